Source: an optimization exercise on an open RTL-to-GDS flow (aim: small area and a short achievable clock period). Production flows keep margins and buffers that such runs may drop.
RTL that was checked went through simulation tests only; none was proved equivalent to the original.
The runs stand in the order in which they began. Some may have run side by side, so a run need not build on the results above it, and the first need not be the original design.
Some runs may be left out. An edit can pass the tests and still lose a function that they never use.
Function not checked in runs 2 to 6, 11, 14, 17 and 22: the RTL went through the layout flow alone.

==> design/flow/design.v <==
module arb_bank (
    input  wire        clk,
    input  wire        rst,           
    input  wire [18:0] req_valid,
    input  wire [75:0] req_len,       
    input  wire [5:0]  req_lnk_rt,    
    output wire [18:0] req_ready,
    input  wire        cfg_we,
    input  wire [4:0]  cfg_addr,      
    input  wire [15:0] cfg_wdata,
    output reg         gnt_valid,     
    output reg  [4:0]  gnt_id,
    output reg  [4:0]  owner,         
    output reg  [3:0]  rt_run,
    output reg  [15:0] floor_cnt,
    output reg  [15:0] lfsr
);
    localparam N = 19;
    reg  [31:0] now;
    reg  [N-1:0] pend;
    reg  [N-1:0] pend_rt;
    reg  [31:0] stamp [0:N-1];
    reg  [3:0]  plen  [0:N-1];
    reg  [7:0]  ticket [0:N-1];
    assign req_ready = ~pend;
    function is_rt_id;
        input integer id;
        input [5:0] lnk_rt;
        begin
            if (id >= 6 && id <= 9)
                is_rt_id = 1'b1;
            else if (id >= 10 && id <= 15)
                is_rt_id = lnk_rt[id-10];
            else
                is_rt_id = 1'b0;
        end
    endfunction
    function [7:0] ticket_reset;
        input integer id;
        begin
            if (id <= 3)       ticket_reset = 8'd32;
            else if (id <= 5)  ticket_reset = 8'd64;
            else if (id <= 9)  ticket_reset = 8'd0;
            else if (id <= 17) ticket_reset = 8'd16;
            else               ticket_reset = 8'd32;
        end
    endfunction
    reg        busy;
    reg [3:0]  beats_left;    
    wire boundary = !busy || (beats_left == 4'd0);
    reg [31:0] age [0:N-1];
    reg        rt_any, be_any;
    reg [4:0]  old_rt, old_be;
    reg [31:0] best_rt_age, best_be_age;
    integer i;
    always @* begin
        rt_any = 1'b0;
        be_any = 1'b0;
        old_rt = 5'd0;
        old_be = 5'd0;
        best_rt_age = 32'd0;
        best_be_age = 32'd0;
        for (i = 0; i < N; i = i + 1) begin
            age[i] = now - stamp[i];
            if (pend[i] && pend_rt[i]) begin
                if (!rt_any || age[i] > best_rt_age) begin
                    old_rt = i[4:0];
                    best_rt_age = age[i];
                end
                rt_any = 1'b1;
            end
            if (pend[i] && !pend_rt[i]) begin
                if (!be_any || age[i] > best_be_age) begin
                    old_be = i[4:0];
                    best_be_age = age[i];
                end
                be_any = 1'b1;
            end
        end
    end
    reg [15:0] lfsr_next;    
    reg        fb;
    always @* begin
        lfsr_next = lfsr;
        for (i = 0; i < 16; i = i + 1) begin
            fb = lfsr_next[15] ^ lfsr_next[13] ^ lfsr_next[12] ^ lfsr_next[10];
            lfsr_next = {lfsr_next[14:0], fb};
        end
    end
    reg [11:0] tsum;
    reg [27:0] prod;
    reg [11:0] r;
    reg [11:0] run;
    reg        lot_found;
    reg [4:0]  lot_win;
    always @* begin
        tsum = 12'd0;
        for (i = 0; i < N; i = i + 1)
            if (pend[i] && !pend_rt[i])
                tsum = tsum + {4'd0, ticket[i]};
        prod = lfsr_next * tsum;
        r = prod[27:16];
        run = 12'd0;
        lot_found = 1'b0;
        lot_win = 5'd0;
        for (i = 0; i < N; i = i + 1) begin
            if (pend[i] && !pend_rt[i]) begin
                run = run + {4'd0, ticket[i]};
                if (!lot_found && run > r) begin
                    lot_found = 1'b1;
                    lot_win = i[4:0];
                end
            end
        end
    end
    wire decide   = boundary && (rt_any || be_any);
    wire pick_rt  = rt_any && (!be_any || rt_run < 4'd15);
    wire [4:0] win = pick_rt ? old_rt : ((tsum == 12'd0) ? old_be : lot_win);
    always @(posedge clk)
        now <= now + 32'd1;
    always @(posedge clk) begin
        if (rst) begin
            pend       <= {N{1'b0}};
            pend_rt    <= {N{1'b0}};
            busy       <= 1'b0;
            beats_left <= 4'd0;
            gnt_valid  <= 1'b0;
            gnt_id     <= 5'd0;
            owner      <= 5'd31;
            rt_run     <= 4'd0;
            floor_cnt  <= 16'd0;
            lfsr       <= 16'hACE1;
            for (i = 0; i < N; i = i + 1)
                ticket[i] <= ticket_reset(i);
        end else begin
            gnt_valid <= 1'b0;
            if (decide) begin
                busy       <= 1'b1;
                beats_left <= plen[win];
                gnt_valid  <= 1'b1;
                gnt_id     <= win;
                owner      <= win;
                pend[win]  <= 1'b0;
                if (pick_rt) begin
                    rt_run <= be_any ? rt_run + 4'd1 : 4'd0;
                end else begin
                    rt_run <= 4'd0;
                    lfsr   <= lfsr_next;
                    if (rt_any && floor_cnt != 16'hFFFF)
                        floor_cnt <= floor_cnt + 16'd1;
                end
            end else if (boundary) begin
                busy  <= 1'b0;
                owner <= 5'd31;
            end else begin
                beats_left <= beats_left - 4'd1;
            end
            for (i = 0; i < N; i = i + 1) begin
                if (req_valid[i] && !pend[i]) begin
                    pend[i]    <= 1'b1;
                    pend_rt[i] <= is_rt_id(i, req_lnk_rt);
                    stamp[i]   <= now;
                    plen[i]    <= req_len[4*i +: 4];
                end
            end
            if (cfg_we) begin
                if (cfg_addr == 5'd31) begin
                    if (cfg_wdata != 16'd0)
                        lfsr <= cfg_wdata;
                end else if (cfg_addr == 5'd30) begin
                    floor_cnt <= cfg_wdata;
                end else begin
                    for (i = 0; i < N; i = i + 1)
                        if (cfg_addr == i[4:0] && !(i >= 6 && i <= 9))
                            ticket[i] <= cfg_wdata[7:0];
                end
            end
        end
    end
endmodule
==> design/flow/run.sh <==
#!/bin/bash
# synth_recipe.tcl (not shown) runs the flow's synth.tcl, then flattens the netlist and writes it again
# the make line also repeats each setting of config.mk as NAME=value (left out here)
make -C /OpenROAD-flow-scripts/flow DESIGN_CONFIG=/design/flow/config.mk WORK_HOME=/design/flow/orfs CLKGATE_MAP_FILE= SYNTH_SCRIPT=/design/flow/synth_recipe.tcl finish
==> design/flow/config.mk <==
export PLATFORM = sky130hd
export DESIGN_NAME = arb_bank
export DESIGN_NICKNAME = arb_bank
export VERILOG_FILES = /design/flow/design.v
export SDC_FILE = /design/flow/constraint.sdc
export NUM_CORES = 4
export LEC_CHECK = 0
export CAP_MARGIN = 40
export CORE_MARGIN = 2
export CORE_UTILIZATION = 40
export SLEW_MARGIN = 40
==> design/flow/constraint.sdc <==
create_clock -name core_clock -period 62.0 [get_ports {clk}]
set_input_delay 12.4000 -clock core_clock [delete_from_list [all_inputs] [get_ports {clk}]]
set_output_delay 12.4000 -clock core_clock [all_outputs]
set_load 0.01 [all_outputs]
==> results of run 1 <==
-- final cells by class --
class / instances / area [µm²] / area share, %
multi-input combinational: 9706 / 73700 / 62.8
sequential: 917 / 25300 / 21.5
inverter: 1557 / 5870 / 5.00
tap: 3515 / 4400 / 3.75
timing repair buffer: 463 / 4180 / 3.56
clock buffer: 153 / 3230 / 2.75
clock inverter: 66 / 767 / 0.653
antenna: 12 / 30.0 / 0.0256
-- worst min-delay path by stage --
stage,start,end,slack (ps),cells after the start
final,gnt_id[3],gnt_id[3],470,2
after global routing,now[0],now[0],490,1
after CTS,now[0],now[0],460,1
after detailed placement,now[0],now[0],450,1
after global placement,now[0],now[0],440,1
after floorplan,ticket[15][4],ticket[15][4],450,2
-- Yosys cell counts (18+ instances only) --
library cell	instances
mux2_2	140
ha_1	1805
mux2i_1	341
a31oi_1	46
clkbuf_1	210
a2111oi_0	23
or3_1	68
nor2_1	1126
edfxtp_1	684
a21oi_1	936
and3_1	88
nand4_1	231
o41ai_1	21
buf_1	34
a211oi_1	84
nor2b_1	277
a311oi_1	23
o21a_1	162
o21ai_1	19
o211ai_1	36
and2_1	71
a211o_1	23
o21bai_1	93
nand3_1	187
and4_1	20
xnor2_1	518
nor4_1	45
nor3_1	220
o311ai_0	20
nand2_1	933
o21ai_0	709
fa_1	172
nand2b_1	225
o31ai_1	34
a21boi_0	134
xor2_1	175
dfxtp_1	233
a21o_1	347
or2_2	49
a31o_2	18
inv_1	1545
-- flip-flops by register name (all words and copies together), names as in the netlist --
name and cells:
rt_run 4, pend 19, pend_rt 10, plen 76, busy 1, lfsr 16
floor_cnt 16, gnt_id 5, ticket 120, now 32, stamp 608, gnt_valid 1
beats_left 4, owner 5
-- stage by stage --
step	TNS, ps	utilization [%]
after floorplan	0	-
after global routing	-698	44.8
after global placement	0	42.9
after detailed placement	-6910	43.0
after CTS	0	44.5
final	0	44.8
-- worst reg2reg max path, delay by kind of cell, from the launching register on --
kind	cells	cell delay, ps
adders and majority gates	21	6540
DFF	1	310
muxes	7	1750
and+or+nand+nor	95	14960
xor gates and xnor gates	1	200
buffers and inverters	32	5090
AOI/OAI and AO/OA	152	29410
-- routing by layer --
metal  track usage (%)  vias up  share of wire, %
met3              3.14      538               7.2
met5                 0        -                 0
met2              41.5     3088                43
li1                  -    44600                 -
met1              38.0    43600                46
met4              9.40        0               4.0
-- cells by family after synthesis --
logic type                 count (synthesis)
AOI/OAI and AO/OA                       2931
adders and majority gates               1977
other                                      1
and+or+nand+nor                         3602
xor gates and xnor gates                 704
buffers and inverters                   1830
DFF                                      917
muxes                                    489
-- what timing repair did --
| action | in CTS | in global routing |
|---|---|---|
| gates cloned | 0 | 4 |
| setup buffers | 2 | 29 |
| pin swaps | 2 | 15 |
| gates resized for setup | 7 | 111 |
| endpoints found under the setup margin | 23 | 33 |
==> impl_metrics.toml, run 1 <==
[sta]
hold_viol_final = 0
min_period_ps = 58460
drv_slew = 0
hold_ws_ps = 471
worst_slack_ps = 3540
timing.fmax_ghz = 0.0171
clock_skew_ps = 61.2
worst_pin_slew_ps = 935
finalSetupViolCount = 0
finalCritPeriodShare_pct = 94.3
maxSlewHeadroom_pct = 37.2

[cells_and_area]
final_common_cell = "ha_1"
drive_gt1_share_pct = 6.98
nets = 14900
mostFrequentLayoutCells = "ha_1, inv_1, nor2_1, nand2_1, a21oi_1"
fin_cells = 16400
nFillCells = 25700
area_delta_synth_final_pct = 11.8
final_area_mm2 = 0.117

[place]
placed_cell_area_mm2 = 0.113
hpwlAfterDp_um = 295000
dp.cells = 16100
place_congestion = 0.971
pre_cts_ws_ps = -618
numPortBuffers = 190

[flow_run]
cap_violations = 0

[synthesis]
ys_seq_elements = 917
synth_cell_types = 121
yosysTopAreaCell = "ha_1"
synth_edf_count = 684
netlist.area_leader.share_pct = 21.5
syn-num-nets = 14600
synth_ff_type = "edfxtp_1"
synthXorXnorAreaFrac_pct = 5.99
synth_cells = 12500
synth_compound_area_share_pct = 17.5
synth_comb_area_leader = "adder cells"
synth.cell_area_mm2 = 0.105
muxShareOfSynthArea_pct = 4.87
synthSimpleGateAreaFrac_pct = 16.2
yosys-top-cells-area = "ha_1, edfxtp_1, inv_1, a21oi_1, dfxtp_1"
ys_async_sr_fraction_pct = 0
yosys.area_share.adder_pct = 24.8
synth_warnings = 5
syn_area_per_cell_um2 = 8.44
ys_seq_area_share_pct = 24.0

[floorplanning]
rows = 188
die_x_um = 516
start_util_pct = 40.1
die_y_um = 516
die_area_mm2 = 0.267
design.core.area_mm2 = 0.262
ios = 191

[clock_network]
clock-root-buffer = "clkbuf_16"
cts_tree = "done"
path_clk_slew_ps = 60
htreeDepth = 3
cts_made_buffers = 118
holdBufCountCts = 0
clock-sinks = 917
clockBufferDepth = 3
worst_skew_pair.late_latency_ps = 810

[route]
drc = 0
drt_iter0_drc = 8136
antenna_left = 0
vias_per_cell = 5.60
firstDrtPassIters = 6
num_vias = 91800
wirelength_um = 367000
wl_per_cell_um = 22.4

[setup_path]
critical_path.startpoint = "now[0]"
crit_required_ps = 62650
critPathLaunchType = "flop"
crit_path_end = "beats_left[0]"
reg2reg_from = "now[0]"
critPathMaxFanout = 50
cpPeakStageDelay_ps = 630
path_depth = 308
reg2regPathDepth = 308
slowest_stage = "or4b_2"
cpLargestDelayFamily = "compound AO/OA/AOI/OAI gates"
reg2reg_to = "beats_left[0]"
regToRegSetupSlack_ps = 3540
crit_buf_inv = 32
crit_type = "flop to flop"
cp-end-kind = "flop"
arrival_ps = 59110
cp_common_cell = "a21oi_1"

[status]
status = "finished clean"

[min_path]
hp-class = "flop to flop"

[global_routing]
grt.total_usage_pct = 26.7
antenna_found_initial = 16
overflow = 0
grt_max_degree = 66
grt_pass1_wl_um = 541000
first_global_vias = 86100
Power of run 1 is left out: the tool's default activity adds up to more than one toggle a clock period on the data nets, which glitch-free logic cannot reach.
==> inputs of run 2 (changes only) <==
==> design/flow/design.v (replaced) <==
module arb_bank (
    input  wire        clk,
    input  wire        rst,           
    input  wire [18:0] req_valid,
    input  wire [75:0] req_len,       
    input  wire [5:0]  req_lnk_rt,    
    output wire [18:0] req_ready,
    input  wire        cfg_we,
    input  wire [4:0]  cfg_addr,      
    input  wire [15:0] cfg_wdata,
    output reg         gnt_valid,
    output reg  [4:0]  gnt_id,
    output reg  [4:0]  owner,         
    output reg  [3:0]  rt_run,
    output reg  [15:0] floor_cnt,
    output reg  [15:0] lfsr
);
    localparam N = 19;
    function can_rt;
        input integer id;
        can_rt = (id >= 6 && id <= 15);
    endfunction
    function can_be;
        input integer id;
        can_be = !(id >= 6 && id <= 9);
    endfunction
    function [7:0] ticket_reset;
        input integer id;
        begin
            if (id <= 3)       ticket_reset = 8'd32;
            else if (id <= 5)  ticket_reset = 8'd64;
            else if (id <= 17) ticket_reset = 8'd16;
            else               ticket_reset = 8'd32;
        end
    endfunction
    wire [N-1:0] prt;         
    wire [N-1:0] pbe;         
    wire [N-1:0] pend = prt | pbe;
    wire [N-1:0] take = req_valid & ~pend;
    wire [N-1:0] gsel;        
    wire         decide;
    wire [N-1:0] grant = gsel & {N{decide}};
    assign req_ready = ~pend;
    reg  [3:0] plen [0:N-1];
    wire [7:0] tk   [0:N-1];
    genvar gi, gj;
    generate
        for (gi = 0; gi < N; gi = gi + 1) begin : slot
            always @(posedge clk)
                if (take[gi]) plen[gi] <= req_len[4*gi +: 4];
            if (can_rt(gi)) begin : rt
                reg p;
                wire cls = (gi >= 10) ? req_lnk_rt[(gi >= 10) ? gi-10 : 0] : 1'b1;
                always @(posedge clk)
                    if (rst) p <= 1'b0;
                    else if (take[gi]) p <= cls;
                    else if (grant[gi]) p <= 1'b0;
                assign prt[gi] = p;
            end else begin : nrt
                assign prt[gi] = 1'b0;
            end
            if (can_be(gi)) begin : be
                reg p;
                wire cls = (gi >= 10 && gi <= 15) ? ~req_lnk_rt[(gi >= 10 && gi <= 15) ? gi-10 : 0] : 1'b1;
                reg [7:0] t;
                always @(posedge clk)
                    if (rst) p <= 1'b0;
                    else if (take[gi]) p <= cls;
                    else if (grant[gi]) p <= 1'b0;
                always @(posedge clk)
                    if (rst) t <= ticket_reset(gi);
                    else if (cfg_we && cfg_addr == gi) t <= cfg_wdata[7:0];
                assign pbe[gi] = p;
                assign tk[gi] = t;
            end else begin : nbe
                assign pbe[gi] = 1'b0;
                assign tk[gi] = 8'd0;
            end
        end
    endgenerate
    wire [N*N-1:0] ordm;     
    generate
        for (gi = 0; gi < N; gi = gi + 1) begin : row
            for (gj = 0; gj < N; gj = gj + 1) begin : col
                if (gi < gj && ((can_rt(gi) && can_rt(gj)) || (can_be(gi) && can_be(gj)))) begin : o
                    reg b;
                    always @(posedge clk)
                        if (take[gj]) b <= 1'b1;
                        else if (take[gi]) b <= 1'b0;
                    assign ordm[gi*N+gj] = b;
                end else if (gi > gj && ((can_rt(gi) && can_rt(gj)) || (can_be(gi) && can_be(gj)))) begin : tr
                    assign ordm[gi*N+gj] = ~row[gj].col[gi].o.b;
                end else begin : n
                    assign ordm[gi*N+gj] = 1'b1;
                end
            end
        end
    endgenerate
    wire [N-1:0] ort, obe;    
    generate
        for (gi = 0; gi < N; gi = gi + 1) begin : old
            assign ort[gi] = prt[gi] & &(ordm[gi*N +: N] | ~prt);
            assign obe[gi] = pbe[gi] & &(ordm[gi*N +: N] | ~pbe);
        end
    endgenerate
    wire rt_any = |prt;
    wire be_any = |pbe;
    reg [15:0] lfsr_next;
    reg        fb;
    integer i;
    always @* begin
        lfsr_next = lfsr;
        for (i = 0; i < 16; i = i + 1) begin
            fb = lfsr_next[15] ^ lfsr_next[13] ^ lfsr_next[12] ^ lfsr_next[10];
            lfsr_next = {lfsr_next[14:0], fb};
        end
    end
    reg [11:0] psum [0:N-1];    
    reg [11:0] run;
    always @* begin
        run = 12'd0;
        for (i = 0; i < N; i = i + 1) begin
            run = run + (pbe[i] ? {4'd0, tk[i]} : 12'd0);
            psum[i] = run;
        end
    end
    wire [11:0] tsum = psum[N-1];
    wire [27:0] prod = lfsr_next * tsum;
    wire [11:0] r = prod[27:16];
    wire [N-1:0] gt;
    wire [N-1:0] lot;
    generate
        for (gi = 0; gi < N; gi = gi + 1) begin : lt
            assign gt[gi] = psum[gi] > r;
            if (gi == 0) begin : f
                assign lot[gi] = gt[gi];
            end else begin : n
                assign lot[gi] = gt[gi] & ~gt[gi-1];
            end
        end
    endgenerate
    wire boundary = (beats_left == 4'd0);    
    reg [3:0] beats_left;
    assign decide = boundary && (rt_any || be_any);
    wire pick_rt  = rt_any && (!be_any || rt_run != 4'd15);
    wire tzero    = (tsum == 12'd0);
    assign gsel   = pick_rt ? ort : (tzero ? obe : lot);
    reg [4:0] win;
    reg [3:0] wlen;
    always @* begin
        win = 5'd0;
        wlen = 4'd0;
        for (i = 0; i < N; i = i + 1)
            if (gsel[i]) begin
                win  = win | i[4:0];
                wlen = wlen | plen[i];
            end
    end
    always @(posedge clk) begin
        if (rst) begin
            beats_left <= 4'd0;
            gnt_valid  <= 1'b0;
            gnt_id     <= 5'd0;
            owner      <= 5'd31;
            rt_run     <= 4'd0;
            floor_cnt  <= 16'd0;
            lfsr       <= 16'hACE1;
        end else begin
            gnt_valid <= decide;
            if (decide) begin
                beats_left <= wlen;
                gnt_id     <= win;
                owner      <= win;
                if (pick_rt) begin
                    rt_run <= be_any ? rt_run + 4'd1 : 4'd0;
                end else begin
                    rt_run <= 4'd0;
                    lfsr   <= lfsr_next;
                    if (rt_any && floor_cnt != 16'hFFFF)
                        floor_cnt <= floor_cnt + 16'd1;
                end
            end else if (boundary) begin
                owner <= 5'd31;
            end else begin
                beats_left <= beats_left - 4'd1;
            end
            if (cfg_we) begin
                if (cfg_addr == 5'd31) begin
                    if (cfg_wdata != 16'd0)
                        lfsr <= cfg_wdata;
                end else if (cfg_addr == 5'd30) begin
                    floor_cnt <= cfg_wdata;
                end
            end
        end
    end
endmodule
==> run 2 against run 1 <==
  * Critical path depth fell by 221
  * Hold slack got worse by 13 ps
  * Register-to-register slack improved by 35000 ps
  * Core utilization rose by 1.6 points
  * Cell count fell by 69%
  * Routed wire length fell by 68%
  * First-iteration DRC count fell by 69%
==> impl_metrics.toml, run 2 <==
[status]
status = "finished clean"

[global_routing]
grt_max_degree = 113
grt.total_usage_pct = 26.6
antenna_found_initial = 2
overflow = 0
grt_pass1_wl_um = 176000
first_global_vias = 28700

[setup_path]
crit_type = "flop to flop"
regToRegSetupSlack_ps = 38510
reg2reg_to = "beats_left[2]"
critPathMaxFanout = 11
cp_common_cell = "ha_1"
cpPeakStageDelay_ps = 540
crit_required_ps = 62460
critPathLaunchType = "flop"
arrival_ps = 23950
cp-end-kind = "flop"
slowest_stage = "fa_1"
reg2reg_from = "slot[1].be.p"
reg2regPathDepth = 87

[clock_network]
clock-root-buffer = "clkbuf_16"
clock-sinks = 407
worst_skew_pair.late_latency_ps = 630
path_clk_slew_ps = 60
clockBufferDepth = 3
post-cts-setup-buffer-count = 0
holdBufCountCts = 0
cts_tree = "done"
cts_made_buffers = 47
htreeDepth = 2
cts_resized = 0

[cells_and_area]
largest_reg_flops = 135
drive_gt1_share_pct = 5.51
fin_util_pct = 46.4
nFillCells = 8124
mostFrequentLayoutCells = "nand2_1, inv_1, nor2_1, ha_1, dfxtp_1"
regMostFlops = "row.col.o.b"
nets = 4655
final_common_cell = "nand2_1"
area_delta_synth_final_pct = 14.9
top_regs = "row.col.o.b (135), slot.be.t (120), plen (76)"

[floorplanning]
ios = 191
rows = 105
die_area_mm2 = 0.0855
die_x_um = 292
design.core.area_mm2 = 0.0822
start_util_pct = 40.4
die_y_um = 292

[place]
hpwlAfterDp_um = 87600
pre_cts_ws_ps = 38570
numPortBuffers = 190
place_congestion = 0.965

[synthesis]
yosys-top-cells-area = "dfxtp_1, ha_1, fa_1, edfxtp_1, nand2_1"
synth_ff_type = "dfxtp_1"
netlist.area_leader.share_pct = 19.9
syn-num-nets = 4502
synth_warnings = 3
ys_seq_elements = 407
ys_seq_area_share_pct = 26.8
ys_async_sr_fraction_pct = 0
yosysTopAreaCell = "dfxtp_1"
syn_area_per_cell_um2 = 8.54
synth_cells = 3892
synth.cell_area_mm2 = 0.0333
synth_edf_count = 76
synthTopCellsByCount = "nand2_1, inv_1, nor2_1"
yosysMostFrequentCell = "nand2_1"
synth_cell_types = 107

[sta]
worst_pin_slew_ps = 895
hold_viol_final = 0
finalSetupTns_ps = 0
worst_slack_ps = 38510
hold_ws_ps = 458
clock_skew_ps = 51.2
finalCritPeriodShare_pct = 37.9
finalSetupViolCount = 0
rsz0062_at_grt = "no"
timing.fmax_ghz = 0.0426
min_period_ps = 23490
maxSlewHeadroom_pct = 40.1
drv_slew = 0

[min_path]
min_to = "row[2].col[18].o.b"
hp-class = "flop to flop"
holdCritStartpoint = "row[2].col[18].o.b"
whs_path_depth = 2

[route]
firstDrtPassIters = 8
wirelength_um = 116000
num_vias = 29400
drt_iter0_drc = 2483
vias_per_cell = 5.71
drc = 0
antenna_left = 0
wl_per_cell_um = 22.4

[flow_run]
cap_violations = 0
run 2: cell count changes in the layout (fill, tap and decap cells not counted), moves of 536 or more:
cell / before / now
a21oi_1: 922 / 158
edfxtp_1: 684 / 76
ha_1: 1803 / 332
inv_1: 1541 / 357
nor2_1: 1115 / 354
o21ai_0: 690 / 154
run 2: per-stage QoR:
stage / instance area [µm²] / instances
global placement: 36500 / 5065
CTS: 38100 / 5153
global route: 38200 / 5153
finish: 38200 / 5154
detailed placement: 36600 / 5066
floorplan: 33300 / 3892
run 2: layout make-up:
cell class                 instances  area (µm²)  area share, %
timing repair buffer             262        2440           6.40
inverter                         366        1370           3.60
clock buffer                      63        1350           3.53
sequential                       407        8910           23.3
tap                             1070        1340           3.50
antenna                            1        2.50        0.00655
clock inverter                    24         241          0.632
multi-input combinational       2961       22500           59.0
run 2: cells by family (layout without fill, tap and decap cells):
group | after synthesis | count (layout) | share of synthesized area (%)
and+or+nand+nor | 1335 | 1335 | 18.8
DFF | 407 | 407 | 26.8
adders and majority gates | 513 | 513 | 22.5
muxes | 109 | 109 | 3.36
buffers and inverters | 524 | 715 | 5.93
AOI/OAI and AO/OA | 784 | 784 | 16.2
xor gates and xnor gates | 219 | 219 | 6.38
other | 1 | 2 | 0.0113
run 2: layer usage:
metal	GRT usage [%]	up-vias	routed length [µm]
met5	0	-	0
met4	10.4	0	4940
met3	3.99	283	8800
met2	43.6	1247	52900
met1	35.3	14100	49100
li1	-	13800	-
run 2: worst max path at each step:
stage	startpoint	endpoint	depth (start not counted)
finish	slot[1].be.p	beats_left[2]	87
global route	slot[1].be.p	beats_left[2]	84
CTS	slot[1].be.p	beats_left[2]	84
detailed placement	slot[1].be.p	beats_left[2]	84
global placement	slot[0].be.p	beats_left[2]	85
floorplan	slot[0].be.p	beats_left[2]	93
run 2: critical path, delay by kind of cell (launching register included):
kind / cells / cell delay (ps)
AOI/OAI and AO/OA: 31 / 7560
xor gates and xnor gates: 10 / 2740
adders and majority gates: 22 / 7990
buffers and inverters: 5 / 1000
DFF: 1 / 360
and+or+nand+nor: 19 / 3620
Power of run 2 is left out for the same reason.
==> inputs of run 3 (changes only) <==
--- a/design/flow/design.v
+++ b/design/flow/design.v
@@ -115,28 +115,82 @@
             lfsr_next = {lfsr_next[14:0], fb};
         end
     end
-    reg [11:0] psum [0:N-1];    
-    reg [11:0] run;
-    always @* begin
-        run = 12'd0;
-        for (i = 0; i < N; i = i + 1) begin
-            run = run + (pbe[i] ? {4'd0, tk[i]} : 12'd0);
-            psum[i] = run;
-        end
-    end
-    wire [11:0] tsum = psum[N-1];
+    function [11:0] rca;
+        input [11:0] a, b;
+        integer k;
+        reg c;
+        begin
+            c = 1'b0;
+            for (k = 0; k < 12; k = k + 1) begin
+                rca[k] = a[k] ^ b[k] ^ c;
+                c = (a[k] & b[k]) | (c & (a[k] ^ b[k]));
+            end
+        end
+    endfunction
+    function gtr;
+        input [11:0] a, b;
+        integer k;
+        reg c;
+        begin
+            c = 1'b0;
+            for (k = 0; k < 12; k = k + 1)
+                c = (a[k] & ~b[k]) | (c & (a[k] | ~b[k]));
+            gtr = c;
+        end
+    endfunction
+    wire [11:0] m [0:14];
+    generate
+        for (gi = 0; gi < 15; gi = gi + 1) begin : msk
+            localparam integer ID = (gi < 6) ? gi : gi + 4;
+            assign m[gi] = pbe[ID] ? {4'd0, tk[ID]} : 12'd0;
+        end
+    endgenerate
+    wire [11:0] s01   = rca(m[0], m[1]);
+    wire [11:0] s23   = rca(m[2], m[3]);
+    wire [11:0] s45   = rca(m[4], m[5]);
+    wire [11:0] s67   = rca(m[6], m[7]);
+    wire [11:0] s89   = rca(m[8], m[9]);
+    wire [11:0] s1011 = rca(m[10], m[11]);
+    wire [11:0] s1213 = rca(m[12], m[13]);
+    wire [11:0] s0_3  = rca(s01, s23);
+    wire [11:0] s4_7  = rca(s45, s67);
+    wire [11:0] s8_11 = rca(s89, s1011);
+    wire [11:0] s12_14 = rca(s1213, m[14]);
+    wire [11:0] s0_7  = rca(s0_3, s4_7);
+    wire [11:0] s8_14 = rca(s8_11, s12_14);
+    wire [11:0] tsum  = rca(s0_7, s8_14);
+    wire [11:0] P [0:14];
+    assign P[0]  = m[0];
+    assign P[1]  = s01;
+    assign P[2]  = rca(s01, m[2]);
+    assign P[3]  = s0_3;
+    assign P[4]  = rca(s0_3, m[4]);
+    assign P[5]  = rca(s0_3, s45);
+    assign P[6]  = rca(P[5], m[6]);
+    assign P[7]  = s0_7;
+    assign P[8]  = rca(s0_7, m[8]);
+    assign P[9]  = rca(s0_7, s89);
+    assign P[10] = rca(P[9], m[10]);
+    assign P[11] = rca(s0_7, s8_11);
+    assign P[12] = rca(P[11], m[12]);
+    assign P[13] = rca(P[11], s1213);
+    assign P[14] = tsum;
     wire [27:0] prod = lfsr_next * tsum;
     wire [11:0] r = prod[27:16];
-    wire [N-1:0] gt;
+    wire [14:0] gt;
     wire [N-1:0] lot;
     generate
-        for (gi = 0; gi < N; gi = gi + 1) begin : lt
-            assign gt[gi] = psum[gi] > r;
+        for (gi = 0; gi < 15; gi = gi + 1) begin : lt
+            localparam integer ID = (gi < 6) ? gi : gi + 4;
+            assign gt[gi] = gtr(P[gi], r);
             if (gi == 0) begin : f
-                assign lot[gi] = gt[gi];
+                assign lot[ID] = gt[gi];
             end else begin : n
-                assign lot[gi] = gt[gi] & ~gt[gi-1];
-            end
+                assign lot[ID] = gt[gi] & ~gt[gi-1];
+            end
+        end
+        for (gi = 6; gi < 10; gi = gi + 1) begin : lz
+            assign lot[gi] = 1'b0;
         end
     endgenerate
     wire boundary = (beats_left == 4'd0);    
==> design/flow/flow/run.sh (new file) <==
#!/bin/bash
# Standard ORFS layout, with repair_timing aiming for setup slack of at least 47 ns
# at the design's clock period (the SDC is unchanged).
set -euo pipefail
bash standard.sh SETUP_SLACK_MARGIN=47 finish > layout_make.log 2>&1
==> design/flow/standard.sh (new file) <==
#!/bin/bash
# synth_recipe.tcl (not shown) runs the flow's synth.tcl, then flattens the netlist and writes it again
# the make line also repeats each setting of config.mk as NAME=value (left out here)
make -C /OpenROAD-flow-scripts/flow DESIGN_CONFIG=/design/flow/config.mk WORK_HOME=/design/flow/orfs CLKGATE_MAP_FILE= SYNTH_SCRIPT=/design/flow/synth_recipe.tcl "${@:-finish}"
removed: design/flow/run.sh
==> run 3 against run 2 <==
  * Maximum frequency up 57%
  * Hold slack worse by 7.6 ps
  * Sequential share of layout area about the same
  * Cell count down 3.3%
  * Cell area about the same
  * Clock skew down 21 ps
  * Routed wire length up 7.9%
  * Critical path depth down 84
  * Sequential cell count unchanged
  * Largest cell class unchanged
==> impl_metrics.toml, run 3 <==
[cells_and_area]
fin_util_pct = 47.7
area_delta_synth_final_pct = 18.5
nets = 4447
drive_gt1_share_pct = 9.92
top_regs = "row.col.o.b (135), slot.be.t (120), plen (76)"
mostFrequentLayoutCells = "nand2_1, inv_1, dfxtp_1, fa_1, nor2_1"
largest_reg_flops = 135
final_common_cell = "nand2_1"
regMostFlops = "row.col.o.b"

[setup_path]
critical_path.startpoint = "slot[18].be.p"
crit_type = "flop to primary output"
cp-end-kind = "primary output"
critPathMaxFanout = 11
reg2reg_from = "slot[0].be.p"
regToRegSetupSlack_ps = 47290
reg2regPathDepth = 49
crit_required_ps = 49600
arrival_ps = 2520
reg2reg_to = "slot[14].be.p"
critPathLaunchType = "flop"

[synthesis]
synth_edf_count = 76
yosysTopAreaCell = "dfxtp_1"
syn_area_per_cell_um2 = 8.70
syn-num-nets = 4266
synth_cell_types = 103
yosys-top-cells-area = "dfxtp_1, fa_1, edfxtp_1, nand2_1, inv_1"
ys_async_sr_fraction_pct = 0
ys_seq_elements = 407
netlist.area_leader.share_pct = 20.5
synth.cell_area_mm2 = 0.0323
synthTopCellsByCount = "nand2_1, inv_1, dfxtp_1"
yosysMostFrequentCell = "nand2_1"
synth_ff_type = "dfxtp_1"
synth_warnings = 2
synth_cells = 3707
ys_seq_area_share_pct = 27.6

[global_routing]
first_global_vias = 28900
grt_pass1_wl_um = 185000
grt.total_usage_pct = 29.7
antenna_found_initial = 1
grt_max_degree = 94
overflow = 0

[sta]
rsz0062_at_grt = "no"
finalSetupViolCount = 0
clock_skew_ps = 30.3
finalSetupTns_ps = 0
finalCritPeriodShare_pct = 24.1
maxSlewHeadroom_pct = 37.3
drv_slew = 0
min_period_ps = 14920
worst_pin_slew_ps = 917
hold_ws_ps = 451
hold_viol_final = 0
timing.fmax_ghz = 0.0670
worst_slack_ps = 47080

[status]
status = "finished clean"

[clock_network]
clock-root-buffer = "clkbuf_16"
clock-sinks = 407
cts_made_buffers = 44
path_clk_slew_ps = 60
worst_skew_pair.late_latency_ps = 610
cts_tree = "done"
htreeDepth = 2
clockBufferDepth = 3

[floorplanning]
die_area_mm2 = 0.0829
ios = 191
die_x_um = 288
design.core.area_mm2 = 0.0802
rows = 104
die_y_um = 288
start_util_pct = 40.3

[min_path]
whs_path_depth = 2
holdCritStartpoint = "slot[0].be.t[0]"
hp-class = "flop to flop"
min_to = "slot[0].be.t[0]"

[place]
pre_cts_ws_ps = 45680
place_congestion = 0.989
hpwlAfterDp_um = 95500
numPortBuffers = 190

[route]
wl_per_cell_um = 25.1
vias_per_cell = 5.88
drc = 0
firstDrtPassIters = 8
wirelength_um = 125000
num_vias = 29300
antenna_left = 0
drt_iter0_drc = 3292

[flow_run]
cap_violations = 0
==> run 3: cell types whose count changed after synthesis, sizes merged, moves of 37 or more <==
| cell | before | now |
|---|---|---|
| ha | 332 | 108 |
| fa | 153 | 326 |
| xnor2 | 148 | 33 |
| inv | 362 | 473 |
| nor2 | 357 | 287 |
| nand2 | 494 | 562 |
| nor2b | 55 | 18 |
==> run 3: worst max-delay path, stage by stage, from the launching register on <==
cell and delay (ps):
dfxtp_2 490, buf_4 310, clkinv_1 420, clkdlybuf4s50_1 680
==> run 3: how the worst max path moves through the flow <==
stage                          endpoint  slack [ps]
after CTS                      owner[0]       46980
final                     req_ready[18]       47080
after detailed placement       owner[0]       45680
after global placement         owner[0]       45760
after floorplan                owner[0]       47130
after global routing           owner[3]       46950
==> run 3: what timing repair did <==
item	CTS	global route
hold buffers	0	0
gates resized for setup	61	131
pin swaps	6	34
setup endpoints to repair	35	30
gates cloned	3	3
setup buffers	10	29
==> run 3: logic make-up after synthesis <==
| group | share of synthesized area (%) |
|---|---|
| buffers and inverters | 7.87 |
| AOI/OAI and AO/OA | 16.5 |
| adders and majority gates | 25.2 |
| xor gates and xnor gates | 1.95 |
| and+or+nand+nor | 17.9 |
| DFF | 27.6 |
| muxes | 2.94 |
==> run 3: layout make-up <==
cell class	instances	area, µm²
multi-input cells	2634	21600
fillers	7744	41900
clock inverters	23	263
repair inverters	1	7.51
flip-flops and latches	407	8920
inverters	477	1800
diodes	1	2.50
well taps	1060	1330
clock buffers	57	1210
repair buffers	323	3050
==> run 3: per-layer routing <==
| layer | global-route usage [%] | wire length (µm) | up-vias |
|---|---|---|---|
| li1 | - | - | 13000 |
| met1 | 39.6 | 51500 | 14600 |
| met2 | 48.2 | 57700 | 1421 |
| met3 | 4.73 | 10100 | 284 |
| met4 | 11.6 | 5610 | 2 |
| met5 | 0 | 13 | - |
==> run 3: through the flow <==
step / instances / instance area, µm²
finish: 4983 / 38200
detailed placement: 4857 / 35600
global placement: 4857 / 35500
floorplan: 3707 / 32300
global route: 4982 / 38200
CTS: 4950 / 37400
Power of run 3 is left out for the same reason.
==> inputs of run 4 (changes only) <==
==> design/flow/flow/run.sh (replaced) <==
#!/bin/bash
# Standard ORFS layout, with repair_timing aiming for setup slack of at least 49 ns
# at the design's clock period (the SDC is unchanged).
set -euo pipefail
bash standard.sh SETUP_SLACK_MARGIN=49 finish > layout_make.log 2>&1
==> run 4 against run 3 <==
  * Clock skew rose by 15 ps
  * Global-route usage rose by 2.9 points
  * Routed wire length rose by 11%
  * Critical endpoint is now owner[0]
  * Sequential cell count did not move
  * Maximum frequency rose by 6.3%
  * First-iteration DRC count rose by 10%
==> impl_metrics.toml, run 4 <==
[status]
status = "finished clean"

[cells_and_area]
top_regs = "row.col.o.b (135), slot.be.t (120), plen (76)"
multiInputGateArea_mm2 = 0.0240
nets = 4765
fin_cells = 5300
nFillCells = 7106
mostFrequentLayoutCells = "nand2_1, inv_1, buf_4, dfxtp_1, fa_1"
drive_gt1_share_pct = 28.6
area_delta_synth_final_pct = 37.2
ff_latch_area_mm2 = 0.00911
largest_reg_flops = 135
regMostFlops = "row.col.o.b"
final_common_cell = "nand2_1"

[global_routing]
overflow = 0
grt.total_usage_pct = 32.6
first_global_vias = 31000
antenna_found_initial = 4
grt_max_degree = 45
grt_pass1_wl_um = 201000

[synthesis]
yosysTopAreaCell = "dfxtp_1"
synth_edf_count = 76
synthXorXnorAreaFrac_pct = 1.95
synthTopCellsByCount = "nand2_1, inv_1, dfxtp_1"
yosysMostFrequentCell = "nand2_1"
synth_comb_area_leader = "adder cells"
synth_cells = 3707
synth_warnings = 2
yosys.area_share.adder_pct = 25.2
syn_area_per_cell_um2 = 8.70
synth_compound_area_share_pct = 16.5
synth_cell_types = 103
synth_ff_type = "dfxtp_1"
ys_seq_area_share_pct = 27.6
netlist.area_leader.share_pct = 20.5
ys_seq_elements = 407
muxShareOfSynthArea_pct = 2.94
synthSimpleGateAreaFrac_pct = 17.9
yosys-top-cells-area = "dfxtp_1, fa_1, edfxtp_1, nand2_1, inv_1"
ys_async_sr_fraction_pct = 0
syn-num-nets = 4266
synth.cell_area_mm2 = 0.0323

[setup_path]
cp-end-kind = "flop"
crit_type = "flop to flop"
slowest_stage = "fa_2"
arrival_ps = 14540
crit_required_ps = 62510
cpPeakStageDelay_ps = 690
cp_common_cell = "fa_2"
critPathLaunchType = "flop"
critPathMaxFanout = 7

[sta]
timing.fmax_ghz = 0.0713
clock_skew_ps = 45.0
rsz0062_at_grt = "yes"
worst_pin_slew_ps = 942
drv_slew = 0
hold_viol_final = 0
finalCritPeriodShare_pct = 22.6
min_period_ps = 14030
maxSlewHeadroom_pct = 37.0
finalSetupTns_ps = 0
finalSetupViolCount = 0

[clock_network]
clockBufferDepth = 3
htreeDepth = 2
clock-root-buffer = "clkbuf_16"
cts_made_buffers = 45
worst_skew_pair.late_latency_ps = 620
path_clk_slew_ps = 60
clock-sinks = 407
holdBufCountCts = 0
cts_tree = "done"

[route]
drt_iter0_drc = 3622
antenna_left = 0
wirelength_um = 138000
num_vias = 31500
vias_per_cell = 5.95
wl_per_cell_um = 26.1
drc = 0
firstDrtPassIters = 8

[floorplanning]
start_util_pct = 40.3
design.core.area_mm2 = 0.0802
die_y_um = 288
ios = 191
die_x_um = 288
rows = 104
die_area_mm2 = 0.0829

[flow_run]
cap_violations = 0

[place]
dp.cells = 4835
hpwlAfterDp_um = 95500
place_congestion = 1.01
numPortBuffers = 190

[min_path]
hp-class = "flop to flop"
run 4: worst paths after layout:
path / to / cells after the start / startpoint / slack (ps)
worst max-delay path: owner[0] / 44 / slot[10].be.p / 47970
worst min-delay path: row[9].col[15].o.b / 1 / row[9].col[15].o.b / 460
worst max register to register: owner[0] / 44 / slot[10].be.p / 47970
worst min register to register: row[9].col[15].o.b / 1 / row[9].col[15].o.b / 460
run 4: kinds of logic after synthesis:
family	count (synthesis)
simple gates	1270
compound gates	746
buf+inv	669
fa+ha+maj	459
flops	407
mux	94
xor+xnor	62
run 4: area by class of cell:
| class | instances | share of cell area, % |
|---|---|---|
| multi-input cells | 2643 | 54.1 |
| repair buffers | 631 | 14.6 |
| clock inverters | 22 | 0.517 |
| inverters | 477 | 4.37 |
| diodes | 2 | 0.0113 |
| repair inverters | 1 | 0.0141 |
| well taps | 1060 | 3.00 |
| clock buffers | 57 | 2.78 |
| flip-flops and latches | 407 | 20.6 |
run 4: critical path, delay by kind of cell, from the launching register on:
family                     cells  cell delay, ps
AOI/OAI and AO/OA              8            1600
adders and majority gates     20            8780
DFF                            1             350
and+or+nand+nor                9            2580
buffers and inverters          7             580
run 4: routing by layer:
layer | vias to the layer above | track usage [%] | routed length, µm
met4 | 6 | 17.7 | 9440
li1 | 13700 | - | -
met1 | 15600 | 41.2 | 52400
met2 | 1812 | 52.1 | 63300
met3 | 476 | 6.79 | 13100
met5 | - | 0 | 41
run 4: what timing repair did:
item,CTS,global route
hold endpoints to repair,0,0
cloned,24,4
pin swaps,174,108
endpoints found under the setup margin,382,271
setup buffers,299,57
resized for setup,1017,181
run 4: stage by stage:
stage	area, µm²	hold WS (ps)	util (%)	setup slack [ps]
2_1_floorplan	33800	426	-	48340
3_3_place_gp	36200	439	45.2	46570
3_5_place_dp	36300	443	45.3	46690
4_1_cts	42900	454	53.5	48080
5_1_grt	44300	467	55.2	47680
6_report	44300	462	55.2	47970
Power of run 4 is left out for the same reason.
==> inputs of run 5 (changes only) <==
--- a/design/flow/design.v
+++ b/design/flow/design.v
@@ -175,7 +175,31 @@
     assign P[12] = rca(P[11], m[12]);
     assign P[13] = rca(P[11], s1213);
     assign P[14] = tsum;
-    wire [27:0] prod = lfsr_next * tsum;
+    wire [17:0] ms1 = {2'b00, lfsr_next};
+    wire [17:0] ms2 = {1'b0, lfsr_next, 1'b0};
+    wire [17:0] ms3 = ms1 + ms2;
+    wire [27:0] pp [0:5];
+    generate
+        for (gi = 0; gi < 6; gi = gi + 1) begin : ppr
+            wire [1:0] d = tsum[2*gi +: 2];
+            wire [17:0] row = ({18{d == 2'd1}} & ms1) | ({18{d == 2'd2}} & ms2) |
+                              ({18{d == 2'd3}} & ms3);
+            assign pp[gi] = {10'd0, row} << (2*gi);
+        end
+    endgenerate
+    function [27:0] csa_s;
+        input [27:0] x, y, z;
+        csa_s = x ^ y ^ z;
+    endfunction
+    function [27:0] csa_c;
+        input [27:0] x, y, z;
+        csa_c = ((x & y) | (x & z) | (y & z)) << 1;
+    endfunction
+    wire [27:0] ca1 = csa_s(pp[0], pp[1], pp[2]), cb1 = csa_c(pp[0], pp[1], pp[2]);
+    wire [27:0] ca2 = csa_s(pp[3], pp[4], pp[5]), cb2 = csa_c(pp[3], pp[4], pp[5]);
+    wire [27:0] ca3 = csa_s(ca1, cb1, ca2),       cb3 = csa_c(ca1, cb1, ca2);
+    wire [27:0] ca4 = csa_s(ca3, cb3, cb2),       cb4 = csa_c(ca3, cb3, cb2);
+    wire [27:0] prod = ca4 + cb4;
     wire [11:0] r = prod[27:16];
     wire [14:0] gt;
     wire [N-1:0] lot;
@@ -199,17 +223,28 @@
     wire pick_rt  = rt_any && (!be_any || rt_run != 4'd15);
     wire tzero    = (tsum == 12'd0);
     assign gsel   = pick_rt ? ort : (tzero ? obe : lot);
-    reg [4:0] win;
-    reg [3:0] wlen;
+    reg [4:0] win_rt, win_be, win_lot;
+    reg [3:0] len_rt, len_be, len_lot;
     always @* begin
-        win = 5'd0;
-        wlen = 4'd0;
-        for (i = 0; i < N; i = i + 1)
-            if (gsel[i]) begin
-                win  = win | i[4:0];
-                wlen = wlen | plen[i];
-            end
+        win_rt = 5'd0; win_be = 5'd0; win_lot = 5'd0;
+        len_rt = 4'd0; len_be = 4'd0; len_lot = 4'd0;
+        for (i = 0; i < N; i = i + 1) begin
+            if (ort[i]) begin
+                win_rt = win_rt | i[4:0];
+                len_rt = len_rt | plen[i];
+            end
+            if (obe[i]) begin
+                win_be = win_be | i[4:0];
+                len_be = len_be | plen[i];
+            end
+            if (lot[i]) begin
+                win_lot = win_lot | i[4:0];
+                len_lot = len_lot | plen[i];
+            end
+        end
     end
+    wire [4:0] win  = pick_rt ? win_rt : (tzero ? win_be : win_lot);
+    wire [3:0] wlen = pick_rt ? len_rt : (tzero ? len_be : len_lot);
     always @(posedge clk) begin
         if (rst) begin
             beats_left <= 4'd0;
==> design/flow/flow/run.sh (replaced) <==
#!/bin/bash
set -euo pipefail
bash standard.sh SETUP_SLACK_MARGIN=47 BUFFER_PORTS_ARGS='-buffer_cell sky130_fd_sc_hd__buf_1' finish > layout_make.log 2>&1
==> run 5 against run 4 <==
  * Core utilization decreased by 10 points
  * Hold slack got worse by 1.5 ps
  * Clock skew increased by 6.8 ps
  * Die area decreased by 2.7%
  * Critical path depth increased by 4
  * Routed wire length decreased by 9.6%
  * Count of clock-buffer cells in the layout increased by 8
  * Sequential cell count unchanged
  * Synthesized cell count increased by 0.32%
  * Via count decreased by 5.9%
  * Critical path type unchanged
==> impl_metrics.toml, run 5 <==
[clock_network]
worst_skew_pair.late_latency_ps = 640
path_clk_slew_ps = 60
clock-sinks = 407
holdBufCountCts = 0
clock-root-buffer = "clkbuf_16"
cts_made_buffers = 46
htreeDepth = 2
cts_tree = "done"
clockBufferDepth = 3

[route]
drc = 0
drt_iter0_drc = 3516
antenna_left = 0
num_vias = 29700
vias_per_cell = 6.05
firstDrtPassIters = 9
wirelength_um = 125000
wl_per_cell_um = 25.5

[setup_path]
cpPeakStageDelay_ps = 640
arrival_ps = 15010
critPathMaxFanout = 25
cp-end-kind = "flop"
crit_required_ps = 62490
cp_common_cell = "fa_1"
critPathLaunchType = "flop"
crit_type = "flop to flop"
regToRegSetupSlack_ps = 47480
slowest_stage = "fa_2"

[synthesis]
synth_cells = 3719
synth_edf_count = 76
synth_cell_types = 95
synth.cell_area_mm2 = 0.0314
syn-num-nets = 4190
synth_ff_type = "dfxtp_1"
yosys-top-cells-area = "dfxtp_1, fa_1, edfxtp_1, nand2_1, inv_1"
syn_area_per_cell_um2 = 8.44
synth_warnings = 2
netlist.area_leader.share_pct = 21.1
yosysTopAreaCell = "dfxtp_1"
synthTopCellsByCount = "nand2_1, inv_1, dfxtp_1"
ys_seq_elements = 407
ys_seq_area_share_pct = 28.4
ys_async_sr_fraction_pct = 0
yosysMostFrequentCell = "nand2_1"

[cells_and_area]
largest_reg_flops = 135
ff_latch_area_mm2 = 0.00891
multiInputGateArea_mm2 = 0.0205
regMostFlops = "row.col.o.b"
area_delta_synth_final_pct = 11.8
top_regs = "row.col.o.b (135), slot.be.t (120), plen (76)"
mostFrequentLayoutCells = "nand2_1, inv_1, dfxtp_1, nor2_1, fa_1"
nFillCells = 7852
drive_gt1_share_pct = 6.98
final_common_cell = "nand2_1"
n_antenna_cell = 0
nets = 4309

[sta]
finalCritPeriodShare_pct = 23.4
rsz0062_at_grt = "no"
drv_slew = 0
min_period_ps = 14520
finalSetupTns_ps = 0
timing.fmax_ghz = 0.0689
maxSlewHeadroom_pct = 37.4
hold_ws_ps = 460
worst_pin_slew_ps = 935
hold_viol_final = 0
clock_skew_ps = 51.8
finalSetupViolCount = 0

[floorplanning]
die_area_mm2 = 0.0807
die_x_um = 284
ios = 191
design.core.area_mm2 = 0.0776
start_util_pct = 40.5
die_y_um = 284
rows = 102

[global_routing]
overflow = 0
first_global_vias = 29700
grt_pass1_wl_um = 187000
grt_max_degree = 85
antenna_found_initial = 1
grt.total_usage_pct = 30.3

[place]
numPortBuffers = 190
hpwlAfterDp_um = 96000
place_congestion = 0.973

[flow_run]
cap_violations = 0

[status]
status = "finished clean"

[min_path]
hp-class = "flop to flop"
run 5: repair_timing:
item                       CTS  global route
resized for setup            8            47
setup buffers                0             7
setup endpoints to repair   28            34
pin swaps                    0             4
hold endpoints to repair     0             0
run 5: per-stage QoR:
stage	util [%]	setup WS, ps	instances	instance area, µm²
after global routing	45.2	46930	4910	35100
after CTS	44.9	47000	4903	34900
final	45.2	47480	4910	35100
after detailed placement	43.0	46340	4823	33400
after floorplan	-	47760	3719	31400
after global placement	42.9	46440	4823	33300
run 5: cell type report:
type / count / area share (%)
tap: 1040 / 3.71
inverter: 381 / 4.08
clock buffer: 65 / 3.71
sequential: 407 / 25.4
timing repair buffer: 285 / 4.14
clock inverter: 15 / 0.517
multi-input combinational: 2717 / 58.5
run 5: cells by family (layout without fill, tap and decap cells):
group	after synthesis	count (layout)	synth area share (%)
simple gates	1220	1220	17.3
buf+inv	595	746	7.21
flops	407	407	28.4
compound gates	941	941	20.9
mux	115	115	3.67
xor+xnor	76	76	2.31
fa+ha+maj	365	365	20.2
run 5: critical path: cells and delay by family, from the launching register on:
kind,cells,cell delay [ps]
adder cells (fa/ha/maj),18,7490
AO/OA/AOI/OAI,12,3000
AND/OR/NAND/NOR,7,1830
buffers and inverters,10,1420
flip-flops,1,310
multiplexers,1,260
run 5: worst paths after layout:
check                      from                  to  depth (start not counted)
min          row[2].col[18].o.b  row[2].col[18].o.b                          2
min reg2reg  row[2].col[18].o.b  row[2].col[18].o.b                          2
max reg2reg        slot[1].be.p       slot[13].be.p                         48
max                slot[1].be.p       slot[13].be.p                         48
run 5: routing by layer:
layer | vias up | track usage [%] | wire length (µm)
met2 | 1598 | 49.1 | 57200
met3 | 417 | 4.61 | 9980
li1 | 13300 | - | -
met5 | - | 0 | 15
met4 | 2 | 18.1 | 8640
met1 | 14400 | 38.3 | 49200
Power of run 5 is left out for the same reason.
==> inputs of run 6 (changes only) <==
--- a/design/flow/config.mk
+++ b/design/flow/config.mk
@@ -8,4 +8,5 @@
 export CAP_MARGIN = 40
 export CORE_MARGIN = 2
 export CORE_UTILIZATION = 40
+export CTS_BUF_LIST = sky130_fd_sc_hd__clkbuf_4
 export SLEW_MARGIN = 40
==> run 6 against run 5 <==
  * Sequential cell count did not move
  * Cell area barely moved
  * Cell count rose by 2.6%
  * Clock skew rose by 63 ps
  * Critical path depth fell by 45
  * Register-to-register slack got worse by 40 ps
  * Global-route usage rose by 0.13 points
  * Synthesized cell count did not move
  * Die area did not move
  * Worst setup slack got worse by 250 ps
  * Hold slack barely moved
  * Critical path type is now flop to primary output
==> impl_metrics.toml, run 6 <==
[status]
status = "finished clean"

[synthesis]
yosysMostFrequentCell = "nand2_1"
synth_edf_count = 76
synth_warnings = 2
synth_cell_types = 95
synth_cells = 3719
yosys-top-cells-area = "dfxtp_1, fa_1, edfxtp_1, nand2_1, inv_1"
synth.cell_area_mm2 = 0.0314
ys_seq_elements = 407
ys_seq_area_share_pct = 28.4
synth_ff_type = "dfxtp_1"
netlist.area_leader.share_pct = 21.1
syn_area_per_cell_um2 = 8.44
ys_async_sr_fraction_pct = 0
synthTopCellsByCount = "nand2_1, inv_1, dfxtp_1"
yosysTopAreaCell = "dfxtp_1"
syn-num-nets = 4190

[cells_and_area]
mostFrequentLayoutCells = "nand2_1, inv_1, dfxtp_1, nor2_1, fa_1"
nets = 4375
fin_util_pct = 45.2
regMostFlops = "row.col.o.b"
largest_reg_flops = 135
top_regs = "row.col.o.b (135), slot.be.t (120), plen (76)"
area_delta_synth_final_pct = 11.7
drive_gt1_share_pct = 9.55
final_common_cell = "nand2_1"

[clock_network]
clock-sinks = 407
cts_made_buffers = 109
clock-root-buffer = "clkbuf_4"
clockBufferDepth = 3
path_clk_slew_ps = 70
cts_tree = "done"
holdBufCountCts = 0
worst_skew_pair.late_latency_ps = 970
htreeDepth = 3

[setup_path]
cpPeakStageDelay_ps = 540
crit_required_ps = 49600
critPathLaunchType = "flop"
arrival_ps = 2370
slowest_stage = "dfxtp_1"
cp-end-kind = "primary output"
critPathMaxFanout = 14
critical_path.cell_chain = "buf_4 -> inv_1 -> buf_1"
crit_type = "flop to primary output"

[sta]
finalCritPeriodShare_pct = 23.8
timing.fmax_ghz = 0.0677
hold_ws_ps = 461
worst_pin_slew_ps = 896
finalSetupTns_ps = 0
finalSetupViolCount = 0
maxSlewHeadroom_pct = 40.0
hold_viol_final = 0
rsz0062_at_grt = "no"
drv_slew = 0
worst_slack_ps = 47230
min_period_ps = 14770
clock_skew_ps = 115

[global_routing]
grt_max_degree = 85
antenna_found_initial = 3
first_global_vias = 30100
grt_pass1_wl_um = 188000
grt.total_usage_pct = 30.4
overflow = 0

[route]
num_vias = 30300
wl_per_cell_um = 24.9
antenna_left = 0
vias_per_cell = 6.01
drt_iter0_drc = 3572
drc = 0
firstDrtPassIters = 7
wirelength_um = 125000

[floorplanning]
start_util_pct = 40.5
rows = 102
die_y_um = 284
die_area_mm2 = 0.0807
design.core.area_mm2 = 0.0776
die_x_um = 284
ios = 191

[place]
numPortBuffers = 190
hpwlAfterDp_um = 96000
place_congestion = 0.973
pre_cts_ws_ps = 46340

[flow_run]
cap_violations = 0

[min_path]
hp-class = "flop to flop"
run 6: cell counts after synthesis:
No cell type changed its count.
run 6: cell families after synthesis:
kind of cell               synth area share, %
and+or+nand+nor                           17.3
AOI/OAI and AO/OA                         20.9
buffers and inverters                     7.21
DFF                                       28.4
adders and majority gates                 20.2
muxes                                     3.67
xor gates and xnor gates                  2.31
run 6: worst paths after layout:
| kind | start | endpoint | slack (ps) | depth (start not counted) |
|---|---|---|---|---|
| min reg2reg | row[2].col[18].o.b | row[2].col[18].o.b | 460 | 2 |
| max | slot[18].be.p | req_ready[18] | 47230 | 3 |
| min | row[2].col[18].o.b | row[2].col[18].o.b | 460 | 2 |
| max reg2reg | slot[1].be.p | beats_left[1] | 47440 | 47 |
run 6: worst max-delay path, delay by kind of cell (launching register included):
kind	cells	cell delay [ps]
flip-flops	1	540
buffers and inverters	3	910
run 6: per-layer routing:
layer | vias up | wire (µm) | GRT usage (%) | part of all wire (%)
met2 | 1693 | 57600 | 49.1 | 46
met1 | 14700 | 49200 | 38.2 | 39
met4 | 0 | 8450 | 18.5 | 6.7
li1 | 13500 | - | - | -
met5 | - | 0 | 0 | 0
met3 | 398 | 9910 | 5.05 | 7.9
run 6: what timing repair did:
item,4_1_cts,5_1_grt
pin swaps,0,5
resized for setup,9,41
setup buffers,0,9
cloned,0,0
endpoints found under the setup margin,30,35
run 6: cell type report:
cell class / count / area, µm²
Fill cell: 7914 / 42500
Multi-Input combinational cell: 2717 / 20500
Inverter: 381 / 1430
Clock buffer: 168 / 1260
Antenna cell: 6 / 15.0
Sequential cell: 407 / 8910
Timing Repair Buffer: 288 / 1470
Tap cell: 1040 / 1300
Clock inverter: 30 / 179
run 6: metrics by stage:
stage                     cell area (µm²)  cells
after floorplan                     31400   3719
after global placement              33300   4823
after detailed placement            33400   4823
after CTS                           34800   5021
after global routing                35100   5035
final                               35100   5037
Power of run 6 is left out for the same reason.
==> inputs of run 7 (changes only) <==
--- a/design/flow/design.v
+++ b/design/flow/design.v
@@ -177,7 +177,18 @@
     assign P[14] = tsum;
     wire [17:0] ms1 = {2'b00, lfsr_next};
     wire [17:0] ms2 = {1'b0, lfsr_next, 1'b0};
-    wire [17:0] ms3 = ms1 + ms2;
+    wire [17:0] ms3;
+    reg         mc;
+    integer     k;
+    reg  [17:0] ms3_r;
+    always @* begin
+        mc = 1'b0;
+        for (k = 0; k < 18; k = k + 1) begin
+            ms3_r[k] = ms1[k] ^ ms2[k] ^ mc;
+            mc = (ms1[k] & ms2[k]) | (mc & (ms1[k] ^ ms2[k]));
+        end
+    end
+    assign ms3 = ms3_r;
     wire [27:0] pp [0:5];
     generate
         for (gi = 0; gi < 6; gi = gi + 1) begin : ppr
@@ -222,20 +233,18 @@
     assign decide = boundary && (rt_any || be_any);
     wire pick_rt  = rt_any && (!be_any || rt_run != 4'd15);
     wire tzero    = (tsum == 12'd0);
-    assign gsel   = pick_rt ? ort : (tzero ? obe : lot);
-    reg [4:0] win_rt, win_be, win_lot;
-    reg [3:0] len_rt, len_be, len_lot;
+    wire         use_old = pick_rt | tzero;
+    wire [N-1:0] osel    = pick_rt ? ort : obe;
+    assign gsel = use_old ? osel : lot;
+    reg [4:0] win_old, win_lot;
+    reg [3:0] len_old, len_lot;
     always @* begin
-        win_rt = 5'd0; win_be = 5'd0; win_lot = 5'd0;
-        len_rt = 4'd0; len_be = 4'd0; len_lot = 4'd0;
+        win_old = 5'd0; win_lot = 5'd0;
+        len_old = 4'd0; len_lot = 4'd0;
         for (i = 0; i < N; i = i + 1) begin
-            if (ort[i]) begin
-                win_rt = win_rt | i[4:0];
-                len_rt = len_rt | plen[i];
-            end
-            if (obe[i]) begin
-                win_be = win_be | i[4:0];
-                len_be = len_be | plen[i];
+            if (osel[i]) begin
+                win_old = win_old | i[4:0];
+                len_old = len_old | plen[i];
             end
             if (lot[i]) begin
                 win_lot = win_lot | i[4:0];
@@ -243,8 +252,8 @@
             end
         end
     end
-    wire [4:0] win  = pick_rt ? win_rt : (tzero ? win_be : win_lot);
-    wire [3:0] wlen = pick_rt ? len_rt : (tzero ? len_be : len_lot);
+    wire [4:0] win  = use_old ? win_old : win_lot;
+    wire [3:0] wlen = use_old ? len_old : len_lot;
     always @(posedge clk) begin
         if (rst) begin
             beats_left <= 4'd0;
--- a/design/flow/config.mk
+++ b/design/flow/config.mk
@@ -8,5 +8,4 @@
 export CAP_MARGIN = 40
 export CORE_MARGIN = 2
 export CORE_UTILIZATION = 40
-export CTS_BUF_LIST = sky130_fd_sc_hd__clkbuf_4
 export SLEW_MARGIN = 40
==> run 7 against run 6 <==
  * Still clean on timing, DRC and antenna
  * Hold slack worse by 0.58 ps
  * Die area down 1.3%
  * Cell area fell by 1.3%
  * Cell count decreased by 5.6%
  * Via count decreased by 5.4%
  * Critical path depth increased by 41
  * Register-to-register slack better by 20 ps
  * Count of clock-buffer cells in the layout decreased by 112
  * Routed wire length decreased by 4.9%
  * Sequential cell count is the same
  * Area after synthesis is 1.3% lower
  * Non-clock buffer count decreased by 12
==> impl_metrics.toml, run 7 <==
[status]
status = "finished clean"

[global_routing]
grt_pass1_wl_um = 176000
antenna_found_initial = 1
overflow = 0
grt.total_usage_pct = 29.5
grt_max_degree = 89
first_global_vias = 27900

[place]
numPortBuffers = 190
hpwlAfterDp_um = 91300
place_congestion = 1.01

[sta]
finalSetupViolCount = 0
finalCritPeriodShare_pct = 23.5
timing.fmax_ghz = 0.0688
finalSetupTns_ps = 0
drv_slew = 0
min_period_ps = 14540
rsz0062_at_grt = "yes"
maxSlewHeadroom_pct = 43.8
hold_ws_ps = 460
hold_viol_final = 0
worst_pin_slew_ps = 839
clock_skew_ps = 38.3

[synthesis]
synth.cell_area_mm2 = 0.0310
ys_async_sr_fraction_pct = 0
synth_cells = 3566
synth_ff_type = "dfxtp_1"
syn-num-nets = 4036
synthTopCellsByCount = "nand2_1, inv_1, dfxtp_1"
yosys.area_share.adder_pct = 21.2
synth_cell_types = 113
synth_compound_area_share_pct = 19.3
synth_warnings = 2
synth_comb_area_leader = "adder cells"
synthXorXnorAreaFrac_pct = 2.06
muxShareOfSynthArea_pct = 4.28
yosysMostFrequentCell = "nand2_1"
yosys-top-cells-area = "dfxtp_1, fa_1, edfxtp_1, nand2_1, inv_1"
yosysTopAreaCell = "dfxtp_1"
ys_seq_area_share_pct = 28.8
netlist.area_leader.share_pct = 21.4
ys_seq_elements = 407
syn_area_per_cell_um2 = 8.69
synthSimpleGateAreaFrac_pct = 17.2
synth_edf_count = 76

[cells_and_area]
top_regs = "row.col.o.b (135), slot.be.t (120), plen (76)"
nFillCells = 7749
nets = 4151
multiInputGateArea_mm2 = 0.0202
regMostFlops = "row.col.o.b"
drive_gt1_share_pct = 8.15
mostFrequentLayoutCells = "nand2_1, inv_1, dfxtp_1, nor2_1, fa_1"
ff_latch_area_mm2 = 0.00891
largest_reg_flops = 135
final_common_cell = "nand2_1"
area_delta_synth_final_pct = 11.7

[route]
vias_per_cell = 6.02
firstDrtPassIters = 6
antenna_left = 0
drt_iter0_drc = 3186
num_vias = 28600
drc = 0
wl_per_cell_um = 25.0
wirelength_um = 119000

[setup_path]
critPathLaunchType = "flop"
arrival_ps = 15020
crit_type = "flop to flop"
slowest_stage = "fa_1"
critPathMaxFanout = 27
cp-end-kind = "flop"
reg2regPathDepth = 44
cpPeakStageDelay_ps = 790
crit_required_ps = 62480
path_depth = 44
cp_common_cell = "fa_1"
crit_buf_inv = 9
cpLargestDelayFamily = "adder cells"

[clock_network]
clock-sinks = 407
holdBufCountCts = 0
clockBufferDepth = 3
cts_made_buffers = 43
cts_tree = "done"
clock-root-buffer = "clkbuf_16"
htreeDepth = 2
worst_skew_pair.late_latency_ps = 600
path_clk_slew_ps = 70

[min_path]
whs_path_depth = 2
hp-class = "flop to flop"

[floorplanning]
rows = 102
start_util_pct = 40.2
design.core.area_mm2 = 0.0771
die_y_um = 282
die_x_um = 282
die_area_mm2 = 0.0797
ios = 191

[flow_run]
cap_violations = 0
-- run 7: layout make-up --
| type | count | area share [%] |
|---|---|---|
| antenna | 1 | 0.00723 |
| clock buffer | 56 | 3.34 |
| clock inverter | 24 | 0.788 |
| inverter | 372 | 4.04 |
| multi-input combinational | 2581 | 58.4 |
| sequential | 407 | 25.8 |
| tap | 1040 | 3.76 |
| timing repair buffer | 276 | 3.96 |
-- run 7: kinds of logic (layout without fill, tap and decap cells) --
group                    count (synthesis)  count (layout)
multiplexers                           130             130
other                                    0               1
AND/OR/NAND/NOR                       1164            1164
adder cells (fa/ha/maj)                375             375
buffers and inverters                  578             728
flip-flops                             407             407
XOR/XNOR                                60              60
AO/OA/AOI/OAI                          852             852
-- run 7: final timing paths --
kind / from / to / slack [ps]
worst max-delay path: slot[11].be.p / owner[0] / 47460
worst min-delay path: slot[0].be.t[2] / slot[0].be.t[2] / 460
worst max register to register: slot[11].be.p / owner[0] / 47460
worst min register to register: slot[0].be.t[2] / slot[0].be.t[2] / 460
-- run 7: worst reg2reg max path, delay by kind of cell (launching register included) --
kind,cells,cell delay (ps)
adders and majority gates,17,7810
and+or+nand+nor,10,2440
AOI/OAI and AO/OA,8,2340
buffers and inverters,9,1430
DFF,1,420
-- run 7: metal layers --
layer | up-vias | track usage, % | wire (µm)
met3 | 409 | 3.41 | 8780
li1 | 12700 | - | -
met5 | - | 0 | 0
met1 | 14000 | 36.7 | 45600
met2 | 1557 | 48.8 | 56100
met4 | 0 | 18.3 | 8530
-- run 7: stage by stage --
stage          utilization (%)  std cells  setup WS, ps  cell area [µm²]
2_1_floorplan                -       3566         47700            31000
3_3_place_gp              42.5       4666         46440            32800
3_5_place_dp              42.6       4666         46410            32800
4_1_cts                   44.5       4746         47010            34300
5_1_grt                   44.9       4756         46920            34600
6_report                  44.9       4757         47460            34600
-- run 7: timing repair --
item / CTS / global route
hold endpoints to repair: 0 / 0
pin swaps: 0 / 8
setup buffers: 0 / 10
gates resized for setup: 11 / 50
endpoints found under the setup margin: 25 / 34
Power of run 7 is left out for the same reason.
==> inputs of run 8 (changes only) <==
==> design/flow/flow/run.sh (replaced) <==
#!/bin/bash
set -euo pipefail
bash standard.sh SETUP_SLACK_MARGIN=48 BUFFER_PORTS_ARGS='-buffer_cell sky130_fd_sc_hd__buf_1' finish > layout_make.log 2>&1
==> run 8 against run 7 <==
  * Die area did not move
  * First-iteration DRC count rose by 2.4%
  * Clock skew barely moved
  * Worst setup slack improved by 560 ps
  * Register-to-register slack improved by 790 ps
  * Count of clock-buffer cells in the layout rose by 1
  * Sequential share of layout area fell by 1.0 points
  * Sequential cell count did not move
  * Hold slack improved by 1.8 ps
  * Routed wire length rose by 1.8%
  * Synthesized cell count did not move
==> impl_metrics.toml, run 8 <==
[synthesis]
muxShareOfSynthArea_pct = 4.28
yosysTopAreaCell = "dfxtp_1"
yosys.area_share.adder_pct = 21.2
ys_seq_elements = 407
netlist.area_leader.share_pct = 21.4
ys_seq_area_share_pct = 28.8
ys_async_sr_fraction_pct = 0
synth.cell_area_mm2 = 0.0310
yosys-top-cells-area = "dfxtp_1, fa_1, edfxtp_1, nand2_1, inv_1"
synth_compound_area_share_pct = 19.3
syn-num-nets = 4036
synth_ff_type = "dfxtp_1"
yosysMostFrequentCell = "nand2_1"
synth_warnings = 2
synthXorXnorAreaFrac_pct = 2.06
synth_cells = 3566
synthTopCellsByCount = "nand2_1, inv_1, dfxtp_1"
synth_cell_types = 113
synth_edf_count = 76
synth_comb_area_leader = "adder cells"
synthSimpleGateAreaFrac_pct = 17.2
syn_area_per_cell_um2 = 8.69

[cells_and_area]
mostFrequentLayoutCells = "nand2_1, inv_1, dfxtp_1, nor2_1, fa_1"
ff_latch_area_mm2 = 0.00894
fin_cells = 4829
regMostFlops = "row.col.o.b"
top_regs = "row.col.o.b (135), slot.be.t (120), plen (76)"
largest_reg_flops = 135
multiInputGateArea_mm2 = 0.0209
drive_gt1_share_pct = 13.4
nFillCells = 7553
nets = 4225
area_delta_synth_final_pct = 16.6
final_common_cell = "nand2_1"

[sta]
rsz0062_at_grt = "yes"
clock_skew_ps = 38.6
drv_slew = 0
finalCritPeriodShare_pct = 22.5
finalSetupTns_ps = 0
worst_slack_ps = 48020
maxSlewHeadroom_pct = 41.1
min_period_ps = 13980
worst_pin_slew_ps = 881
hold_viol_final = 0
timing.fmax_ghz = 0.0715
finalSetupViolCount = 0

[floorplanning]
start_util_pct = 40.2
die_area_mm2 = 0.0797
rows = 102
die_y_um = 282
design.core.area_mm2 = 0.0771
ios = 191
die_x_um = 282

[route]
drt_iter0_drc = 3261
wl_met1_um = 46000
vias_per_cell = 6.03
top_layer = "met5"
num_vias = 29100
antenna_left = 0
firstDrtPassIters = 9
drc = 0
wl_per_cell_um = 25.1
wl_met2_um = 57400
wirelength_um = 121000
met3_length_um = 9390

[clock_network]
clock-root-buffer = "clkbuf_16"
cts_made_buffers = 42
path_clk_slew_ps = 60
worst_skew_pair.late_latency_ps = 610
htreeDepth = 2
cts_tree = "done"
holdBufCountCts = 0
clockBufferDepth = 3
clock-sinks = 407

[min_path]
whs_path_depth = 1
hp-class = "flop to flop"

[global_routing]
grt_max_degree = 99
antenna_found_initial = 2
first_global_vias = 27800
grt_pass1_wl_um = 177000
grt.total_usage_pct = 29.6
overflow = 0

[setup_path]
crit_type = "flop to primary output"
critical_path.cell_chain = "buf_8 -> clkinvlp_4 -> buf_1"
slowest_stage = "dfxtp_2"
path_depth = 3
crit_required_ps = 49600
crit_buf_inv = 3
arrival_ps = 1580
regToRegSetupSlack_ps = 48250
critPathLaunchType = "flop"
cpPeakStageDelay_ps = 410
critPathMaxFanout = 17
cp-end-kind = "primary output"
cpLargestDelayFamily = "buffers and inverters"
reg2regPathDepth = 46

[status]
status = "finished clean"

[flow_run]
cap_violations = 0

[place]
dp.cells = 4664
place_congestion = 0.970
numPortBuffers = 190
pre_cts_ws_ps = 46820
hpwlAfterDp_um = 91000
## run 8: cell counts after synthesis
Identical to the previous run, type by type.
## run 8: routing by layer
layer  up-vias  track usage [%]
li1      12900                -
met1     14200             36.5
met2      1617             49.4
met3       416             3.90
met4         2             17.6
met5         -                0
## run 8: cell families (layout without fill, tap and decap cells)
family | Yosys count | after routing
compound gates | 852 | 852
xor+xnor | 60 | 60
fa+ha+maj | 375 | 375
buf+inv | 578 | 798
flops | 407 | 407
mux | 130 | 130
other cells | 0 | 1
simple gates | 1164 | 1166
## run 8: final cells by class
type | instances | share of cell area [%]
timing repair buffer | 349 | 5.69
tap | 1040 | 3.60
clock inverter | 20 | 0.804
inverter | 372 | 3.93
clock buffer | 57 | 3.34
multi-input combinational | 2583 | 57.9
sequential | 407 | 24.8
antenna | 1 | 0.00693
## run 8: final timing paths
path	from	to
max reg2reg	slot[12].be.p	owner[0]
min	slot[17].be.t[4]	slot[17].be.t[4]
max	slot[5].be.p	req_ready[5]
min reg2reg	slot[17].be.t[4]	slot[17].be.t[4]
## run 8: per-stage QoR
step	instance area, µm²	hold WS, ps	util (%)
2_1_floorplan	31000	427	-
3_3_place_gp	32800	445	42.5
3_5_place_dp	32800	450	42.6
4_1_cts	35000	463	45.4
5_1_grt	36100	485	46.9
6_report	36100	462	46.9
## run 8: repair_timing
item | in CTS | in global routing
setup buffers | 28 | 56
endpoints found under the setup margin | 45 | 58
gates cloned | 1 | 2
pin swaps | 22 | 38
gates resized for setup | 113 | 151
Power of run 8 is left out for the same reason.
==> inputs of run 9 (changes only) <==
--- a/design/flow/design.v
+++ b/design/flow/design.v
@@ -68,8 +68,8 @@
                     else if (take[gi]) p <= cls;
                     else if (grant[gi]) p <= 1'b0;
                 always @(posedge clk)
-                    if (rst) t <= ticket_reset(gi);
-                    else if (cfg_we && cfg_addr == gi) t <= cfg_wdata[7:0];
+                    if (rst || (cfg_we && cfg_addr == gi))
+                        t <= rst ? ticket_reset(gi) : cfg_wdata[7:0];
                 assign pbe[gi] = p;
                 assign tk[gi] = t;
             end else begin : nbe
==> run 9 against run 8 <==
  * Routed wire length shrank 6.5%
  * Register-to-register slack improved by 160 ps
  * Non-clock buffer count down 17
  * First-iteration DRC count hardly changed
  * Die area shrank 2.9%
  * Cell count shrank 7.3%
  * Count of clock-buffer cells in the layout rose by 9
  * Cell area is 2.8% lower
  * Critical path depth did not move
  * Worst setup slack worse by 6.8 ps
  * Hold slack about the same
  * Via count decreased by 8.1%
==> impl_metrics.toml, run 9 <==
[route]
drc = 0
wirelength_um = 113000
num_vias = 26800
firstDrtPassIters = 10
vias_per_cell = 5.98
wl_per_cell_um = 25.3
drt_iter0_drc = 3259
antenna_left = 0

[setup_path]
crit_required_ps = 49600
regToRegSetupSlack_ps = 48410
reg2reg_to = "owner[0]"
crit_buf_inv = 2
critPathMaxFanout = 19
critical_path.cell_chain = "buf_8 -> nor2_4 -> clkbuf_2"
reg2reg_from = "slot[11].be.p"
cpLargestDelayFamily = "flip-flops"
cpPeakStageDelay_ps = 400
arrival_ps = 1580
critPathLaunchType = "flop"
crit_type = "flop to primary output"
reg2regPathDepth = 48
cp-end-kind = "primary output"
slowest_stage = "dfxtp_4"

[cells_and_area]
top_regs = "row.col.o.b (135), slot.be.t (120), plen (76)"
largest_reg_flops = 135
fin_util_pct = 47.1
area_delta_synth_final_pct = 16.7
nets = 3941
drive_gt1_share_pct = 14.0
final_common_cell = "nand2_1"
mostFrequentLayoutCells = "nand2_1, inv_1, edfxtp_1, dfxtp_1, buf_1"
regMostFlops = "row.col.o.b"

[sta]
clock_skew_ps = 25.0
worst_pin_slew_ps = 933
hold_viol_final = 0
min_period_ps = 13980
rsz0062_at_grt = "yes"
finalSetupViolCount = 0
hold_ws_ps = 462
drv_slew = 0
maxSlewHeadroom_pct = 37.4
worst_slack_ps = 48020
finalCritPeriodShare_pct = 22.6
timing.fmax_ghz = 0.0715
finalSetupTns_ps = 0

[floorplanning]
die_x_um = 278
design.core.area_mm2 = 0.0744
die_area_mm2 = 0.0774
ios = 191
start_util_pct = 40.4
die_y_um = 278
rows = 100

[global_routing]
antenna_found_initial = 1
first_global_vias = 26300
overflow = 0
grt_pass1_wl_um = 167000
grt.total_usage_pct = 28.6
grt_max_degree = 42

[synthesis]
syn-num-nets = 3736
synth_ff_type = "dfxtp_1"
synthTopCellsByCount = "nand2_1, inv_1, fa_1"
synth.cell_area_mm2 = 0.0301
synth_cells = 3266
syn_area_per_cell_um2 = 9.21
synth_warnings = 2
ys_async_sr_fraction_pct = 0
netlist.area_leader.share_pct = 19.6
ys_seq_elements = 407
yosys-top-cells-area = "edfxtp_1, fa_1, dfxtp_1, nand2_1, inv_1"
synth_edf_count = 196
synth_cell_types = 95
yosysMostFrequentCell = "nand2_1"
yosysTopAreaCell = "edfxtp_1"
ys_seq_area_share_pct = 33.6

[clock_network]
cts_made_buffers = 45
clockBufferDepth = 3
clock-root-buffer = "clkbuf_16"
cts_tree = "done"
worst_skew_pair.late_latency_ps = 610
clock-sinks = 407
htreeDepth = 2
path_clk_slew_ps = 60

[min_path]
whs_path_depth = 2
hp-class = "flop to flop"
min_to = "row[13].col[16].o.b"
holdCritStartpoint = "row[13].col[16].o.b"

[place]
place_congestion = 0.979
numPortBuffers = 190
pre_cts_ws_ps = 46390
hpwlAfterDp_um = 85200

[flow_run]
cap_violations = 0

[status]
status = "finished clean"
==> run 9: cell count changes after synthesis, sizes merged, moves of 11 or more <==
cell    delta
a211o     -20
a211oi    -18
buf       -21
dfxtp    -120
edfxtp   +120
mux2i     -92
nand2     +11
nand3     -15
nor2     -123
nor3      -19
nor4      -19
o21ai     +33
o31ai     -11
xor2      +11
==> run 9: per-stage QoR <==
step / instance area, µm² / instances
finish: 35100 / 4477
detailed placement: 32000 / 4318
floorplan: 30100 / 3266
CTS: 34200 / 4437
global placement: 31900 / 4318
global route: 35100 / 4476
==> run 9: area by class of cell <==
| type | instances | area, µm² |
|---|---|---|
| flip-flops and latches | 407 | 10200 |
| fillers | 7133 | 39300 |
| clock buffers | 66 | 1310 |
| diodes | 2 | 5.00 |
| well taps | 969 | 1210 |
| repair buffers | 332 | 2040 |
| clock inverters | 16 | 214 |
| inverters | 371 | 1420 |
| multi-input cells | 2314 | 18700 |
==> run 9: worst max-delay path by stage <==
stage / endpoint / from / cells past startpoint / slack (ps)
after floorplan: owner[0] / slot[1].be.p / 46 / 47990
final: req_ready[13] / slot[13].be.p / 3 / 48020
after global placement: beats_left[1] / slot[0].be.p / 46 / 46440
after detailed placement: beats_left[1] / slot[0].be.p / 46 / 46390
after global routing: owner[0] / slot[10].be.p / 47 / 47970
after CTS: beats_left[1] / rst / 10 / 47960
==> run 9: repair_timing <==
action,4_1_cts,5_1_grt
cloned,1,6
setup endpoints to repair,75,45
resized for setup,124,141
hold buffers,0,0
pin swaps,28,57
setup buffers,36,32
==> run 9: tightest hold or removal path, stage by stage, from the launching register on <==
cell	delay, ps
dfxtp_1	320
nand2_1	60
nand2_1	40
==> run 9: cell families after synthesis <==
group / share of synthesized area (%)
AOI/OAI and AO/OA: 18.8
DFF: 33.6
xor gates and xnor gates: 2.37
adders and majority gates: 22.1
muxes: 1.50
and+or+nand+nor: 14.8
buffers and inverters: 6.85
==> run 9: layer usage <==
layer | GRT usage, % | up-vias | part of all wire (%)
li1 | - | 11900 | -
met1 | 36.6 | 13100 | 39
met2 | 46.7 | 1449 | 47
met3 | 4.56 | 343 | 8.3
met4 | 15.0 | 0 | 6.2
met5 | 0 | - | 0
Power of run 9 is left out for the same reason.
==> inputs of run 10 (changes only) <==
--- a/design/flow/config.mk
+++ b/design/flow/config.mk
@@ -7,5 +7,5 @@
 export LEC_CHECK = 0
 export CAP_MARGIN = 40
 export CORE_MARGIN = 2
-export CORE_UTILIZATION = 40
+export CORE_UTILIZATION = 60
 export SLEW_MARGIN = 40
==> run 10 against run 9 <==
  * Still clean
  * Clock skew grew 16 ps
  * Global-route usage grew 14 points
  * Via count grew 4.5%
==> impl_metrics.toml, run 10 <==
[status]
status = "finished clean"

[sta]
timing.fmax_ghz = 0.0715
worst_pin_slew_ps = 953
drv_slew = 0
maxSlewHeadroom_pct = 36.2
finalCritPeriodShare_pct = 22.6
rsz0062_at_grt = "no"
min_period_ps = 13990
finalSetupViolCount = 0
hold_viol_final = 0
finalSetupTns_ps = 0
clock_skew_ps = 41.4

[clock_network]
clockBufferDepth = 3
path_clk_slew_ps = 60
worst_skew_pair.late_latency_ps = 620
cts_tree = "done"
clock-root-buffer = "clkbuf_16"
cts_made_buffers = 44
htreeDepth = 2
clock-sinks = 407

[floorplanning]
start_util_pct = 60.3
rows = 82
die_y_um = 228
die_area_mm2 = 0.0519
die_x_um = 228
design.core.area_mm2 = 0.0499
ios = 191

[cells_and_area]
largest_reg_flops = 135
nets = 3937
final_common_cell = "nand2_1"
regMostFlops = "row.col.o.b"
fin_cells = 4176
mostFrequentLayoutCells = "nand2_1, inv_1, edfxtp_1, dfxtp_1, buf_1"
drive_gt1_share_pct = 14.6
area_delta_synth_final_pct = 15.8
top_regs = "row.col.o.b (135), slot.be.t (120), plen (76)"

[place]
dp.cells = 4014
numPortBuffers = 190
hpwlAfterDp_um = 83300
place_congestion = 1.05

[synthesis]
netlist.area_leader.share_pct = 19.6
syn_area_per_cell_um2 = 9.21
yosys-top-cells-area = "edfxtp_1, fa_1, dfxtp_1, nand2_1, inv_1"
synthTopCellsByCount = "nand2_1, inv_1, fa_1"
ys_seq_area_share_pct = 33.6
yosysTopAreaCell = "edfxtp_1"
ys_seq_elements = 407
ys_async_sr_fraction_pct = 0
synth.cell_area_mm2 = 0.0301
synth_warnings = 2
syn-num-nets = 3736
synth_cells = 3266
synth_ff_type = "dfxtp_1"
synth_edf_count = 196
yosysMostFrequentCell = "nand2_1"
synth_cell_types = 95

[route]
wl_per_cell_um = 27.2
drc = 0
antenna_left = 0
num_vias = 28000
drt_iter0_drc = 4221
vias_per_cell = 6.70
wirelength_um = 114000
firstDrtPassIters = 9

[setup_path]
reg2regPathDepth = 47
critPathLaunchType = "flop"
reg2reg_to = "owner[0]"
crit_required_ps = 49600
critPathMaxFanout = 12
regToRegSetupSlack_ps = 48240
reg2reg_from = "slot[12].be.p"
arrival_ps = 1590
crit_type = "flop to primary output"
cp-end-kind = "primary output"

[global_routing]
antenna_found_initial = 1
first_global_vias = 27300
grt.total_usage_pct = 42.5
grt_max_degree = 58
grt_pass1_wl_um = 168000
overflow = 0

[min_path]
whs_path_depth = 2
min_to = "row[13].col[16].o.b"
hp-class = "flop to flop"
holdCritStartpoint = "row[13].col[16].o.b"

[flow_run]
cap_violations = 0
run 10: worst max path at each step:
stage	from	to	slack, ps	cells after the start
2_1_floorplan	slot[1].be.p	owner[0]	47990	46
3_3_place_gp	slot[15].be.p	beats_left[0]	46600	46
3_5_place_dp	slot[15].be.p	beats_left[1]	46280	46
4_1_cts	lfsr[14]	owner[0]	47990	52
5_1_grt	slot[4].be.p	owner[2]	47910	48
6_report	slot[0].be.p	req_ready[0]	48010	3
run 10: cell families (layout without fill, tap and decap cells):
logic type	Yosys count	count (layout)	share of synthesized area, %
adder cells (fa/ha/maj)	384	384	22.1
AND/OR/NAND/NOR	989	990	14.8
buffers and inverters	547	783	6.85
flip-flops	407	407	33.6
other	0	1	0
AO/OA/AOI/OAI	826	826	18.8
multiplexers	42	42	1.50
XOR/XNOR	71	71	2.37
run 10: critical path, cell delays in order (launching register included):
cell and delay (ps):
dfxtp_4 370, buf_12 150, inv_1 260, buf_1 210
run 10: timing repair:
action                                  CTS  global route
gates cloned                              1             6
setup buffers                            30            42
endpoints found under the hold margin     0             0
pin swaps                                34            65
hold buffers                              0             0
gates resized for setup                 116           179
endpoints found under the setup margin   53            53
run 10: layout make-up:
type	count	area, µm²
Inverter	371	1400
Clock inverter	28	270
Antenna cell	1	2.50
Sequential cell	407	10200
Multi-Input combinational cell	2313	18800
Clock buffer	54	1210
Timing Repair Buffer	330	2110
Fill cell	3856	15000
Tap cell	672	841
run 10: routing by layer:
layer | vias up | part of all wire (%) | GRT usage (%)
met5 | - | 0.014 | 0
li1 | 11900 | - | -
met3 | 509 | 11 | 8.09
met2 | 2019 | 46 | 67.9
met4 | 2 | 7.3 | 24.3
met1 | 13600 | 37 | 54.5
run 10: stage by stage:
stage	setup WS (ps)	utilization (%)	hold slack, ps	cell area (µm²)
after floorplan	47990	-	431	30100
after global placement	46600	63.1	441	31500
after detailed placement	46280	63.3	452	31600
after CTS	47990	67.7	461	33800
after global routing	47910	69.9	469	34800
final	48010	69.9	462	34800
Power of run 10 is left out for the same reason.
==> inputs of run 11 (changes only) <==
--- a/design/flow/design.v
+++ b/design/flow/design.v
@@ -158,7 +158,7 @@
     wire [11:0] s12_14 = rca(s1213, m[14]);
     wire [11:0] s0_7  = rca(s0_3, s4_7);
     wire [11:0] s8_14 = rca(s8_11, s12_14);
-    wire [11:0] tsum  = rca(s0_7, s8_14);
+    wire [11:0] tsum  = s0_7 + s8_14;
     wire [11:0] P [0:14];
     assign P[0]  = m[0];
     assign P[1]  = s01;
@@ -239,18 +239,24 @@
     reg [4:0] win_old, win_lot;
     reg [3:0] len_old, len_lot;
     always @* begin
-        win_old = 5'd0; win_lot = 5'd0;
+        win_old = 5'd0;
         len_old = 4'd0; len_lot = 4'd0;
         for (i = 0; i < N; i = i + 1) begin
             if (osel[i]) begin
                 win_old = win_old | i[4:0];
                 len_old = len_old | plen[i];
             end
-            if (lot[i]) begin
-                win_lot = win_lot | i[4:0];
+            if (lot[i])
                 len_lot = len_lot | plen[i];
-            end
-        end
+        end
+    end
+    always @* begin
+        win_lot[4] = ~gt[11];
+        win_lot[3] = ~gt[5] & gt[11];
+        win_lot[2] = (~gt[3] & gt[5]) | (~gt[7] & gt[11]);
+        win_lot[1] = (~gt[1] & gt[3]) | (~gt[5] & gt[7]) | (~gt[9] & gt[11]) | ~gt[13];
+        win_lot[0] = (gt[1] & ~gt[0]) | (gt[3] & ~gt[2]) | (gt[5] & ~gt[4]) | (gt[7] & ~gt[6]) |
+                     (gt[9] & ~gt[8]) | (gt[11] & ~gt[10]) | (gt[13] & ~gt[12]);
     end
     wire [4:0] win  = use_old ? win_old : win_lot;
     wire [3:0] wlen = use_old ? len_old : len_lot;
--- a/design/flow/config.mk
+++ b/design/flow/config.mk
@@ -7,5 +7,5 @@
 export LEC_CHECK = 0
 export CAP_MARGIN = 40
 export CORE_MARGIN = 2
-export CORE_UTILIZATION = 60
+export CORE_UTILIZATION = 40
 export SLEW_MARGIN = 40
==> run 11 against run 10 <==
  * First-iteration DRC count is 19% lower
  * Area after synthesis is 1.5% higher
  * Count of clock-buffer cells in the layout is 4 higher
  * Cell count is 10% higher
  * Cell area is 2.7% higher
  * Non-clock buffer count is 16 higher
  * Global-route usage is 12 points lower
  * Register-to-register slack better by 110 ps
  * Hold slack worse by 17 ps
  * Critical path type unchanged
  * Largest cell class unchanged
==> impl_metrics.toml, run 11 <==
[status]
status = "finished clean"

[setup_path]
critPathMaxFanout = 13
crit_type = "flop to primary output"
critPathLaunchType = "flop"
arrival_ps = 1650
cp-end-kind = "primary output"
reg2reg_from = "slot[4].be.p"
critical_path.startpoint = "slot[16].be.p"
crit_required_ps = 49600

[route]
num_vias = 28200
drt_iter0_drc = 3404
drc = 0
antenna_left = 0
wirelength_um = 122000
firstDrtPassIters = 9
wl_per_cell_um = 26.5
vias_per_cell = 6.13

[cells_and_area]
multiInputGateArea_mm2 = 0.0194
ff_latch_area_mm2 = 0.0102
largest_reg_flops = 135
area_delta_synth_final_pct = 17.3
mostFrequentLayoutCells = "nand2_1, inv_1, nor2_1, fa_1, edfxtp_1"
nFillCells = 7223
regMostFlops = "row.col.o.b"
top_regs = "row.col.o.b (135), slot.be.t (120), plen (76)"
nets = 4058
fin_cells = 4601
drive_gt1_share_pct = 13.1
final_common_cell = "nand2_1"

[min_path]
hp-class = "flop to flop"
holdCritStartpoint = "row[10].col[11].o.b"

[global_routing]
grt_max_degree = 53
grt_pass1_wl_um = 177000
met1_usage_pct = 37.5
first_global_vias = 27600
overflow = 0
grt.total_usage_pct = 30.2
grt.met3_usage_pct = 3.71
antenna_found_initial = 3
busiest_layer = "met2"
use_met2_pct = 50.6

[flow_run]
cap_violations = 0

[place]
hpwlAfterDp_um = 92200
dp.cells = 4453
place_congestion = 1.00
pre_cts_ws_ps = 46400
numPortBuffers = 190

[clock_network]
path_clk_slew_ps = 60
clockBufferDepth = 3
worst_skew_pair.late_latency_ps = 570
cts_made_buffers = 41
clock-sinks = 407
htreeDepth = 2
clock-root-buffer = "clkbuf_16"
cts_tree = "done"

[synthesis]
synth_cells = 3363
ys_seq_area_share_pct = 33.1
ys_seq_elements = 407
yosysTopAreaCell = "edfxtp_1"
syn-num-nets = 3834
synth_edf_count = 196
synth_cell_types = 98
yosys-top-cells-area = "edfxtp_1, fa_1, dfxtp_1, nand2_1, inv_1"
synth.cell_area_mm2 = 0.0305
syn_area_per_cell_um2 = 9.07
synth_ff_type = "dfxtp_1"
ys_async_sr_fraction_pct = 0
synthTopCellsByCount = "nand2_1, inv_1, fa_1"
netlist.area_leader.share_pct = 19.3
synth_warnings = 2
yosysMostFrequentCell = "nand2_1"

[sta]
rsz0062_at_grt = "yes"
finalSetupTns_ps = 0
worst_slack_ps = 47950
finalSetupViolCount = 0
min_period_ps = 14050
finalCritPeriodShare_pct = 22.7
clock_skew_ps = 17.6
worst_pin_slew_ps = 952
maxSlewHeadroom_pct = 36.1
drv_slew = 0
hold_viol_final = 0
timing.fmax_ghz = 0.0712

[floorplanning]
die_area_mm2 = 0.0785
start_util_pct = 40.3
ios = 191
die_x_um = 280
design.core.area_mm2 = 0.0757
rows = 101
die_y_um = 280
==> run 11: changes by cell type after synthesis, moves of 10 or more <==
cell      delta
a21oi_1     +37
nand2_1     +10
a211oi_1    +17
ha_1        +10
o211ai_1    -12
o22ai_1     +23
mux2_2      -15
nor3_1      +11
nor2_1      +49
o21ai_0     -27
a22oi_1     -26
==> run 11: logic make-up (layout without fill, tap and decap cells) <==
| group | Yosys count | in the layout | synth area share [%] |
|---|---|---|---|
| flops | 407 | 407 | 33.1 |
| other cells | 0 | 4 | 0 |
| simple gates | 1058 | 1059 | 15.5 |
| xor+xnor | 82 | 82 | 2.79 |
| fa+ha+maj | 378 | 378 | 21.3 |
| buf+inv | 536 | 791 | 6.63 |
| mux | 19 | 19 | 0.660 |
| compound gates | 883 | 883 | 20.0 |
==> run 11: layer usage <==
layer	part of all wire (%)	wire, µm
met1	38	45900
met2	47	57200
met3	8.3	10100
met4	7.1	8640
met5	0	0
==> run 11: through the flow <==
| step | cell area (µm²) | hold slack [ps] | util, % |
|---|---|---|---|
| after global placement | 32600 | 431 | 43.1 |
| after global routing | 35800 | 481 | 47.3 |
| after CTS | 34700 | 446 | 45.9 |
| final | 35800 | 445 | 47.3 |
| after floorplan | 30600 | 422 | - |
| after detailed placement | 32700 | 436 | 43.2 |
==> run 11: layout make-up <==
type                            instances  share of cell area [%]
Antenna cell                            4                  0.0280
Tap cell                              978                    3.42
Clock inverter                         17                   0.640
Timing Repair Buffer                  346                    5.81
Sequential cell                       407                    28.4
Clock buffer                           58                    3.48
Inverter                              370                    3.94
Multi-Input combinational cell       2421                    54.3
==> run 11: timing repair <==
action | CTS | global route
gates resized for setup | 109 | 145
setup buffers | 21 | 42
pin swaps | 18 | 43
hold buffers | 0 | 0
cloned | 2 | 4
endpoints found under the setup margin | 42 | 43
==> run 11: critical path, cell delays in order (launching register included) <==
cell,delay (ps)
dfxtp_4,410
buf_4,140
clkinvlp_4,300
buf_1,230
==> run 11: final timing paths <==
kind	to	slack, ps	cells after the start
min reg2reg	row[10].col[11].o.b	450	2
max reg2reg	beats_left[0]	48350	50
max	req_ready[16]	47950	3
min	row[10].col[11].o.b	450	2
Power of run 11 is left out for the same reason.
==> inputs of run 12 (changes only) <==
--- a/design/flow/design.v
+++ b/design/flow/design.v
@@ -158,7 +158,7 @@
     wire [11:0] s12_14 = rca(s1213, m[14]);
     wire [11:0] s0_7  = rca(s0_3, s4_7);
     wire [11:0] s8_14 = rca(s8_11, s12_14);
-    wire [11:0] tsum  = s0_7 + s8_14;
+    wire [11:0] tsum  = rca(s0_7, s8_14);
     wire [11:0] P [0:14];
     assign P[0]  = m[0];
     assign P[1]  = s01;
@@ -239,24 +239,18 @@
     reg [4:0] win_old, win_lot;
     reg [3:0] len_old, len_lot;
     always @* begin
-        win_old = 5'd0;
+        win_old = 5'd0; win_lot = 5'd0;
         len_old = 4'd0; len_lot = 4'd0;
         for (i = 0; i < N; i = i + 1) begin
             if (osel[i]) begin
                 win_old = win_old | i[4:0];
                 len_old = len_old | plen[i];
             end
-            if (lot[i])
+            if (lot[i]) begin
+                win_lot = win_lot | i[4:0];
                 len_lot = len_lot | plen[i];
-        end
-    end
-    always @* begin
-        win_lot[4] = ~gt[11];
-        win_lot[3] = ~gt[5] & gt[11];
-        win_lot[2] = (~gt[3] & gt[5]) | (~gt[7] & gt[11]);
-        win_lot[1] = (~gt[1] & gt[3]) | (~gt[5] & gt[7]) | (~gt[9] & gt[11]) | ~gt[13];
-        win_lot[0] = (gt[1] & ~gt[0]) | (gt[3] & ~gt[2]) | (gt[5] & ~gt[4]) | (gt[7] & ~gt[6]) |
-                     (gt[9] & ~gt[8]) | (gt[11] & ~gt[10]) | (gt[13] & ~gt[12]);
+            end
+        end
     end
     wire [4:0] win  = use_old ? win_old : win_lot;
     wire [3:0] wlen = use_old ? len_old : len_lot;
==> design/flow/flow/run.sh (replaced) <==
#!/bin/bash
set -euo pipefail
bash standard.sh SETUP_SLACK_MARGIN=48.5 BUFFER_PORTS_ARGS='-buffer_cell sky130_fd_sc_hd__buf_1' finish > layout_make.log 2>&1
--- a/design/flow/config.mk
+++ b/design/flow/config.mk
@@ -5,6 +5,7 @@
 export SDC_FILE = /design/flow/constraint.sdc
 export NUM_CORES = 4
 export LEC_CHECK = 0
+export ABC_AREA = 1
 export CAP_MARGIN = 40
 export CORE_MARGIN = 2
 export CORE_UTILIZATION = 40
==> run 12 against run 11 <==
  * Sequential share of layout area grew 0.18 points
  * Core utilization grew 0.35 points
  * First-iteration DRC count shrank 16%
  * Area after synthesis shrank 0.39%
  * Count of clock-buffer cells in the layout shrank 10
  * Highest routed layer unchanged
  * Routed wire length shrank 6.9%
  * Global-route usage shrank 2.0 points
  * Critical endpoint is now req_ready[18]
==> impl_metrics.toml, run 12 <==
[sta]
clock_skew_ps = 20.7
worst_pin_slew_ps = 903
maxSlewHeadroom_pct = 39.7
hold_viol_final = 0
hold_ws_ps = 467
drv_slew = 0
rsz0062_at_grt = "yes"
finalSetupViolCount = 0
finalCritPeriodShare_pct = 22.1
timing.fmax_ghz = 0.0729
min_period_ps = 13720
finalSetupTns_ps = 0

[cells_and_area]
mostFrequentLayoutCells = "nand2_1, inv_1, fa_1, edfxtp_1, o21ai_0"
area_delta_synth_final_pct = 18.4
drive_gt1_share_pct = 16.1
largest_reg_flops = 135
multiInputGateArea_mm2 = 0.0177
n_antenna_cell = 0
ff_latch_area_mm2 = 0.0103
top_regs = "row.col.o.b (135), slot.be.t (120), plen (76)"
final_common_cell = "nand2_1"
nets = 4513
nFillCells = 7391
regMostFlops = "row.col.o.b"
fin_util_pct = 47.6

[global_routing]
grt_pass1_wl_um = 167000
overflow = 0
first_global_vias = 27100
grt.total_usage_pct = 28.3
antenna_found_initial = 0
grt_max_degree = 37

[clock_network]
cts_made_buffers = 40
clockBufferDepth = 3
clock-root-buffer = "clkbuf_16"
htreeDepth = 2
worst_skew_pair.late_latency_ps = 570
path_clk_slew_ps = 70
clock-sinks = 407
cts_tree = "done"

[setup_path]
cpPeakStageDelay_ps = 340
cpLargestDelayFamily = "buffers and inverters"
crit_buf_inv = 3
reg2regPathDepth = 62
arrival_ps = 1320
critical_path.startpoint = "slot[18].be.p"
crit_path_end = "req_ready[18]"
reg2reg_to = "owner[2]"
crit_type = "flop to primary output"
path_depth = 3
reg2reg_from = "slot[10].be.p"
crit_required_ps = 49600
critical_path.cell_chain = "buf_12 -> clkinvlp_4 -> buf_6"
cp-end-kind = "primary output"
slowest_stage = "dfxtp_2"
critPathLaunchType = "flop"
regToRegSetupSlack_ps = 48980
critPathMaxFanout = 2

[route]
firstDrtPassIters = 7
num_vias = 28000
drc = 0
antenna_left = 0
vias_per_cell = 5.54
wirelength_um = 113000
drt_iter0_drc = 2855
wl_per_cell_um = 22.5

[floorplanning]
die_x_um = 280
design.core.area_mm2 = 0.0756
die_area_mm2 = 0.0782
ios = 191
start_util_pct = 40.2
rows = 101
die_y_um = 280

[synthesis]
ys_seq_area_share_pct = 33.3
synth_warnings = 2
yosys-top-cells-area = "edfxtp_1, fa_1, dfxtp_1, nand2_1, inv_1"
syn_area_per_cell_um2 = 8.08
ys_seq_elements = 407
synth.cell_area_mm2 = 0.0304
syn-num-nets = 4232
synth_edf_count = 196
synth_cell_types = 63
synth_cells = 3762
synthTopCellsByCount = "nand2_1, inv_1, fa_1"
ys_async_sr_fraction_pct = 0
yosysMostFrequentCell = "nand2_1"
netlist.area_leader.share_pct = 19.4
yosysTopAreaCell = "edfxtp_1"
synth_ff_type = "dfxtp_1"

[min_path]
hp-class = "flop to flop"

[place]
hpwlAfterDp_um = 83600
place_congestion = 0.989
numPortBuffers = 190

[flow_run]
cap_violations = 0

[status]
status = "finished clean"
## run 12: layout make-up
class	instances	area share (%)
clock inverters	25	0.883
inverters	730	8.10
well taps	978	3.40
repair inverters	2	0.0417
clock buffers	48	2.89
flip-flops and latches	407	28.5
multi-input cells	2505	49.3
repair buffers	357	6.88
## run 12: worst register-to-register path: cells and delay by family (launching register included)
kind,cells,cell delay (ps)
buf+inv,17,2110
simple gates,24,1960
fa+ha+maj,17,7650
flops,1,350
compound gates,4,830
## run 12: logic make-up (layout without fill, tap and decap cells)
logic type | Yosys count | in the layout | share of synthesized area (%)
xor gates and xnor gates | 35 | 35 | 1.01
DFF | 407 | 407 | 33.3
adders and majority gates | 345 | 345 | 20.6
buffers and inverters | 853 | 1162 | 10.9
AOI/OAI and AO/OA | 677 | 677 | 14.1
and+or+nand+nor | 1445 | 1448 | 20.2
## run 12: worst min-delay path by stage
stage,startpoint,end,slack (ps),cells after the start
after floorplan,row[0].col[14].o.b,row[0].col[14].o.b,440,2
after global placement,row[10].col[16].o.b,row[10].col[16].o.b,450,2
after detailed placement,row[10].col[16].o.b,row[10].col[16].o.b,450,2
after CTS,row[0].col[14].o.b,row[0].col[14].o.b,460,2
after global routing,row[4].col[17].o.b,row[4].col[17].o.b,480,2
final,row[0].col[14].o.b,row[0].col[14].o.b,470,2
## run 12: metrics by stage
step	cell area (µm²)	setup slack [ps]	std cells
floorplan	30500	48390	3762
global placement	32100	47330	4842
detailed placement	32200	47550	4842
CTS	34800	48290	4982
global route	36000	48270	5052
finish	36000	48280	5052
## run 12: metal layers
metal	GRT usage, %	up-vias	share of wire [%]
li1	-	12800	-
met1	35.4	13500	39
met2	47.8	1361	48
met3	3.97	349	7.6
met4	14.1	0	5.8
met5	0	-	0
## run 12: what timing repair did
| item | 4_1_cts | 5_1_grt |
|---|---|---|
| resized for setup | 275 | 143 |
| gates cloned | 3 | 5 |
| setup endpoints to repair | 163 | 125 |
| pin swaps | 7 | 25 |
| setup buffers | 64 | 64 |
| hold buffers | 0 | 0 |
Power of run 12 is left out for the same reason.
==> inputs of run 13 (changes only) <==
==> design/flow/flow/run.sh (replaced) <==
#!/bin/bash
set -euo pipefail
bash standard.sh SETUP_SLACK_MARGIN=48 BUFFER_PORTS_ARGS='-buffer_cell sky130_fd_sc_hd__buf_1' finish > layout_make.log 2>&1
==> run 13 against run 12 <==
  * Cell area fell by 5.9%
  * Die area did not move
  * Maximum frequency fell by 1.8%
  * Non-clock buffer count fell by 113
  * Cell count fell by 2.3%
  * Worst setup slack got worse by 250 ps
  * Via count fell by 2.0%
  * Synthesized cell count did not move
  * Routed wire length fell by 4.6%
  * Core utilization fell by 2.8 points
  * Global-route usage fell by 0.74 points
==> impl_metrics.toml, run 13 <==
[status]
status = "finished clean"

[sta]
drv_slew = 0
clock_skew_ps = 25.1
min_period_ps = 13970
hold_viol_final = 0
worst_pin_slew_ps = 878
timing.fmax_ghz = 0.0716
finalSetupViolCount = 0
rsz0062_at_grt = "no"
maxSlewHeadroom_pct = 40.9
finalCritPeriodShare_pct = 22.5
finalSetupTns_ps = 0

[cells_and_area]
fin_cells = 4938
mostFrequentLayoutCells = "nand2_1, inv_1, fa_1, dfxtp_1, edfxtp_1"
top_regs = "row.col.o.b (135), slot.be.t (120), plen (76)"
regMostFlops = "row.col.o.b"
area_delta_synth_final_pct = 11.4
drive_gt1_share_pct = 8.06
final_common_cell = "nand2_1"
largest_reg_flops = 135
nets = 4396

[clock_network]
holdBufCountCts = 0
clockBufferDepth = 3
worst_skew_pair.late_latency_ps = 590
clock-sinks = 407
clock-root-buffer = "clkbuf_16"
path_clk_slew_ps = 70
cts_tree = "done"
cts_made_buffers = 41
htreeDepth = 2

[flow_run]
cap_violations = 0

[floorplanning]
design.core.area_mm2 = 0.0756
die_area_mm2 = 0.0782
start_util_pct = 40.2
die_y_um = 280
ios = 191
die_x_um = 280
rows = 101

[route]
wirelength_um = 108000
drc = 0
wl_per_cell_um = 21.9
drt_iter0_drc = 2599
vias_per_cell = 5.56
num_vias = 27400
firstDrtPassIters = 5
antenna_left = 0

[global_routing]
grt_pass1_wl_um = 163000
antenna_found_initial = 0
first_global_vias = 27100
grt.total_usage_pct = 27.5
grt_max_degree = 34
overflow = 0

[setup_path]
critPathMaxFanout = 13
cp-end-kind = "primary output"
cpPeakStageDelay_ps = 370
crit_type = "flop to primary output"
crit_required_ps = 49600
arrival_ps = 1570
critical_path.cell_chain = "buf_6 -> nor2_1 -> buf_1"
slowest_stage = "dfxtp_2"
crit_buf_inv = 2
critPathLaunchType = "flop"
cpLargestDelayFamily = "buffers and inverters"

[synthesis]
synthTopCellsByCount = "nand2_1, inv_1, fa_1"
yosysMostFrequentCell = "nand2_1"
synth_ff_type = "dfxtp_1"
synth_cells = 3762
synth_cell_types = 63
yosysTopAreaCell = "edfxtp_1"
syn-num-nets = 4232
ys_seq_area_share_pct = 33.3
ys_seq_elements = 407
netlist.area_leader.share_pct = 19.4
yosys-top-cells-area = "edfxtp_1, fa_1, dfxtp_1, nand2_1, inv_1"
synth_edf_count = 196
synth.cell_area_mm2 = 0.0304
synth_warnings = 2
syn_area_per_cell_um2 = 8.08
ys_async_sr_fraction_pct = 0

[place]
numPortBuffers = 190
hpwlAfterDp_um = 84100
place_congestion = 0.952
dp.cells = 4838

[min_path]
hp-class = "flop to flop"
[run 13: cell counts after synthesis]
No cell type changed its count.
[run 13: tightest hold or removal path: cells and delay by family (launching register included)]
family | cells | cell delay (ps)
AND/OR/NAND/NOR | 2 | 100
flip-flops | 1 | 320
[run 13: routing by layer]
metal	track usage [%]	wire (µm)	up-vias
met5	0	0	-
met4	15.1	6950	0
met3	3.62	7770	333
met2	47.6	52400	1322
met1	33.2	41100	13200
li1	-	-	12600
[run 13: cell type report]
class / count / area, µm²
Clock buffer: 51 / 1110
Clock inverter: 25 / 279
Sequential cell: 407 / 10100
Antenna cell: 1 / 2.50
Timing Repair Buffer: 244 / 1160
Multi-Input combinational cell: 2502 / 17100
Fill cell: 7557 / 41700
Inverter: 730 / 2810
Tap cell: 978 / 1220
[run 13: final timing paths]
check                           from            endpoint  slack, ps  depth (start not counted)
setup / recovery       slot[14].be.p       req_ready[14]      48030                          3
hold / removal    row[4].col[13].o.b  row[4].col[13].o.b        460                          2
setup reg to reg       slot[10].be.p       beats_left[3]      48570                         53
hold reg to reg   row[4].col[13].o.b  row[4].col[13].o.b        460                          2
[run 13: per-stage QoR]
stage                     setup WS (ps)  cell area (µm²)  utilization (%)  hold slack, ps
after floorplan                   48210            30400                -             435
after global placement            47520            32000             42.4             449
after detailed placement          47480            32100             42.4             453
after CTS                         47980            33600             44.4             464
after global routing              47970            33900             44.8             481
final                             48030            33900             44.8             465
[run 13: kinds of logic (layout without fill, tap and decap cells)]
| group | count (synthesis) | after routing | share of synthesized area, % |
|---|---|---|---|
| DFF | 407 | 407 | 33.3 |
| and+or+nand+nor | 1445 | 1445 | 20.2 |
| AOI/OAI and AO/OA | 677 | 677 | 14.1 |
| other | 0 | 1 | 0 |
| xor gates and xnor gates | 35 | 35 | 1.01 |
| buffers and inverters | 853 | 1050 | 10.9 |
| adders and majority gates | 345 | 345 | 20.6 |
[run 13: timing repair]
action                                  4_1_cts  5_1_grt
gates resized for setup                      28       46
setup buffers                                 6       17
endpoints found under the setup margin       43       75
cloned                                        0        0
pin swaps                                     0        3
Power of run 13 is left out for the same reason.
==> inputs of run 14 (changes only) <==
--- a/design/flow/design.v
+++ b/design/flow/design.v
@@ -40,7 +40,10 @@
     wire [N-1:0] gsel;        
     wire         decide;
     wire [N-1:0] grant = gsel & {N{decide}};
-    assign req_ready = ~pend;
+    reg [N-1:0] rdy;
+    always @(posedge clk)
+        rdy <= rst ? {N{1'b1}} : ((rdy & ~req_valid) | grant);
+    assign req_ready = rdy;
     reg  [3:0] plen [0:N-1];
     wire [7:0] tk   [0:N-1];
     genvar gi, gj;
==> design/flow/flow/run.sh (replaced) <==
#!/bin/bash
set -euo pipefail
bash standard.sh SETUP_SLACK_MARGIN=48.5 BUFFER_PORTS_ARGS='-buffer_cell sky130_fd_sc_hd__buf_1' finish > layout_make.log 2>&1
==> run 14 against run 13 <==
  * Die area rose by 2.0%
  * Core utilization rose by 2.6 points
  * Largest cell class unchanged
  * Register-to-register slack better by 480 ps
  * Count of clock-buffer cells in the layout up 15
  * Area after synthesis grew 2.0%
  * Clock skew increased by 68 ps
  * Hold slack worse by 2.3 ps
  * Via count grew 3.9%
  * Cell area rose by 7.9%
  * Sequential share of layout area shrank 0.85 points
  * Global-route usage grew 1.1 points
  * Routed wire length increased by 7.0%
  * Critical endpoint is now lfsr[8]
==> impl_metrics.toml, run 14 <==
[status]
status = "finished clean"

[route]
drt_iter0_drc = 3031
vias_per_cell = 5.52
drc = 0
wl_per_cell_um = 22.4
firstDrtPassIters = 5
antenna_left = 0
num_vias = 28500
wirelength_um = 116000

[sta]
worst_pin_slew_ps = 920
clock_skew_ps = 93.4
rsz0062_at_grt = "yes"
drv_slew = 0
worst_slack_ps = 48440
timing.fmax_ghz = 0.0738
finalSetupViolCount = 0
min_period_ps = 13560
hold_viol_final = 0
maxSlewHeadroom_pct = 38.4
finalSetupTns_ps = 0
finalCritPeriodShare_pct = 21.9

[setup_path]
reg2reg_from = "slot[0].be.p"
regToRegSetupSlack_ps = 49050
critPathLaunchType = "flop"
path_depth = 1
cpPeakStageDelay_ps = 400
crit_buf_inv = 1
reg2reg_to = "slot[3].be.p"
critPathMaxFanout = 2
critical_path.cell_chain = "buf_6"
slowest_stage = "dfxtp_4"
critical_path.startpoint = "lfsr[8]"
cp-end-kind = "primary output"
crit_path_end = "lfsr[8]"
crit_required_ps = 49600
crit_type = "flop to primary output"
cpLargestDelayFamily = "flip-flops"
reg2regPathDepth = 53
arrival_ps = 1160

[global_routing]
grt_max_degree = 38
grt.total_usage_pct = 28.6
overflow = 0
first_global_vias = 28000
grt_pass1_wl_um = 172000
antenna_found_initial = 2

[clock_network]
worst_skew_pair.late_latency_ps = 650
path_clk_slew_ps = 60
cts_tree = "done"
clock-root-buffer = "clkbuf_16"
holdBufCountCts = 0
cts_made_buffers = 47
htreeDepth = 2
clockBufferDepth = 3
clock-sinks = 426

[cells_and_area]
regMostFlops = "row.col.o.b"
largest_reg_flops = 135
area_delta_synth_final_pct = 17.8
nets = 4552
top_regs = "row.col.o.b (135), slot.be.t (120), plen (76)"
final_area_mm2 = 0.0365
mostFrequentLayoutCells = "nand2_1, inv_1, fa_1, edfxtp_1, dfxtp_1"
final_common_cell = "nand2_1"
drive_gt1_share_pct = 14.7

[flow_run]
cap_violations = 0

[floorplanning]
die_area_mm2 = 0.0798
start_util_pct = 40.2
ios = 191
die_x_um = 282
design.core.area_mm2 = 0.0771
die_y_um = 282
rows = 102

[place]
placed_cell_area_mm2 = 0.0328
hpwlAfterDp_um = 88500
place_congestion = 0.980
pre_cts_ws_ps = 47470
numPortBuffers = 190

[min_path]
hp-class = "flop to flop"

[synthesis]
syn-num-nets = 4316
syn_area_per_cell_um2 = 8.06
yosys-top-cells-area = "edfxtp_1, fa_1, dfxtp_1, nand2_1, inv_1"
ys_seq_elements = 426
synth_ff_type = "dfxtp_1"
ys_async_sr_fraction_pct = 0
synth_cell_types = 62
synth.cell_area_mm2 = 0.0310
netlist.area_leader.share_pct = 19.0
synthTopCellsByCount = "nand2_1, inv_1, fa_1"
synth_cells = 3846
synth_edf_count = 196
synth_warnings = 2
yosysTopAreaCell = "edfxtp_1"
ys_seq_area_share_pct = 33.8
yosysMostFrequentCell = "nand2_1"
## run 14: changes by cell type in the layout (fill, tap and decap cells not counted), sizes merged, moves of 7 or more
cell | before | now
or2 | 41 | 28
nand2 | 1039 | 1076
o211ai | 9 | 19
buf | 243 | 301
a22oi | 4 | 11
dfxtp | 211 | 230
o22ai | 151 | 163
o21ai | 223 | 196
nand3 | 131 | 146
o221ai | 57 | 50
clkbuf | 52 | 69
inv | 712 | 745
## run 14: per-layer routing
metal,track usage (%),vias up,share of wire (%),wire length (µm)
li1,-,13000,-,-
met1,36.7,13800,40,46200
met2,47.4,1454,47,54200
met3,4.66,300,8.1,9430
met4,12.9,0,5.2,6040
met5,0.183,-,0,0
## run 14: how the worst min path moves through the flow
stage	from	end	slack, ps	depth (start not counted)
global route	row[8].col[9].o.b	row[8].col[9].o.b	490	2
global placement	slot[11].be.p	slot[11].be.p	450	2
finish	row[8].col[9].o.b	row[8].col[9].o.b	460	2
CTS	slot[11].be.p	slot[11].be.p	460	2
floorplan	row[6].col[7].o.b	row[6].col[7].o.b	440	2
detailed placement	slot[11].be.p	slot[11].be.p	450	2
## run 14: kinds of logic after synthesis
family | share of synthesized area (%)
AND/OR/NAND/NOR | 20.4
buffers and inverters | 11.1
AO/OA/AOI/OAI | 13.6
flip-flops | 33.8
adder cells (fa/ha/maj) | 20.1
XOR/XNOR | 0.900
## run 14: area by class of cell
type                       instances  area (µm²)
clock inverter                    22         335
multi-input combinational       2543       17900
clock buffer                      66        1350
tap                             1040        1300
sequential                       426       10600
timing repair inverter             1        5.00
fill                            7629       40500
timing repair buffer             304        2110
inverter                         759        2930
antenna                            2        5.00
## run 14: stage by stage
stage | hold slack [ps] | util [%] | instances
finish | 462 | 47.4 | 5163
global route | 486 | 47.4 | 5161
CTS | 464 | 45.9 | 5106
detailed placement | 454 | 42.6 | 4989
global placement | 449 | 42.5 | 4989
floorplan | 435 | - | 3846
## run 14: what timing repair did
item,CTS,global route
gates resized for setup,231,171
setup buffers,29,49
cloned,0,6
setup endpoints to repair,249,155
pin swaps,1,24
## run 14: tightest hold or removal path, cell delays in order (launching register included)
cell	delay [ps]
dfxtp_1	320
nand2_1	60
nand2_1	40
Power of run 14 is left out for the same reason.
==> inputs of run 15 (changes only) <==
--- a/design/flow/design.v
+++ b/design/flow/design.v
@@ -40,10 +40,7 @@
     wire [N-1:0] gsel;        
     wire         decide;
     wire [N-1:0] grant = gsel & {N{decide}};
-    reg [N-1:0] rdy;
-    always @(posedge clk)
-        rdy <= rst ? {N{1'b1}} : ((rdy & ~req_valid) | grant);
-    assign req_ready = rdy;
+    assign req_ready = ~pend;
     reg  [3:0] plen [0:N-1];
     wire [7:0] tk   [0:N-1];
     genvar gi, gj;
==> design/flow/flow/run.sh (replaced) <==
#!/bin/bash
set -euo pipefail
bash standard.sh SETUP_SLACK_MARGIN=47.5 BUFFER_PORTS_ARGS='-buffer_cell sky130_fd_sc_hd__buf_1' finish > layout_make.log 2>&1
==> run 15 against run 14 <==
  * Cell count decreased by 4.7%
  * Hold slack better by 0.84 ps
  * Area after synthesis is 2.0% lower
==> impl_metrics.toml, run 15 <==
[route]
wirelength_um = 108000
vias_per_cell = 5.53
drc = 0
firstDrtPassIters = 8
antenna_left = 0
num_vias = 27200
wl_per_cell_um = 21.9
drt_iter0_drc = 2724

[cells_and_area]
area_delta_synth_final_pct = 10.4
largest_reg_flops = 135
final_common_cell = "nand2_1"
top_regs = "row.col.o.b (135), slot.be.t (120), plen (76)"
regMostFlops = "row.col.o.b"
mostFrequentLayoutCells = "nand2_1, inv_1, fa_1, dfxtp_1, edfxtp_1"
n_antenna_cell = 0
nets = 4377
drive_gt1_share_pct = 6.70
nFillCells = 7600

[setup_path]
cp-end-kind = "primary output"
crit_required_ps = 49600
crit_type = "flop to primary output"
critPathMaxFanout = 11
critPathLaunchType = "flop"
slowest_stage = "dfxtp_1"
arrival_ps = 2000
cpPeakStageDelay_ps = 580
critical_path.cell_chain = "buf_4 -> clkinv_1 -> buf_1"

[global_routing]
grt.total_usage_pct = 27.5
grt_max_degree = 34
antenna_found_initial = 0
grt_pass1_wl_um = 163000
overflow = 0
first_global_vias = 27100

[synthesis]
synth_ff_type = "dfxtp_1"
yosys-top-cells-area = "edfxtp_1, fa_1, dfxtp_1, nand2_1, inv_1"
ys_seq_elements = 407
ys_async_sr_fraction_pct = 0
synthTopCellsByCount = "nand2_1, inv_1, fa_1"
syn-num-nets = 4232
ys_seq_area_share_pct = 33.3
synth_cell_types = 63
synth.cell_area_mm2 = 0.0304
yosysMostFrequentCell = "nand2_1"
synth_edf_count = 196
netlist.area_leader.share_pct = 19.4
synth_warnings = 2
syn_area_per_cell_um2 = 8.08
synth_cells = 3762
yosysTopAreaCell = "edfxtp_1"

[status]
status = "finished clean"

[sta]
timing.fmax_ghz = 0.0694
worst_pin_slew_ps = 895
min_period_ps = 14400
finalCritPeriodShare_pct = 23.2
rsz0062_at_grt = "no"
drv_slew = 0
maxSlewHeadroom_pct = 39.8
finalSetupViolCount = 0
hold_viol_final = 0
clock_skew_ps = 23.7
finalSetupTns_ps = 0

[floorplanning]
design.core.area_mm2 = 0.0756
rows = 101
die_x_um = 280
start_util_pct = 40.2
die_area_mm2 = 0.0782
ios = 191
die_y_um = 280

[clock_network]
cts_tree = "done"
clock-root-buffer = "clkbuf_16"
holdBufCountCts = 0
clock-sinks = 407
clockBufferDepth = 3
worst_skew_pair.late_latency_ps = 590
cts_made_buffers = 41
path_clk_slew_ps = 70
htreeDepth = 2

[place]
hpwlAfterDp_um = 84100
place_congestion = 0.952
numPortBuffers = 190

[flow_run]
cap_violations = 0

[min_path]
hp-class = "flop to flop"
## run 15: cell count changes in the layout (fill, tap and decap cells not counted), sizes merged, moves of 15 or more
cell / delta
inv: -27
o21ai: +27
nand3: -15
dfxtp: -19
buf: -77
clkbuf: -17
nand2: -37
## run 15: cells by family after synthesis
logic type / Yosys count / share of synthesized area (%)
buffers and inverters: 853 / 10.9
AO/OA/AOI/OAI: 677 / 14.1
adder cells (fa/ha/maj): 345 / 20.6
AND/OR/NAND/NOR: 1445 / 20.2
flip-flops: 407 / 33.3
XOR/XNOR: 35 / 1.01
## run 15: layout make-up
| cell class | instances | area (µm²) | area share, % |
|---|---|---|---|
| multi-input cells | 2502 | 17100 | 50.9 |
| repair buffers | 225 | 977 | 2.91 |
| clock inverters | 25 | 279 | 0.832 |
| well taps | 978 | 1220 | 3.65 |
| flip-flops and latches | 407 | 10100 | 30.1 |
| inverters | 730 | 2760 | 8.23 |
| clock buffers | 51 | 1110 | 3.32 |
## run 15: per-stage QoR
| step | cells | cell area [µm²] | util [%] | hold slack, ps | worst slack (ps) |
|---|---|---|---|---|---|
| after floorplan | 3762 | 30400 | - | 435 | 48210 |
| after global placement | 4838 | 32000 | 42.4 | 449 | 47520 |
| after detailed placement | 4838 | 32100 | 42.4 | 453 | 47480 |
| after CTS | 4916 | 33500 | 44.3 | 464 | 47530 |
| after global routing | 4918 | 33500 | 44.4 | 481 | 47500 |
| final | 4918 | 33500 | 44.4 | 463 | 47600 |
## run 15: final timing paths
kind	start	end	slack, ps	cells after the start
worst max register to register	slot[3].be.p	slot[3].be.p	48060	47
worst max-delay path	slot[5].be.p	req_ready[5]	47600	3
worst min register to register	row[5].col[11].o.b	row[5].col[11].o.b	460	2
worst min-delay path	row[5].col[11].o.b	row[5].col[11].o.b	460	2
## run 15: per-layer routing
metal  GRT usage, %  routed length, µm  share of wire [%]  up-vias
met5              0                  0                  0        -
met4           15.0               6590                6.1        0
met3           3.59               7580                7.0      307
met2           47.5              52400                 49     1290
met1           33.1              41200                 38    13100
li1               -                  -                  -    12500
## run 15: timing repair
item                                    in CTS  in global routing
endpoints found under the setup margin       1                 36
setup buffers                                2                  2
gates resized for setup                      1                 14
## run 15: critical path, delay by kind of cell, from the launching register on
kind,cells,cell delay [ps]
buffers and inverters,3,820
flip-flops,1,580
Power of run 15 is left out for the same reason.
==> inputs of run 16 (changes only) <==
==> design/flow/flow/run.sh (replaced) <==
#!/bin/bash
set -euo pipefail
bash standard.sh SETUP_SLACK_MARGIN=48 BUFFER_PORTS_ARGS='-buffer_cell sky130_fd_sc_hd__buf_1' finish > layout_make.log 2>&1
--- a/design/flow/config.mk
+++ b/design/flow/config.mk
@@ -9,4 +9,5 @@
 export CAP_MARGIN = 40
 export CORE_MARGIN = 2
 export CORE_UTILIZATION = 40
+export GPL_TIMING_DRIVEN = 0
 export SLEW_MARGIN = 40
==> run 16 against run 15 <==
  * Still clean
  * Cell count rose by 2.5%
  * Synthesized cell count did not move
  * Sequential cell count did not move
  * Critical path type unchanged
  * Critical endpoint is now req_ready[11]
  * Highest routed layer unchanged
==> impl_metrics.toml, run 16 <==
[cells_and_area]
largest_reg_flops = 135
nets = 4502
final_area_mm2 = 0.0346
final_common_cell = "nand2_1"
n_antenna_cell = 0
nFillCells = 7622
mostFrequentLayoutCells = "nand2_1, inv_1, fa_1, dfxtp_1, edfxtp_1"
regMostFlops = "row.col.o.b"
multiInputGateArea_mm2 = 0.0173
top_regs = "row.col.o.b (135), slot.be.t (120), plen (76)"
area_delta_synth_final_pct = 13.8
drive_gt1_share_pct = 9.89
ff_latch_area_mm2 = 0.0101

[floorplanning]
design.core.area_mm2 = 0.0756
ios = 191
start_util_pct = 40.2
rows = 101
die_area_mm2 = 0.0782
die_y_um = 280
die_x_um = 280

[global_routing]
grt_max_degree = 18
overflow = 0
antenna_found_initial = 0
first_global_vias = 27400
grt.total_usage_pct = 28.2
grt_pass1_wl_um = 166000

[min_path]
hp-class = "flop to flop"
holdCritStartpoint = "row[4].col[10].o.b"

[sta]
hold_viol_final = 0
finalSetupViolCount = 0
worst_pin_slew_ps = 902
clock_skew_ps = 27.3
finalCritPeriodShare_pct = 22.6
maxSlewHeadroom_pct = 39.9
drv_slew = 0
finalSetupTns_ps = 0
rsz0062_at_grt = "no"
hold_ws_ps = 468
worst_slack_ps = 48020
min_period_ps = 13980
timing.fmax_ghz = 0.0715

[setup_path]
critPathLaunchType = "flop"
regToRegSetupSlack_ps = 48420
critPathMaxFanout = 10
critical_path.startpoint = "slot[11].be.p"
cpPeakStageDelay_ps = 310
reg2reg_from = "slot[12].be.p"
reg2regPathDepth = 57
crit_type = "flop to primary output"
slowest_stage = "dfxtp_1"
crit_path_end = "req_ready[11]"
arrival_ps = 1580
crit_buf_inv = 3
critical_path.cell_chain = "clkbuf_8 -> clkbuf_16 -> nor2_4 -> buf_2"
cpLargestDelayFamily = "buffers and inverters"
crit_required_ps = 49600
path_depth = 4
cp-end-kind = "primary output"
reg2reg_to = "owner[2]"

[synthesis]
yosysTopAreaCell = "edfxtp_1"
synth_ff_type = "dfxtp_1"
syn-num-nets = 4232
synthTopCellsByCount = "nand2_1, inv_1, fa_1"
synth_cells = 3762
synth_warnings = 2
syn_area_per_cell_um2 = 8.08
ys_seq_elements = 407
yosys-top-cells-area = "edfxtp_1, fa_1, dfxtp_1, nand2_1, inv_1"
netlist.area_leader.share_pct = 19.4
ys_seq_area_share_pct = 33.3
synth.cell_area_mm2 = 0.0304
synth_cell_types = 63
yosysMostFrequentCell = "nand2_1"
synth_edf_count = 196
ys_async_sr_fraction_pct = 0

[status]
status = "finished clean"

[clock_network]
holdBufCountCts = 0
worst_skew_pair.late_latency_ps = 580
path_clk_slew_ps = 60
cts_tree = "done"
htreeDepth = 2
clock-root-buffer = "clkbuf_16"
clock-sinks = 407
clockBufferDepth = 3
cts_made_buffers = 42

[route]
firstDrtPassIters = 6
drc = 0
wirelength_um = 112000
antenna_left = 0
vias_per_cell = 5.48
wl_per_cell_um = 22.2
num_vias = 27600
drt_iter0_drc = 2292

[place]
placed_cell_area_mm2 = 0.0325
numPortBuffers = 190
pre_cts_ws_ps = 46470
hpwlAfterDp_um = 89800
place_congestion = 0.976

[flow_run]
cap_violations = 0
-- run 16: cell types whose count changed in the layout (fill, tap and decap cells not counted), sizes merged --
cell / delta
clkbuf: +90
clkinvlp: +6
bufinv: -1
clkinv: -1
inv: -9
buf: +40
-- run 16: metrics by stage --
| stage | instances | util, % |
|---|---|---|
| after global placement | 4930 | 42.8 |
| after CTS | 5015 | 45.2 |
| after global routing | 5043 | 45.8 |
| final | 5043 | 45.8 |
| after floorplan | 3762 | - |
| after detailed placement | 4934 | 43.0 |
-- run 16: kinds of logic (layout without fill, tap and decap cells) --
family                     count (synthesis)  after routing  synth area share, %
buffers and inverters                    853           1156                 10.9
AOI/OAI and AO/OA                        677            677                 14.1
and+or+nand+nor                         1445           1445                 20.2
adders and majority gates                345            345                 20.6
DFF                                      407            407                 33.3
xor gates and xnor gates                  35             35                 1.01
-- run 16: what timing repair did --
item / in CTS / in global routing
setup buffers: 4 / 27
pin swaps: 2 / 9
endpoints found under the setup margin: 51 / 56
resized for setup: 97 / 84
-- run 16: layout make-up --
class,instances,area share (%)
sequential,407,29.2
timing repair buffer,226,2.85
tap,978,3.54
clock buffer,57,3.48
multi-input combinational,2502,49.9
clock inverter,20,0.593
buffer,123,2.29
inverter,730,8.05
-- run 16: worst register-to-register path, delay by kind of cell (launching register included) --
family / cells / cell delay [ps]
adder cells (fa/ha/maj): 18 / 8650
AO/OA/AOI/OAI: 3 / 720
AND/OR/NAND/NOR: 23 / 2410
flip-flops: 1 / 300
buffers and inverters: 13 / 1410
-- run 16: worst min-delay path by stage --
stage | to | slack [ps] | cells after the start
floorplan | row[0].col[14].o.b | 440 | 2
global placement | row[10].col[16].o.b | 450 | 2
detailed placement | row[10].col[16].o.b | 460 | 2
CTS | row[7].col[13].o.b | 470 | 2
global route | row[12].col[18].o.b | 480 | 2
finish | row[4].col[10].o.b | 470 | 2
-- run 16: layer usage --
layer / vias up / track usage, % / routed length, µm
met3: 314 / 3.56 / 7670
met1: 13300 / 34.0 / 43400
met5: - / 0 / 0
met4: 0 / 15.4 / 6890
met2: 1241 / 49.0 / 54200
li1: 12800 / - / -
Power of run 16 is left out for the same reason.
==> inputs of run 17 (changes only) <==
--- a/design/flow/design.v
+++ b/design/flow/design.v
@@ -158,7 +158,7 @@
     wire [11:0] s12_14 = rca(s1213, m[14]);
     wire [11:0] s0_7  = rca(s0_3, s4_7);
     wire [11:0] s8_14 = rca(s8_11, s12_14);
-    wire [11:0] tsum  = rca(s0_7, s8_14);
+    wire [11:0] tsum  = s0_7 + s8_14;
     wire [11:0] P [0:14];
     assign P[0]  = m[0];
     assign P[1]  = s01;
@@ -239,18 +239,24 @@
     reg [4:0] win_old, win_lot;
     reg [3:0] len_old, len_lot;
     always @* begin
-        win_old = 5'd0; win_lot = 5'd0;
+        win_old = 5'd0;
         len_old = 4'd0; len_lot = 4'd0;
         for (i = 0; i < N; i = i + 1) begin
             if (osel[i]) begin
                 win_old = win_old | i[4:0];
                 len_old = len_old | plen[i];
             end
-            if (lot[i]) begin
-                win_lot = win_lot | i[4:0];
+            if (lot[i])
                 len_lot = len_lot | plen[i];
-            end
-        end
+        end
+    end
+    always @* begin
+        win_lot[4] = ~gt[11];
+        win_lot[3] = ~gt[5] & gt[11];
+        win_lot[2] = (~gt[3] & gt[5]) | (~gt[7] & gt[11]);
+        win_lot[1] = (~gt[1] & gt[3]) | (~gt[5] & gt[7]) | (~gt[9] & gt[11]) | ~gt[13];
+        win_lot[0] = (gt[1] & ~gt[0]) | (gt[3] & ~gt[2]) | (gt[5] & ~gt[4]) | (gt[7] & ~gt[6]) |
+                     (gt[9] & ~gt[8]) | (gt[11] & ~gt[10]) | (gt[13] & ~gt[12]);
     end
     wire [4:0] win  = use_old ? win_old : win_lot;
     wire [3:0] wlen = use_old ? len_old : len_lot;
--- a/design/flow/config.mk
+++ b/design/flow/config.mk
@@ -9,5 +9,7 @@
 export CAP_MARGIN = 40
 export CORE_MARGIN = 2
 export CORE_UTILIZATION = 40
-export GPL_TIMING_DRIVEN = 0
+export CTS_BUF_LIST = sky130_fd_sc_hd__clkbuf_8
+export CTS_CLUSTER_DIAMETER = 45
+export CTS_CLUSTER_SIZE = 14
 export SLEW_MARGIN = 40
==> run 17 against run 16 <==
  * Register-to-register slack improved by 310 ps
  * Clock skew increased by 57 ps
  * Critical path depth decreased by 1
  * Core utilization decreased by 0.60 points
  * Cell area decreased by 1.3%
  * Die area decreased by 0.13%
  * Via count decreased by 0.35%
  * Routed wire length decreased by 2.1%
  * Area after synthesis decreased by 0.13%
  * Global-route usage decreased by 0.24 points
  * Maximum frequency increased by 0.11%
  * Hold slack about the same
  * Critical path type unchanged
  * Largest cell class unchanged
  * Highest routed layer unchanged
==> impl_metrics.toml, run 17 <==
[floorplanning]
die_area_mm2 = 0.0781
die_y_um = 279
start_util_pct = 40.2
rows = 101
ios = 191
design.core.area_mm2 = 0.0756
die_x_um = 279

[sta]
min_period_ps = 13970
drv_slew = 0
finalCritPeriodShare_pct = 22.5
rsz0062_at_grt = "yes"
timing.fmax_ghz = 0.0716
hold_viol_final = 0
finalSetupTns_ps = 0
clock_skew_ps = 83.8
worst_pin_slew_ps = 883
finalSetupViolCount = 0
maxSlewHeadroom_pct = 40.6

[global_routing]
grt.total_usage_pct = 28.0
antenna_found_initial = 1
grt_max_degree = 49
first_global_vias = 27500
grt_pass1_wl_um = 166000
overflow = 0

[setup_path]
slowest_stage = "dfxtp_4"
crit_type = "flop to primary output"
critPathMaxFanout = 17
cpPeakStageDelay_ps = 380
critical_path.cell_chain = "buf_8 -> nor2_4 -> buf_6"
cp-end-kind = "primary output"
critPathLaunchType = "flop"
crit_required_ps = 49600
regToRegSetupSlack_ps = 48730
arrival_ps = 1570

[route]
drc = 0
vias_per_cell = 5.46
firstDrtPassIters = 8
num_vias = 27500
wirelength_um = 110000
drt_iter0_drc = 2649
wl_per_cell_um = 21.8
antenna_left = 0

[clock_network]
worst_skew_pair.late_latency_ps = 750
htreeDepth = 2
clock-root-buffer = "clkbuf_8"
cts_tree = "done"
path_clk_slew_ps = 80
clock-sinks = 407
clockBufferDepth = 3
cts_made_buffers = 57

[synthesis]
synth.cell_area_mm2 = 0.0304
synth_edf_count = 196
synth_warnings = 2
yosysMostFrequentCell = "nand2_1"
netlist.area_leader.share_pct = 19.4
ys_async_sr_fraction_pct = 0
ys_seq_elements = 407
synth_ff_type = "dfxtp_1"
syn_area_per_cell_um2 = 7.97
synthTopCellsByCount = "nand2_1, inv_1, fa_1"
syn-num-nets = 4278
synth_cells = 3807
ys_seq_area_share_pct = 33.3
yosysTopAreaCell = "edfxtp_1"
synth_cell_types = 62
yosys-top-cells-area = "edfxtp_1, fa_1, dfxtp_1, nand2_1, inv_1"

[cells_and_area]
mostFrequentLayoutCells = "nand2_1, inv_1, fa_1, o21ai_0, edfxtp_1"
ff_latch_area_mm2 = 0.0102
area_delta_synth_final_pct = 12.4
final_common_cell = "nand2_1"
nets = 4484
largest_reg_flops = 135
nFillCells = 7697
top_regs = "row.col.o.b (135), slot.be.t (120), plen (76)"
drive_gt1_share_pct = 8.42
multiInputGateArea_mm2 = 0.0172
regMostFlops = "row.col.o.b"

[status]
status = "finished clean"

[flow_run]
cap_violations = 0

[place]
numPortBuffers = 190
place_congestion = 1.03
hpwlAfterDp_um = 84700

[min_path]
hp-class = "flop to flop"
[run 17: cell types whose count changed in the layout (fill, tap and decap cells not counted), moves of 23 or more]
cell       change
clkbuf_1      -58
clkbuf_8      +49
clkbuf_16     -47
nand2_1       +34
nand3_1       +29
o21ai_2       -23
[run 17: cells by family (layout without fill, tap and decap cells)]
group / count (synthesis) / in the layout / synth area share [%]
simple gates: 1481 / 1481 / 20.3
buf+inv: 846 / 1101 / 10.7
compound gates: 683 / 683 / 13.9
flops: 407 / 407 / 33.3
fa+ha+maj: 346 / 346 / 20.4
xor+xnor: 44 / 44 / 1.32
other cells: 0 / 1 / 0
[run 17: area by class of cell]
cell class              instances  area share (%)
diodes                          1         0.00733
clock buffers                  58            2.34
inverters                     731            8.18
clock inverters                50            1.68
well taps                     978            3.59
multi-input cells            2554            50.5
flip-flops and latches        407            29.8
repair buffers                262            3.98
[run 17: path summary, 6_finish.rpt]
check | start | end | cells after the start
worst max-delay path | slot[10].be.p | req_ready[10] | 3
worst min register to register | row[15].col[16].o.b | row[15].col[16].o.b | 2
worst max register to register | slot[5].be.p | beats_left[0] | 63
worst min-delay path | row[15].col[16].o.b | row[15].col[16].o.b | 2
[run 17: worst max-delay path, delay by kind of cell, from the launching register on]
family                 cells  cell delay [ps]
DFF                        1              380
buffers and inverters      2              290
and+or+nand+nor            1              140
[run 17: routing by layer]
layer  wire length, µm  up-vias  share of wire [%]  track usage [%]
li1                  -    12800                  -                -
met1             44200    13200                 40             35.1
met2             51800     1137                 47             47.1
met3              7340      318                6.7             4.06
met4              6430        0                5.9             14.2
met5                 0        -                  0                0
[run 17: metrics by stage]
stage / instance area [µm²] / util [%] / cells / worst slack (ps) / hold slack, ps
after floorplan: 30400 / - / 3807 / 48130 / 435
after global placement: 32200 / 42.6 / 4908 / 47530 / 448
after detailed placement: 32200 / 42.6 / 4908 / 47610 / 456
after CTS: 33900 / 44.8 / 5032 / 47890 / 470
after global routing: 34100 / 45.2 / 5041 / 47940 / 492
final: 34100 / 45.2 / 5041 / 48030 / 468
[run 17: what timing repair did]
| item | 4_1_cts | 5_1_grt |
|---|---|---|
| hold buffers | 0 | 0 |
| endpoints found under the hold margin | 0 | 0 |
| setup buffers | 16 | 8 |
| setup endpoints to repair | 47 | 39 |
| resized for setup | 73 | 51 |
| pin swaps | 2 | 3 |
Power of run 17 is left out for the same reason.
==> inputs of run 18 (changes only) <==
--- a/design/flow/design.v
+++ b/design/flow/design.v
@@ -158,7 +158,7 @@
     wire [11:0] s12_14 = rca(s1213, m[14]);
     wire [11:0] s0_7  = rca(s0_3, s4_7);
     wire [11:0] s8_14 = rca(s8_11, s12_14);
-    wire [11:0] tsum  = s0_7 + s8_14;
+    wire [11:0] tsum  = rca(s0_7, s8_14);
     wire [11:0] P [0:14];
     assign P[0]  = m[0];
     assign P[1]  = s01;
@@ -239,24 +239,18 @@
     reg [4:0] win_old, win_lot;
     reg [3:0] len_old, len_lot;
     always @* begin
-        win_old = 5'd0;
+        win_old = 5'd0; win_lot = 5'd0;
         len_old = 4'd0; len_lot = 4'd0;
         for (i = 0; i < N; i = i + 1) begin
             if (osel[i]) begin
                 win_old = win_old | i[4:0];
                 len_old = len_old | plen[i];
             end
-            if (lot[i])
+            if (lot[i]) begin
+                win_lot = win_lot | i[4:0];
                 len_lot = len_lot | plen[i];
-        end
-    end
-    always @* begin
-        win_lot[4] = ~gt[11];
-        win_lot[3] = ~gt[5] & gt[11];
-        win_lot[2] = (~gt[3] & gt[5]) | (~gt[7] & gt[11]);
-        win_lot[1] = (~gt[1] & gt[3]) | (~gt[5] & gt[7]) | (~gt[9] & gt[11]) | ~gt[13];
-        win_lot[0] = (gt[1] & ~gt[0]) | (gt[3] & ~gt[2]) | (gt[5] & ~gt[4]) | (gt[7] & ~gt[6]) |
-                     (gt[9] & ~gt[8]) | (gt[11] & ~gt[10]) | (gt[13] & ~gt[12]);
+            end
+        end
     end
     wire [4:0] win  = use_old ? win_old : win_lot;
     wire [3:0] wlen = use_old ? len_old : len_lot;
==> run 18 against run 17 <==
  * Hold slack better by 2.1 ps
  * Routed wire length is 1.3% lower
  * Sequential share of layout area is 0.60 points higher
  * Die area is 0.13% higher
  * Sequential cell count stayed put
  * Synthesized cell count is 1.2% lower
  * Register-to-register slack worse by 160 ps
  * Via count is 1.1% lower
==> impl_metrics.toml, run 18 <==
[status]
status = "finished clean"

[sta]
drv_slew = 0
maxSlewHeadroom_pct = 40.6
hold_viol_final = 0
timing.fmax_ghz = 0.0716
finalSetupTns_ps = 0
finalCritPeriodShare_pct = 22.5
rsz0062_at_grt = "yes"
finalSetupViolCount = 0
worst_pin_slew_ps = 883
clock_skew_ps = 50.1
min_period_ps = 13970

[synthesis]
synth_warnings = 2
synth_cells = 3762
syn-num-nets = 4232
yosys-top-cells-area = "edfxtp_1, fa_1, dfxtp_1, nand2_1, inv_1"
synth_comb_area_leader = "adder cells"
ys_seq_elements = 407
netlist.area_leader.share_pct = 19.4
synthXorXnorAreaFrac_pct = 1.01
muxShareOfSynthArea_pct = 0
syn_area_per_cell_um2 = 8.08
yosys.area_share.adder_pct = 20.6
synth_edf_count = 196
ys_seq_area_share_pct = 33.3
synth_ff_type = "dfxtp_1"
synthTopCellsByCount = "nand2_1, inv_1, fa_1"
ys_async_sr_fraction_pct = 0
yosysMostFrequentCell = "nand2_1"
yosysTopAreaCell = "edfxtp_1"
synthSimpleGateAreaFrac_pct = 20.2
synth_cell_types = 63
synth.cell_area_mm2 = 0.0304
synth_compound_area_share_pct = 14.1

[clock_network]
clockBufferDepth = 3
holdBufCountCts = 0
path_clk_slew_ps = 90
cts_tree = "done"
htreeDepth = 2
clock-root-buffer = "clkbuf_8"
worst_skew_pair.late_latency_ps = 660
clock-sinks = 407
cts_made_buffers = 43

[floorplanning]
rows = 101
design.core.area_mm2 = 0.0756
die_area_mm2 = 0.0782
ios = 191
die_y_um = 280
die_x_um = 280
start_util_pct = 40.2

[cells_and_area]
final_common_cell = "nand2_1"
drive_gt1_share_pct = 8.28
largest_reg_flops = 135
mostFrequentLayoutCells = "nand2_1, inv_1, fa_1, dfxtp_1, edfxtp_1"
fin_util_pct = 44.2
top_regs = "row.col.o.b (135), slot.be.t (120), plen (76)"
area_delta_synth_final_pct = 9.96
nets = 4397
regMostFlops = "row.col.o.b"

[setup_path]
reg2reg_from = "slot[12].be.p"
reg2regPathDepth = 55
crit_type = "flop to primary output"
cpPeakStageDelay_ps = 500
arrival_ps = 1570
regToRegSetupSlack_ps = 48570
critPathLaunchType = "flop"
cp-end-kind = "primary output"
crit_required_ps = 49600
critical_path.cell_chain = "clkinvlp_4 -> buf_4 -> buf_1"
reg2reg_to = "beats_left[3]"
critPathMaxFanout = 12
slowest_stage = "dfxtp_4"

[route]
drt_iter0_drc = 2473
vias_per_cell = 5.51
wl_per_cell_um = 21.9
firstDrtPassIters = 8
num_vias = 27200
wirelength_um = 108000
drc = 0
antenna_left = 0

[min_path]
whs_path_depth = 2
holdCritStartpoint = "row[5].col[11].o.b"
min_to = "row[5].col[11].o.b"
hp-class = "flop to flop"

[global_routing]
grt.total_usage_pct = 27.5
grt_max_degree = 34
grt_pass1_wl_um = 163000
first_global_vias = 27000
antenna_found_initial = 1
overflow = 0

[place]
numPortBuffers = 190
place_congestion = 0.952
hpwlAfterDp_um = 84100

[flow_run]
cap_violations = 0
run 18: cell count changes after synthesis, sizes merged, moves of 6 or more:
| cell | before | now |
|---|---|---|
| nand3 | 156 | 131 |
| nand2 | 1057 | 1039 |
| clkbuf | 73 | 85 |
| a21oi | 150 | 139 |
| a221oi | 31 | 41 |
| ha | 98 | 88 |
| fa | 248 | 257 |
| nor2 | 139 | 147 |
| o2111ai | 12 | 20 |
| a22o | 8 | 2 |
| a22oi | 10 | 4 |
run 18: layout make-up:
cell class                 instances  area (µm²)
antenna                            2        5.00
clock inverter                    32         265
tap                              978        1220
clock buffer                      45         619
timing repair buffer             243        1180
sequential                       407       10100
multi-input combinational       2502       17200
inverter                         730        2810
fill                            7621       42100
run 18: cells by family after synthesis:
group	Yosys count
buf+inv	853
fa+ha+maj	345
xor+xnor	35
flops	407
compound gates	677
simple gates	1445
run 18: repair_timing:
item                                    in CTS  in global routing
pin swaps                                    0                  3
setup buffers                                9                 13
gates resized for setup                     39                 58
endpoints found under the setup margin      47                 46
run 18: how the worst max path moves through the flow:
stage,from,endpoint,cells past startpoint
floorplan,cfg_we,slot[10].be.t[0],4
global placement,cfg_addr[1],lfsr[0],7
detailed placement,rst,slot[14].be.t[5],4
CTS,slot[16].be.p,req_ready[16],3
global route,slot[12].be.p,owner[2],59
finish,slot[16].be.p,req_ready[16],3
run 18: stage by stage:
step	worst slack (ps)	instances	hold slack [ps]	area (µm²)
floorplan	48210	3762	435	30400
global placement	47520	4838	449	32000
detailed placement	47480	4838	453	32100
CTS	47890	4924	468	33100
global route	47960	4938	486	33400
finish	48030	4939	470	33400
run 18: per-layer routing:
layer	vias up	wire length [µm]	global-route usage, %
met2	1285	52100	47.4
met5	-	0	0
met3	348	7550	3.69
met1	13000	41500	33.1
met4	0	7220	15.5
li1	12600	-	-
run 18: critical path, delay by kind of cell (launching register included):
| kind | cells | cell delay (ps) |
|---|---|---|
| buf+inv | 3 | 420 |
| flops | 1 | 500 |
Power of run 18 is left out for the same reason.
==> inputs of run 19 (changes only) <==
--- a/design/flow/design.v
+++ b/design/flow/design.v
@@ -94,13 +94,6 @@
                     assign ordm[gi*N+gj] = 1'b1;
                 end
             end
-        end
-    endgenerate
-    wire [N-1:0] ort, obe;    
-    generate
-        for (gi = 0; gi < N; gi = gi + 1) begin : old
-            assign ort[gi] = prt[gi] & &(ordm[gi*N +: N] | ~prt);
-            assign obe[gi] = pbe[gi] & &(ordm[gi*N +: N] | ~pbe);
         end
     endgenerate
     wire rt_any = |prt;
@@ -234,7 +227,13 @@
     wire pick_rt  = rt_any && (!be_any || rt_run != 4'd15);
     wire tzero    = (tsum == 12'd0);
     wire         use_old = pick_rt | tzero;
-    wire [N-1:0] osel    = pick_rt ? ort : obe;
+    wire [N-1:0] cand = pick_rt ? prt : pbe;
+    wire [N-1:0] osel;
+    generate
+        for (gi = 0; gi < N; gi = gi + 1) begin : old
+            assign osel[gi] = cand[gi] & &(ordm[gi*N +: N] | ~cand);
+        end
+    endgenerate
     assign gsel = use_old ? osel : lot;
     reg [4:0] win_old, win_lot;
     reg [3:0] len_old, len_lot;
==> run 19 against run 18 <==
  * Hold slack got worse by 3.2 ps
  * Maximum frequency about the same
  * Clock skew increased by 57 ps
  * Non-clock buffer count increased by 10
  * Die area decreased by 1.4%
  * Sequential share of layout area decreased by 0.17 points
  * Sequential cell count unchanged
  * Critical path depth unchanged
  * Global-route usage decreased by 0.24 points
  * Count of clock-buffer cells in the layout increased by 17
  * Largest cell class unchanged
==> impl_metrics.toml, run 19 <==
[synthesis]
synth_ff_type = "dfxtp_1"
synthTopCellsByCount = "nand2_1, inv_1, fa_1"
synth_cells = 3649
yosysTopAreaCell = "edfxtp_1"
yosysMostFrequentCell = "nand2_1"
ys_async_sr_fraction_pct = 0
synth_edf_count = 196
ys_seq_elements = 407
yosys-top-cells-area = "edfxtp_1, fa_1, dfxtp_1, nand2_1, inv_1"
syn-num-nets = 4119
ys_seq_area_share_pct = 33.7
synth_warnings = 2
synth.cell_area_mm2 = 0.0300
netlist.area_leader.share_pct = 19.6
syn_area_per_cell_um2 = 8.21
synth_cell_types = 63

[cells_and_area]
drive_gt1_share_pct = 9.72
top_regs = "row.col.o.b (135), slot.be.t (120), plen (76)"
mostFrequentLayoutCells = "nand2_1, inv_1, fa_1, o21ai_0, dfxtp_1"
largest_reg_flops = 135
area_delta_synth_final_pct = 12.1
nets = 4330
regMostFlops = "row.col.o.b"
final_common_cell = "nand2_1"
fin_util_pct = 45.2
final_area_mm2 = 0.0336

[global_routing]
first_global_vias = 26900
antenna_found_initial = 3
grt.total_usage_pct = 27.3
met1_usage_pct = 35.5
grt_pass1_wl_um = 161000
busiest_layer = "met2"
overflow = 0
grt_max_degree = 52
grt.met3_usage_pct = 3.42
use_met2_pct = 46.1

[clock_network]
worst_skew_pair.late_latency_ps = 770
cts_tree = "done"
path_clk_slew_ps = 80
clockBufferDepth = 3
clock-sinks = 407
htreeDepth = 2
clock-root-buffer = "clkbuf_8"
cts_made_buffers = 60

[place]
numPortBuffers = 190
hpwlAfterDp_um = 83000
placed_cell_area_mm2 = 0.0318
pre_cts_ws_ps = 47370
place_congestion = 0.961

[sta]
finalCritPeriodShare_pct = 22.5
min_period_ps = 13970
drv_slew = 0
worst_pin_slew_ps = 1070
worst_slack_ps = 48030
maxSlewHeadroom_pct = 27.0
finalSetupViolCount = 0
hold_viol_final = 0
rsz0062_at_grt = "yes"
clock_skew_ps = 107
timing.fmax_ghz = 0.0716
finalSetupTns_ps = 0

[status]
status = "finished clean"

[floorplanning]
start_util_pct = 40.3
design.core.area_mm2 = 0.0743
die_x_um = 278
die_y_um = 278
ios = 191
rows = 100
die_area_mm2 = 0.0771

[setup_path]
critPathLaunchType = "flop"
critPathMaxFanout = 12
arrival_ps = 1570
reg2regPathDepth = 59
cp-end-kind = "primary output"
path_depth = 3
critical_path.cell_chain = "buf_4 -> nor2_4 -> buf_2"
crit_buf_inv = 2
slowest_stage = "dfxtp_1"
crit_type = "flop to primary output"
cpPeakStageDelay_ps = 310
cpLargestDelayFamily = "buffers and inverters"
crit_required_ps = 49600

[route]
wl_per_cell_um = 21.7
wirelength_um = 106000
drt_iter0_drc = 2622
antenna_left = 0
num_vias = 26800
vias_per_cell = 5.49
firstDrtPassIters = 6
drc = 0

[min_path]
hp-class = "flop to flop"
whs_path_depth = 2

[flow_run]
cap_violations = 0
==> run 19: cell types whose count changed after synthesis, moves of 9 or more <==
| cell | previous run | this run |
|---|---|---|
| o22ai_1 | 149 | 132 |
| or2_0 | 2 | 11 |
| o21ai_2 | 10 | 1 |
| nand2_1 | 983 | 858 |
| nand2_2 | 47 | 26 |
| o2111ai_1 | 20 | 6 |
| nand3_1 | 124 | 192 |
| nor2_1 | 143 | 133 |
| nor3_1 | 23 | 13 |
| or2_2 | 32 | 59 |
| a2111oi_0 | 3 | 12 |
| o21ai_0 | 200 | 213 |
| a21oi_1 | 132 | 123 |
==> run 19: final timing paths <==
kind	from	endpoint	slack, ps
min reg2reg	row[16].col[18].o.b	row[16].col[18].o.b	470
min	row[16].col[18].o.b	row[16].col[18].o.b	470
max reg2reg	slot[5].be.p	owner[4]	48730
max	slot[10].be.p	req_ready[10]	48030
==> run 19: worst min-delay path, stage by stage (launching register included) <==
cell and delay (ps):
dfxtp_1 330, nand2_1 60, nand2_1 40
==> run 19: cell type report <==
| class | instances | area [µm²] |
|---|---|---|
| Antenna cell | 1 | 2.50 |
| Clock buffer | 62 | 853 |
| Clock inverter | 51 | 547 |
| Fill cell | 7500 | 40700 |
| Inverter | 722 | 2740 |
| Multi-Input combinational cell | 2416 | 16900 |
| Sequential cell | 407 | 10100 |
| Tap cell | 969 | 1210 |
| Timing Repair Buffer | 253 | 1240 |
==> run 19: metal layers <==
layer  vias up  part of all wire (%)
li1      12400                     -
met4         0                   4.2
met3       222                   6.8
met1     13000                    41
met5         -                     0
met2      1147                    48
==> run 19: per-stage QoR <==
step                      hold slack (ps)  std cells
after detailed placement              454       4753
after CTS                             467       4869
final                                 467       4881
after floorplan                       436       3649
after global placement                446       4753
after global routing                  489       4881
==> run 19: cell families (layout without fill, tap and decap cells) <==
| logic type | Yosys count | in the layout | synth area share (%) |
|---|---|---|---|
| AOI/OAI and AO/OA | 665 | 665 | 13.9 |
| xor gates and xnor gates | 32 | 32 | 0.960 |
| adders and majority gates | 345 | 345 | 20.8 |
| buffers and inverters | 826 | 1088 | 10.6 |
| DFF | 407 | 407 | 33.7 |
| other | 0 | 1 | 0 |
| and+or+nand+nor | 1374 | 1374 | 19.9 |
==> run 19: repair_timing <==
item	4_1_cts	5_1_grt
pin swaps	2	4
hold buffers	0	0
cloned	0	0
setup buffers	3	11
endpoints found under the setup margin	47	65
resized for setup	44	49
Power of run 19 is left out for the same reason.
==> inputs of run 20 (changes only) <==
==> design/flow/flow/run.sh (replaced) <==
#!/bin/bash
set -euo pipefail
R=orfs/results/sky130hd/arb_bank/base
bash standard.sh synth > synth_make.log 2>&1
python3 flow/fa_polarity.py $R/1_2_yosys.v > fa_polarity.log 2>&1
touch $R/1_2_yosys.v
bash standard.sh SETUP_SLACK_MARGIN=48 BUFFER_PORTS_ARGS='-buffer_cell sky130_fd_sc_hd__buf_1' finish > layout_make.log 2>&1
==> design/flow/flow/fa_polarity.py (new file) <==
#!/usr/bin/env python3
"""Remove inverters around full-adder cells in a flat Yosys netlist of sky130hd cells.

A full adder is self-dual: FA(~a, ~b, ~c) = (~sum, ~cout). Yosys's extract_fa leaves
inverters between adder cells that ABC cannot push through them. This script flips the
polarity of adder cells where that removes more inverters than it adds, and rewrites the
netlist in place. Registers and ports are not touched; the logic function is unchanged.
usage: fa_polarity.py NETLIST.v
"""
import re, sys

path = sys.argv[1]
text = open(path).read()
m = re.search(r'^\s*sky130_fd_sc_hd__\w+\s+\S+\s*\(', text, re.M)
head, body = text[:m.start()], text[m.start():]
end = body.rindex('endmodule')
body = body[:end]

inst_re = re.compile(r'\s*(sky130_fd_sc_hd__\w+)\s+(\S+)\s*\((.*?)\);', re.S)
pin_re = re.compile(r'\.(\w+)\(\s*(.*?)\s*\)\s*(?:,|$)', re.S)
cells = {}
order = []
pos = 0
for mm in inst_re.finditer(body):
    assert body[pos:mm.start()].strip() == '', body[pos:mm.start()][:200]
    pos = mm.end()
    typ, name, pins = mm.group(1), mm.group(2), mm.group(3)
    pl = []
    for pm in pin_re.finditer(pins.strip()):
        net = pm.group(2).strip()
        if net.startswith('\\') and not net.endswith(' '):
            net = net + ' '
        pl.append([pm.group(1), net])
    cells[name] = [typ, pl]
    order.append(name)
assert body[pos:].strip() == ''

OUTS = {'X', 'Y', 'Q', 'Q_N', 'SUM', 'COUT', 'HI', 'LO'}
ports = set()
for pm in re.finditer(r'^\s*(input|output|inout)\s+(?:\[[^\]]*\]\s*)?(.*?);', head, re.M):
    for n in pm.group(2).split(','):
        n = n.strip()
        if n.startswith('\\'):
            n = n + ' '
        ports.add(n)

def is_inv(t):
    return t.startswith('sky130_fd_sc_hd__inv_') or t.startswith('sky130_fd_sc_hd__clkinv_')

def is_fa(t):
    return t.startswith('sky130_fd_sc_hd__fa_')

def base(n):
    # a bus bit "name[3]" belongs to port "name"
    b = n.strip()
    if b.startswith('\\'):
        return b + ' '
    return re.sub(r'\[\d+\]$', '', b)

drv, loads = {}, {}
def rebuild():
    drv.clear(); loads.clear()
    for name, (typ, pl) in cells.items():
        for i, (p, n) in enumerate(pl):
            if p in OUTS:
                drv[n] = (name, i)
            else:
                loads.setdefault(n, []).append((name, i))
rebuild()

def is_port(n):
    return base(n) in ports or n.strip() in ports

def inv_of(n):
    """an inverter whose input is net n, or None"""
    for c, i in loads.get(n, []):
        if is_inv(cells[c][0]):
            return c
    return None

def pin(c, p):
    for q, n in cells[c][1]:
        if q == p:
            return n
    return None

def setpin(c, p, net):
    for e in cells[c][1]:
        if e[0] == p:
            e[1] = net

cnt = [0]
def newname(kind):
    cnt[0] += 1
    return '_pol_%s%d_' % (kind, cnt[0])

new_wires = []

def gain(f):
    g = 0
    ins = [pin(f, p) for p in ('A', 'B', 'CIN')]
    seen = set()
    for x in ins:
        if x in seen:
            continue
        seen.add(x)
        if x.startswith("1'") or x.startswith("1'b"):
            return -99
        d = drv.get(x)
        if d and is_inv(cells[d[0]][0]) and not is_port(x):
            rest = [l for l in loads.get(x, []) if l[0] != f]
            if not rest:
                g += 1
        elif inv_of(x) is None:
            g -= 1
    for p in ('SUM', 'COUT'):
        o = pin(f, p)
        other = is_port(o)
        for c, i in loads.get(o, []):
            if is_inv(cells[c][0]) and not is_port(pin(c, 'Y')):
                g += 1
            else:
                other = True
        if other:
            g -= 1
    return g

def flip(f):
    for p in ('A', 'B', 'CIN'):
        x = pin(f, p)
        d = drv.get(x)
        if d and is_inv(cells[d[0]][0]) and not is_port(x):
            y = pin(d[0], 'A')
            setpin(f, p, y)
            rebuild()
            if not loads.get(x):
                del cells[d[0]]
                rebuild()
        else:
            j = inv_of(x)
            if j is not None:
                setpin(f, p, pin(j, 'Y'))
            else:
                nn = newname('n'); new_wires.append(nn)
                ci = newname('i')
                cells[ci] = ['sky130_fd_sc_hd__inv_1', [['A', x], ['Y', nn]]]
                order.append(ci)
                setpin(f, p, nn)
            rebuild()
    for p in ('SUM', 'COUT'):
        o = pin(f, p)
        o2 = newname('n'); new_wires.append(o2)
        setpin(f, p, o2)
        rebuild()
        keep = is_port(o)
        for c, i in list(loads.get(o, [])):
            if is_inv(cells[c][0]) and not is_port(pin(c, 'Y')):
                y = pin(c, 'Y')
                for c2, i2 in loads.get(y, []):
                    cells[c2][1][i2][1] = o2
                del cells[c]
            else:
                keep = True
        if keep:
            ci = newname('i')
            cells[ci] = ['sky130_fd_sc_hd__inv_1', [['A', o2], ['Y', o]]]
            order.append(ci)
        rebuild()

before = sum(1 for c in cells.values() if is_inv(c[0]))
changed = True
flips = 0
while changed:
    changed = False
    for f in list(order):
        if f in cells and is_fa(cells[f][0]) and gain(f) > 0:
            flip(f)
            flips += 1
            changed = True
after = sum(1 for c in cells.values() if is_inv(c[0]))
print('fa_polarity: %d adder cells flipped, inverters %d -> %d' % (flips, before, after))

out = [head.rstrip('\n') + '\n']
for w in new_wires:
    out.append('  wire %s;\n' % w)
for name in order:
    if name not in cells:
        continue
    typ, pl = cells[name]
    out.append('  %s %s (\n%s\n  );\n' % (typ, name, ',\n'.join('    .%s(%s)' % (p, n) for p, n in pl)))
out.append('endmodule\n')
open(path, 'w').write(''.join(out))
==> run 20 against run 19 <==
  * Still clean
  * Via count fell by 2.3%
  * Synthesized cell count down 3.9%
  * Core utilization is essentially flat
  * Cell area shrank 1.9%
  * Register-to-register slack is essentially flat
  * Largest cell class unchanged
  * Highest routed layer is now met5
==> impl_metrics.toml, run 20 <==
[sta]
hold_viol_final = 0
min_period_ps = 13960
clock_skew_ps = 107
hold_ws_ps = 469
rsz0062_at_grt = "no"
timing.fmax_ghz = 0.0717
finalSetupTns_ps = 0
worst_pin_slew_ps = 873
finalCritPeriodShare_pct = 22.5
maxSlewHeadroom_pct = 41.7
drv_slew = 0
finalSetupViolCount = 0

[synthesis]
synth_warnings = 2
synth.cell_area_mm2 = 0.0294
syn_area_per_cell_um2 = 8.39
syn-num-nets = 3977
synth_cells = 3507

[floorplanning]
rows = 99
die_area_mm2 = 0.0758
die_x_um = 275
design.core.area_mm2 = 0.0730
die_y_um = 275
start_util_pct = 40.3
ios = 191

[route]
wl_per_cell_um = 22.0
drt_iter0_drc = 2635
firstDrtPassIters = 5
wirelength_um = 104000
vias_per_cell = 5.55
antenna_left = 0
num_vias = 26200
drc = 0

[cells_and_area]
top_regs = "row.col.o.b (135), slot.be.t (120), plen (76)"
drive_gt1_share_pct = 9.82
final_common_cell = "nand2_1"
nets = 4171
largest_reg_flops = 135
area_delta_synth_final_pct = 12.0
regMostFlops = "row.col.o.b"
mostFrequentLayoutCells = "nand2_1, inv_1, fa_1, o21ai_0, edfxtp_1"
fin_util_pct = 45.2
nFillCells = 7282

[clock_network]
clock-sinks = 407
clock-root-buffer = "clkbuf_8"
path_clk_slew_ps = 90
clockBufferDepth = 3
worst_skew_pair.late_latency_ps = 750
cts_made_buffers = 56
cts_tree = "done"
htreeDepth = 2

[flow_run]
cap_violations = 0

[setup_path]
arrival_ps = 1560
cp-end-kind = "primary output"
critPathMaxFanout = 11
critPathLaunchType = "flop"
crit_type = "flop to primary output"
crit_required_ps = 49600

[place]
numPortBuffers = 190
hpwlAfterDp_um = 82000
place_congestion = 0.997

[global_routing]
antenna_found_initial = 3
grt_pass1_wl_um = 156000
grt.total_usage_pct = 27.3
grt_max_degree = 38
overflow = 0
first_global_vias = 25800

[min_path]
hp-class = "flop to flop"

[status]
status = "finished clean"
==> run 20: cell types whose count changed in the layout (fill, tap and decap cells not counted), moves of 8 or more <==
cell,before,now
o21ai_2,10,2
buf_4,56,44
nand2_2,30,21
inv_1,682,545
==> run 20: critical path: stages (launching register included) <==
cell	delay, ps
dfxtp_2	490
inv_1	160
buf_1	160
==> run 20: routing by layer <==
layer	global-route usage, %	vias up	routed length (µm)
met1	36.1	12700	42900
met4	10.5	2	4090
met5	0	-	12
met2	45.7	1164	49600
li1	-	12100	-
met3	3.43	261	7200
==> run 20: area by class of cell <==
type | instances | area, µm² | area share, %
clock buffer | 58 | 798 | 2.42
sequential | 407 | 10100 | 30.8
timing repair buffer | 237 | 1080 | 3.27
timing repair inverter | 2 | 15.0 | 0.0455
inverter | 580 | 2210 | 6.71
multi-input combinational | 2417 | 17000 | 51.6
antenna | 2 | 5.00 | 0.0152
tap | 959 | 1200 | 3.64
clock inverter | 48 | 514 | 1.56
==> run 20: repair_timing <==
action | 4_1_cts | 5_1_grt
endpoints found under the setup margin | 118 | 45
hold buffers | 0 | 0
pin swaps | 0 | 2
setup buffers | 0 | 9
gates resized for setup | 34 | 75
cloned | 1 | 2
==> run 20: through the flow <==
step	instances	cell area [µm²]	worst slack, ps
floorplan	3507	29400	48250
global placement	4589	31200	47190
detailed placement	4589	31200	47120
CTS	4696	32600	48000
global route	4710	33000	47990
finish	4710	33000	48040
==> run 20: final timing paths <==
| check | from | endpoint | slack [ps] | cells after the start |
|---|---|---|---|---|
| setup / recovery | slot[2].be.p | req_ready[2] | 48040 | 2 |
| hold / removal | row[10].col[15].o.b | row[10].col[15].o.b | 470 | 2 |
| setup reg to reg | slot[2].be.p | owner[0] | 48730 | 55 |
| hold reg to reg | row[10].col[15].o.b | row[10].col[15].o.b | 470 | 2 |
Power of run 20 is left out for the same reason.
==> inputs of run 21 (changes only) <==
--- a/design/flow/design.v
+++ b/design/flow/design.v
@@ -151,7 +151,7 @@
     wire [11:0] s12_14 = rca(s1213, m[14]);
     wire [11:0] s0_7  = rca(s0_3, s4_7);
     wire [11:0] s8_14 = rca(s8_11, s12_14);
-    wire [11:0] tsum  = rca(s0_7, s8_14);
+    wire [11:0] tsum  = s0_7 + s8_14;
     wire [11:0] P [0:14];
     assign P[0]  = m[0];
     assign P[1]  = s01;
@@ -238,18 +238,24 @@
     reg [4:0] win_old, win_lot;
     reg [3:0] len_old, len_lot;
     always @* begin
-        win_old = 5'd0; win_lot = 5'd0;
+        win_old = 5'd0;
         len_old = 4'd0; len_lot = 4'd0;
         for (i = 0; i < N; i = i + 1) begin
             if (osel[i]) begin
                 win_old = win_old | i[4:0];
                 len_old = len_old | plen[i];
             end
-            if (lot[i]) begin
-                win_lot = win_lot | i[4:0];
+            if (lot[i])
                 len_lot = len_lot | plen[i];
-            end
-        end
+        end
+    end
+    always @* begin
+        win_lot[4] = ~gt[11];
+        win_lot[3] = ~gt[5] & gt[11];
+        win_lot[2] = (~gt[3] & gt[5]) | (~gt[7] & gt[11]);
+        win_lot[1] = (~gt[1] & gt[3]) | (~gt[5] & gt[7]) | (~gt[9] & gt[11]) | ~gt[13];
+        win_lot[0] = (gt[1] & ~gt[0]) | (gt[3] & ~gt[2]) | (gt[5] & ~gt[4]) | (gt[7] & ~gt[6]) |
+                     (gt[9] & ~gt[8]) | (gt[11] & ~gt[10]) | (gt[13] & ~gt[12]);
     end
     wire [4:0] win  = use_old ? win_old : win_lot;
     wire [3:0] wlen = use_old ? len_old : len_lot;
==> run 21 against run 20 <==
  * Still clean
  * Highest routed layer unchanged
  * Core utilization down 0.77 points
  * Cell area down 0.21%
  * Sequential share of layout area up 0.073 points
  * Critical path type unchanged
==> impl_metrics.toml, run 21 <==
[floorplanning]
design.core.area_mm2 = 0.0741
die_y_um = 277
rows = 100
start_util_pct = 40.3
die_x_um = 277
die_area_mm2 = 0.0767
ios = 191

[clock_network]
cts_made_buffers = 41
clockBufferDepth = 3
cts_tree = "done"
clock-root-buffer = "clkbuf_8"
path_clk_slew_ps = 90
clock-sinks = 407
htreeDepth = 2
worst_skew_pair.late_latency_ps = 670
holdBufCountCts = 0

[cells_and_area]
final_common_cell = "nand2_1"
regMostFlops = "row.col.o.b"
drive_gt1_share_pct = 8.62
nets = 4268
top_regs = "row.col.o.b (135), slot.be.t (120), plen (76)"
area_delta_synth_final_pct = 10.3
largest_reg_flops = 135
mostFrequentLayoutCells = "nand2_1, inv_1, fa_1, o21ai_0, edfxtp_1"

[sta]
rsz0062_at_grt = "no"
clock_skew_ps = 60.0
finalSetupTns_ps = 0
worst_pin_slew_ps = 883
maxSlewHeadroom_pct = 40.6
hold_viol_final = 0
min_period_ps = 13980
finalCritPeriodShare_pct = 22.5
drv_slew = 0
finalSetupViolCount = 0
timing.fmax_ghz = 0.0715

[place]
place_congestion = 1.03
hpwlAfterDp_um = 86000
numPortBuffers = 190

[route]
top_layer = "met5"
vias_per_cell = 5.63
firstDrtPassIters = 9
wl_met1_um = 42000
wl_met2_um = 53400
num_vias = 27000
wl_per_cell_um = 22.8
drc = 0
wirelength_um = 110000
antenna_left = 0
met3_length_um = 7020
drt_iter0_drc = 2925

[setup_path]
cp-end-kind = "primary output"
critical_path.cell_chain = "buf_4 -> nor2_4 -> buf_2"
arrival_ps = 1580
critPathMaxFanout = 7
slowest_stage = "dfxtp_2"
critPathLaunchType = "flop"
cpPeakStageDelay_ps = 400
cpLargestDelayFamily = "flip-flops"
crit_buf_inv = 2
crit_type = "flop to primary output"
crit_required_ps = 49600

[global_routing]
antenna_found_initial = 3
overflow = 0
first_global_vias = 26300
grt_max_degree = 39
grt_pass1_wl_um = 163000
grt.total_usage_pct = 28.0

[synthesis]
syn_area_per_cell_um2 = 8.25
syn-num-nets = 4084
synth_cells = 3613
synth_warnings = 2
synth.cell_area_mm2 = 0.0298

[status]
status = "finished clean"

[flow_run]
cap_violations = 0

[min_path]
hp-class = "flop to flop"
run 21: worst paths after layout:
| kind | cells after the start | to | start | slack, ps |
|---|---|---|---|---|
| worst max register to register | 53 | slot[17].be.p | slot[4].be.p | 48600 |
| worst min register to register | 2 | row[4].col[5].o.b | row[4].col[5].o.b | 470 |
| worst min-delay path | 2 | row[4].col[5].o.b | row[4].col[5].o.b | 470 |
| worst max-delay path | 3 | req_ready[13] | slot[13].be.p | 48020 |
run 21: final cells by class:
cell class	instances	area, µm²
Clock inverter	33	265
Sequential cell	407	10100
Antenna cell	3	7.51
Timing Repair Buffer	243	1120
Fill cell	7510	41200
Tap cell	969	1210
Inverter	600	2290
Clock buffer	43	592
Multi-Input combinational cell	2504	17300
run 21: stage by stage:
step                std cells  util (%)  setup WS, ps  hold WS [ps]  cell area, µm²
global placement         4703      42.6         47400           451           31600
global route             4801      44.4         47930           492           32900
finish                   4802      44.4         48020           468           32900
CTS                      4782      44.0         47910           467           32600
floorplan                3613         -         48190           436           29800
detailed placement       4703      42.7         47590           452           31600
run 21: worst min-delay path, cell delays in order, from the launching register on:
cell and delay (ps):
dfxtp_1 330, nand2_1 60, nand2_1 40
run 21: repair_timing:
action | CTS | global route
gates resized for setup | 30 | 59
gates cloned | 0 | 1
pin swaps | 0 | 5
setup endpoints to repair | 42 | 39
setup buffers | 3 | 16
run 21: per-layer routing:
metal / vias to the layer above / track usage (%)
met5: - / 0
met4: 2 / 16.0
met1: 13100 / 33.9
met3: 331 / 2.71
met2: 1305 / 48.8
li1: 12300 / -
Power of run 21 is left out for the same reason.
==> inputs of run 22 (changes only) <==
--- a/design/flow/design.v
+++ b/design/flow/design.v
@@ -62,16 +62,16 @@
             if (can_be(gi)) begin : be
                 reg p;
                 wire cls = (gi >= 10 && gi <= 15) ? ~req_lnk_rt[(gi >= 10 && gi <= 15) ? gi-10 : 0] : 1'b1;
-                reg [7:0] t;
+                reg [7:0] tn;    
                 always @(posedge clk)
                     if (rst) p <= 1'b0;
                     else if (take[gi]) p <= cls;
                     else if (grant[gi]) p <= 1'b0;
                 always @(posedge clk)
                     if (rst || (cfg_we && cfg_addr == gi))
-                        t <= rst ? ticket_reset(gi) : cfg_wdata[7:0];
+                        tn <= ~(rst ? ticket_reset(gi) : cfg_wdata[7:0]);
                 assign pbe[gi] = p;
-                assign tk[gi] = t;
+                assign tk[gi] = ~tn;
             end else begin : nbe
                 assign pbe[gi] = 1'b0;
                 assign tk[gi] = 8'd0;
@@ -151,7 +151,7 @@
     wire [11:0] s12_14 = rca(s1213, m[14]);
     wire [11:0] s0_7  = rca(s0_3, s4_7);
     wire [11:0] s8_14 = rca(s8_11, s12_14);
-    wire [11:0] tsum  = s0_7 + s8_14;
+    wire [11:0] tsum  = rca(s0_7, s8_14);
     wire [11:0] P [0:14];
     assign P[0]  = m[0];
     assign P[1]  = s01;
@@ -238,24 +238,18 @@
     reg [4:0] win_old, win_lot;
     reg [3:0] len_old, len_lot;
     always @* begin
-        win_old = 5'd0;
+        win_old = 5'd0; win_lot = 5'd0;
         len_old = 4'd0; len_lot = 4'd0;
         for (i = 0; i < N; i = i + 1) begin
             if (osel[i]) begin
                 win_old = win_old | i[4:0];
                 len_old = len_old | plen[i];
             end
-            if (lot[i])
+            if (lot[i]) begin
+                win_lot = win_lot | i[4:0];
                 len_lot = len_lot | plen[i];
-        end
-    end
-    always @* begin
-        win_lot[4] = ~gt[11];
-        win_lot[3] = ~gt[5] & gt[11];
-        win_lot[2] = (~gt[3] & gt[5]) | (~gt[7] & gt[11]);
-        win_lot[1] = (~gt[1] & gt[3]) | (~gt[5] & gt[7]) | (~gt[9] & gt[11]) | ~gt[13];
-        win_lot[0] = (gt[1] & ~gt[0]) | (gt[3] & ~gt[2]) | (gt[5] & ~gt[4]) | (gt[7] & ~gt[6]) |
-                     (gt[9] & ~gt[8]) | (gt[11] & ~gt[10]) | (gt[13] & ~gt[12]);
+            end
+        end
     end
     wire [4:0] win  = use_old ? win_old : win_lot;
     wire [3:0] wlen = use_old ? len_old : len_lot;
==> run 22 against run 21 <==
  * Still clean on timing, DRC and antenna
  * Maximum frequency hardly changed
  * Core utilization rose by 2.2 points
  * Hold slack improved by 2.4 ps
  * Routed wire length increased by 0.30%
  * First-iteration DRC count increased by 2.5%
  * Critical path depth stayed put
  * Register-to-register slack gained 30 ps
  * Worst setup slack got worse by 7.1 ps
  * Cell area up 3.5%
  * Synthesized cell count shrank 2.6%
  * Clock skew shrank 20 ps
==> impl_metrics.toml, run 22 <==
[setup_path]
crit_buf_inv = 3
cp_common_cell = "buf_6"
critPathLaunchType = "flop"
arrival_ps = 1590
crit_type = "flop to primary output"
slowest_stage = "dfxtp_4"
crit_required_ps = 49600
critical_path.cell_chain = "clkinvlp_4 -> buf_6 -> buf_6"
cpPeakStageDelay_ps = 370
cpLargestDelayFamily = "buffers and inverters"
critPathMaxFanout = 5
cp-end-kind = "primary output"

[clock_network]
htreeDepth = 3
path_clk_slew_ps = 80
clockBufferDepth = 3
clock-sinks = 407
cts_made_buffers = 68
worst_skew_pair.late_latency_ps = 700
cts_tree = "done"
clock-root-buffer = "clkbuf_8"

[floorplanning]
die_y_um = 276
die_x_um = 276
ios = 191
start_util_pct = 40.4
die_area_mm2 = 0.0761
rows = 99
design.core.area_mm2 = 0.0731

[route]
vias_per_cell = 5.49
firstDrtPassIters = 25
drc = 0
num_vias = 26400
antenna_left = 0
drt_iter0_drc = 2999
wl_per_cell_um = 22.8
wirelength_um = 110000

[sta]
maxSlewHeadroom_pct = 39.5
timing.fmax_ghz = 0.0715
min_period_ps = 13990
finalSetupViolCount = 0
rsz0062_at_grt = "yes"
finalCritPeriodShare_pct = 22.6
clock_skew_ps = 39.6
finalSetupTns_ps = 0
hold_viol_final = 0
drv_slew = 0
worst_pin_slew_ps = 904

[global_routing]
grt_max_degree = 50
use_met2_pct = 45.0
overflow = 0
grt.total_usage_pct = 29.0
met1_usage_pct = 39.6
grt.met3_usage_pct = 5.19
grt_pass1_wl_um = 164000
antenna_found_initial = 5
busiest_layer = "met2"
first_global_vias = 25900

[cells_and_area]
nFillCells = 7243
nets = 4266
area_delta_synth_final_pct = 15.2
drive_gt1_share_pct = 13.2
largest_reg_flops = 135
top_regs = "row.col.o.b (135), slot.be.tn (120), plen (76)"
final_common_cell = "nand2_1"
regMostFlops = "row.col.o.b"
mostFrequentLayoutCells = "nand2_1, inv_1, fa_1, nor2_1, edfxtp_1"

[synthesis]
synth_warnings = 2
syn-num-nets = 3988
synth.cell_area_mm2 = 0.0296
synth_cells = 3518
syn_area_per_cell_um2 = 8.40

[min_path]
hp-class = "flop to flop"

[status]
status = "finished clean"

[place]
hpwlAfterDp_um = 85400
numPortBuffers = 190
place_congestion = 0.991

[flow_run]
cap_violations = 0
[run 22: what timing repair did]
| action | in CTS | in global routing |
|---|---|---|
| gates resized for setup | 45 | 93 |
| cloned | 0 | 1 |
| setup buffers | 23 | 51 |
| hold buffers | 0 | 0 |
| pin swaps | 0 | 16 |
| setup endpoints to repair | 106 | 43 |
[run 22: per-stage QoR]
stage,util [%],hold slack [ps],cell area [µm²],cells,setup slack (ps)
floorplan,-,435,29600,3518,48250
global placement,42.8,449,31300,4608,47230
detailed placement,42.9,456,31400,4610,47030
CTS,45.6,467,33300,4756,47980
global route,46.6,479,34100,4812,47930
finish,46.6,470,34100,4812,48010
[run 22: path summary, 6_finish.rpt]
path	startpoint	to	slack (ps)	cells past startpoint
setup / recovery	slot[0].be.p	req_ready[0]	48010	3
hold / removal	row[11].col[16].o.b	row[11].col[16].o.b	470	2
setup reg to reg	slot[3].be.p	slot[12].rt.p	48630	56
hold reg to reg	row[11].col[16].o.b	row[11].col[16].o.b	470	2
[run 22: cell type report]
type	count	area, µm²	area share [%]
multi-input combinational	2409	17100	50.1
sequential	407	10200	29.8
inverter	611	2390	7.01
timing repair buffer	298	1630	4.79
tap	959	1200	3.52
clock buffer	68	936	2.75
clock inverter	55	658	1.93
antenna	4	10.0	0.0294
timing repair inverter	1	5.00	0.0147
[run 22: per-layer routing]
layer  vias up  part of all wire (%)
li1      12200                     -
met1     12600                    42
met2      1320                    44
met3       265                   8.9
met4         2                   5.0
met5         -                 0.073
[run 22: worst register-to-register path: cells and delay by family, from the launching register on]
kind	cells	cell delay, ps
flip-flops	1	360
AO/OA/AOI/OAI	6	910
buffers and inverters	13	1850
AND/OR/NAND/NOR	19	1960
adder cells (fa/ha/maj)	18	8160
Power of run 22 is left out for the same reason.
==> inputs of run 23 (changes only) <==
--- a/design/flow/design.v
+++ b/design/flow/design.v
@@ -62,16 +62,16 @@
             if (can_be(gi)) begin : be
                 reg p;
                 wire cls = (gi >= 10 && gi <= 15) ? ~req_lnk_rt[(gi >= 10 && gi <= 15) ? gi-10 : 0] : 1'b1;
-                reg [7:0] tn;    
+                reg [7:0] t;
                 always @(posedge clk)
                     if (rst) p <= 1'b0;
                     else if (take[gi]) p <= cls;
                     else if (grant[gi]) p <= 1'b0;
                 always @(posedge clk)
                     if (rst || (cfg_we && cfg_addr == gi))
-                        tn <= ~(rst ? ticket_reset(gi) : cfg_wdata[7:0]);
+                        t <= rst ? ticket_reset(gi) : cfg_wdata[7:0];
                 assign pbe[gi] = p;
-                assign tk[gi] = ~tn;
+                assign tk[gi] = t;
             end else begin : nbe
                 assign pbe[gi] = 1'b0;
                 assign tk[gi] = 8'd0;
--- a/design/flow/flow/fa_polarity.py
+++ b/design/flow/flow/fa_polarity.py
@@ -3,8 +3,10 @@
 
 A full adder is self-dual: FA(~a, ~b, ~c) = (~sum, ~cout). Yosys's extract_fa leaves
 inverters between adder cells that ABC cannot push through them. This script flips the
-polarity of adder cells where that removes more inverters than it adds, and rewrites the
-netlist in place. Registers and ports are not touched; the logic function is unchanged.
+polarity of adder cells where that removes more inverters than it adds. Then, where an
+inverting gate drives only an inverter, the pair becomes the gate's non-inverting twin
+(nand2 + inv -> and2, a21oi + inv -> a21o, xor2 + inv -> xnor2, ...). The netlist is
+rewritten in place. Registers and ports are not touched; the logic function is unchanged.
 usage: fa_polarity.py NETLIST.v
 """
 import re, sys
@@ -180,6 +182,43 @@
 after = sum(1 for c in cells.values() if is_inv(c[0]))
 print('fa_polarity: %d adder cells flipped, inverters %d -> %d' % (flips, before, after))
 
+# inverting gate + inverter -> non-inverting gate (same inputs, same pin names)
+TWIN = {
+    'nand2_1': 'and2_1', 'nor2_1': 'or2_1', 'xor2_1': 'xnor2_1', 'xnor2_1': 'xor2_1',
+    'a21oi_1': 'a21o_1', 'o21ai_0': 'o21a_1', 'o21ai_1': 'o21a_1', 'a22oi_1': 'a22o_1',
+    'o22ai_1': 'o22a_1', 'nand3_1': 'and3_1', 'nor3_1': 'or3_1', 'a211oi_1': 'a211o_1',
+    'o211ai_1': 'o211a_1', 'a221oi_1': 'a221o_1', 'o221ai_1': 'o221a_1', 'a31oi_1': 'a31o_1',
+    'o31ai_1': 'o31a_1', 'nand4_1': 'and4_1', 'nor4_1': 'or4_1', 'nor2b_1': 'or2b_1',
+    'nand2b_1': 'and2b_1', 'a21boi_0': 'a21bo_1', 'o21bai_1': 'o21ba_1',
+    'a2bb2oi_1': 'a2bb2o_1', 'a32oi_1': 'a32o_1', 'o32ai_1': 'o32a_1',
+    'a2111oi_0': 'a2111o_1', 'o2111ai_1': 'o2111a_1', 'nand3b_1': 'and3b_1',
+    'nor3b_1': 'or3b_1', 'a311oi_1': 'a311o_1', 'o311ai_0': 'o311a_1', 'a41oi_1': 'a41o_1',
+    'o41ai_1': 'o41a_1', 'mux2i_1': 'mux2_1',
+}
+OUTPIN = {}
+for a, b in TWIN.items():
+    OUTPIN[a] = 'X' if a.startswith('xor2') else 'Y'
+    OUTPIN[b] = 'X' if not b.startswith('xnor2') else 'Y'
+merged = 0
+for name in list(order):
+    if name not in cells or not is_inv(cells[name][0]):
+        continue
+    a = pin(name, 'A'); y = pin(name, 'Y')
+    d = drv.get(a)
+    if not d or is_port(a) or len(loads.get(a, [])) != 1:
+        continue
+    g = d[0]
+    short = cells[g][0].replace('sky130_fd_sc_hd__', '')
+    if short not in TWIN or cells[g][1][d[1]][0] != OUTPIN[short]:
+        continue
+    twin = TWIN[short]
+    cells[g][0] = 'sky130_fd_sc_hd__' + twin
+    cells[g][1][d[1]] = [OUTPIN[twin], y]
+    del cells[name]
+    rebuild()
+    merged += 1
+print('fa_polarity: %d gate + inverter pairs merged' % merged)
+
 out = [head.rstrip('\n') + '\n']
 for w in new_wires:
     out.append('  wire %s;\n' % w)
==> run 23 against run 22 <==
  * Die area is 0.86% lower
  * Critical path depth unchanged
  * Hold slack worse by 4.1 ps
  * Core utilization is 1.3 points lower
  * Cell area down 3.3%
  * Critical path type unchanged
  * Still clean on timing, DRC and antenna
  * Count of clock-buffer cells in the layout is 15 lower
  * Clock skew grew 45 ps
  * Area after synthesis shrank 0.87%
  * Register-to-register slack got worse by 50 ps
  * Synthesized cell count down 3.4%
  * Routed wire length down 4.8%
==> impl_metrics.toml, run 23 <==
[sta]
maxSlewHeadroom_pct = 34.8
finalSetupTns_ps = 0
worst_pin_slew_ps = 953
hold_viol_final = 0
min_period_ps = 13990
clock_skew_ps = 84.4
timing.fmax_ghz = 0.0715
drv_slew = 0
rsz0062_at_grt = "yes"
finalCritPeriodShare_pct = 22.6
finalSetupViolCount = 0

[floorplanning]
design.core.area_mm2 = 0.0727
rows = 99
die_x_um = 275
die_area_mm2 = 0.0754
die_y_um = 275
ios = 191
start_util_pct = 40.3

[route]
wl_per_cell_um = 22.7
wirelength_um = 105000
drt_iter0_drc = 2413
num_vias = 25900
antenna_left = 0
vias_per_cell = 5.62
drc = 0
firstDrtPassIters = 6

[setup_path]
critical_path.cell_chain = "buf_8 -> inv_1 -> buf_2"
reg2reg_from = "slot[10].be.p"
crit_required_ps = 49600
critPathMaxFanout = 10
slowest_stage = "dfxtp_4"
crit_buf_inv = 3
cp-end-kind = "primary output"
cpPeakStageDelay_ps = 380
regToRegSetupSlack_ps = 48580
reg2regPathDepth = 52
crit_type = "flop to primary output"
arrival_ps = 1590
reg2reg_to = "beats_left[2]"
cpLargestDelayFamily = "buffers and inverters"
critPathLaunchType = "flop"

[clock_network]
worst_skew_pair.late_latency_ps = 720
cts_tree = "done"
clock-root-buffer = "clkbuf_8"
holdBufCountCts = 0
path_clk_slew_ps = 90
clockBufferDepth = 3
clock-sinks = 407
htreeDepth = 2
cts_made_buffers = 52

[min_path]
whs_path_depth = 2
holdCritStartpoint = "row[10].col[14].o.b"
min_to = "row[10].col[14].o.b"
hp-class = "flop to flop"

[global_routing]
overflow = 0
antenna_found_initial = 2
grt.total_usage_pct = 27.3
first_global_vias = 25800
grt_pass1_wl_um = 156000
grt_max_degree = 52

[synthesis]
syn-num-nets = 3868
synth_warnings = 2
synth_cells = 3398
syn_area_per_cell_um2 = 8.62
synth.cell_area_mm2 = 0.0293

[cells_and_area]
largest_reg_flops = 135
nFillCells = 7280
final_common_cell = "nand2_1"
area_delta_synth_final_pct = 12.4
top_regs = "row.col.o.b (135), slot.be.t (120), plen (76)"
final_area_mm2 = 0.0329
nets = 4076
mostFrequentLayoutCells = "nand2_1, inv_1, fa_1, edfxtp_1"
drive_gt1_share_pct = 10.8
regMostFlops = "row.col.o.b"

[status]
status = "finished clean"

[flow_run]
cap_violations = 0

[place]
placed_cell_area_mm2 = 0.0311
hpwlAfterDp_um = 81700
numPortBuffers = 190
place_congestion = 0.987
==> run 23: per-stage QoR <==
stage / util, % / hold slack [ps] / worst slack [ps] / instances
finish: 45.3 / 466 / 48010 / 4610
global route: 45.3 / 482 / 47960 / 4610
global placement: 42.7 / 452 / 47150 / 4485
detailed placement: 42.8 / 454 / 47230 / 4485
floorplan: - / 436 / 48180 / 3398
CTS: 44.6 / 467 / 48000 / 4584
==> run 23: metal layers <==
metal,GRT usage [%],vias up,part of all wire (%)
met2,46.0,1108,48
met1,35.4,12700,41
met4,10.8,2,4.2
met5,0,-,0.018
met3,3.81,274,6.9
li1,-,11800,-
==> run 23: final cells by class <==
class                           instances  area, µm²  area share, %
Multi-Input combinational cell       2418      17300           52.6
Tap cell                              959       1200           3.64
Inverter                              471       1800           5.48
Antenna cell                            1       2.50        0.00760
Clock inverter                         45        448           1.36
Timing Repair Buffer                  256       1270           3.86
Sequential cell                       407      10200           30.8
Clock buffer                           53        729           2.21
==> run 23: timing repair <==
item / CTS / global route
setup buffers: 1 / 23
resized for setup: 51 / 88
cloned: 0 / 2
pin swaps: 3 / 7
setup endpoints to repair: 99 / 43
==> run 23: worst min-delay path, delay by kind of cell (launching register included) <==
kind | cells | cell delay, ps
flip-flops | 1 | 330
AND/OR/NAND/NOR | 2 | 100
==> run 23: worst max-delay path by stage <==
| stage | from | to | slack, ps | depth (start not counted) |
|---|---|---|---|---|
| 3_5_place_dp | rst | slot[1].be.t[6] | 47230 | 5 |
| 2_1_floorplan | cfg_addr[2] | lfsr[5] | 48180 | 7 |
| 6_report | slot[4].be.p | req_ready[4] | 48010 | 3 |
| 3_3_place_gp | cfg_addr[1] | lfsr[1] | 47150 | 7 |
| 4_1_cts | lfsr[12] | owner[1] | 48000 | 60 |
| 5_1_grt | lfsr[12] | owner[3] | 47960 | 63 |
Power of run 23 is left out for the same reason.
==> inputs of run 24 (changes only) <==
--- a/design/flow/design.v
+++ b/design/flow/design.v
@@ -151,7 +151,7 @@
     wire [11:0] s12_14 = rca(s1213, m[14]);
     wire [11:0] s0_7  = rca(s0_3, s4_7);
     wire [11:0] s8_14 = rca(s8_11, s12_14);
-    wire [11:0] tsum  = rca(s0_7, s8_14);
+    wire [11:0] tsum  = s0_7 + s8_14;
     wire [11:0] P [0:14];
     assign P[0]  = m[0];
     assign P[1]  = s01;
@@ -238,18 +238,24 @@
     reg [4:0] win_old, win_lot;
     reg [3:0] len_old, len_lot;
     always @* begin
-        win_old = 5'd0; win_lot = 5'd0;
+        win_old = 5'd0;
         len_old = 4'd0; len_lot = 4'd0;
         for (i = 0; i < N; i = i + 1) begin
             if (osel[i]) begin
                 win_old = win_old | i[4:0];
                 len_old = len_old | plen[i];
             end
-            if (lot[i]) begin
-                win_lot = win_lot | i[4:0];
+            if (lot[i])
                 len_lot = len_lot | plen[i];
-            end
-        end
+        end
+    end
+    always @* begin
+        win_lot[4] = ~gt[11];
+        win_lot[3] = ~gt[5] & gt[11];
+        win_lot[2] = (~gt[3] & gt[5]) | (~gt[7] & gt[11]);
+        win_lot[1] = (~gt[1] & gt[3]) | (~gt[5] & gt[7]) | (~gt[9] & gt[11]) | ~gt[13];
+        win_lot[0] = (gt[1] & ~gt[0]) | (gt[3] & ~gt[2]) | (gt[5] & ~gt[4]) | (gt[7] & ~gt[6]) |
+                     (gt[9] & ~gt[8]) | (gt[11] & ~gt[10]) | (gt[13] & ~gt[12]);
     end
     wire [4:0] win  = use_old ? win_old : win_lot;
     wire [3:0] wlen = use_old ? len_old : len_lot;
==> design/flow/flow/run.sh (replaced) <==
#!/bin/bash
set -euo pipefail
R=orfs/results/sky130hd/arb_bank/base
bash standard.sh synth > synth_make.log 2>&1
python3 flow/fa_polarity.py $R/1_2_yosys.v > fa_polarity.log 2>&1
touch $R/1_2_yosys.v
bash standard.sh SETUP_SLACK_MARGIN=48.25 BUFFER_PORTS_ARGS='-buffer_cell sky130_fd_sc_hd__buf_1' finish > layout_make.log 2>&1
==> run 24 against run 23 <==
  * Still clean on timing, DRC and antenna
  * Cell count up 2.7%
  * Sequential cell count stayed put
  * Area after synthesis is 1.3% higher
  * Non-clock buffer count grew 25
  * Maximum frequency rose by 1.3%
  * Register-to-register slack better by 270 ps
  * Via count increased by 3.2%
  * Global-route usage is 1.1 points higher
  * Core utilization is 0.49 points higher
  * Sequential share of layout area fell by 0.48 points
  * Routed wire length rose by 6.0%
  * Synthesized cell count rose by 3.3%
  * Critical endpoint is now slot[18].be.t[5]
  * Highest routed layer unchanged
==> impl_metrics.toml, run 24 <==
[clock_network]
clockBufferDepth = 3
clock-root-buffer = "clkbuf_8"
path_clk_slew_ps = 90
worst_skew_pair.late_latency_ps = 640
cts_tree = "done"
holdBufCountCts = 0
cts_made_buffers = 45
htreeDepth = 2
clock-sinks = 407

[flow_run]
cap_violations = 0

[route]
wl_met2_um = 53400
met3_length_um = 7290
drc = 0
wl_per_cell_um = 23.4
top_layer = "met5"
vias_per_cell = 5.65
num_vias = 26800
antenna_left = 0
wl_met1_um = 43100
firstDrtPassIters = 6
drt_iter0_drc = 2616
wirelength_um = 111000

[place]
hpwlAfterDp_um = 86400
numPortBuffers = 190
place_congestion = 0.988

[setup_path]
critical_path.cell_chain = "clkbuf_2 -> buf_6 -> inv_1 -> buf_4 -> nand2_1"
arrival_ps = 14030
critPathMaxFanout = 40
slowest_stage = "nand2_1"
critPathLaunchType = "input pin"
crit_buf_inv = 4
cpPeakStageDelay_ps = 490
cpLargestDelayFamily = "buffers and inverters"
cp-end-kind = "flop"
crit_required_ps = 62210
crit_type = "input pin to flop"

[floorplanning]
rows = 99
ios = 191
die_x_um = 276
start_util_pct = 40.5
design.core.area_mm2 = 0.0732
die_area_mm2 = 0.0764
die_y_um = 276

[global_routing]
grt_max_degree = 41
grt.total_usage_pct = 28.4
antenna_found_initial = 3
grt_pass1_wl_um = 165000
overflow = 0
first_global_vias = 26800

[cells_and_area]
final_common_cell = "nand2_1"
largest_reg_flops = 135
regMostFlops = "row.col.o.b"
drive_gt1_share_pct = 11.1
top_regs = "row.col.o.b (135), slot.be.t (120), plen (76)"
area_delta_synth_final_pct = 12.9
mostFrequentLayoutCells = "nand2_1, inv_1, fa_1, edfxtp_1, dfxtp_1"
nets = 4206
fin_util_pct = 45.8
nFillCells = 7245

[status]
status = "finished clean"

[synthesis]
syn-num-nets = 3980
synth_warnings = 2
syn_area_per_cell_um2 = 8.46
synth_cells = 3509
synth.cell_area_mm2 = 0.0297

[min_path]
hp-class = "flop to flop"

[sta]
timing.fmax_ghz = 0.0724
worst_pin_slew_ps = 855
rsz0062_at_grt = "yes"
min_period_ps = 13820
finalSetupTns_ps = 0
drv_slew = 0
hold_viol_final = 0
clock_skew_ps = 40.2
finalCritPeriodShare_pct = 22.3
maxSlewHeadroom_pct = 42.9
finalSetupViolCount = 0
==> run 24: final cells by class <==
cell class | count | area (µm²) | share of cell area, %
well taps | 959 | 1200 | 3.58
clock inverters | 35 | 372 | 1.11
inverters | 496 | 1910 | 5.69
diodes | 2 | 5.00 | 0.0149
clock buffers | 49 | 674 | 2.01
flip-flops and latches | 407 | 10200 | 30.4
repair buffers | 281 | 1550 | 4.63
multi-input cells | 2504 | 17600 | 52.6
==> run 24: per-stage QoR <==
| step | hold WS (ps) | setup WS, ps | instances | instance area (µm²) |
|---|---|---|---|---|
| 6_report | 473 | 48180 | 4733 | 33500 |
| 5_1_grt | 490 | 48170 | 4733 | 33500 |
| 4_1_cts | 471 | 48190 | 4699 | 33000 |
| 3_5_place_dp | 457 | 47410 | 4590 | 31500 |
| 3_3_place_gp | 453 | 47390 | 4589 | 31400 |
| 2_1_floorplan | 436 | 48190 | 3509 | 29700 |
==> run 24: per-layer routing <==
layer	global-route usage [%]	vias to the layer above
li1	-	12200
met1	34.2	13000
met2	48.9	1227
met3	3.58	316
met4	16.2	2
met5	0	-
==> run 24: final timing paths <==
path / from / end / slack, ps / cells after the start
worst max register to register: slot[10].be.p / beats_left[1] / 48850 / 51
worst max-delay path: rst / slot[18].be.t[5] / 48180 / 5
worst min register to register: row[12].col[13].o.b / row[12].col[13].o.b / 470 / 2
worst min-delay path: row[12].col[13].o.b / row[12].col[13].o.b / 470 / 2
==> run 24: worst reg2reg max path, delay by kind of cell (launching register included) <==
kind | cells | cell delay (ps)
AOI/OAI and AO/OA | 8 | 1150
xor gates and xnor gates | 1 | 320
adders and majority gates | 17 | 7680
buffers and inverters | 8 | 1160
DFF | 1 | 350
and+or+nand+nor | 17 | 2360
==> run 24: timing repair <==
action,CTS,global route
setup buffers,25,31
hold endpoints to repair,0,0
cloned,0,1
gates resized for setup,93,86
pin swaps,4,12
endpoints found under the setup margin,188,141
Power of run 24 is left out for the same reason.
==> inputs of run 25 (changes only) <==
==> design/flow/flow/run.sh (replaced) <==
#!/bin/bash
set -euo pipefail
R=orfs/results/sky130hd/arb_bank/base
bash standard.sh synth > synth_make.log 2>&1
python3 flow/fa_polarity.py $R/1_2_yosys.v > fa_polarity.log 2>&1
touch $R/1_2_yosys.v
bash standard.sh SETUP_SLACK_MARGIN=48 BUFFER_PORTS_ARGS='-buffer_cell sky130_fd_sc_hd__buf_1' finish > layout_make.log 2>&1
==> run 25 against run 24 <==
  * Count of clock-buffer cells in the layout is 5 lower
  * Maximum frequency fell by 0.94%
  * Clock skew increased by 16 ps
  * Critical path depth down 2
  * Still clean on timing, DRC and antenna
  * Critical endpoint is now req_ready[18]
  * Area after synthesis did not move
==> impl_metrics.toml, run 25 <==
[route]
num_vias = 26500
wl_per_cell_um = 23.1
drc = 0
wirelength_um = 108000
drt_iter0_drc = 2903
antenna_left = 0
firstDrtPassIters = 7
vias_per_cell = 5.65

[cells_and_area]
fin_util_pct = 44.9
nFillCells = 7354
final_common_cell = "nand2_1"
area_delta_synth_final_pct = 10.8
nets = 4176
mostFrequentLayoutCells = "nand2_1, inv_1, fa_1, edfxtp_1, o21ai_0"
top_regs = "row.col.o.b (135), slot.be.t (120), plen (76)"
regMostFlops = "row.col.o.b"
largest_reg_flops = 135
drive_gt1_share_pct = 9.26

[place]
numPortBuffers = 190
hpwlAfterDp_um = 84600
place_congestion = 0.989

[sta]
rsz0062_at_grt = "yes"
finalCritPeriodShare_pct = 22.5
clock_skew_ps = 56.0
timing.fmax_ghz = 0.0717
finalSetupTns_ps = 0
drv_slew = 0
hold_viol_final = 0
min_period_ps = 13950
maxSlewHeadroom_pct = 39.0
finalSetupViolCount = 0
worst_pin_slew_ps = 892

[setup_path]
critPathMaxFanout = 9
cp-end-kind = "primary output"
regToRegSetupSlack_ps = 48600
crit_required_ps = 49600
crit_type = "flop to primary output"
critPathLaunchType = "flop"
reg2reg_from = "slot[10].be.p"
reg2regPathDepth = 51
arrival_ps = 1550
reg2reg_to = "slot[3].be.p"

[synthesis]
syn-num-nets = 3980
synth.cell_area_mm2 = 0.0297
syn_area_per_cell_um2 = 8.46
synth_cells = 3509
synth_warnings = 2

[floorplanning]
ios = 191
start_util_pct = 40.5
die_y_um = 276
die_area_mm2 = 0.0764
die_x_um = 276
rows = 99
design.core.area_mm2 = 0.0732

[clock_network]
htreeDepth = 2
clock-root-buffer = "clkbuf_8"
cts_tree = "done"
worst_skew_pair.late_latency_ps = 670
cts_made_buffers = 42
clockBufferDepth = 3
clock-sinks = 407
path_clk_slew_ps = 90

[global_routing]
first_global_vias = 26300
overflow = 0
grt.total_usage_pct = 27.8
grt_pass1_wl_um = 162000
antenna_found_initial = 1
grt_max_degree = 40

[min_path]
whs_path_depth = 2
min_to = "row[2].col[18].o.b"
holdCritStartpoint = "row[2].col[18].o.b"
hp-class = "flop to flop"

[flow_run]
cap_violations = 0

[status]
status = "finished clean"
[run 25: stage by stage]
stage	worst slack [ps]	cells	cell area (µm²)	hold WS [ps]
2_1_floorplan	48160	3509	29700	436
3_3_place_gp	47410	4589	31400	451
3_5_place_dp	47420	4589	31500	453
4_1_cts	47970	4669	32400	467
5_1_grt	47950	4698	32900	488
6_report	48050	4699	32900	472
[run 25: worst max-delay path by stage]
stage,start,endpoint,slack [ps],cells after the start
final,slot[18].be.p,req_ready[18],48050,3
after global routing,slot[10].be.p,beats_left[2],47950,54
after CTS,lfsr[12],slot[3].be.p,47970,61
after detailed placement,rst,slot[5].be.t[6],47420,5
after global placement,rst,slot[0].be.t[7],47410,5
after floorplan,cfg_addr[0],floor_cnt[12],48160,8
[run 25: per-layer routing]
metal | GRT usage, % | vias to the layer above | routed length, µm
met3 | 4.13 | 304 | 8090
met2 | 47.3 | 1243 | 51800
met1 | 34.5 | 12800 | 42400
met5 | 0 | - | 0
li1 | - | 12200 | -
met4 | 13.7 | 0 | 6100
[run 25: layout make-up]
type	instances	area, µm²	area share (%)
multi-input combinational	2504	17600	53.4
sequential	407	10100	30.9
inverter	496	1910	5.81
timing repair buffer	254	1200	3.66
tap	959	1200	3.65
clock buffer	44	606	1.84
clock inverter	33	268	0.814
antenna	2	5.00	0.0152
[run 25: worst max-delay path, cell delays in order, from the launching register on]
cell and delay (ps):
dfxtp_4 440, buf_6 180, clkinv_4 120, buf_1 150
[run 25: repair_timing]
action / 4_1_cts / 5_1_grt
pin swaps: 0 / 10
gates resized for setup: 29 / 67
endpoints found under the setup margin: 43 / 56
hold buffers: 0 / 0
setup buffers: 3 / 27
gates cloned: 0 / 1
Power of run 25 is left out for the same reason.
==> inputs of run 26 (changes only) <==
--- a/design/flow/config.mk
+++ b/design/flow/config.mk
@@ -10,6 +10,6 @@
 export CORE_MARGIN = 2
 export CORE_UTILIZATION = 40
 export CTS_BUF_LIST = sky130_fd_sc_hd__clkbuf_8
-export CTS_CLUSTER_DIAMETER = 45
-export CTS_CLUSTER_SIZE = 14
+export CTS_CLUSTER_DIAMETER = 50
+export CTS_CLUSTER_SIZE = 18
 export SLEW_MARGIN = 40
==> run 26 against run 25 <==
  * Maximum frequency hardly changed
  * Via count is 0.18% higher
  * Still clean on timing, DRC and antenna
  * Core utilization hardly changed
  * Sequential share of layout area hardly changed
  * Hold slack worse by 1.8 ps
  * Global-route usage is 0.091 points lower
  * Die area stayed put
  * Critical endpoint is now req_ready[12]
  * Clock skew is 1.3 ps higher
  * Cell count is 0.26% lower
==> impl_metrics.toml, run 26 <==
[status]
status = "finished clean"

[clock_network]
clock-sinks = 407
cts_tree = "done"
htreeDepth = 2
clock-root-buffer = "clkbuf_8"
path_clk_slew_ps = 110
holdBufCountCts = 0
cts_made_buffers = 36
clockBufferDepth = 3
worst_skew_pair.late_latency_ps = 660

[cells_and_area]
largest_reg_flops = 135
mostFrequentLayoutCells = "nand2_1, inv_1, fa_1, edfxtp_1"
fin_util_pct = 44.9
final_common_cell = "nand2_1"
area_delta_synth_final_pct = 10.7
regMostFlops = "row.col.o.b"
drive_gt1_share_pct = 9.23
nets = 4170
top_regs = "row.col.o.b (135), slot.be.t (120), plen (76)"

[route]
drc = 0
wl_per_cell_um = 23.0
wirelength_um = 108000
vias_per_cell = 5.67
drt_iter0_drc = 2853
firstDrtPassIters = 6
num_vias = 26600
antenna_left = 0

[place]
hpwlAfterDp_um = 84600
numPortBuffers = 190
place_congestion = 0.989

[synthesis]
synth_cells = 3509
syn_area_per_cell_um2 = 8.46
synth.cell_area_mm2 = 0.0297
synth_warnings = 2
syn-num-nets = 3980

[setup_path]
crit_type = "flop to primary output"
critPathLaunchType = "flop"
regToRegSetupSlack_ps = 48670
critical_path.cell_chain = "nor2_2 -> buf_1"
cpPeakStageDelay_ps = 440
slowest_stage = "dfxtp_2"
cp-end-kind = "primary output"
arrival_ps = 1550
crit_required_ps = 49600
critPathMaxFanout = 12

[global_routing]
first_global_vias = 26300
grt_max_degree = 40
overflow = 0
grt_pass1_wl_um = 162000
grt.total_usage_pct = 27.7
antenna_found_initial = 1

[floorplanning]
design.core.area_mm2 = 0.0732
die_area_mm2 = 0.0764
ios = 191
start_util_pct = 40.5
die_y_um = 276
die_x_um = 276
rows = 99

[sta]
finalSetupViolCount = 0
clock_skew_ps = 57.4
worst_pin_slew_ps = 893
finalCritPeriodShare_pct = 22.5
drv_slew = 0
min_period_ps = 13950
maxSlewHeadroom_pct = 38.9
timing.fmax_ghz = 0.0717
rsz0062_at_grt = "yes"
finalSetupTns_ps = 0
hold_viol_final = 0

[min_path]
hp-class = "flop to flop"

[flow_run]
cap_violations = 0
-- run 26: what timing repair did --
item,CTS,global route
pin swaps,0,10
setup endpoints to repair,42,58
setup buffers,4,26
gates resized for setup,26,71
gates cloned,0,1
-- run 26: layout make-up --
| type | instances | area (µm²) |
|---|---|---|
| Antenna cell | 1 | 2.50 |
| Clock buffer | 42 | 578 |
| Clock inverter | 24 | 269 |
| Fill cell | 7341 | 40300 |
| Inverter | 496 | 1910 |
| Multi-Input combinational cell | 2504 | 17500 |
| Sequential cell | 407 | 10100 |
| Tap cell | 959 | 1200 |
| Timing Repair Buffer | 254 | 1210 |
-- run 26: metrics by stage --
| stage | setup slack (ps) | area, µm² | hold WS (ps) | cells |
|---|---|---|---|---|
| final | 48050 | 32900 | 471 | 4687 |
| after global routing | 47950 | 32900 | 490 | 4687 |
| after CTS | 47910 | 32400 | 470 | 4659 |
| after detailed placement | 47420 | 31500 | 453 | 4589 |
| after global placement | 47410 | 31400 | 451 | 4589 |
| after floorplan | 48160 | 29700 | 436 | 3509 |
-- run 26: critical path: cells and delay by family (launching register included) --
family                 cells  cell delay [ps]
buffers and inverters      1              190
flip-flops                 1              440
AND/OR/NAND/NOR            1              270
-- run 26: path summary, 6_finish.rpt --
kind         depth (start not counted)                  to                from
min                                  2  row[2].col[18].o.b  row[2].col[18].o.b
min reg2reg                          2  row[2].col[18].o.b  row[2].col[18].o.b
max reg2reg                         51       beats_left[3]       slot[10].be.p
max                                  2       req_ready[12]       slot[12].be.p
-- run 26: metal layers --
layer  vias to the layer above  share of wire [%]  global-route usage [%]
li1                      12200                  -                       -
met1                     12900                 39                    34.6
met2                      1275                 48                    47.2
met3                       283                7.1                    3.74
met4                         0                5.6                    13.8
met5                         -                  0                       0
Power of run 26 is left out for the same reason.
==> inputs of run 27 (changes only) <==
--- a/design/flow/flow/fa_polarity.py
+++ b/design/flow/flow/fa_polarity.py
@@ -219,6 +219,37 @@
     merged += 1
 print('fa_polarity: %d gate + inverter pairs merged' % merged)
 
+# inverter feeding one input of a 2-input gate -> the gate's variant with that input
+# inverted: nand2(a, ~x) = nand2b(A_N=x, B=a), nor2(a, ~x) = nor2b(A=a, B_N=x),
+# and2(a, ~x) = and2b(A_N=x, B=a), or2(a, ~x) = or2b(A=a, B_N=x)
+BVAR = {'nand2_1': ('nand2b_1', 'Y'), 'nor2_1': ('nor2b_1', 'Y'),
+        'and2_1': ('and2b_1', 'X'), 'and2_0': ('and2b_1', 'X'), 'or2_1': ('or2b_1', 'X'),
+        'or2_0': ('or2b_1', 'X')}
+absorbed = 0
+for name in list(order):
+    if name not in cells or not is_inv(cells[name][0]):
+        continue
+    x = pin(name, 'A'); y = pin(name, 'Y')
+    L = loads.get(y, [])
+    if is_port(y) or len(L) != 1:
+        continue
+    g, gi = L[0]
+    short = cells[g][0].replace('sky130_fd_sc_hd__', '')
+    if short not in BVAR:
+        continue
+    other = pin(g, 'B' if cells[g][1][gi][0] == 'A' else 'A')
+    out = pin(g, BVAR[short][1])
+    newtyp, outp = BVAR[short]
+    if newtyp.startswith('nand2b') or newtyp.startswith('and2b'):
+        pl = [['A_N', x], ['B', other], [outp, out]]
+    else:
+        pl = [['A', other], ['B_N', x], [outp, out]]
+    cells[g] = ['sky130_fd_sc_hd__' + newtyp, pl]
+    del cells[name]
+    rebuild()
+    absorbed += 1
+print('fa_polarity: %d inverters absorbed into 2-input gates' % absorbed)
+
 out = [head.rstrip('\n') + '\n']
 for w in new_wires:
     out.append('  wire %s;\n' % w)
--- a/design/flow/config.mk
+++ b/design/flow/config.mk
@@ -10,6 +10,6 @@
 export CORE_MARGIN = 2
 export CORE_UTILIZATION = 40
 export CTS_BUF_LIST = sky130_fd_sc_hd__clkbuf_8
-export CTS_CLUSTER_DIAMETER = 50
-export CTS_CLUSTER_SIZE = 18
+export CTS_CLUSTER_DIAMETER = 45
+export CTS_CLUSTER_SIZE = 14
 export SLEW_MARGIN = 40
==> run 27 against run 26 <==
  * Die area is 0.13% lower
  * Hold slack worse by 0.84 ps
  * Cell count is 0.55% lower
  * Routed wire length is 2.5% higher
  * Largest cell class unchanged
  * Worst setup slack worse by 6.3 ps
  * Area after synthesis is 0.13% lower
  * Synthesized cell count is 0.91% lower
  * Core utilization is 0.12 points lower
  * Via count is 0.38% lower
  * Non-clock buffer count is 7 lower
==> impl_metrics.toml, run 27 <==
[clock_network]
clockBufferDepth = 3
holdBufCountCts = 0
clock-root-buffer = "clkbuf_8"
cts_made_buffers = 45
cts_tree = "done"
worst_skew_pair.late_latency_ps = 660
clock-sinks = 407
htreeDepth = 2
path_clk_slew_ps = 80

[route]
firstDrtPassIters = 7
num_vias = 26500
drc = 0
wl_per_cell_um = 23.7
wirelength_um = 111000
antenna_left = 0
drt_iter0_drc = 2659
vias_per_cell = 5.68

[floorplanning]
ios = 191
die_x_um = 276
start_util_pct = 40.5
die_y_um = 276
rows = 99
die_area_mm2 = 0.0763
design.core.area_mm2 = 0.0732

[global_routing]
grt.total_usage_pct = 28.5
grt_max_degree = 52
first_global_vias = 26500
grt_pass1_wl_um = 164000
overflow = 0
antenna_found_initial = 3

[cells_and_area]
top_regs = "row.col.o.b (135), slot.be.t (120), plen (76)"
regMostFlops = "row.col.o.b"
nFillCells = 7343
largest_reg_flops = 135
final_common_cell = "nand2_1"
area_delta_synth_final_pct = 10.6
multiInputGateArea_mm2 = 0.0175
drive_gt1_share_pct = 8.81
nets = 4139
ff_latch_area_mm2 = 0.0101
mostFrequentLayoutCells = "nand2_1, inv_1, fa_1, edfxtp_1, dfxtp_1"

[synthesis]
syn-num-nets = 3948
synth_warnings = 2
syn_area_per_cell_um2 = 8.52
synth_cells = 3477
synth.cell_area_mm2 = 0.0296

[sta]
clock_skew_ps = 40.8
hold_viol_final = 0
worst_pin_slew_ps = 986
finalSetupViolCount = 0
maxSlewHeadroom_pct = 32.6
min_period_ps = 13960
drv_slew = 0
finalCritPeriodShare_pct = 22.5
finalSetupTns_ps = 0
rsz0062_at_grt = "no"
timing.fmax_ghz = 0.0716

[place]
place_congestion = 0.975
numPortBuffers = 190
hpwlAfterDp_um = 87000

[setup_path]
critPathMaxFanout = 12
crit_required_ps = 49600
crit_type = "flop to primary output"
critPathLaunchType = "flop"
arrival_ps = 1560
cp-end-kind = "primary output"

[min_path]
hp-class = "flop to flop"

[flow_run]
cap_violations = 0

[status]
status = "finished clean"
run 27: path summary, 6_finish.rpt:
kind,slack [ps],end,cells past startpoint,startpoint
max reg2reg,48660,owner[0],56,slot[10].be.p
min reg2reg,470,row[5].col[12].o.b,2,row[5].col[12].o.b
max,48040,req_ready[12],2,slot[12].be.p
min,470,row[5].col[12].o.b,2,row[5].col[12].o.b
run 27: per-stage QoR:
| stage | instance area [µm²] | setup slack [ps] | util [%] | std cells | hold slack (ps) |
|---|---|---|---|---|---|
| floorplan | 29600 | 48160 | - | 3477 | 436 |
| global placement | 31400 | 47370 | 42.8 | 4557 | 449 |
| detailed placement | 31400 | 47630 | 42.9 | 4558 | 454 |
| finish | 32800 | 48040 | 44.8 | 4661 | 470 |
| CTS | 32400 | 47900 | 44.3 | 4637 | 469 |
| global route | 32800 | 47990 | 44.8 | 4660 | 488 |
run 27: layout make-up:
type	count	share of cell area [%]
Clock inverter	31	0.996
Multi-Input combinational cell	2503	53.5
Tap cell	959	3.66
Inverter	464	5.41
Timing Repair Buffer	247	3.51
Sequential cell	407	30.9
Antenna cell	2	0.0153
Clock buffer	48	2.02
run 27: metal layers:
metal	routed length [µm]	global-route usage, %
met3	7060	3.72
met5	17	0
met1	42800	34.2
met2	53300	48.8
met4	7390	17.0
run 27: repair_timing:
action / CTS / global route
pin swaps: 0 / 4
setup endpoints to repair: 25 / 43
gates resized for setup: 11 / 56
setup buffers: 0 / 21
run 27: critical path: stages (launching register included):
cell	delay (ps)
dfxtp_2	410
nor2_1	330
buf_1	190
Power of run 27 is left out for the same reason.
==> inputs of run 28 (changes only) <==
--- a/design/flow/flow/fa_polarity.py
+++ b/design/flow/flow/fa_polarity.py
@@ -5,8 +5,9 @@
 inverters between adder cells that ABC cannot push through them. This script flips the
 polarity of adder cells where that removes more inverters than it adds. Then, where an
 inverting gate drives only an inverter, the pair becomes the gate's non-inverting twin
-(nand2 + inv -> and2, a21oi + inv -> a21o, xor2 + inv -> xnor2, ...). The netlist is
-rewritten in place. Registers and ports are not touched; the logic function is unchanged.
+(nand2 + inv -> and2, a21oi + inv -> a21o, xor2 + inv -> xnor2, ...), and an inverter
+that feeds one input of a 2-input gate is taken into the gate (nand2 -> nand2b, ...).
+The netlist is rewritten in place. Registers and ports are not touched; the logic function is unchanged.
 usage: fa_polarity.py NETLIST.v
 """
 import re, sys
==> run 28 against run 27 <==
  * Die area stayed put
  * First-iteration DRC count did not move
  * Highest routed layer unchanged
  * Sequential share of layout area unchanged
  * Non-clock buffer count is the same
==> impl_metrics.toml, run 28 <==
[setup_path]
crit_buf_inv = 1
crit_required_ps = 49600
critPathMaxFanout = 12
critical_path.cell_chain = "nor2_1 -> buf_1"
critPathLaunchType = "flop"
cpPeakStageDelay_ps = 410
arrival_ps = 1560
cpLargestDelayFamily = "flip-flops"
crit_type = "flop to primary output"
cp-end-kind = "primary output"
slowest_stage = "dfxtp_2"

[flow_run]
cap_violations = 0

[global_routing]
grt_max_degree = 52
first_global_vias = 26500
antenna_found_initial = 3
overflow = 0
grt.total_usage_pct = 28.5
grt_pass1_wl_um = 164000

[sta]
finalCritPeriodShare_pct = 22.5
timing.fmax_ghz = 0.0716
finalSetupViolCount = 0
maxSlewHeadroom_pct = 32.6
hold_viol_final = 0
min_period_ps = 13960
worst_pin_slew_ps = 986
rsz0062_at_grt = "no"
finalSetupTns_ps = 0
hold_ws_ps = 470
clock_skew_ps = 40.8
drv_slew = 0

[cells_and_area]
area_delta_synth_final_pct = 10.6
drive_gt1_share_pct = 8.81
regMostFlops = "row.col.o.b"
nFillCells = 7343
fin_cells = 4661
multiInputGateArea_mm2 = 0.0175
top_regs = "row.col.o.b (135), slot.be.t (120), plen (76)"
mostFrequentLayoutCells = "nand2_1, inv_1, fa_1, edfxtp_1, dfxtp_1"
final_common_cell = "nand2_1"
fin_util_pct = 44.8
nets = 4139
ff_latch_area_mm2 = 0.0101
largest_reg_flops = 135

[clock_network]
cts_made_buffers = 45
path_clk_slew_ps = 80
clock-sinks = 407
htreeDepth = 2
clock-root-buffer = "clkbuf_8"
holdBufCountCts = 0
worst_skew_pair.late_latency_ps = 660
clockBufferDepth = 3
cts_tree = "done"

[route]
num_vias = 26500
vias_per_cell = 5.68
drt_iter0_drc = 2659
antenna_left = 0
wl_per_cell_um = 23.7
wirelength_um = 111000
drc = 0
firstDrtPassIters = 7

[synthesis]
syn-num-nets = 3948
synth.cell_area_mm2 = 0.0296
synth_cells = 3477
synth_warnings = 2
syn_area_per_cell_um2 = 8.52

[floorplanning]
design.core.area_mm2 = 0.0732
start_util_pct = 40.5
rows = 99
ios = 191
die_area_mm2 = 0.0763
die_x_um = 276
die_y_um = 276

[status]
status = "finished clean"

[place]
numPortBuffers = 190
hpwlAfterDp_um = 87000
dp.cells = 4558
place_congestion = 0.975

[min_path]
hp-class = "flop to flop"
[run 28: cell counts in the layout (fill, tap and decap cells not counted)]
Identical to the previous run, type by type.
[run 28: worst min-delay path, delay by kind of cell (launching register included)]
family,cells,cell delay (ps)
AND/OR/NAND/NOR,2,100
flip-flops,1,330
[run 28: cell type report]
type / count / area share, %
Multi-Input combinational cell: 2503 / 53.5
Sequential cell: 407 / 30.9
Inverter: 464 / 5.41
Tap cell: 959 / 3.66
Timing Repair Buffer: 247 / 3.51
Clock buffer: 48 / 2.02
Clock inverter: 31 / 0.996
Antenna cell: 2 / 0.0153
[run 28: path summary, 6_finish.rpt]
path	depth (start not counted)	from	slack (ps)	end
min reg2reg	2	row[5].col[12].o.b	470	row[5].col[12].o.b
min	2	row[5].col[12].o.b	470	row[5].col[12].o.b
max reg2reg	56	slot[10].be.p	48660	owner[0]
max	2	slot[12].be.p	48040	req_ready[12]
[run 28: stage by stage]
stage / instance area (µm²) / setup WS, ps
after global placement: 31400 / 47370
final: 32800 / 48040
after global routing: 32800 / 47990
after detailed placement: 31400 / 47630
after CTS: 32400 / 47900
after floorplan: 29600 / 48160
[run 28: routing by layer]
layer | wire length, µm | GRT usage (%) | up-vias | share of wire [%]
met5 | 17 | 0 | - | 0.015
met4 | 7390 | 17.0 | 2 | 6.7
met3 | 7060 | 3.72 | 331 | 6.4
met2 | 53300 | 48.8 | 1194 | 48
met1 | 42800 | 34.2 | 12900 | 39
li1 | - | - | 12100 | -
[run 28: repair_timing]
action | CTS | global route
gates resized for setup | 11 | 56
pin swaps | 0 | 4
endpoints found under the setup margin | 25 | 43
setup buffers | 0 | 21
Power of run 28 is left out for the same reason.

[re-timing with driven ports]
The results above use ideal ports. As a check the final layouts listed here were re-extracted and re-timed, cells and wires unchanged.
Step 1 assumes that a clkbuf_16 drives the clock port and a buf_2 every other input.
Step 2 also shifts input and output timing later by t, the mid clock arrival at the registers, as if the neighbouring blocks saw the same clock.
Slacks: ideal ports / drivers / drivers and shift; pairs: ideal ports / drivers.
| run | t (ns) | slack for setup (ns) | worst data-port slew with drivers (ns) | cell pins on the clock port's net |
|---|---|---|---|---|
| run 1 | 0.879 | 3.538 / 3.538 / 3.538 | 0.12 | 1 |
| run 2 | 0.678 | 38.510 / 38.511 / 38.511 | 0.06 | 1 |
| run 3 | 0.663 | 47.080 / 47.014 / 46.766 | 0.06 | 1 |
| run 4 | 0.659 | 47.971 / 47.971 / 47.971 | 0.06 | 1 |
| run 5 | 0.682 | 47.482 / 47.443 / 47.147 | 0.06 | 1 |
| run 6 | 0.969 | 47.234 / 47.177 / 47.110 | 0.06 | 1 |
| run 7 | 0.651 | 47.460 / 47.460 / 47.357 | 0.06 | 1 |
| run 8 | 0.652 | 48.023 / 47.960 / 47.530 | 0.09 | 1 |
| run 9 | 0.663 | 48.016 / 47.949 / 47.482 | 0.09 | 1 |
| run 10 | 0.661 | 48.005 / 47.942 / 47.409 | 0.10 | 1 |
| run 11 | 0.625 | 47.950 / 47.886 / 47.491 | 0.17 | 1 |
| run 12 | 0.612 | 48.279 / 48.222 / 47.985 | 0.07 | 1 |
| run 13 | 0.636 | 48.028 / 47.968 / 47.592 | 0.05 | 1 |
| run 14 | 0.673 | 48.443 / 48.373 / 47.898 | 0.07 | 1 |
| run 15 | 0.640 | 47.600 / 47.540 / 47.355 | 0.05 | 1 |
| run 16 | 0.633 | 48.018 / 47.954 / 47.538 | 0.06 | 1 |
| run 17 | 0.770 | 48.034 / 47.973 / 47.572 | 0.04 | 1 |
| run 18 | 0.693 | 48.030 / 47.973 / 47.410 | 0.05 | 1 |
| run 19 | 0.781 | 48.029 / 47.967 / 47.324 | 0.06 | 1 |
| run 20 | 0.759 | 48.043 / 47.987 / 47.370 | 0.06 | 1 |
| run 21 | 0.705 | 48.021 / 47.960 / 47.608 | 0.10 | 1 |
| run 22 | 0.751 | 48.014 / 47.949 / 47.411 | 0.10 | 1 |
| run 23 | 0.738 | 48.008 / 47.947 / 47.406 | 0.08 | 1 |
| run 24 | 0.682 | 48.185 / 48.201 / 47.539 | 0.06 | 1 |
| run 25 | 0.701 | 48.054 / 47.997 / 47.444 | 0.05 | 1 |
| run 26 | 0.686 | 48.047 / 47.991 / 47.556 | 0.05 | 1 |
| run 27 | 0.695 | 48.041 / 47.983 / 47.554 | 0.05 | 1 |
| run 28 | 0.695 | 48.041 / 47.983 / 47.554 | 0.05 | 1 |
After both steps every run listed still meets setup and hold. The setup slack of run 19, which loses most, moves by -0.062 ns with the drivers and by -0.705 ns with both steps.
